Context: an optimization exercise on an open-source flow, tuned for small area and a short achievable clock period. The choices shown serve that exercise and are no tape-out recipe. RTL that was checked went through simulation tests only; none was proved equivalent to the original. The runs stand in the order in which they began. Some may have run side by side, so a run need not build on the results above it, and the first need not be the original design. The series may have gaps, and a smaller design here may also do less where the tests do not look. No functional check of the RTL was part of runs 8 and 9.

$ cat config.mk
export PLATFORM = sky130hd
export DESIGN_NAME = fpfma
export DESIGN_NICKNAME = fpfma
export VERILOG_FILES = /design/flow/design.v
export SDC_FILE = /design/flow/constraint.sdc
export NUM_CORES = 4
export LEC_CHECK = 0
export CAP_MARGIN = 20
export CORE_MARGIN = 2
export CORE_UTILIZATION = 40
export SLEW_MARGIN = 20
$ cat constraint.sdc
create_clock -name core_clock -period 26.0 [get_ports {clk}]
set_input_delay 5.2000 -clock core_clock [delete_from_list [all_inputs] [get_ports {clk}]]
set_output_delay 5.2000 -clock core_clock [all_outputs]
set_load 0.01 [all_outputs]
$ cat design.v
module fpfma (
    input  wire        clk,
    input  wire [2:0]  op,       
    input  wire [31:0] a,
    input  wire [31:0] b,
    input  wire [31:0] c,
    output reg  [31:0] result,
    output reg  [4:0]  flags
);
    localparam [31:0] QNAN = 32'h7FC0_0000;
    localparam [31:0] ONE  = 32'h3F80_0000;
    reg [31:0] x, y, z;
    always @(*) begin
        x = a;
        y = b;
        z = c;
        case (op)
            3'd0: begin y = ONE; z = b; end
            3'd1: begin y = ONE; z = {~b[31], b[30:0]}; end
            3'd2: begin z = 32'h8000_0000; end
            3'd4: begin x = {~a[31], a[30:0]}; end
            default: ;
        endcase
    end
    wire        sx = x[31], sy = y[31], sz = z[31];
    wire [7:0]  ex = x[30:23], ey = y[30:23], ez = z[30:23];
    wire [22:0] fx = x[22:0], fy = y[22:0], fz = z[22:0];
    wire x_zero = (ex == 8'd0);
    wire y_zero = (ey == 8'd0);
    wire z_zero = (ez == 8'd0);
    wire x_inf  = (ex == 8'hFF) && (fx == 23'd0);
    wire y_inf  = (ey == 8'hFF) && (fy == 23'd0);
    wire z_inf  = (ez == 8'hFF) && (fz == 23'd0);
    wire x_nan  = (ex == 8'hFF) && (fx != 23'd0);
    wire y_nan  = (ey == 8'hFF) && (fy != 23'd0);
    wire z_nan  = (ez == 8'hFF) && (fz != 23'd0);
    wire x_snan = x_nan && !fx[22];
    wire y_snan = y_nan && !fy[22];
    wire z_snan = z_nan && !fz[22];
    wire [23:0] mx = x_zero ? 24'd0 : {1'b1, fx};
    wire [23:0] my = y_zero ? 24'd0 : {1'b1, fy};
    wire [23:0] mz = z_zero ? 24'd0 : {1'b1, fz};
    wire sp     = sx ^ sy;             
    wire p_zero = x_zero || y_zero;
    wire [47:0] prod = mx * my;
    wire [76:0] pf   = {27'd0, prod, 2'b00};
    wire signed [11:0] d  = $signed({4'd0, ez}) - $signed({4'd0, ex})
                            - $signed({4'd0, ey}) + 12'sd150;
    wire signed [11:0] sh_raw = 12'sd51 - d;
    wire        zbase  = p_zero || (!z_zero && sh_raw < 12'sd0);
    reg  [7:0]  sh;
    always @(*) begin
        if (zbase || sh_raw < 12'sd0)
            sh = 8'd0;
        else if (sh_raw > 12'sd100)
            sh = 8'd100;
        else
            sh = sh_raw[7:0];
    end
    wire [176:0] zwide   = {mz, 153'd0};
    wire [176:0] zshift  = zwide >> sh;
    wire [76:0]  zal     = zshift[176:100];
    wire         zsticky = (zshift[99:0] != 100'd0);
    wire [76:0]  zf      = {zal[76:1], zal[0] | zsticky};
    wire        sub  = sp ^ sz;
    wire [77:0] sum  = sub ? ({1'b0, pf} - {1'b0, zf}) : ({1'b0, pf} + {1'b0, zf});
    wire        neg  = sub && sum[77];
    wire [76:0] mag  = neg ? (~sum[76:0] + 77'd1) : sum[76:0];
    wire        rsign = neg ? ~sp : sp;
    reg [6:0] lead;
    integer   i;
    always @(*) begin
        lead = 7'd0;
        for (i = 0; i < 77; i = i + 1)
            if (mag[i]) lead = i[6:0];
    end
    wire [76:0] norm   = mag << (7'd76 - lead);
    wire [23:0] mant   = norm[76:53];
    wire        rbit   = norm[52];
    wire        sticky = (norm[51:0] != 52'd0);
    wire        rinc   = rbit & (sticky | mant[0]);
    wire [24:0] mant_r = {1'b0, mant} + {24'd0, rinc};
    wire signed [11:0] ebase = zbase ? ($signed({4'd0, ez}) - 12'sd76)
                                     : ($signed({4'd0, ex}) + $signed({4'd0, ey}) - 12'sd175);
    wire signed [11:0] exp_n = ebase + $signed({5'd0, lead});
    wire signed [11:0] exp_r = exp_n + (mant_r[24] ? 12'sd1 : 12'sd0);
    wire        inexact = rbit | sticky;
    reg [31:0] res;
    reg [4:0]  flg;
    always @(*) begin
        res = QNAN;
        flg = 5'd0;
        if (x_nan || y_nan || z_nan) begin
            res = QNAN;
            flg = {4'd0, x_snan | y_snan | z_snan};
        end else if (x_inf || y_inf) begin
            if (x_zero || y_zero || (z_inf && (sz != sp))) begin
                res = QNAN;
                flg = 5'b00001;
            end else begin
                res = {sp, 8'hFF, 23'd0};
            end
        end else if (z_inf) begin
            res = {sz, 8'hFF, 23'd0};
        end else if (mag == 77'd0) begin
            res = {p_zero && z_zero && sp && sz, 31'd0};
        end else if (exp_n <= 12'sd0) begin
            res = {rsign, 31'd0};
            flg = 5'b11000;
        end else if (exp_r >= 12'sd255) begin
            res = {rsign, 8'hFF, 23'd0};
            flg = 5'b10100;
        end else begin
            res = {rsign, exp_r[7:0], (mant_r[24] ? 23'd0 : mant_r[22:0])};
            flg = {inexact, 4'd0};
        end
    end
    always @(posedge clk) begin
        result <= res;
        flags  <= flg;
    end
endmodule
$ cat run.sh
#!/bin/bash
# synth_recipe.tcl (not shown) runs the flow's synth.tcl, then flattens the netlist and writes it again
# the make line also repeats each setting of config.mk as NAME=value (left out here)
make -C /OpenROAD-flow-scripts/flow DESIGN_CONFIG=/design/flow/config.mk WORK_HOME=/design/flow/orfs CLKGATE_MAP_FILE= SYNTH_SCRIPT=/design/flow/synth_recipe.tcl finish
==> flow_summary_export.csv, run 1 <==
group,metric,value,unit
sta,report.final.hold_viol_count,0,
worst_setup_path,crit_path_end_kind,"flip-flop",
cts,clk_path_buf_depth,2,
route,drt_pass1_iterations,8,
die,core_area,0.117,mm²
die,initial_utilization,40.5,%
sta,fmax,39.8,MHz
worst_setup_path,crit_fanout,8,
sta,worst_slack,0.845,ns
sta,min_period_over_period,96.8,%
die,row_count,125,
worst_setup_path,crit_path_top_delay_cell,"or4_4",
cts,cts_root_buffer,"clkbuf_16",
synthesis,yosys_warnings,1,
sta,period_minus_slack,25.16,ns
cts,cts_sinks,36,
grt,grt_first_pass_wirelength,351,mm
route,routed_wl,236,mm
cts,cts_buffers,5,
worst_setup_path,cp-start-kind,"primary input",
sta,slew_viol_final,0,
worst_setup_path,criticalPathCategory,"in -> reg",
worst_setup_path,slowest_delay,0.56,ns
route,ant_nets,0,
sta,setup_violations,0,
placement,hpwl,200,mm
cts,path_clk_slew,0.05,ns
sta,slew_headroom,23.0,%
grt,grt_max_degree,62,
placement,place_ws,-1.59,ns
synthesis,syn_inst,6447,
sta,tightest_slew,1.15,ns
final_layout,drive_above_1_share,24.0,%
grt,antenna_found_initial,3,
route,drtIter0Drc,6177,
worst_setup_path,cp_data_required_time,26.20,ns
route,avgViaCountPerCell,6.10,
placement,io_buffers,135,
synthesis,synth-edff-count,0,
route,via_count,55700,
worst_hold_path,min_path_type,"in -> reg",
route,wire_per_inst,25.8,µm
synthesis,synthFlopType,"dfxtp_1",
final_layout,final_nets,8521,
placement,routabilityCongestion,1.03,
outcome,status,"no timing/DRC/antenna violations",
cts,cts_tree,"built",
synthesis,synthArstFlopShare,0,%
cts,h-tree-depth,2,
synthesis,syn_nets,7359,
grt,grt_usage,38.0,%
worst_setup_path,worst_ep_arrival_time,25.36,ns
synthesis,ys_ff_latch,36,
synthesis,syn_area_per_cell,7.32,µm²
final_layout,synthToLayoutAreaGrowth,28.9,%
die,ioPinCount,137,
route,drc_errors,0,
die,die_w,347,µm
worst_setup_path,cp_common_cell,"o21ai_2",
synthesis,ys_types,129,
die,design.die.area,0.121,mm²
die,die_h,347,µm
grt,grt_pass1_vias,54500,
grt,grt-ovfl-total,0,
synthesis,syn_area,0.0472,mm²
job,maxCapViolCount,0,
synthesis,ys_seq_area_share,1.53,%
-- critical path, delay by kind of cell --
kind | cells | cell delay, ns
AOI/OAI and AO/OA | 43 | 6.91
xor gates and xnor gates | 1 | 0.13
buffers and inverters | 17 | 2.28
muxes | 2 | 0.74
adders and majority gates | 12 | 4.44
and+or+nand+nor | 31 | 5.58
-- synthesized netlist by cell type, types with 79 or more instances --
library cell  number  area share, %
inv_1            793            6.3
nand2_1          717            5.7
nor2_1           548            4.4
fa_1             488             21
a21oi_1          325            3.4
ha_1             324            8.6
o21ai_0          267            2.8
clkbuf_1         247            2.0
and2_1           241            3.2
nand3_1          184            2.0
xnor2_1          176            3.3
nor3_1           161            1.7
mux2i_1          142            3.0
nand4_1           81            1.1
nor4_1            79            1.0
-- routing by layer --
| layer | up-vias | GRT usage [%] | share of wire, % |
|---|---|---|---|
| met5 | - | 0 | 0.0047 |
| met4 | 2 | 13.5 | 4.4 |
| met3 | 491 | 6.76 | 9.6 |
| met2 | 2859 | 59.5 | 44 |
| met1 | 27400 | 52.5 | 42 |
| li1 | 24900 | - | - |
-- timing repair --
| action | CTS | global route |
|---|---|---|
| setup endpoints to repair | 33 | 33 |
| setup buffers | 7 | 37 |
| hold buffers | 0 | 0 |
| pin swaps | 17 | 121 |
| gates cloned | 0 | 2 |
| endpoints found under the hold margin | 0 | 0 |
| gates resized for setup | 55 | 196 |
-- cell families (layout without fill, tap and decap cells) --
| family | after synthesis | after routing | share of synthesized area [%] |
|---|---|---|---|
| other | 1 | 4 | 0.00795 |
| muxes | 231 | 231 | 6.37 |
| DFF | 36 | 36 | 1.53 |
| AOI/OAI and AO/OA | 1570 | 1570 | 23.5 |
| and+or+nand+nor | 2383 | 2383 | 24.9 |
| buffers and inverters | 1172 | 2335 | 9.95 |
| adders and majority gates | 812 | 812 | 29.3 |
| xor gates and xnor gates | 242 | 242 | 4.51 |
-- final timing paths --
kind	from	end	slack, ns	depth (start not counted)
max	op[1]	result[11]	0.84	106
min	a[28]	result[24]	5.90	6
-- placed cells by master, fill, tap and decap left out, types with 36 or more instances in the layout --
cell type / netlist / final
o21ai_0: 267 / 237
a22oi_1: 54 / 52
o22ai_1: 45 / 45
mux2i_1: 142 / 139
inv_1: 793 / 790
o31ai_1: 45 / 36
nand2b_1: 46 / 45
nand3_1: 184 / 181
xnor2_1: 176 / 164
and2_1: 241 / 239
mux4_2: 51 / 51
a211oi_1: 77 / 66
buf_4: 25 / 1362
a21o_1: 50 / 50
a31oi_1: 68 / 68
fa_1: 488 / 483
o211ai_1: 73 / 73
nor2_1: 548 / 540
xor2_1: 65 / 63
nand2_1: 717 / 716
nand4_1: 81 / 81
nor4_1: 79 / 68
a21oi_1: 325 / 300
and3_1: 69 / 62
or3_1: 54 / 52
ha_1: 324 / 314
dfxtp_1: 36 / 36
o21bai_1: 47 / 46
clkdlybuf4s50_1: 0 / 133
nor3_1: 161 / 153
o21a_1: 40 / 40
-- registers in the layout, indices dropped and copies added (netlist names) --
| name | cells |
|---|---|
| result | 32 |
| flags | 4 |
-- area by class of cell --
class | instances | area [µm²]
inverter | 800 | 3010
sequential | 36 | 721
timing repair buffer | 1527 | 12100
clock buffer | 6 | 139
fill | 11600 | 55700
multi-input combinational | 5239 | 42900
clock inverter | 2 | 13.8
tap | 1524 | 1910
antenna | 3 | 7.51
-- stage by stage --
stage,cells,setup TNS (ns),utilization [%],area [µm²],hold slack [ns]
floorplan,6447,0,-,47300,5.49
global placement,9079,-35.63,50.8,59200,5.93
detailed placement,9080,-48.04,50.8,59200,5.93
CTS,9095,0,51.2,59600,6.02
global route,9134,-5.03,52.2,60800,5.95
finish,9137,0,52.2,60800,5.90
Power of run 1 is left out: the tool's default activity adds up to more than one toggle a clock period on the data nets, which glitch-free logic cannot reach.
--- run 2: outline of the changes from run 1 ---
design.v: 122 -> 3128 lines; modules unchanged: 0
  fpfma: edited, 122 -> 3128 lines, shown in part
==> module fpfma, changes in run 2, first 48 of 3204 lines <==
@@ -2,3 +2,3 @@
     input  wire        clk,
-    input  wire [2:0]  op,       
+    input  wire [2:0]  op,
     input  wire [31:0] a,
@@ -9,20 +9,16 @@
 );
-    localparam [31:0] QNAN = 32'h7FC0_0000;
-    localparam [31:0] ONE  = 32'h3F80_0000;
-    reg [31:0] x, y, z;
-    always @(*) begin
-        x = a;
-        y = b;
-        z = c;
-        case (op)
-            3'd0: begin y = ONE; z = b; end
-            3'd1: begin y = ONE; z = {~b[31], b[30:0]}; end
-            3'd2: begin z = 32'h8000_0000; end
-            3'd4: begin x = {~a[31], a[30:0]}; end
-            default: ;
-        endcase
-    end
-    wire        sx = x[31], sy = y[31], sz = z[31];
-    wire [7:0]  ex = x[30:23], ey = y[30:23], ez = z[30:23];
-    wire [22:0] fx = x[22:0], fy = y[22:0], fz = z[22:0];
+    wire is_add = ~op[2] & ~op[1];           
+    wire is_sub = is_add & op[0];
+    wire is_mul = ~op[2] & op[1] & ~op[0];
+    wire is_nms = op[2];
+    wire        sx = a[31] ^ is_nms;
+    wire [7:0]  ex = a[30:23];
+    wire [22:0] fx = a[22:0];
+    wire        sy = is_add ? 1'b0 : b[31];
+    wire [7:0]  ey = is_add ? 8'd127 : b[30:23];
+    wire [22:0] fy = is_add ? 23'd0 : b[22:0];
+    wire [31:0] zsel = is_add ? {b[31] ^ is_sub, b[30:0]} : c;
+    wire        sz = zsel[31] | is_mul;
+    wire [7:0]  ez = is_mul ? 8'd0 : zsel[30:23];
+    wire [22:0] fz = is_mul ? 23'd0 : zsel[22:0];
     wire x_zero = (ex == 8'd0);
@@ -30,59 +26,3070 @@
     wire z_zero = (ez == 8'd0);
-    wire x_inf  = (ex == 8'hFF) && (fx == 23'd0);
-    wire y_inf  = (ey == 8'hFF) && (fy == 23'd0);
-    wire z_inf  = (ez == 8'hFF) && (fz == 23'd0);
-    wire x_nan  = (ex == 8'hFF) && (fx != 23'd0);
-    wire y_nan  = (ey == 8'hFF) && (fy != 23'd0);
-    wire z_nan  = (ez == 8'hFF) && (fz != 23'd0);
==> flow_summary_export.csv, run 2 <==
group,metric,value,unit
outcome,status,"no timing/DRC/antenna violations",
worst_setup_path,critPathTopFamily,"compound AO/OA/AOI/OAI gates",
worst_setup_path,cp.buffers_inverters,11,
synthesis,synth_common_cells,"nand2_1, fa_1, inv_1, nor2_1, and3_1",
synthesis,syn_inst,4282,
placement,dpl_cell_area,0.0362,mm²
grt,busiest_layer,"met2",
cts,clk_path_buf_depth,2,
worst_setup_path,slowest_delay,0.86,ns
synthesis,synth.most_common_cell,"nand2_1",
sta,slew_viol_final,0,
synthesis,ys_seq_area_share,2.14,%
synthesis,syn_nets,5029,
cts,path_clk_slew,0.05,ns
grt,grt_use_met3,6.99,%
synthesis,synthArstFlopShare,0,%
die,die_h,294,µm
die,design.die.area,0.0864,mm²
die,core_area,0.0834,mm²
grt,grt_pass1_vias,34000,
die,row_count,106,
synthesis,yosysTopAreaCell,"fa_1",
final_layout,final_nets,5033,
worst_setup_path,worst-path-stages,79,
sta,min_period_over_period,94.5,%
die,die_w,294,µm
cts,cts_tree,"built",
grt,grt_usage,34.8,%
sta,rsz0062_at_grt,"false",
worst_setup_path,cp_data_required_time,26.16,ns
route,wire_per_inst,28.4,µm
worst_setup_path,crit_path_end_kind,"flip-flop",
grt,grt_max_degree,161,
route,avgViaCountPerCell,6.49,
final_layout,largest_reg_flops,32,
cts,cts_root_buffer,"clkbuf_16",
synthesis,ys_ff_latch,36,
worst_setup_path,cp-start-kind,"primary input",
synthesis,ys_types,134,
grt,grt_first_pass_wirelength,226,mm
grt,met1_usage,48.1,%
sta,tightest_slew,1.15,ns
worst_setup_path,criticalPathCategory,"in -> reg",
synthesis,synth-edff-count,0,
synthesis,syn_area,0.0336,mm²
route,routed_wl,152,mm
final_layout,fin_util,43.7,%
worst_setup_path,worst_ep_arrival_time,24.73,ns
cts,cts_sinks,36,
final_layout,synthToLayoutAreaGrowth,8.38,%
placement,routabilityCongestion,1.05,
final_layout,top_regs,"result x32, flags x4",
sta,fmax,40.7,MHz
job,maxCapViolCount,0,
worst_setup_path,crit_path_top_delay_cell,"a22oi_1",
route,ant_nets,0,
cts,cts_buffers,5,
die,ioPinCount,137,
die,initial_utilization,40.3,%
worst_hold_path,min_path_type,"in -> reg",
grt,grt-ovfl-total,0,
final_layout,postLayoutCellArea,0.0364,mm²
route,drtIter0Drc,4664,
final_layout,largest_register,"result",
route,drt_pass1_iterations,9,
worst_setup_path,crit_fanout,31,
grt,use_met2,52.8,%
synthesis,synth.area.top_cells,"fa_1, nand2_1, inv_1, ha_1, xnor2_1",
sta,setup_violations,0,
sta,report.final.hold_viol_count,0,
worst_hold_path,min_path_cells,3,
cts,h-tree-depth,2,
placement,hpwl,119,mm
synthesis,syn_area_per_cell,7.85,µm²
final_layout,drive_above_1_share,8.14,%
synthesis,yosys_warnings,1,
final_layout,final_common_cell,"nand2_1",
synthesis,synthFlopType,"dfxtp_1",
route,via_count,34800,
grt,antenna_found_initial,7,
placement,io_buffers,135,
sta,slew_headroom,23.1,%
final_layout,final_cell_mix,"nand2_1, fa_1, inv_1",
cts,postCtsHoldBufs,0,
synthesis,yosysTopAreaCellShare,31.7,%
route,drc_errors,0,
sta,period_minus_slack,24.57,ns
sta,tns,0,ns
[run 2: final timing paths]
path / slack, ns / end / startpoint
worst min-delay path: 5.88 / result[25] / c[25]
worst max-delay path: 1.43 / result[17] / op[2]
[run 2: final cells by class]
cell class / instances / area, µm²
inverter: 430 / 1610
clock buffer: 6 / 129
clock inverter: 1 / 5.00
timing repair buffer: 296 / 2550
tap: 1080 / 1350
antenna: 4 / 10.0
multi-input combinational: 3517 / 30100
fill: 8479 / 47000
sequential: 36 / 721
[run 2: per-stage QoR]
stage / setup WS, ns / hold slack [ns] / std cells
2_1_floorplan: 3.80 / 5.39 / 4282
3_3_place_gp: 1.34 / 5.95 / 5351
3_5_place_dp: 1.17 / 5.94 / 5351
4_1_cts: 1.39 / 5.88 / 5358
5_1_grt: 0.0500 / 5.91 / 5366
6_report: 1.43 / 5.88 / 5370
[run 2: cells by family after synthesis]
| logic type | after synthesis | share of synthesized area [%] |
|---|---|---|
| simple gates | 1562 | 22.9 |
| other cells | 1 | 0.0112 |
| mux | 127 | 4.31 |
| fa+ha+maj | 648 | 36.0 |
| compound gates | 972 | 20.6 |
| buf+inv | 729 | 8.60 |
| xor+xnor | 207 | 5.48 |
| flops | 36 | 2.14 |
[run 2: what timing repair did]
item,in CTS,in global routing
gates resized for setup,0,6
setup buffers,0,7
endpoints found under the setup margin,0,14
[run 2: metal layers]
layer,vias to the layer above,part of all wire [%]
met5,-,0.030
met4,6,5.4
met3,492,12
met2,2413,43
met1,17100,40
li1,14800,-
[run 2: worst min-delay path, delay by kind of cell]
| kind | cells | cell delay [ns] |
|---|---|---|
| compound gates | 2 | 0.44 |
| buf+inv | 1 | 0.48 |
Power of run 2 is left out for the same reason.
==> run 3: changes to the inputs <==
--- a/design.v
+++ b/design.v
@@ -44,8 +44,10 @@
     wire [23:0] mz = {1'b1, fz};
-    wire signed [10:0] sh_raw = $signed({3'd0, ex}) + $signed({3'd0, ey})
-                              - $signed({3'd0, ez}) - 11'sd100;
+    wire signed [10:0] sh_add = $signed({3'd0, a[30:23]}) - $signed({3'd0, b[30:23]}) + 11'sd27;
+    wire signed [10:0] sh_oth = $signed({3'd0, a[30:23]}) + $signed({3'd0, b[30:23]})
+                              - $signed({3'd0, c[30:23]}) - 11'sd100;
+    wire signed [10:0] sh_raw = is_add ? sh_add : sh_oth;
     wire zbase = ~z_zero & sh_raw[10];
     wire zfar  = z_zero | (~sh_raw[10] & (sh_raw > 11'sd74));
-    wire [6:0] sh = zbase ? 7'd0 : (zfar ? 7'd75 : sh_raw[6:0]);
-    wire [98:0] zsh  = {mz, 75'd0} >> sh;
+    wire zmid  = ~zbase & ~zfar;
+    wire [98:0] zsh  = {mz, 75'd0} >> sh_raw[6:0];
     reg  [4:0] ztz;
@@ -57,4 +59,5 @@
     end
-    wire zstk = ~z_zero & ({1'b0, sh} >= ({3'b0, ztz} + 8'd51));
-    wire [74:0] zal = {zsh[98:25], zstk};
+    wire zstk = zfar ? ~z_zero : (zmid & ({1'b0, sh_raw[6:0]} >= ({3'b0, ztz} + 8'd51)));
+    wire [74:1] zhi = ({74{zmid}} & zsh[98:25]) | ({74{zbase}} & {mz, 50'd0});
+    wire [74:0] zal = {zhi, zstk};
   wire pp_0_0 = mx[0] & my[0];
@@ -3088,7 +3091,15 @@
     wire        rinc   = rbit & (sticky | mant[0]);
-    wire [24:0] mant_r = {1'b0, mant} + {24'd0, rinc};
+    wire [23:0] ones;    
+    assign ones[0] = 1'b1;
+    genvar q;
+    generate for (q = 1; q < 24; q = q + 1) begin : g_ones
+        assign ones[q] = &mant[q - 1:0];
+    end endgenerate
+    wire [23:0] mant_r = mant ^ ({24{rinc}} & ones);
+    wire        mcarry = rinc & ones[23] & mant[23];
     wire signed [10:0] ebase = zbase ? $signed({3'd0, ez})
                                      : ($signed({3'd0, ex}) + $signed({3'd0, ey}) - 11'sd100);
-    wire signed [10:0] exp_n = ebase - $signed({4'd0, lz});
-    wire signed [10:0] exp_r = exp_n + $signed({10'd0, mant_r[24]});
+    wire signed [10:0] exp_n  = ebase - $signed({4'd0, lz});
+    wire signed [10:0] exp_n1 = ebase + 11'sd1 - $signed({4'd0, lz});
+    wire signed [10:0] exp_r  = mcarry ? exp_n1 : exp_n;
     wire inexact = rbit | sticky;
--- a/config.mk
+++ b/config.mk
@@ -7,2 +7,3 @@
 export LEC_CHECK = 0
+export ABC_AREA = 1
 export CAP_MARGIN = 20
==> flow_summary_export.csv, run 3 <==
group,metric,value,unit
outcome,status,"no timing/DRC/antenna violations",
sta,tns,0,ns
synthesis,ys_ff_latch,36,
sta,fmax,45.6,MHz
sta,report.final.hold_viol_count,0,
cts,postCtsHoldBufs,0,
worst_setup_path,crit_path_end_kind,"flip-flop",
grt,antenna_found_initial,1,
route,wire_per_inst,21.6,µm
cts,clk_path_buf_depth,2,
worst_setup_path,crit_path_top_delay_cell,"nor2_1",
cts,cts_root_buffer,"clkbuf_16",
worst_setup_path,crit_fanout,63,
final_layout,largest_reg_flops,32,
final_layout,final_nets,5953,
cts,postCtsResizedCells,0,
worst_setup_path,crit_path_end,"result[11]",
die,row_count,105,
die,core_area,0.0822,mm²
route,avgViaCountPerCell,5.59,
job,maxCapViolCount,0,
placement,hpwl,108,mm
sta,slew_headroom,27.4,%
cts,post_cts_buffers,0,
synthesis,ys_types,62,
die,design.die.area,0.0855,mm²
sta,min_period_over_period,84.4,%
final_layout,top_regs,"result x32, flags x4",
die,initial_utilization,40.4,%
grt,grt-ovfl-total,0,
final_layout,largest_register,"result",
synthesis,synth.area.top_cells,"fa_1, nand2_1, nand3_1, inv_1, nor2_1",
synthesis,yosysTopAreaCell,"fa_1",
route,via_count,34900,
sta,rsz0062_at_grt,"false",
synthesis,syn_nets,5992,
die,die_h,292,µm
worst_setup_path,cp-start-kind,"primary input",
worst_setup_path,criticalPathCategory,"in -> reg",
synthesis,syn_inst,5211,
synthesis,yosysTopAreaCellShare,32.8,%
worst_setup_path,cp_common_cell,"nand2_1",
synthesis,syn_area,0.0333,mm²
route,drtIter0Drc,3450,
route,drc_errors,0,
cts,h-tree-depth,2,
placement,routabilityCongestion,1.05,
cts,cts_sinks,36,
cts,cts_buffers,5,
cts,cts_tree,"built",
synthesis,synth-edff-count,0,
worst_setup_path,slowest_delay,0.83,ns
sta,tightest_slew,1.08,ns
route,routed_wl,135,mm
grt,grt_pass1_vias,34700,
synthesis,yosys_warnings,1,
sta,slew_viol_final,0,
worst_setup_path,critPathLaunch,"op[1]",
die,ioPinCount,137,
worst_setup_path,worst_ep_arrival_time,22.15,ns
synthesis,synth.most_common_cell,"nand2_1",
final_layout,drive_above_1_share,3.92,%
synthesis,synthArstFlopShare,0,%
placement,io_buffers,135,
route,drt_pass1_iterations,7,
route,ant_nets,0,
worst_hold_path,min_path_type,"in -> reg",
synthesis,synth_common_cells,"nand2_1, inv_1, nand3_1, fa_1, nor2_1",
worst_setup_path,cp_data_required_time,26.21,ns
cts,path_clk_slew,0.06,ns
sta,setup_violations,0,
die,die_w,292,µm
synthesis,synthFlopType,"dfxtp_1",
sta,period_minus_slack,21.94,ns
final_layout,n_antenna_cell,0,
synthesis,ys_seq_area_share,2.17,%
final_layout,final_cell_mix,"nand2_1, inv_1, nand3_1",
synthesis,syn_area_per_cell,6.38,µm²
grt,grt_first_pass_wirelength,206,mm
final_layout,final_common_cell,"nand2_1",
grt,grt_usage,31.4,%
grt,grt_max_degree,64,
final_layout,synthToLayoutAreaGrowth,6.28,%
run 3: cell count changes in the layout (fill, tap and decap cells not counted), sizes merged, moves of 50 or more:
| cell | change |
|---|---|
| xnor2 | -153 |
| inv | +437 |
| buf | -99 |
| and2 | -70 |
| nor3 | -62 |
| and3 | -222 |
| nor2 | +236 |
| nand2 | +976 |
| mux2i | -91 |
| nand3 | +574 |
| a211oi | -50 |
run 3: critical path, delay by kind of cell:
family                   cells  cell delay, ns
XOR/XNOR                     1            0.09
AO/OA/AOI/OAI                5            1.06
adder cells (fa/ha/maj)      9            4.08
buffers and inverters       17            4.41
AND/OR/NAND/NOR             34            7.09
run 3: kinds of logic (layout without fill, tap and decap cells):
kind of cell	after synthesis	in the layout	share of synthesized area (%)
fa+ha+maj	681	681	37.9
xor+xnor	91	91	2.42
simple gates	2877	2877	36.9
flops	36	36	2.17
other cells	1	1	0.0113
compound gates	392	392	6.72
buf+inv	1133	1095	13.8
run 3: per-stage QoR:
step / cells / setup WS (ns) / utilization [%] / hold WS (ns) / instance area, µm²
final: 6243 / 4.06 / 43.0 / 5.77 / 35300
after global routing: 6243 / 2.68 / 43.0 / 5.80 / 35300
after CTS: 6243 / 4.37 / 43.0 / 5.75 / 35300
after detailed placement: 6235 / 4.13 / 42.8 / 5.94 / 35200
after global placement: 6235 / 4.55 / 42.8 / 5.94 / 35200
after floorplan: 5211 / 8.60 / - / 5.45 / 33300
run 3: layout make-up:
class	count	area, µm²
Multi-Input combinational cell	4042	28000
Timing Repair Buffer	198	1820
Clock buffer	5	125
Fill cell	8928	46900
Sequential cell	36	721
Tap cell	1070	1340
Inverter	889	3340
Clock inverter	3	42.5
run 3: how the worst min path moves through the flow:
stage	to	slack (ns)	startpoint	cells after the start
global placement	result[26]	5.94	result[26]	1
floorplan	result[31]	5.45	a[31]	3
detailed placement	result[26]	5.94	result[26]	1
finish	result[31]	5.77	a[31]	4
global route	result[31]	5.80	a[31]	4
CTS	result[31]	5.75	a[31]	4
run 3: routing by layer:
| metal | track usage (%) | part of all wire (%) |
|---|---|---|
| met5 | 0 | 0 |
| met4 | 15.9 | 6.2 |
| met3 | 4.69 | 9.0 |
| met2 | 51.1 | 45 |
| met1 | 40.7 | 40 |
Power of run 3 is left out for the same reason.
## Run 4: large edit since run 3, in outline
design.v: 3139 -> 2580 lines; modules unchanged: 0
  fpfma: edited, 3139 -> 2580 lines, shown in part
==> module fpfma, changes in run 4, first 46 of 5531 lines <==
@@ -17,4 +17,4 @@
     wire        sy = is_add ? 1'b0 : b[31];
-    wire [7:0]  ey = is_add ? 8'd127 : b[30:23];
-    wire [22:0] fy = is_add ? 23'd0 : b[22:0];
+    wire [7:0]  ey = is_add ? 8'd126 : b[30:23];
+    wire [22:0] fy = b[22:0];
     wire [31:0] zsel = is_add ? {b[31] ^ is_sub, b[30:0]} : c;
@@ -42,5 +42,5 @@
     wire [23:0] mx = {~x_zero, fx};
-    wire [23:0] my = {~y_zero, fy};
+    wire [23:0] my = {(b[30:23] != 8'd0), b[22:0]};
     wire [23:0] mz = {1'b1, fz};
-    wire signed [10:0] sh_add = $signed({3'd0, a[30:23]}) - $signed({3'd0, b[30:23]}) + 11'sd27;
+    wire signed [10:0] sh_add = $signed({3'd0, a[30:23]}) - $signed({3'd0, b[30:23]}) + 11'sd26;
     wire signed [10:0] sh_oth = $signed({3'd0, a[30:23]}) + $signed({3'd0, b[30:23]})
@@ -62,2278 +62,1713 @@
     wire [74:0] zal = {zhi, zstk};
-  wire pp_0_0 = mx[0] & my[0];
-  wire pp_0_1 = mx[1] & my[0];
-  wire pp_0_2 = mx[2] & my[0];
-  wire pp_0_3 = mx[3] & my[0];
-  wire pp_0_4 = mx[4] & my[0];
-  wire pp_0_5 = mx[5] & my[0];
-  wire pp_0_6 = mx[6] & my[0];
-  wire pp_0_7 = mx[7] & my[0];
-  wire pp_0_8 = mx[8] & my[0];
-  wire pp_0_9 = mx[9] & my[0];
-  wire pp_0_10 = mx[10] & my[0];
-  wire pp_0_11 = mx[11] & my[0];
-  wire pp_0_12 = mx[12] & my[0];
-  wire pp_0_13 = mx[13] & my[0];
-  wire pp_0_14 = mx[14] & my[0];
-  wire pp_0_15 = mx[15] & my[0];
-  wire pp_0_16 = mx[16] & my[0];
-  wire pp_0_17 = mx[17] & my[0];
-  wire pp_0_18 = mx[18] & my[0];
-  wire pp_0_19 = mx[19] & my[0];
-  wire pp_0_20 = mx[20] & my[0];
-  wire pp_0_21 = mx[21] & my[0];
-  wire pp_0_22 = mx[22] & my[0];
-  wire pp_0_23 = mx[23] & my[0];
-  wire pp_1_0 = mx[0] & my[1];
-  wire pp_1_1 = mx[1] & my[1];
-  wire pp_1_2 = mx[2] & my[1];
-  wire pp_1_3 = mx[3] & my[1];
-  wire pp_1_4 = mx[4] & my[1];
--- a/config.mk
+++ b/config.mk
@@ -10,3 +10,4 @@
 export CORE_MARGIN = 2
-export CORE_UTILIZATION = 40
+export CORE_UTILIZATION = 60
+export SETUP_SLACK_MARGIN = 5
 export SLEW_MARGIN = 20
==> flow_summary_export.csv, run 4 <==
group,metric,value,unit
worst_hold_path,holdPathEnd,"flags[0]",
worst_setup_path,cp-start-kind,"primary input",
grt,grt_pass1_vias,31400,
synthesis,yosysTopAreaCellShare,19.9,%
die,design.die.area,0.0545,mm²
die,initial_utilization,60.3,%
final_layout,top_regs,"result x32, flags x4",
synthesis,synth.area.top_cells,"fa_1, nand2_1, xor2_1, ha_1, nand3_1",
cts,postCtsResizedCells,0,
cts,cts_sinks,36,
final_layout,largest_register,"result",
sta,min_period_over_period,76.9,%
sta,period_minus_slack,20.01,ns
synthesis,synthFlopType,"dfxtp_1",
sta,report.final.hold_viol_count,0,
grt,grt-ovfl-total,0,
synthesis,ys_types,67,
final_layout,synthToLayoutAreaGrowth,5.81,%
final_layout,largest_reg_flops,32,
sta,slew_viol_final,0,
synthesis,syn_inst,4865,
job,maxCapViolCount,0,
grt,grt_first_pass_wirelength,187,mm
final_layout,fill_cells,5128,
cts,h-tree-depth,2,
synthesis,yosys_warnings,1,
synthesis,synth-edff-count,0,
final_layout,drive_above_1_share,4.69,%
worst_setup_path,cp.buffers_inverters,7,
outcome,status,"no timing/DRC/antenna violations",
cts,cts_root_buffer,"clkbuf_16",
placement,routabilityCongestion,1.10,
worst_hold_path,min_path_type,"in -> reg",
grt,antenna_found_initial,6,
synthesis,synth_common_cells,"nand2_1, inv_1, nand3_1, xor2_1, fa_1",
route,routed_wl,125,mm
cts,clk_path_buf_depth,2,
route,drtIter0Drc,4830,
synthesis,synth.area.mux_share,0.159,%
synthesis,synth_comb_area_leader,"simple AND/OR/NAND/NOR gates",
final_layout,register_area,721,µm²
final_layout,final_common_cell,"nand2_1",
synthesis,yosysTopAreaCell,"fa_1",
synthesis,ys_ff_latch,36,
grt,grt_usage,44.8,%
sta,rsz0062_at_grt,"false",
sta,fmax,50.0,MHz
placement,hpwl,96.8,mm
sta,holdWs,5.82,ns
synthesis,synthArstFlopShare,0,%
placement,io_buffers,135,
worst_setup_path,cp_common_cell,"nand2_1",
worst_hold_path,min_path_cells,4,
die,die_h,233,µm
synthesis,syn_area_per_cell,6.49,µm²
cts,postCtsHoldBufs,0,
route,avgViaCountPerCell,6.32,
grt,grt_max_degree,70,
final_layout,final_nets,5437,
synthesis,synth.most_common_cell,"nand2_1",
die,die_w,233,µm
worst_setup_path,crit_path_top_delay_cell,"nor2_8",
synthesis,synth-simple-area-share,29.7,%
worst_setup_path,critPathTopFamily,"simple AND/OR/NAND/NOR gates",
route,drc_errors,0,
cts,cts_buffers,5,
synthesis,synth_adder_area_share,28.0,%
cts,post_cts_buffers,0,
synthesis,syn_area,0.0316,mm²
route,wire_per_inst,22.7,µm
route,drt_pass1_iterations,18,
cts,path_clk_slew,0.06,ns
worst_setup_path,crit_path_end_kind,"flip-flop",
die,ioPinCount,137,
die,core_area,0.0523,mm²
sta,tns,0,ns
sta,setup_violations,0,
worst_setup_path,slowest_delay,0.70,ns
worst_hold_path,hold_start,"c[22]",
synthesis,synthXorXnorAreaFrac,13.0,%
worst_setup_path,cp_data_required_time,26.20,ns
synthesis,synth-compound-area-share,15.2,%
cts,cts_tree,"built",
worst_setup_path,crit_fanout,64,
final_layout,fin_util,63.8,%
sta,slew_headroom,19.2,%
synthesis,ys_seq_area_share,2.28,%
final_layout,final_cell_mix,"nand2_1, inv_1, nand3_1",
final_layout,multiInputGateArea,0.0273,mm²
route,ant_nets,0,
die,row_count,84,
worst_setup_path,criticalPathCategory,"in -> reg",
synthesis,syn_nets,5482,
route,via_count,34800,
worst_setup_path,worst_ep_arrival_time,20.21,ns
sta,tightest_slew,1.20,ns
run 4: worst max path at each step:
| stage | start | endpoint | slack, ns | depth (start not counted) |
|---|---|---|---|---|
| global placement | a[24] | result[2] | 5.88 | 62 |
| global route | a[24] | result[18] | 4.98 | 66 |
| finish | op[1] | result[1] | 5.99 | 52 |
| floorplan | op[2] | result[10] | 10.13 | 57 |
| detailed placement | a[24] | result[3] | 5.60 | 63 |
| CTS | a[24] | result[6] | 5.83 | 63 |
run 4: tightest hold or removal path: stages:
cell and delay [ns]:
clkdlybuf4s50_1 0.40, nor2_1 0.10, or3_4 0.17, a311o_1 0.19
run 4: cells by family after synthesis:
group	after synthesis
AND/OR/NAND/NOR	2106
buffers and inverters	924
AO/OA/AOI/OAI	810
adder cells (fa/ha/maj)	517
XOR/XNOR	466
flip-flops	36
multiplexers	5
other	1
run 4: layout make-up:
type | instances | share of cell area (%)
Sequential cell | 36 | 2.16
Clock inverter | 1 | 0.0225
Inverter | 661 | 7.44
Multi-Input combinational cell | 3905 | 81.6
Antenna cell | 2 | 0.0150
Clock buffer | 7 | 0.427
Timing Repair Buffer | 211 | 5.76
Tap cell | 688 | 2.58
run 4: per-layer routing:
layer,vias to the layer above,share of wire (%),track usage [%]
li1,15900,-,-
met1,16000,39,60.3
met2,2407,42,66.1
met3,477,14,13.5
met4,8,5.5,19.9
met5,-,0.041,0
run 4: stage by stage:
stage / cell area [µm²] / setup slack, ns / instances
floorplan: 31600 / 10.13 / 4865
global placement: 33200 / 5.88 / 5501
detailed placement: 33200 / 5.60 / 5501
CTS: 33400 / 5.83 / 5509
global route: 33400 / 4.98 / 5510
finish: 33400 / 5.99 / 5511
Power of run 4 is left out for the same reason.
==> run 5: changes to the inputs <==
--- a/config.mk
+++ b/config.mk
@@ -11,3 +11,2 @@
 export CORE_UTILIZATION = 60
-export SETUP_SLACK_MARGIN = 5
 export SLEW_MARGIN = 20
==> flow_summary_export.csv, run 5 <==
group,metric,value,unit
synthesis,syn_area,0.0316,mm²
synthesis,synth.area.top_cells,"fa_1, nand2_1, xor2_1, ha_1, nand3_1",
synthesis,synthFlopType,"dfxtp_1",
synthesis,ys_types,67,
sta,fmax,48.8,MHz
synthesis,synthArstFlopShare,0,%
synthesis,syn_area_per_cell,6.49,µm²
final_layout,synthToLayoutAreaGrowth,5.76,%
sta,min_period_over_period,78.9,%
worst_setup_path,cp_common_cell,"nand2_1",
sta,rsz0062_at_grt,"false",
synthesis,ys_seq_area_share,2.28,%
grt,grt_max_degree,70,
cts,postCtsResizedCells,0,
sta,report.final.hold_viol_count,0,
synthesis,syn_nets,5482,
cts,path_clk_slew,0.06,ns
final_layout,register_area,721,µm²
cts,clk_path_buf_depth,2,
grt,grt_first_pass_wirelength,187,mm
synthesis,yosys_warnings,1,
cts,cts_buffers,5,
sta,tightest_slew,1.18,ns
route,drc_errors,0,
synthesis,synth_common_cells,"nand2_1, inv_1, nand3_1, xor2_1, fa_1",
worst_setup_path,criticalPathCategory,"in -> reg",
cts,cts_tree,"built",
die,die_h,233,µm
synthesis,synth-simple-area-share,29.7,%
cts,postCtsHoldBufs,0,
final_layout,drive_above_1_share,4.67,%
die,row_count,84,
die,core_area,0.0523,mm²
sta,tns,0,ns
final_layout,largest_reg_flops,32,
final_layout,final_common_cell,"nand2_1",
die,ioPinCount,137,
die,initial_utilization,60.3,%
worst_setup_path,cp-start-kind,"primary input",
route,wire_per_inst,22.7,µm
sta,slew_viol_final,0,
synthesis,synth_comb_area_leader,"simple AND/OR/NAND/NOR gates",
final_layout,final_nets,5437,
worst_hold_path,holdPathEnd,"flags[0]",
synthesis,synthXorXnorAreaFrac,13.0,%
placement,io_buffers,135,
synthesis,syn_inst,4865,
job,maxCapViolCount,0,
die,design.die.area,0.0545,mm²
worst_setup_path,worst_ep_arrival_time,20.64,ns
grt,grt-ovfl-total,0,
worst_setup_path,crit_fanout,50,
die,die_w,233,µm
outcome,status,"no timing/DRC/antenna violations",
route,routed_wl,125,mm
final_layout,final_cell_mix,"nand2_1, inv_1, nand3_1",
sta,slew_headroom,20.6,%
placement,place_ws,5.60,ns
synthesis,yosysTopAreaCellShare,19.9,%
sta,setup_violations,0,
worst_hold_path,min_path_type,"in -> reg",
route,drt_pass1_iterations,7,
cts,cts_root_buffer,"clkbuf_16",
sta,period_minus_slack,20.51,ns
worst_hold_path,hold_start,"c[22]",
grt,antenna_found_initial,6,
synthesis,yosysTopAreaCell,"fa_1",
synthesis,synth-compound-area-share,15.2,%
cts,post_cts_buffers,0,
route,via_count,34700,
route,ant_nets,0,
grt,grt_pass1_vias,31400,
cts,h-tree-depth,2,
synthesis,ys_ff_latch,36,
worst_setup_path,crit_path_end_kind,"flip-flop",
placement,hpwl,96.8,mm
worst_setup_path,slowest_delay,0.72,ns
synthesis,synth.most_common_cell,"nand2_1",
final_layout,top_regs,"result x32, flags x4",
worst_setup_path,crit_path_top_delay_cell,"a211oi_1",
sta,worst_slack,5.49,ns
grt,grt_usage,44.8,%
final_layout,multiInputGateArea,0.0272,mm²
final_layout,largest_register,"result",
synthesis,synth_adder_area_share,28.0,%
synthesis,synth.area.mux_share,0.159,%
worst_hold_path,min_path_cells,4,
route,avgViaCountPerCell,6.30,
final_layout,fill_cells,5129,
worst_setup_path,cp_data_required_time,26.13,ns
cts,cts_sinks,36,
placement,routabilityCongestion,1.10,
synthesis,synth-edff-count,0,
route,drtIter0Drc,4656,
==> run 5: cell counts after synthesis <==
No cell type changed its count.
==> run 5: through the flow <==
stage / area (µm²) / utilization [%] / hold WS, ns / cells
2_1_floorplan: 31600 / - / 5.45 / 4865
3_3_place_gp: 33200 / 63.5 / 5.93 / 5501
3_5_place_dp: 33200 / 63.5 / 5.93 / 5501
4_1_cts: 33400 / 63.8 / 5.81 / 5509
5_1_grt: 33400 / 63.8 / 5.87 / 5510
6_report: 33400 / 63.8 / 5.82 / 5511
==> run 5: critical path, delay by kind of cell <==
family / cells / cell delay (ns)
xor gates and xnor gates: 2 / 0.54
buffers and inverters: 13 / 3.50
adders and majority gates: 6 / 2.50
and+or+nand+nor: 38 / 7.04
AOI/OAI and AO/OA: 6 / 1.74
==> run 5: cell type report <==
| class | instances | share of cell area (%) |
|---|---|---|
| multi-input cells | 3905 | 81.6 |
| inverters | 661 | 7.44 |
| repair buffers | 211 | 5.76 |
| well taps | 688 | 2.58 |
| flip-flops and latches | 36 | 2.16 |
| clock buffers | 7 | 0.427 |
| clock inverters | 1 | 0.0225 |
| diodes | 2 | 0.0150 |
==> run 5: how the worst max path moves through the flow <==
stage | from | slack, ns | cells after the start | endpoint
finish | a[24] | 5.49 | 65 | result[6]
global route | a[24] | 4.26 | 63 | result[18]
CTS | a[24] | 5.83 | 63 | result[6]
detailed placement | a[24] | 5.60 | 63 | result[3]
global placement | a[24] | 5.88 | 62 | result[2]
floorplan | op[2] | 10.13 | 57 | result[10]
==> run 5: kinds of logic (layout without fill, tap and decap cells) <==
group | after synthesis | in the layout
AO/OA/AOI/OAI | 810 | 810
XOR/XNOR | 466 | 466
adder cells (fa/ha/maj) | 517 | 517
buffers and inverters | 924 | 880
flip-flops | 36 | 36
multiplexers | 5 | 5
other | 1 | 3
AND/OR/NAND/NOR | 2106 | 2106
==> run 5: per-layer routing <==
layer | routed length, µm | up-vias | share of wire (%) | global-route usage (%)
li1 | - | 15900 | - | -
met5 | 51 | - | 0.041 | 0
met4 | 7080 | 8 | 5.7 | 19.9
met1 | 48800 | 15900 | 39 | 60.3
met3 | 17200 | 489 | 14 | 13.5
met2 | 52000 | 2452 | 42 | 66.1
Power of run 5 is left out for the same reason.
==> run 6: changes to the inputs <==
--- a/config.mk
+++ b/config.mk
@@ -7,3 +7,3 @@
 export LEC_CHECK = 0
-export ABC_AREA = 1
+export ABC_AREA = 0
 export CAP_MARGIN = 20
@@ -11,2 +11,3 @@
 export CORE_UTILIZATION = 60
+export SETUP_SLACK_MARGIN = 5
 export SLEW_MARGIN = 20
==> flow_summary_export.csv, run 6 <==
group,metric,value,unit
placement,routabilityCongestion,1.14,
final_layout,largest_reg_flops,32,
worst_setup_path,cp-start-kind,"primary input",
worst_hold_path,holdPathEnd,"result[3]",
sta,tightest_slew,1.33,ns
placement,hpwl,107,mm
grt,grt_pass1_vias,33600,
worst_setup_path,crit_fanout,37,
synthesis,ys_seq_area_share,2.17,%
sta,min_period_over_period,78.6,%
synthesis,yosysTopAreaCellShare,18.9,%
final_layout,fill_cells,5057,
synthesis,syn_inst,4338,
sta,rsz0062_at_grt,"false",
route,wire_per_inst,28.7,µm
die,row_count,86,
synthesis,synthFlopType,"dfxtp_1",
cts,cts_buffers,5,
cts,path_clk_slew,0.05,ns
synthesis,syn_area,0.0332,mm²
final_layout,drive_above_1_share,7.69,%
synthesis,yosysTopAreaCell,"fa_1",
sta,period_minus_slack,20.43,ns
final_layout,register_area,721,µm²
final_layout,multiInputGateArea,0.0302,mm²
worst_setup_path,worst_ep_arrival_time,20.62,ns
worst_setup_path,slowest_delay,0.65,ns
grt,grt_usage,49.5,%
placement,io_buffers,135,
worst_setup_path,crit_path_top_delay_cell,"clkdlybuf4s50_1",
worst_hold_path,min_path_cells,4,
route,drc_errors,0,
die,die_h,239,µm
sta,fmax,49.0,MHz
final_layout,final_cell_mix,"xnor2_1, nand2_1, fa_1",
final_layout,synthToLayoutAreaGrowth,7.27,%
grt,grt-ovfl-total,0,
grt,antenna_found_initial,5,
worst_setup_path,criticalPathCategory,"in -> reg",
cts,cts_tree,"built",
sta,setup_violations,0,
final_layout,top_regs,"result x32, flags x4",
route,ant_nets,0,
job,maxCapViolCount,0,
synthesis,ys_types,113,
route,drtIter0Drc,5346,
cts,cts_root_buffer,"clkbuf_16",
cts,h-tree-depth,2,
synthesis,synth-edff-count,0,
grt,grt_max_degree,70,
sta,tns,0,ns
synthesis,syn_nets,4955,
final_layout,largest_register,"result",
worst_setup_path,cp_common_cell,"nor2_1",
worst_hold_path,hold_start,"c[3]",
die,initial_utilization,60.5,%
worst_setup_path,cp_data_required_time,26.19,ns
grt,grt_first_pass_wirelength,214,mm
outcome,status,"no timing/DRC/antenna violations",
route,routed_wl,143,mm
die,core_area,0.0549,mm²
die,die_w,239,µm
cts,clk_path_buf_depth,2,
worst_setup_path,crit_path_end_kind,"flip-flop",
route,drt_pass1_iterations,10,
worst_hold_path,min_path_type,"in -> reg",
final_layout,final_common_cell,"xnor2_1",
synthesis,synth.area.top_cells,"fa_1, xnor2_1, ha_1, a22oi_1, nand2_1",
sta,slew_viol_final,0,
synthesis,synthArstFlopShare,0,%
cts,cts_sinks,36,
synthesis,ys_ff_latch,36,
die,ioPinCount,137,
route,via_count,36000,
sta,slew_headroom,10.7,%
synthesis,syn_area_per_cell,7.65,µm²
final_layout,final_nets,4898,
synthesis,synth_common_cells,"xnor2_1, nand2_1, fa_1, a22oi_1, nor2_1",
synthesis,yosys_warnings,1,
route,avgViaCountPerCell,7.20,
die,design.die.area,0.0572,mm²
synthesis,synth.most_common_cell,"xnor2_1",
sta,report.final.hold_viol_count,0,
[run 6: changes by cell type after synthesis, sizes merged, moves of 72 or more]
cell | before | now
o21ai | 228 | 156
mux2i | 5 | 101
inv | 652 | 301
xnor2 | 36 | 447
nand3 | 480 | 100
a22oi | 0 | 313
xor2 | 430 | 104
o22ai | 295 | 59
nand2 | 1080 | 321
[run 6: how the worst max path moves through the flow]
stage | startpoint | endpoint | slack [ns] | cells after the start
6_report | a[24] | result[10] | 5.57 | 53
3_5_place_dp | a[24] | result[10] | 3.06 | 50
2_1_floorplan | op[2] | result[8] | 6.59 | 60
3_3_place_gp | a[24] | result[10] | 3.22 | 49
4_1_cts | op[2] | result[10] | 5.19 | 43
5_1_grt | a[24] | result[10] | 5.03 | 47
[run 6: kinds of logic (layout without fill, tap and decap cells)]
kind of cell | Yosys count | after routing | synth area share, %
xor+xnor | 553 | 553 | 14.7
flops | 36 | 36 | 2.17
other cells | 1 | 7 | 0.0113
mux | 129 | 129 | 4.14
simple gates | 1203 | 1204 | 18.2
buf+inv | 647 | 589 | 7.67
compound gates | 1252 | 1252 | 26.6
fa+ha+maj | 517 | 517 | 26.6
[run 6: worst max-delay path: cells and delay by family]
kind / cells / cell delay [ns]
AO/OA/AOI/OAI: 15 / 4.28
XOR/XNOR: 4 / 1.08
adder cells (fa/ha/maj): 5 / 1.86
buffers and inverters: 11 / 2.90
multiplexers: 2 / 0.76
AND/OR/NAND/NOR: 16 / 4.41
[run 6: final cells by class]
class / count / area share, %
multi-input combinational: 3656 / 84.9
timing repair buffer: 277 / 6.87
inverter: 304 / 3.23
tap: 704 / 2.47
sequential: 36 / 2.02
clock buffer: 7 / 0.429
antenna: 6 / 0.0422
timing repair inverter: 1 / 0.0141
[run 6: timing repair]
action / 4_1_cts / 5_1_grt
pin swaps: 3 / 5
setup endpoints to repair: 34 / 33
hold endpoints to repair: 0 / 0
gates cloned: 2 / 0
setup buffers: 5 / 11
resized for setup: 23 / 25
hold buffers: 0 / 0
[run 6: metal layers]
layer	vias to the layer above	global-route usage, %	part of all wire [%]
li1	15400	-	-
met1	16900	62.4	36
met2	2928	71.9	41
met3	688	17.2	14
met4	6	31.8	8.3
met5	-	0	0.031
[run 6: per-stage QoR]
stage | area [µm²] | hold WS [ns] | setup WS, ns | util (%) | instances
2_1_floorplan | 33200 | 5.42 | 6.59 | - | 4338
3_3_place_gp | 35000 | 5.94 | 3.22 | 63.9 | 4956
3_5_place_dp | 35100 | 5.94 | 3.06 | 63.9 | 4958
4_1_cts | 35400 | 5.79 | 5.19 | 64.4 | 4972
5_1_grt | 35600 | 5.82 | 5.03 | 64.9 | 4985
6_report | 35600 | 5.81 | 5.57 | 64.9 | 4991
Power of run 6 is left out for the same reason.
==> run 7: changes to the inputs <==
==> flow/run.sh (new file) <==
#!/bin/bash
# The standard layout (standard.sh, unchanged synthesis and
# constraints), with repair_timing asked to keep a larger setup margin so
# that it sizes up the datapath further than the 26 ns clock asks for.
set -o pipefail
bash standard.sh SETUP_SLACK_MARGIN=8 finish > standard_flow.log 2>&1
==> standard.sh (new file) <==
#!/bin/bash
# synth_recipe.tcl (not shown) runs the flow's synth.tcl, then flattens the netlist and writes it again
# the make line also repeats each setting of config.mk as NAME=value (left out here)
make -C /OpenROAD-flow-scripts/flow DESIGN_CONFIG=/design/flow/config.mk WORK_HOME=/design/flow/orfs CLKGATE_MAP_FILE= SYNTH_SCRIPT=/design/flow/synth_recipe.tcl "${@:-finish}"
--- a/config.mk
+++ b/config.mk
@@ -7,3 +7,3 @@
 export LEC_CHECK = 0
-export ABC_AREA = 0
+export ABC_AREA = 1
 export CAP_MARGIN = 20
@@ -11,3 +11,2 @@
 export CORE_UTILIZATION = 60
-export SETUP_SLACK_MARGIN = 5
 export SLEW_MARGIN = 20
removed: run.sh
==> flow_summary_export.csv, run 7 <==
group,metric,value,unit
outcome,status,"no timing/DRC/antenna violations",
cts,h-tree-depth,2,
cts,cts_root_buffer,"clkbuf_16",
die,initial_utilization,60.3,%
die,die_w,233,µm
worst_setup_path,crit_path_top_delay_cell,"fa_2",
sta,report.final.hold_viol_count,0,
sta,slew_headroom,21.8,%
final_layout,fill_cells,4993,
placement,hpwl,96.8,mm
grt,grt_usage,46.2,%
synthesis,synthArstFlopShare,0,%
grt,grt_first_pass_wirelength,191,mm
synthesis,synth-edff-count,0,
final_layout,drive_above_1_share,7.61,%
route,dr_wl_met3,18.7,mm
final_layout,final_nets,5530,
route,dr_wl_met2,53.6,mm
synthesis,ys_seq_area_share,2.28,%
sta,slew_viol_final,0,
sta,tightest_slew,1.16,ns
synthesis,ys_ff_latch,36,
worst_setup_path,slowest_delay,0.65,ns
placement,io_buffers,135,
synthesis,yosys_warnings,1,
route,drtIter0Drc,5083,
grt,grt_max_degree,70,
job,maxCapViolCount,0,
sta,setup_violations,0,
synthesis,syn_nets,5482,
synthesis,yosysTopAreaCellShare,19.9,%
worst_setup_path,worst_ep_arrival_time,17.84,ns
sta,min_period_over_period,67.8,%
synthesis,ys_types,67,
route,met1_length,49.5,mm
cts,path_clk_slew,0.05,ns
placement,dpl_cell_area,0.0332,mm²
synthesis,synthFlopType,"dfxtp_1",
synthesis,syn_area,0.0316,mm²
final_layout,final_cell_mix,"nand2_1, inv_1, nand3_1",
die,design.die.area,0.0545,mm²
grt,antenna_found_initial,4,
route,via_count,35600,
sta,rsz0062_at_grt,"false",
route,avgViaCountPerCell,6.35,
grt,grt-ovfl-total,0,
final_layout,final_common_cell,"nand2_1",
route,top_layer,"met5",
synthesis,yosysTopAreaCell,"fa_1",
grt,grt_pass1_vias,32000,
cts,clk_path_buf_depth,2,
sta,fmax,56.8,MHz
final_layout,largest_reg_flops,32,
worst_setup_path,cp_common_cell,"nand2_1",
route,drt_pass1_iterations,9,
placement,routabilityCongestion,1.10,
worst_setup_path,cp_data_required_time,26.22,ns
route,ant_nets,0,
final_layout,postLayoutCellArea,0.0347,mm²
die,die_h,233,µm
cts,postCtsHoldBufs,0,
die,row_count,84,
die,core_area,0.0523,mm²
worst_setup_path,crit_path_end_kind,"flip-flop",
worst_setup_path,criticalPathCategory,"in -> reg",
worst_setup_path,crit_fanout,60,
die,ioPinCount,137,
synthesis,syn_area_per_cell,6.49,µm²
cts,cts_sinks,36,
route,drc_errors,0,
sta,period_minus_slack,17.62,ns
synthesis,syn_inst,4865,
final_layout,synthToLayoutAreaGrowth,9.98,%
worst_setup_path,cp-start-kind,"primary input",
worst_hold_path,min_path_type,"in -> reg",
synthesis,synth.area.top_cells,"fa_1, nand2_1, xor2_1, ha_1, nand3_1",
final_layout,largest_register,"result",
synthesis,synth.most_common_cell,"nand2_1",
cts,cts_tree,"built",
sta,tns,0,ns
final_layout,top_regs,"result x32, flags x4",
route,wire_per_inst,23.2,µm
route,routed_wl,130,mm
synthesis,synth_common_cells,"nand2_1, inv_1, nand3_1, xor2_1, fa_1",
cts,cts_buffers,5,
==> run 7: changes by cell type after synthesis, moves of 38 or more <==
cell	delta
nand2_1	+739
nand3_1	+372
inv_1	+324
a21oi_1	-67
mux2i_1	-96
a31oi_1	-38
clkbuf_1	-70
a22oi_1	-312
o21ai_0	+67
xnor2_1	-411
xor2_1	+323
and2_1	-59
o22ai_1	+236
==> run 7: worst paths after layout <==
path	from	endpoint	slack [ns]	depth (start not counted)
worst max-delay path	op[1]	result[25]	8.38	56
worst min-delay path	b[30]	result[31]	5.83	7
==> run 7: cell type report <==
type                            count  area (µm²)  area share, %
Timing Repair Buffer              288        2710           7.79
Clock buffer                        7         143          0.411
Inverter                          661        2530           7.29
Multi-Input combinational cell   3921       27700           79.9
Sequential cell                    36         721           2.08
Tap cell                          688         861           2.48
Antenna cell                        2        5.00         0.0144
Clock inverter                      1        7.51         0.0216
==> run 7: cells by family after synthesis <==
kind of cell	count (synthesis)	synth area share [%]
simple gates	2106	29.7
buf+inv	924	11.6
compound gates	810	15.2
fa+ha+maj	517	28.0
xor+xnor	466	13.0
flops	36	2.28
mux	5	0.159
other cells	1	0.0119
==> run 7: per-stage QoR <==
stage | setup slack, ns | utilization [%] | hold slack, ns | std cells
2_1_floorplan | 10.13 | - | 5.45 | 4865
3_3_place_gp | 5.88 | 63.5 | 5.93 | 5501
3_5_place_dp | 5.60 | 63.5 | 5.93 | 5501
4_1_cts | 7.98 | 64.8 | 5.81 | 5545
5_1_grt | 7.89 | 66.3 | 5.87 | 5603
6_report | 8.38 | 66.3 | 5.83 | 5604
==> run 7: what timing repair did <==
action                                  CTS  global route
setup buffers                            25            51
endpoints found under the hold margin     0             0
endpoints found under the setup margin   35            35
pin swaps                                14            31
cloned                                   11             6
resized for setup                        36            96
==> run 7: critical path, delay by kind of cell <==
kind / cells / cell delay, ns
buffers and inverters: 10 / 2.58
AND/OR/NAND/NOR: 29 / 4.44
AO/OA/AOI/OAI: 8 / 1.80
XOR/XNOR: 2 / 0.31
adder cells (fa/ha/maj): 7 / 3.36
==> run 7: per-layer routing <==
metal / track usage [%] / up-vias
li1: - / 16100
met1: 61.3 / 16300
met2: 67.3 / 2580
met3: 14.9 / 574
met4: 22.5 / 4
met5: 0 / -
Power of run 7 is left out for the same reason.
==> run 8: changes to the inputs <==
--- a/design.v
+++ b/design.v
@@ -41,4 +41,4 @@
     wire p_zero = x_zero | y_zero;
-    wire [23:0] mx = {~x_zero, fx};
-    wire [23:0] my = {(b[30:23] != 8'd0), b[22:0]};
+    wire [23:0] mx = {1'b1, fx};
+    wire [23:0] my = {1'b1, b[22:0]};    
     wire [23:0] mz = {1'b1, fz};
@@ -411,26 +411,26 @@
   wire pn_11 = ~bn11;
-  wire pp_12_0 = (my[23] | is_add) & mx[0];
-  wire pp_12_1 = (my[23] | is_add) & mx[1];
-  wire pp_12_2 = (my[23] | is_add) & mx[2];
-  wire pp_12_3 = (my[23] | is_add) & mx[3];
-  wire pp_12_4 = (my[23] | is_add) & mx[4];
-  wire pp_12_5 = (my[23] | is_add) & mx[5];
-  wire pp_12_6 = (my[23] | is_add) & mx[6];
-  wire pp_12_7 = (my[23] | is_add) & mx[7];
-  wire pp_12_8 = (my[23] | is_add) & mx[8];
-  wire pp_12_9 = (my[23] | is_add) & mx[9];
-  wire pp_12_10 = (my[23] | is_add) & mx[10];
-  wire pp_12_11 = (my[23] | is_add) & mx[11];
-  wire pp_12_12 = (my[23] | is_add) & mx[12];
-  wire pp_12_13 = (my[23] | is_add) & mx[13];
-  wire pp_12_14 = (my[23] | is_add) & mx[14];
-  wire pp_12_15 = (my[23] | is_add) & mx[15];
-  wire pp_12_16 = (my[23] | is_add) & mx[16];
-  wire pp_12_17 = (my[23] | is_add) & mx[17];
-  wire pp_12_18 = (my[23] | is_add) & mx[18];
-  wire pp_12_19 = (my[23] | is_add) & mx[19];
-  wire pp_12_20 = (my[23] | is_add) & mx[20];
-  wire pp_12_21 = (my[23] | is_add) & mx[21];
-  wire pp_12_22 = (my[23] | is_add) & mx[22];
-  wire pp_12_23 = (my[23] | is_add) & mx[23];
+  wire pp_12_0 = mx[0];
+  wire pp_12_1 = mx[1];
+  wire pp_12_2 = mx[2];
+  wire pp_12_3 = mx[3];
+  wire pp_12_4 = mx[4];
+  wire pp_12_5 = mx[5];
+  wire pp_12_6 = mx[6];
+  wire pp_12_7 = mx[7];
+  wire pp_12_8 = mx[8];
+  wire pp_12_9 = mx[9];
+  wire pp_12_10 = mx[10];
+  wire pp_12_11 = mx[11];
+  wire pp_12_12 = mx[12];
+  wire pp_12_13 = mx[13];
+  wire pp_12_14 = mx[14];
+  wire pp_12_15 = mx[15];
+  wire pp_12_16 = mx[16];
+  wire pp_12_17 = mx[17];
+  wire pp_12_18 = mx[18];
+  wire pp_12_19 = mx[19];
+  wire pp_12_20 = mx[20];
+  wire pp_12_21 = mx[21];
+  wire pp_12_22 = mx[22];
+  wire pp_12_23 = mx[23];
   wire hs1 = pp_0_16 ^ pp_1_14;
@@ -1027,3 +1027,3 @@
   wire fc592 = (pn_11 & pp_12_23) | (hc500 & (pn_11 ^ pp_12_23));
-    wire [75:0] zx = {1'b0, zal} ^ {76{sub}};
+        wire [75:0] zx = {1'b0, zal} ^ {76{sub}};
   wire ts593 = pp_0_0 ^ bn0 ^ zx[1];
@@ -1774,77 +1774,154 @@
   wire [74:0] mag;
-  assign mag[0] = ap0 ^ eac ^ neg;
-  assign mag[1] = ap1 ^ (ag0 | (ap0 & eac)) ^ neg;
-  assign mag[2] = ap2 ^ (pg743 | (pp744 & eac)) ^ neg;
-  assign mag[3] = ap3 ^ (pg817 | (pp818 & eac)) ^ neg;
-  assign mag[4] = ap4 ^ (pg819 | (pp820 & eac)) ^ neg;
-  assign mag[5] = ap5 ^ (pg891 | (pp892 & eac)) ^ neg;
-  assign mag[6] = ap6 ^ (pg893 | (pp894 & eac)) ^ neg;
-  assign mag[7] = ap7 ^ (pg895 | (pp896 & eac)) ^ neg;
-  assign mag[8] = ap8 ^ (pg897 | (pp898 & eac)) ^ neg;
-  assign mag[9] = ap9 ^ (pg963 | (pp964 & eac)) ^ neg;
-  assign mag[10] = ap10 ^ (pg965 | (pp966 & eac)) ^ neg;
-  assign mag[11] = ap11 ^ (pg967 | (pp968 & eac)) ^ neg;
-  assign mag[12] = ap12 ^ (pg969 | (pp970 & eac)) ^ neg;
-  assign mag[13] = ap13 ^ (pg971 | (pp972 & eac)) ^ neg;
-  assign mag[14] = ap14 ^ (pg973 | (pp974 & eac)) ^ neg;
-  assign mag[15] = ap15 ^ (pg975 | (pp976 & eac)) ^ neg;
-  assign mag[16] = ap16 ^ (pg977 | (pp978 & eac)) ^ neg;
-  assign mag[17] = ap17 ^ (pg1033 | (pp1034 & eac)) ^ neg;
-  assign mag[18] = ap18 ^ (pg1035 | (pp1036 & eac)) ^ neg;
-  assign mag[19] = ap19 ^ (pg1037 | (pp1038 & eac)) ^ neg;
-  assign mag[20] = ap20 ^ (pg1039 | (pp1040 & eac)) ^ neg;
-  assign mag[21] = ap21 ^ (pg1041 | (pp1042 & eac)) ^ neg;
-  assign mag[22] = ap22 ^ (pg1043 | (pp1044 & eac)) ^ neg;
-  assign mag[23] = ap23 ^ (pg1045 | (pp1046 & eac)) ^ neg;
-  assign mag[24] = ap24 ^ (pg1047 | (pp1048 & eac)) ^ neg;
-  assign mag[25] = ap25 ^ (pg1049 | (pp1050 & eac)) ^ neg;
-  assign mag[26] = ap26 ^ (pg1051 | (pp1052 & eac)) ^ neg;
-  assign mag[27] = ap27 ^ (pg1053 | (pp1054 & eac)) ^ neg;
-  assign mag[28] = ap28 ^ (pg1055 | (pp1056 & eac)) ^ neg;
-  assign mag[29] = ap29 ^ (pg1057 | (pp1058 & eac)) ^ neg;
-  assign mag[30] = ap30 ^ (pg1059 | (pp1060 & eac)) ^ neg;
-  assign mag[31] = ap31 ^ (pg1061 | (pp1062 & eac)) ^ neg;
-  assign mag[32] = ap32 ^ (pg1063 | (pp1064 & eac)) ^ neg;
-  assign mag[33] = ap33 ^ (pg1097 | (pp1098 & eac)) ^ neg;
-  assign mag[34] = ap34 ^ (pg1099 | (pp1100 & eac)) ^ neg;
-  assign mag[35] = ap35 ^ (pg1101 | (pp1102 & eac)) ^ neg;
-  assign mag[36] = ap36 ^ (pg1103 | (pp1104 & eac)) ^ neg;
-  assign mag[37] = ap37 ^ (pg1105 | (pp1106 & eac)) ^ neg;
-  assign mag[38] = ap38 ^ (pg1107 | (pp1108 & eac)) ^ neg;
-  assign mag[39] = ap39 ^ (pg1109 | (pp1110 & eac)) ^ neg;
-  assign mag[40] = ap40 ^ (pg1111 | (pp1112 & eac)) ^ neg;
-  assign mag[41] = ap41 ^ (pg1113 | (pp1114 & eac)) ^ neg;
-  assign mag[42] = ap42 ^ (pg1115 | (pp1116 & eac)) ^ neg;
-  assign mag[43] = ap43 ^ (pg1117 | (pp1118 & eac)) ^ neg;
-  assign mag[44] = ap44 ^ (pg1119 | (pp1120 & eac)) ^ neg;
-  assign mag[45] = ap45 ^ (pg1121 | (pp1122 & eac)) ^ neg;
-  assign mag[46] = ap46 ^ (pg1123 | (pp1124 & eac)) ^ neg;
-  assign mag[47] = ap47 ^ (pg1125 | (pp1126 & eac)) ^ neg;
-  assign mag[48] = ap48 ^ (pg1127 | (pp1128 & eac)) ^ neg;
-  assign mag[49] = ap49 ^ (pg1129 | (pp1130 & eac)) ^ neg;
-  assign mag[50] = ap50 ^ (pg1131 | (pp1132 & eac)) ^ neg;
-  assign mag[51] = ap51 ^ (pg1133 | (pp1134 & eac)) ^ neg;
-  assign mag[52] = ap52 ^ (pg1135 | (pp1136 & eac)) ^ neg;
-  assign mag[53] = ap53 ^ (pg1137 | (pp1138 & eac)) ^ neg;
-  assign mag[54] = ap54 ^ (pg1139 | (pp1140 & eac)) ^ neg;
-  assign mag[55] = ap55 ^ (pg1141 | (pp1142 & eac)) ^ neg;
-  assign mag[56] = ap56 ^ (pg1143 | (pp1144 & eac)) ^ neg;
-  assign mag[57] = ap57 ^ (pg1145 | (pp1146 & eac)) ^ neg;
-  assign mag[58] = ap58 ^ (pg1147 | (pp1148 & eac)) ^ neg;
-  assign mag[59] = ap59 ^ (pg1149 | (pp1150 & eac)) ^ neg;
-  assign mag[60] = ap60 ^ (pg1151 | (pp1152 & eac)) ^ neg;
-  assign mag[61] = ap61 ^ (pg1153 | (pp1154 & eac)) ^ neg;
-  assign mag[62] = ap62 ^ (pg1155 | (pp1156 & eac)) ^ neg;
-  assign mag[63] = ap63 ^ (pg1157 | (pp1158 & eac)) ^ neg;
-  assign mag[64] = ap64 ^ (pg1159 | (pp1160 & eac)) ^ neg;
-  assign mag[65] = ap65 ^ (pg1161 | (pp1162 & eac)) ^ neg;
-  assign mag[66] = ap66 ^ (pg1163 | (pp1164 & eac)) ^ neg;
-  assign mag[67] = ap67 ^ (pg1165 | (pp1166 & eac)) ^ neg;
-  assign mag[68] = ap68 ^ (pg1167 | (pp1168 & eac)) ^ neg;
-  assign mag[69] = ap69 ^ (pg1169 | (pp1170 & eac)) ^ neg;
-  assign mag[70] = ap70 ^ (pg1171 | (pp1172 & eac)) ^ neg;
-  assign mag[71] = ap71 ^ (pg1173 | (pp1174 & eac)) ^ neg;
-  assign mag[72] = ap72 ^ (pg1175 | (pp1176 & eac)) ^ neg;
-  assign mag[73] = ap73 ^ (pg1177 | (pp1178 & eac)) ^ neg;
-  assign mag[74] = ap74 ^ (pg1179 | (pp1180 & eac)) ^ neg;
+  wire [74:0] xs0, xs1;
+  assign xs0[0] = ap0;
+  assign xs1[0] = ~ap0;
+  assign xs0[1] = ap1 ^ ag0;
+  assign xs1[1] = ap1 ^ (ag0 | ap0);
+  assign xs0[2] = ap2 ^ pg743;
+  assign xs1[2] = ap2 ^ (pg743 | pp744);
+  assign xs0[3] = ap3 ^ pg817;
+  assign xs1[3] = ap3 ^ (pg817 | pp818);
+  assign xs0[4] = ap4 ^ pg819;
+  assign xs1[4] = ap4 ^ (pg819 | pp820);
+  assign xs0[5] = ap5 ^ pg891;
+  assign xs1[5] = ap5 ^ (pg891 | pp892);
+  assign xs0[6] = ap6 ^ pg893;
+  assign xs1[6] = ap6 ^ (pg893 | pp894);
+  assign xs0[7] = ap7 ^ pg895;
+  assign xs1[7] = ap7 ^ (pg895 | pp896);
+  assign xs0[8] = ap8 ^ pg897;
+  assign xs1[8] = ap8 ^ (pg897 | pp898);
+  assign xs0[9] = ap9 ^ pg963;
+  assign xs1[9] = ap9 ^ (pg963 | pp964);
+  assign xs0[10] = ap10 ^ pg965;
+  assign xs1[10] = ap10 ^ (pg965 | pp966);
+  assign xs0[11] = ap11 ^ pg967;
+  assign xs1[11] = ap11 ^ (pg967 | pp968);
+  assign xs0[12] = ap12 ^ pg969;
+  assign xs1[12] = ap12 ^ (pg969 | pp970);
+  assign xs0[13] = ap13 ^ pg971;
+  assign xs1[13] = ap13 ^ (pg971 | pp972);
+  assign xs0[14] = ap14 ^ pg973;
+  assign xs1[14] = ap14 ^ (pg973 | pp974);
+  assign xs0[15] = ap15 ^ pg975;
+  assign xs1[15] = ap15 ^ (pg975 | pp976);
+  assign xs0[16] = ap16 ^ pg977;
+  assign xs1[16] = ap16 ^ (pg977 | pp978);
+  assign xs0[17] = ap17 ^ pg1033;
+  assign xs1[17] = ap17 ^ (pg1033 | pp1034);
+  assign xs0[18] = ap18 ^ pg1035;
+  assign xs1[18] = ap18 ^ (pg1035 | pp1036);
+  assign xs0[19] = ap19 ^ pg1037;
+  assign xs1[19] = ap19 ^ (pg1037 | pp1038);
+  assign xs0[20] = ap20 ^ pg1039;
+  assign xs1[20] = ap20 ^ (pg1039 | pp1040);
+  assign xs0[21] = ap21 ^ pg1041;
+  assign xs1[21] = ap21 ^ (pg1041 | pp1042);
+  assign xs0[22] = ap22 ^ pg1043;
+  assign xs1[22] = ap22 ^ (pg1043 | pp1044);
+  assign xs0[23] = ap23 ^ pg1045;
+  assign xs1[23] = ap23 ^ (pg1045 | pp1046);
+  assign xs0[24] = ap24 ^ pg1047;
+  assign xs1[24] = ap24 ^ (pg1047 | pp1048);
+  assign xs0[25] = ap25 ^ pg1049;
+  assign xs1[25] = ap25 ^ (pg1049 | pp1050);
+  assign xs0[26] = ap26 ^ pg1051;
+  assign xs1[26] = ap26 ^ (pg1051 | pp1052);
+  assign xs0[27] = ap27 ^ pg1053;
+  assign xs1[27] = ap27 ^ (pg1053 | pp1054);
+  assign xs0[28] = ap28 ^ pg1055;
+  assign xs1[28] = ap28 ^ (pg1055 | pp1056);
+  assign xs0[29] = ap29 ^ pg1057;
+  assign xs1[29] = ap29 ^ (pg1057 | pp1058);
+  assign xs0[30] = ap30 ^ pg1059;
+  assign xs1[30] = ap30 ^ (pg1059 | pp1060);
+  assign xs0[31] = ap31 ^ pg1061;
+  assign xs1[31] = ap31 ^ (pg1061 | pp1062);
+  assign xs0[32] = ap32 ^ pg1063;
+  assign xs1[32] = ap32 ^ (pg1063 | pp1064);
+  assign xs0[33] = ap33 ^ pg1097;
+  assign xs1[33] = ap33 ^ (pg1097 | pp1098);
+  assign xs0[34] = ap34 ^ pg1099;
+  assign xs1[34] = ap34 ^ (pg1099 | pp1100);
+  assign xs0[35] = ap35 ^ pg1101;
+  assign xs1[35] = ap35 ^ (pg1101 | pp1102);
+  assign xs0[36] = ap36 ^ pg1103;
+  assign xs1[36] = ap36 ^ (pg1103 | pp1104);
+  assign xs0[37] = ap37 ^ pg1105;
+  assign xs1[37] = ap37 ^ (pg1105 | pp1106);
+  assign xs0[38] = ap38 ^ pg1107;
+  assign xs1[38] = ap38 ^ (pg1107 | pp1108);
+  assign xs0[39] = ap39 ^ pg1109;
+  assign xs1[39] = ap39 ^ (pg1109 | pp1110);
+  assign xs0[40] = ap40 ^ pg1111;
+  assign xs1[40] = ap40 ^ (pg1111 | pp1112);
+  assign xs0[41] = ap41 ^ pg1113;
+  assign xs1[41] = ap41 ^ (pg1113 | pp1114);
+  assign xs0[42] = ap42 ^ pg1115;
+  assign xs1[42] = ap42 ^ (pg1115 | pp1116);
+  assign xs0[43] = ap43 ^ pg1117;
+  assign xs1[43] = ap43 ^ (pg1117 | pp1118);
+  assign xs0[44] = ap44 ^ pg1119;
+  assign xs1[44] = ap44 ^ (pg1119 | pp1120);
+  assign xs0[45] = ap45 ^ pg1121;
+  assign xs1[45] = ap45 ^ (pg1121 | pp1122);
+  assign xs0[46] = ap46 ^ pg1123;
+  assign xs1[46] = ap46 ^ (pg1123 | pp1124);
+  assign xs0[47] = ap47 ^ pg1125;
+  assign xs1[47] = ap47 ^ (pg1125 | pp1126);
+  assign xs0[48] = ap48 ^ pg1127;
+  assign xs1[48] = ap48 ^ (pg1127 | pp1128);
+  assign xs0[49] = ap49 ^ pg1129;
+  assign xs1[49] = ap49 ^ (pg1129 | pp1130);
+  assign xs0[50] = ap50 ^ pg1131;
+  assign xs1[50] = ap50 ^ (pg1131 | pp1132);
+  assign xs0[51] = ap51 ^ pg1133;
+  assign xs1[51] = ap51 ^ (pg1133 | pp1134);
+  assign xs0[52] = ap52 ^ pg1135;
+  assign xs1[52] = ap52 ^ (pg1135 | pp1136);
+  assign xs0[53] = ap53 ^ pg1137;
+  assign xs1[53] = ap53 ^ (pg1137 | pp1138);
+  assign xs0[54] = ap54 ^ pg1139;
+  assign xs1[54] = ap54 ^ (pg1139 | pp1140);
+  assign xs0[55] = ap55 ^ pg1141;
+  assign xs1[55] = ap55 ^ (pg1141 | pp1142);
+  assign xs0[56] = ap56 ^ pg1143;
+  assign xs1[56] = ap56 ^ (pg1143 | pp1144);
+  assign xs0[57] = ap57 ^ pg1145;
+  assign xs1[57] = ap57 ^ (pg1145 | pp1146);
+  assign xs0[58] = ap58 ^ pg1147;
+  assign xs1[58] = ap58 ^ (pg1147 | pp1148);
+  assign xs0[59] = ap59 ^ pg1149;
+  assign xs1[59] = ap59 ^ (pg1149 | pp1150);
+  assign xs0[60] = ap60 ^ pg1151;
+  assign xs1[60] = ap60 ^ (pg1151 | pp1152);
+  assign xs0[61] = ap61 ^ pg1153;
+  assign xs1[61] = ap61 ^ (pg1153 | pp1154);
+  assign xs0[62] = ap62 ^ pg1155;
+  assign xs1[62] = ap62 ^ (pg1155 | pp1156);
+  assign xs0[63] = ap63 ^ pg1157;
+  assign xs1[63] = ap63 ^ (pg1157 | pp1158);
+  assign xs0[64] = ap64 ^ pg1159;
+  assign xs1[64] = ap64 ^ (pg1159 | pp1160);
+  assign xs0[65] = ap65 ^ pg1161;
+  assign xs1[65] = ap65 ^ (pg1161 | pp1162);
+  assign xs0[66] = ap66 ^ pg1163;
+  assign xs1[66] = ap66 ^ (pg1163 | pp1164);
+  assign xs0[67] = ap67 ^ pg1165;
+  assign xs1[67] = ap67 ^ (pg1165 | pp1166);
+  assign xs0[68] = ap68 ^ pg1167;
+  assign xs1[68] = ap68 ^ (pg1167 | pp1168);
+  assign xs0[69] = ap69 ^ pg1169;
+  assign xs1[69] = ap69 ^ (pg1169 | pp1170);
+  assign xs0[70] = ap70 ^ pg1171;
+  assign xs1[70] = ap70 ^ (pg1171 | pp1172);
+  assign xs0[71] = ap71 ^ pg1173;
+  assign xs1[71] = ap71 ^ (pg1173 | pp1174);
+  assign xs0[72] = ap72 ^ pg1175;
+  assign xs1[72] = ap72 ^ (pg1175 | pp1176);
+  assign xs0[73] = ap73 ^ pg1177;
+  assign xs1[73] = ap73 ^ (pg1177 | pp1178);
+  assign xs0[74] = ap74 ^ pg1179;
+  assign xs1[74] = ap74 ^ (pg1179 | pp1180);
+  assign mag = ({75{eac}} & xs1) | ({75{~eac}} & (xs0 ^ {75{neg}}));
     wire rsign = sp ^ neg;
==> flow/run.sh (replaced) <==
#!/bin/bash
# The standard layout (standard.sh: its synthesis, floorplan, power
# grid and constraints unchanged), with repair_timing asked to keep a larger
# setup margin, so that it sizes up the datapath beyond what the 26 ns clock
# asks for. The whole make output goes to standard_flow.log.
set -o pipefail
bash standard.sh SETUP_SLACK_MARGIN=8 finish > standard_flow.log 2>&1
==> flow_summary_export.csv, run 8 <==
group,metric,value,unit
sta,slew_headroom,19.6,%
die,design.die.area,0.0575,mm²
sta,fmax,56.6,MHz
die,die_h,240,µm
synthesis,synth.most_common_cell,"nand2_1",
synthesis,yosysTopAreaCell,"fa_1",
cts,cts_tree,"built",
worst_setup_path,criticalPathCategory,"in -> reg",
synthesis,syn_inst,5198,
route,drt_pass1_iterations,8,
placement,dpl_cell_area,0.0349,mm²
synthesis,synth_common_cells,"nand2_1, inv_1, nand3_1, xor2_1, nor2_1",
placement,io_buffers,135,
synthesis,ys_seq_area_share,2.16,%
route,wire_per_inst,23.3,µm
synthesis,synth_comb_area_leader,"simple AND/OR/NAND/NOR gates",
job,maxCapViolCount,0,
synthesis,synth.area.mux_share,0.210,%
route,avgViaCountPerCell,6.29,
die,row_count,86,
outcome,status,"no timing/DRC/antenna violations",
final_layout,largest_reg_flops,32,
grt,grt_first_pass_wirelength,203,mm
synthesis,synthFlopType,"dfxtp_1",
final_layout,largest_register,"result",
die,die_w,240,µm
die,ioPinCount,137,
placement,routabilityCongestion,1.08,
sta,setup_violations,0,
cts,clk_path_buf_depth,2,
synthesis,syn_area,0.0333,mm²
grt,antenna_found_initial,4,
worst_setup_path,crit_path_top_delay_cell,"clkdlybuf4s50_1",
route,routed_wl,138,mm
worst_setup_path,worst_ep_arrival_time,17.89,ns
cts,h-tree-depth,2,
sta,report.final.hold_viol_count,0,
final_layout,postLayoutCellArea,0.0359,mm²
cts,cts_root_buffer,"clkbuf_16",
cts,cts_buffers,5,
synthesis,syn_nets,5824,
final_layout,final_cell_mix,"nand2_1, inv_1, nand3_1",
sta,holdWs,5.79,ns
sta,tightest_slew,1.19,ns
synthesis,synthArstFlopShare,0,%
placement,placedCellCount,5870,
worst_setup_path,cp-start-kind,"primary input",
sta,tns,0,ns
grt,grt_usage,46.6,%
sta,slew_viol_final,0,
final_layout,top_regs,"result x32, flags x4",
grt,grt_pass1_vias,33400,
worst_setup_path,slowest_delay,0.57,ns
sta,min_period_over_period,68.0,%
final_layout,final_cells,5934,
final_layout,final_nets,5807,
worst_setup_path,cp_data_required_time,26.22,ns
synthesis,synthXorXnorAreaFrac,12.5,%
route,via_count,37300,
synthesis,ys_ff_latch,36,
grt,grt-ovfl-total,0,
final_layout,drive_above_1_share,7.33,%
worst_hold_path,min_path_type,"in -> reg",
synthesis,synth_adder_area_share,26.9,%
synthesis,ys_types,71,
grt,grt_max_degree,72,
synthesis,syn_area_per_cell,6.41,µm²
cts,path_clk_slew,0.05,ns
cts,cts_sinks,36,
synthesis,yosys_warnings,1,
worst_setup_path,crit_path_end_kind,"flip-flop",
synthesis,synth-simple-area-share,31.5,%
route,drc_errors,0,
route,ant_nets,0,
placement,hpwl,104,mm
synthesis,synth-edff-count,0,
final_layout,synthToLayoutAreaGrowth,7.64,%
route,drtIter0Drc,5357,
die,initial_utilization,60.6,%
sta,rsz0062_at_grt,"false",
die,core_area,0.0550,mm²
worst_setup_path,crit_fanout,52,
synthesis,yosysTopAreaCellShare,19.2,%
synthesis,synth.area.top_cells,"fa_1, nand2_1, xor2_1, ha_1, nand3_1",
synthesis,synth-compound-area-share,15.0,%
sta,period_minus_slack,17.67,ns
final_layout,final_common_cell,"nand2_1",
==> run 8: changes by cell type in the layout (fill, tap and decap cells not counted), sizes merged, moves of 30 or more <==
cell   delta
nor2    +121
nand2    +73
buf      -60
nand3    +51
inv      +39
nand4    -33
or2      +33
a21oi    +31
o22ai    -30
==> run 8: path summary, 6_finish.rpt <==
path  start  slack [ns]         end  depth (start not counted)
min   a[31]        5.79  result[31]                          4
max   op[2]        8.33  result[26]                         54
==> run 8: logic make-up after synthesis <==
logic type | Yosys count
flops | 36
compound gates | 836
buf+inv | 973
other cells | 1
fa+ha+maj | 526
simple gates | 2343
xor+xnor | 476
mux | 7
==> run 8: stage by stage <==
stage               util, %  worst slack (ns)
floorplan                 -             10.28
global placement       63.5              6.56
detailed placement     63.5              6.49
CTS                    64.2              8.01
global route           65.3              7.89
finish                 65.3              8.33
==> run 8: layout make-up <==
type                            instances  area, µm²
Antenna cell                            4       10.0
Clock buffer                            7        143
Clock inverter                          1       7.51
Fill cell                            5241      19100
Inverter                              710       2710
Multi-Input combinational cell       4200      29200
Sequential cell                        36        721
Tap cell                              748        936
Timing Repair Buffer                  226       2120
Timing Repair inverter                  2       12.5
==> run 8: per-layer routing <==
metal  wire [µm]  track usage [%]  vias up
li1            -                -    17000
met1       53500             62.4    17000
met2       55100             66.6     2770
met3       19000             13.2      597
met4       10700             27.1        0
met5           0                0        -
==> run 8: critical path, delay by kind of cell <==
family | cells | cell delay, ns
buf+inv | 9 | 2.06
fa+ha+maj | 7 | 3.24
simple gates | 30 | 4.93
compound gates | 8 | 2.34
==> run 8: timing repair <==
item,CTS,global route
resized for setup,29,63
cloned,9,4
endpoints found under the setup margin,34,34
setup buffers,5,33
hold buffers,0,0
pin swaps,7,11
Power of run 8 is left out for the same reason.
==> run 9: changes to the inputs <==
==> flow/run.sh (replaced) <==
#!/bin/bash
# The standard layout (standard.sh: its synthesis, floorplan, power
# grid and constraints unchanged) with two changes to how it optimises:
#  - repair_timing is asked to keep a larger setup margin, so that it sizes
#    up the datapath beyond what the 26 ns clock asks for;
#  - every input and output port still gets its own buffer, but a buf_4
#    instead of the delay buffer buffer_ports picks by default.
# The whole make output goes to standard_flow.log.
set -o pipefail
bash standard.sh "BUFFER_PORTS_ARGS=-buffer_cell sky130_fd_sc_hd__buf_4" SETUP_SLACK_MARGIN=8 finish > standard_flow.log 2>&1
==> flow_summary_export.csv, run 9 <==
group,metric,value,unit
synthesis,synth_adder_area_share,26.9,%
synthesis,syn_area_per_cell,6.41,µm²
final_layout,final_common_cell,"nand2_1",
grt,antenna_found_initial,2,
die,initial_utilization,60.6,%
synthesis,syn_nets,5824,
route,drc_errors,0,
grt,grt_use_met3,14.1,%
final_layout,final_cell_mix,"nand2_1, inv_1, nand3_1",
worst_hold_path,min_path_cells,3,
synthesis,yosysTopAreaCellShare,19.2,%
placement,hpwl,106,mm
synthesis,synth-compound-area-share,15.0,%
sta,holdWs,5.39,ns
sta,slew_viol_final,0,
worst_setup_path,slowest_delay,0.60,ns
cts,h-tree-depth,2,
final_layout,top_regs,"result x32, flags x4",
cts,path_clk_slew,0.05,ns
grt,grt_usage,46.5,%
synthesis,ys_ff_latch,36,
synthesis,synthXorXnorAreaFrac,12.5,%
sta,period_minus_slack,17.44,ns
synthesis,synth.area.mux_share,0.210,%
worst_setup_path,worst_ep_arrival_time,17.66,ns
route,routed_wl,137,mm
cts,clk_path_buf_depth,2,
synthesis,synth-simple-area-share,31.5,%
synthesis,syn_inst,5198,
cts,cts_tree,"built",
synthesis,syn_area,0.0333,mm²
cts,cts_buffers,5,
synthesis,yosysTopAreaCell,"fa_1",
outcome,status,"no timing/DRC/antenna violations",
placement,io_buffers,135,
synthesis,synthFlopType,"dfxtp_1",
sta,fmax,57.3,MHz
final_layout,postLayoutCellArea,0.0351,mm²
grt,grt_max_degree,66,
worst_hold_path,hold_start,"b[22]",
route,ant_nets,0,
grt,use_met2,67.4,%
synthesis,synthArstFlopShare,0,%
sta,min_period_over_period,67.1,%
final_layout,largest_register,"result",
sta,tns,0,ns
synthesis,synth.most_common_cell,"nand2_1",
worst_setup_path,cp-start-kind,"primary input",
route,via_count,37100,
route,wire_per_inst,23.3,µm
die,die_h,240,µm
sta,slew_headroom,21.0,%
final_layout,synthToLayoutAreaGrowth,5.33,%
sta,tightest_slew,1.17,ns
grt,grt_first_pass_wirelength,203,mm
grt,grt-ovfl-total,0,
worst_setup_path,crit_fanout,34,
synthesis,ys_types,71,
synthesis,synth-edff-count,0,
placement,dpl_cell_area,0.0345,mm²
cts,postCtsHoldBufs,0,
placement,place_ws,7.28,ns
sta,rsz0062_at_grt,"false",
synthesis,synth_common_cells,"nand2_1, inv_1, nand3_1, xor2_1, nor2_1",
final_layout,drive_above_1_share,9.13,%
final_layout,largest_reg_flops,32,
worst_setup_path,cp_data_required_time,26.22,ns
synthesis,synth.area.top_cells,"fa_1, nand2_1, xor2_1, ha_1, nand3_1",
worst_setup_path,crit_path_top_delay_cell,"fa_1",
cts,cts_sinks,36,
synthesis,synth_comb_area_leader,"simple AND/OR/NAND/NOR gates",
synthesis,ys_seq_area_share,2.16,%
route,drt_pass1_iterations,7,
worst_setup_path,critPathLaunch,"op[2]",
job,maxCapViolCount,0,
worst_setup_path,criticalPathCategory,"in -> reg",
sta,worst_slack,8.56,ns
sta,setup_violations,0,
sta,report.final.hold_viol_count,0,
die,row_count,86,
route,avgViaCountPerCell,6.29,
die,ioPinCount,137,
grt,met1_usage,61.2,%
grt,busiest_layer,"met2",
route,drtIter0Drc,5123,
worst_hold_path,min_path_type,"in -> reg",
final_layout,final_nets,5773,
synthesis,yosys_warnings,1,
worst_setup_path,crit_path_end_kind,"flip-flop",
worst_setup_path,cp_common_cell,"nand2_1",
die,core_area,0.0550,mm²
grt,grt_pass1_vias,33600,
placement,routabilityCongestion,1.11,
cts,cts_root_buffer,"clkbuf_16",
die,die_w,240,µm
die,design.die.area,0.0575,mm²
-- run 9: cell counts after synthesis --
No cell type changed its count.
-- run 9: final timing paths --
kind | end | slack, ns
worst max-delay path | result[29] | 8.56
worst min-delay path | flags[0] | 5.39
-- run 9: logic make-up after synthesis --
logic type / after synthesis
xor gates and xnor gates: 476
and+or+nand+nor: 2343
AOI/OAI and AO/OA: 836
muxes: 7
other: 1
DFF: 36
adders and majority gates: 526
buffers and inverters: 973
-- run 9: worst max-delay path, delay by kind of cell --
kind	cells	cell delay [ns]
fa+ha+maj	9	4.24
xor+xnor	2	0.42
compound gates	10	1.86
buf+inv	12	1.88
simple gates	23	3.99
-- run 9: layout make-up --
cell class / instances / area (µm²)
antenna: 2 / 5.00
clock buffer: 7 / 143
clock inverter: 1 / 7.51
fill: 5392 / 19900
inverter: 710 / 2700
multi-input combinational: 4196 / 29100
sequential: 36 / 721
tap: 748 / 936
timing repair buffer: 196 / 1500
timing repair inverter: 2 / 12.5
-- run 9: through the flow --
stage / util, % / std cells
6_report: 63.9 / 5898
5_1_grt: 63.9 / 5897
4_1_cts: 63.1 / 5870
3_5_place_dp: 62.8 / 5860
3_3_place_gp: 62.8 / 5860
2_1_floorplan: - / 5198
-- run 9: repair_timing --
item	CTS	global route
resized for setup	12	47
setup buffers	0	19
setup endpoints to repair	32	34
pin swaps	3	9
cloned	2	7
-- run 9: layer usage --
metal,wire length (µm),vias to the layer above
met2,56200,2540
met5,0,-
met4,10100,0
met1,52500,17100
met3,18500,533
li1,-,16900
Power of run 9 is left out for the same reason.
==> run 10: too many edits to list; what changed since run 9 <==
design.v: 2657 -> 3348 lines; modules unchanged: 0
  fpfma: edited, 2657 -> 3348 lines, shown in part
==> module fpfma, changes in run 10, first 51 of 5030 lines <==
@@ -44,5 +44,336 @@
     wire [23:0] mz = {1'b1, fz};
-    wire signed [10:0] sh_add = $signed({3'd0, a[30:23]}) - $signed({3'd0, b[30:23]}) + 11'sd26;
-    wire signed [10:0] sh_oth = $signed({3'd0, a[30:23]}) + $signed({3'd0, b[30:23]})
-                              - $signed({3'd0, c[30:23]}) - 11'sd100;
+  wire hs1 = a[23] ^ ~b[23];
+  wire hc2 = a[23] & ~b[23];
+  wire fs3 = a[24] ^ ~b[24] ^ 1'b1;
+  wire fc4 = (a[24] & ~b[24]) | (1'b1 & (a[24] ^ ~b[24]));
+  wire hs5 = a[25] ^ ~b[25];
+  wire hc6 = a[25] & ~b[25];
+  wire fs7 = a[26] ^ ~b[26] ^ 1'b1;
+  wire fc8 = (a[26] & ~b[26]) | (1'b1 & (a[26] ^ ~b[26]));
+  wire fs9 = a[27] ^ ~b[27] ^ 1'b1;
+  wire fc10 = (a[27] & ~b[27]) | (1'b1 & (a[27] ^ ~b[27]));
+  wire hs11 = a[28] ^ ~b[28];
+  wire hc12 = a[28] & ~b[28];
+  wire hs13 = a[29] ^ ~b[29];
+  wire hc14 = a[29] & ~b[29];
+  wire hs15 = a[30] ^ ~b[30];
+  wire hc16 = a[30] & ~b[30];
+  wire xg17 = hs1 & 1'b1;
+  wire xp18 = hs1 ^ 1'b1;
+  wire xg19 = fs3 & hc2;
+  wire xp20 = fs3 ^ hc2;
+  wire xg21 = hs5 & fc4;
+  wire xp22 = hs5 ^ fc4;
+  wire xg23 = fs7 & hc6;
+  wire xp24 = fs7 ^ hc6;
+  wire xg25 = fs9 & fc8;
+  wire xp26 = fs9 ^ fc8;
+  wire xg27 = hs11 & fc10;
+  wire xp28 = hs11 ^ fc10;
+  wire xg29 = hs13 & hc12;
+  wire xp30 = hs13 ^ hc12;
+  wire xg31 = hs15 & hc14;
+  wire xp32 = hs15 ^ hc14;
+  wire xg33 = 1'b1 & hc16;
+  wire xp34 = 1'b1 ^ hc16;
+  wire xg35 = 1'b1 & 1'b0;
+  wire xp36 = 1'b1 ^ 1'b0;
+  wire xg37 = 1'b1 & 1'b0;
+  wire xp38 = 1'b1 ^ 1'b0;
+  wire pg39 = xg19 | (xp20 & xg17);
+  wire pp40 = xp20 & xp18;
+  wire pg41 = xg23 | (xp24 & xg21);
+  wire pp42 = xp24 & xp22;
+  wire pg43 = xg27 | (xp28 & xg25);
+  wire pp44 = xp28 & xp26;
+  wire pg45 = xg31 | (xp32 & xg29);
+  wire pp46 = xp32 & xp30;
--- a/flow/run.sh
+++ b/flow/run.sh
@@ -9,2 +9,2 @@
 set -o pipefail
-bash standard.sh "BUFFER_PORTS_ARGS=-buffer_cell sky130_fd_sc_hd__buf_4" SETUP_SLACK_MARGIN=8 finish > standard_flow.log 2>&1
+bash standard.sh "BUFFER_PORTS_ARGS=-buffer_cell sky130_fd_sc_hd__buf_4" SETUP_SLACK_MARGIN=9 finish > standard_flow.log 2>&1
==> flow_summary_export.csv, run 10 <==
group,metric,value,unit
sta,setup_violations,0,
final_layout,fin_util,65.8,%
placement,hpwl,103,mm
cts,cts_buffers,5,
job,maxCapViolCount,0,
cts,path_clk_slew,0.05,ns
final_layout,largest_reg_flops,32,
sta,slew_viol_final,0,
worst_hold_path,min_path_type,"in -> reg",
synthesis,ys_types,67,
route,dr_wl_met3,19.6,mm
sta,rsz0062_at_grt,"false",
synthesis,yosysTopAreaCellShare,19.7,%
synthesis,synthArstFlopShare,0,%
synthesis,syn_inst,5187,
grt,antenna_found_initial,5,
die,die_w,238,µm
final_layout,drive_above_1_share,9.71,%
synthesis,yosysTopAreaCell,"fa_1",
sta,report.final.hold_viol_count,0,
synthesis,synth.most_common_cell,"nand2_1",
grt,grt_first_pass_wirelength,202,mm
final_layout,synthToLayoutAreaGrowth,8.17,%
worst_setup_path,worst_ep_arrival_time,16.85,ns
cts,clk_path_buf_depth,2,
synthesis,syn_area_per_cell,6.32,µm²
worst_setup_path,cp_data_required_time,26.22,ns
sta,min_period_over_period,63.9,%
cts,postCtsHoldBufs,0,
synthesis,ys_ff_latch,36,
worst_setup_path,criticalPathCategory,"in -> reg",
synthesis,synthFlopType,"dfxtp_1",
placement,io_buffers,135,
route,routed_wl,136,mm
worst_hold_path,min_path_cells,4,
grt,grt_pass1_vias,34100,
die,initial_utilization,60.8,%
cts,cts_root_buffer,"clkbuf_16",
worst_hold_path,hold_start,"b[22]",
placement,routabilityCongestion,1.07,
sta,period_minus_slack,16.62,ns
synthesis,ys_seq_area_share,2.20,%
placement,dpl_cell_area,0.0341,mm²
worst_setup_path,critPathLaunch,"op[1]",
synthesis,synth.area.top_cells,"fa_1, nand2_1, xor2_1, inv_1, ha_1",
die,row_count,85,
worst_setup_path,crit_fanout,37,
cts,h-tree-depth,2,
route,top_layer,"met5",
worst_setup_path,crit_path_end_kind,"flip-flop",
synthesis,syn_nets,5825,
route,wire_per_inst,23.1,µm
final_layout,final_nets,5819,
synthesis,yosys_warnings,1,
route,dr_wl_met2,55.6,mm
outcome,status,"no timing/DRC/antenna violations",
worst_setup_path,crit_path_top_delay_cell,"fa_1",
final_layout,postLayoutCellArea,0.0355,mm²
route,drc_errors,0,
final_layout,final_cell_mix,"nand2_1, inv_1, nand3_1",
sta,tightest_slew,1.20,ns
die,core_area,0.0539,mm²
final_layout,final_common_cell,"nand2_1",
worst_setup_path,cp-start-kind,"primary input",
die,design.die.area,0.0566,mm²
synthesis,synth-edff-count,0,
route,ant_nets,0,
sta,fmax,60.2,MHz
sta,tns,0,ns
route,via_count,36900,
final_layout,top_regs,"result x32, flags x4",
synthesis,syn_area,0.0328,mm²
grt,grt_max_degree,57,
die,ioPinCount,137,
route,avgViaCountPerCell,6.27,
die,die_h,238,µm
final_layout,largest_register,"result",
worst_setup_path,slowest_delay,0.57,ns
sta,slew_headroom,19.2,%
route,met1_length,52.0,mm
grt,grt_usage,46.1,%
route,drt_pass1_iterations,7,
grt,grt-ovfl-total,0,
synthesis,synth_common_cells,"nand2_1, inv_1, nand3_1, xor2_1, nor2_1",
route,drtIter0Drc,5384,
cts,cts_sinks,36,
worst_setup_path,cp_common_cell,"nand2_1",
cts,cts_tree,"built",
-- run 10: kinds of logic after synthesis --
group | synth area share, %
mux | 0.519
fa+ha+maj | 27.9
flops | 2.20
xor+xnor | 12.5
other cells | 0.0114
compound gates | 14.0
simple gates | 30.1
buf+inv | 12.8
-- run 10: through the flow --
stage,hold WS (ns),setup slack (ns),std cells
3_3_place_gp,5.59,6.07,5818
2_1_floorplan,5.40,9.76,5187
3_5_place_dp,5.59,6.17,5819
6_report,5.46,9.38,5880
4_1_cts,5.43,9.01,5846
5_1_grt,5.46,8.96,5879
-- run 10: cell type report --
| type | count | area, µm² |
|---|---|---|
| timing repair buffer | 239 | 2000 |
| fill | 5167 | 18400 |
| timing repair inverter | 5 | 32.5 |
| multi-input combinational | 4105 | 28700 |
| clock buffer | 6 | 139 |
| antenna | 2 | 5.00 |
| clock inverter | 2 | 10.0 |
| sequential | 36 | 721 |
| inverter | 789 | 3030 |
| tap | 696 | 871 |
-- run 10: final timing paths --
check | to | slack (ns)
min | flags[0] | 5.46
max | result[26] | 9.38
-- run 10: layer usage --
metal / track usage, % / up-vias
met4: 21.5 / 2
li1: - / 16700
met2: 67.8 / 2749
met3: 14.7 / 617
met1: 61.5 / 16800
met5: 0 / -
-- run 10: worst max-delay path, delay by kind of cell --
kind / cells / cell delay (ns)
buffers and inverters: 8 / 1.54
and+or+nand+nor: 30 / 4.30
adders and majority gates: 8 / 4.05
xor gates and xnor gates: 1 / 0.21
AOI/OAI and AO/OA: 5 / 1.46
-- run 10: what timing repair did --
| item | in CTS | in global routing |
|---|---|---|
| gates resized for setup | 53 | 114 |
| setup buffers | 12 | 20 |
| hold endpoints to repair | 0 | 0 |
| gates cloned | 7 | 10 |
| endpoints found under the setup margin | 34 | 34 |
| pin swaps | 10 | 18 |
Power of run 10 is left out for the same reason.
==> run 11: changes to the inputs <==
==> design.v: back to that of run 4 <==
==> flow_summary_export.csv, run 11 <==
group,metric,value,unit
sta,period_minus_slack,16.78,ns
worst_setup_path,slowest_delay,0.64,ns
final_layout,final_nets,5554,
synthesis,synth_comb_area_leader,"simple AND/OR/NAND/NOR gates",
final_layout,largest_reg_flops,32,
worst_setup_path,cp-start-kind,"primary input",
grt,antenna_found_initial,1,
worst_hold_path,min_path_cells,4,
synthesis,synthArstFlopShare,0,%
worst_setup_path,cp_common_cell,"nand2_1",
sta,report.final.hold_viol_count,0,
grt,grt_max_degree,70,
sta,slew_viol_final,0,
sta,fmax,59.6,MHz
route,avgViaCountPerCell,6.41,
sta,holdWs,5.47,ns
final_layout,drive_above_1_share,11.9,%
cts,path_clk_slew,0.06,ns
cts,h-tree-depth,2,
synthesis,synth-compound-area-share,15.2,%
synthesis,synth-edff-count,0,
synthesis,synth_adder_area_share,28.0,%
grt,grt_pass1_vias,32700,
synthesis,ys_types,67,
sta,min_period_over_period,64.5,%
route,routed_wl,134,mm
route,drtIter0Drc,5059,
synthesis,synth-simple-area-share,29.7,%
route,drt_pass1_iterations,9,
synthesis,synth.area.top_cells,"fa_1, nand2_1, xor2_1, ha_1, nand3_1",
worst_hold_path,holdPathEnd,"result[31]",
cts,cts_tree,"built",
job,maxCapViolCount,0,
cts,cts_sinks,36,
final_layout,fin_util,67.0,%
placement,placedCellCount,5496,
sta,setup_violations,0,
synthesis,syn_area,0.0316,mm²
route,via_count,36100,
final_layout,largest_register,"result",
die,die_h,233,µm
sta,rsz0062_at_grt,"true",
synthesis,yosysTopAreaCellShare,19.9,%
synthesis,synthFlopType,"dfxtp_1",
synthesis,ys_ff_latch,36,
die,die_w,233,µm
route,drc_errors,0,
cts,cts_buffers,5,
die,design.die.area,0.0545,mm²
outcome,status,"no timing/DRC/antenna violations",
synthesis,synth.most_common_cell,"nand2_1",
synthesis,ys_seq_area_share,2.28,%
placement,hpwl,99.0,mm
worst_hold_path,min_path_type,"in -> reg",
synthesis,synthXorXnorAreaFrac,13.0,%
final_layout,final_common_cell,"nand2_1",
worst_setup_path,worst_ep_arrival_time,16.92,ns
final_layout,final_cells,5628,
synthesis,yosysTopAreaCell,"fa_1",
synthesis,synth_common_cells,"nand2_1, inv_1, nand3_1, xor2_1, fa_1",
final_layout,synthToLayoutAreaGrowth,11.0,%
worst_setup_path,criticalPathCategory,"in -> reg",
grt,grt_first_pass_wirelength,197,mm
synthesis,syn_inst,4865,
worst_setup_path,crit_fanout,32,
die,core_area,0.0523,mm²
sta,tns,0,ns
worst_setup_path,crit_path_top_delay_cell,"fa_2",
placement,io_buffers,135,
cts,clk_path_buf_depth,2,
route,wire_per_inst,23.8,µm
worst_hold_path,hold_start,"a[31]",
grt,grt_usage,47.6,%
die,ioPinCount,137,
synthesis,syn_nets,5482,
sta,tightest_slew,1.17,ns
synthesis,synth.area.mux_share,0.159,%
final_layout,final_cell_mix,"nand2_1, inv_1, nand3_1",
sta,slew_headroom,20.9,%
final_layout,top_regs,"result x32, flags x4",
cts,cts_root_buffer,"clkbuf_16",
worst_setup_path,crit_path_end_kind,"flip-flop",
route,ant_nets,0,
placement,routabilityCongestion,1.06,
synthesis,yosys_warnings,1,
die,initial_utilization,60.3,%
grt,grt-ovfl-total,0,
die,row_count,84,
worst_setup_path,cp_data_required_time,26.14,ns
synthesis,syn_area_per_cell,6.49,µm²
run 11: how the worst max path moves through the flow:
stage | startpoint | end | slack, ns | depth (start not counted)
after floorplan | op[2] | result[10] | 10.13 | 57
after global placement | a[24] | result[2] | 6.07 | 62
after detailed placement | a[24] | result[18] | 5.83 | 62
after CTS | b[29] | result[0] | 9.00 | 64
after global routing | b[28] | result[22] | 8.78 | 69
final | b[27] | result[10] | 9.22 | 62
run 11: final cells by class:
class	count	area (µm²)
diodes	2	5.00
inverters	661	2550
well taps	688	861
multi-input cells	3920	28100
clock inverters	3	23.8
clock buffers	5	125
flip-flops and latches	36	721
repair buffers	313	2690
fillers	4912	17300
run 11: kinds of logic (layout without fill, tap and decap cells):
family                   Yosys count  count (layout)
adder cells (fa/ha/maj)          517             517
XOR/XNOR                         466             466
buffers and inverters            924             982
other                              1               3
flip-flops                        36              36
multiplexers                       5               5
AND/OR/NAND/NOR                 2106            2121
AO/OA/AOI/OAI                    810             810
run 11: through the flow:
stage | area (µm²) | worst slack [ns]
after global placement | 32900 | 6.07
after floorplan | 31600 | 10.13
final | 35000 | 9.22
after detailed placement | 32900 | 5.83
after global routing | 35000 | 8.78
after CTS | 33900 | 9.00
run 11: per-layer routing:
layer / track usage [%] / wire length [µm] / part of all wire (%) / up-vias
li1: - / - / - / 16200
met1: 62.9 / 50700 / 38 / 16600
met2: 70.1 / 54700 / 41 / 2647
met3: 13.2 / 18300 / 14 / 632
met4: 26.1 / 10100 / 7.6 / 0
met5: 0 / 0 / 0 / -
run 11: critical path, delay by kind of cell:
family          cells  cell delay (ns)
compound gates      9             1.57
xor+xnor            3             0.63
fa+ha+maj           7             3.44
buf+inv            11             1.53
simple gates       32             4.44
run 11: repair_timing:
| item | in CTS | in global routing |
|---|---|---|
| pin swaps | 25 | 40 |
| endpoints found under the hold margin | 0 | 0 |
| cloned | 13 | 7 |
| endpoints found under the setup margin | 35 | 35 |
| resized for setup | 67 | 157 |
| setup buffers | 42 | 60 |
| hold buffers | 0 | 0 |
Power of run 11 is left out for the same reason.
==> run 12: too many edits to list; what changed since run 11 <==
design.v: 2580 -> 3109 lines; modules unchanged: 0
  fpfma: edited, 2580 -> 3109 lines, shown in part
==> module fpfma, changes in run 12, first 50 of 4777 lines <==
@@ -41,8 +41,339 @@
     wire p_zero = x_zero | y_zero;
-    wire [23:0] mx = {~x_zero, fx};
-    wire [23:0] my = {(b[30:23] != 8'd0), b[22:0]};
+    wire [23:0] mx = {1'b1, fx};
+    wire [23:0] my = {1'b1, b[22:0]};    
     wire [23:0] mz = {1'b1, fz};
-    wire signed [10:0] sh_add = $signed({3'd0, a[30:23]}) - $signed({3'd0, b[30:23]}) + 11'sd26;
-    wire signed [10:0] sh_oth = $signed({3'd0, a[30:23]}) + $signed({3'd0, b[30:23]})
-                              - $signed({3'd0, c[30:23]}) - 11'sd100;
+  wire hs1 = a[23] ^ ~b[23];
+  wire hc2 = a[23] & ~b[23];
+  wire fs3 = a[24] ^ ~b[24] ^ 1'b1;
+  wire fc4 = (a[24] & ~b[24]) | (1'b1 & (a[24] ^ ~b[24]));
+  wire hs5 = a[25] ^ ~b[25];
+  wire hc6 = a[25] & ~b[25];
+  wire fs7 = a[26] ^ ~b[26] ^ 1'b1;
+  wire fc8 = (a[26] & ~b[26]) | (1'b1 & (a[26] ^ ~b[26]));
+  wire fs9 = a[27] ^ ~b[27] ^ 1'b1;
+  wire fc10 = (a[27] & ~b[27]) | (1'b1 & (a[27] ^ ~b[27]));
+  wire hs11 = a[28] ^ ~b[28];
+  wire hc12 = a[28] & ~b[28];
+  wire hs13 = a[29] ^ ~b[29];
+  wire hc14 = a[29] & ~b[29];
+  wire hs15 = a[30] ^ ~b[30];
+  wire hc16 = a[30] & ~b[30];
+  wire xg17 = hs1 & 1'b1;
+  wire xp18 = hs1 ^ 1'b1;
+  wire xg19 = fs3 & hc2;
+  wire xp20 = fs3 ^ hc2;
+  wire xg21 = hs5 & fc4;
+  wire xp22 = hs5 ^ fc4;
+  wire xg23 = fs7 & hc6;
+  wire xp24 = fs7 ^ hc6;
+  wire xg25 = fs9 & fc8;
+  wire xp26 = fs9 ^ fc8;
+  wire xg27 = hs11 & fc10;
+  wire xp28 = hs11 ^ fc10;
+  wire xg29 = hs13 & hc12;
+  wire xp30 = hs13 ^ hc12;
+  wire xg31 = hs15 & hc14;
+  wire xp32 = hs15 ^ hc14;
+  wire xg33 = 1'b1 & hc16;
+  wire xp34 = 1'b1 ^ hc16;
+  wire xg35 = 1'b1 & 1'b0;
+  wire xp36 = 1'b1 ^ 1'b0;
+  wire xg37 = 1'b1 & 1'b0;
+  wire xp38 = 1'b1 ^ 1'b0;
+  wire pg39 = xg19 | (xp20 & xg17);
+  wire pp40 = xp20 & xp18;
==> flow_summary_export.csv, run 12 <==
group,metric,value,unit
cts,cts_sinks,36,
route,avgViaCountPerCell,6.46,
cts,cts_buffers,5,
grt,grt-ovfl-total,0,
sta,period_minus_slack,16.61,ns
route,via_count,34700,
placement,io_buffers,135,
die,die_w,229,µm
grt,grt_pass1_vias,32200,
sta,slew_headroom,16.5,%
worst_hold_path,min_path_type,"in -> reg",
synthesis,synth.most_common_cell,"nand2_1",
worst_setup_path,slowest_delay,0.57,ns
worst_setup_path,cp_common_cell,"nand2_1",
cts,cts_tree,"built",
synthesis,synthArstFlopShare,0,%
synthesis,ys_types,63,
placement,dpl_cell_area,0.0316,mm²
sta,tightest_slew,1.24,ns
die,core_area,0.0500,mm²
final_layout,largest_reg_flops,32,
final_layout,largest_register,"result",
worst_setup_path,criticalPathCategory,"in -> reg",
worst_setup_path,crit_fanout,33,
final_layout,final_common_cell,"nand2_1",
sta,rsz0062_at_grt,"false",
worst_setup_path,worst_ep_arrival_time,16.74,ns
final_layout,synthToLayoutAreaGrowth,11.7,%
final_layout,final_nets,5329,
synthesis,syn_area_per_cell,6.54,µm²
grt,grt_usage,47.5,%
sta,fmax,60.2,MHz
cts,postCtsHoldBufs,0,
worst_hold_path,hold_start,"a[31]",
die,die_h,229,µm
synthesis,syn_inst,4632,
final_layout,postLayoutCellArea,0.0338,mm²
grt,grt_first_pass_wirelength,193,mm
worst_setup_path,crit_path_end_kind,"flip-flop",
synthesis,synth_common_cells,"nand2_1, inv_1, nand3_1, xor2_1, fa_1",
route,wire_per_inst,24.1,µm
route,ant_nets,0,
grt,antenna_found_initial,2,
worst_hold_path,min_path_cells,4,
synthesis,synth.area.top_cells,"fa_1, nand2_1, xor2_1, ha_1, nand3_1",
synthesis,synthFlopType,"dfxtp_1",
cts,clk_path_buf_depth,2,
worst_hold_path,holdPathEnd,"result[31]",
route,routed_wl,130,mm
synthesis,ys_ff_latch,36,
worst_setup_path,cp-start-kind,"primary input",
sta,slew_viol_final,0,
route,drc_errors,0,
route,drt_pass1_iterations,10,
outcome,status,"no timing/DRC/antenna violations",
synthesis,synth-edff-count,0,
cts,path_clk_slew,0.06,ns
synthesis,yosys_warnings,1,
route,drtIter0Drc,5521,
die,ioPinCount,137,
final_layout,top_regs,"result x32, flags x4",
synthesis,syn_area,0.0303,mm²
sta,min_period_over_period,63.9,%
cts,h-tree-depth,2,
placement,routabilityCongestion,1.10,
sta,tns,0,ns
die,row_count,82,
grt,grt_max_degree,76,
job,maxCapViolCount,0,
synthesis,syn_nets,5262,
sta,setup_violations,0,
die,initial_utilization,60.7,%
final_layout,drive_above_1_share,11.9,%
final_layout,final_cell_mix,"nand2_1, inv_1, nand3_1",
synthesis,yosysTopAreaCell,"fa_1",
die,design.die.area,0.0523,mm²
sta,report.final.hold_viol_count,0,
synthesis,yosysTopAreaCellShare,20.8,%
worst_setup_path,crit_path_top_delay_cell,"fa_1",
placement,hpwl,95.0,mm
worst_setup_path,cp_data_required_time,26.13,ns
synthesis,ys_seq_area_share,2.38,%
cts,cts_root_buffer,"clkbuf_16",
run 12: changes by cell type after synthesis, moves of 24 or more:
cell	delta
nand4_1	-24
o22ai_1	-36
nor2_1	-44
xor2_1	-32
inv_1	-68
nand3_1	+27
run 12: layout make-up:
cell class / instances / area (µm²)
multi-input combinational: 3784 / 27400
fill: 4665 / 16100
timing repair buffer: 294 / 2500
inverter: 571 / 2220
tap: 672 / 841
sequential: 36 / 721
clock buffer: 5 / 125
timing repair inverter: 7 / 55.1
clock inverter: 3 / 18.8
antenna: 5 / 12.5
run 12: kinds of logic (layout without fill, tap and decap cells):
group,count (synthesis),after routing,synth area share [%]
mux,8,8,0.264
xor+xnor,431,431,12.5
compound gates,751,753,14.5
other cells,1,6,0.0124
simple gates,2050,2061,29.8
flops,36,36,2.38
buf+inv,825,880,10.9
fa+ha+maj,530,530,29.7
run 12: worst max path at each step:
stage / to / startpoint / slack, ns / depth (start not counted)
2_1_floorplan: result[18] / op[2] / 9.90 / 64
3_3_place_gp: result[4] / b[23] / 5.27 / 68
3_5_place_dp: result[17] / b[23] / 5.12 / 68
4_1_cts: result[7] / b[23] / 9.00 / 70
5_1_grt: result[18] / a[26] / 8.83 / 69
6_report: result[7] / b[3] / 9.39 / 61
run 12: metrics by stage:
stage	instances	hold slack, ns	worst slack, ns	util [%]
after floorplan	4632	5.44	9.90	-
after global placement	5248	5.60	5.27	63.2
after detailed placement	5248	5.59	5.12	63.2
after CTS	5300	5.30	9.00	65.0
after global routing	5372	5.31	8.83	67.7
final	5377	5.32	9.39	67.7
run 12: layer usage:
layer | up-vias | track usage, % | share of wire (%)
li1 | 15400 | - | -
met1 | 16000 | 64.7 | 38
met2 | 2746 | 66.9 | 39
met3 | 620 | 18.2 | 16
met4 | 4 | 19.8 | 5.9
met5 | - | 0.0919 | 0.10
run 12: critical path, delay by kind of cell:
kind	cells	cell delay, ns
buf+inv	12	2.08
simple gates	31	3.72
xor+xnor	1	0.23
fa+ha+maj	9	4.10
compound gates	8	1.32
run 12: repair_timing:
action / CTS / global route
cloned: 14 / 11
pin swaps: 19 / 30
resized for setup: 83 / 180
endpoints found under the setup margin: 35 / 35
hold endpoints to repair: 0 / 0
setup buffers: 30 / 60
Power of run 12 is left out for the same reason.
==> run 13: changes to the inputs <==
--- a/flow/run.sh
+++ b/flow/run.sh
@@ -9,2 +9,2 @@
 set -o pipefail
-bash standard.sh "BUFFER_PORTS_ARGS=-buffer_cell sky130_fd_sc_hd__buf_4" SETUP_SLACK_MARGIN=9 finish > standard_flow.log 2>&1
+bash standard.sh "BUFFER_PORTS_ARGS=-buffer_cell sky130_fd_sc_hd__buf_4" SETUP_SLACK_MARGIN=8.5 finish > standard_flow.log 2>&1
==> flow_summary_export.csv, run 13 <==
group,metric,value,unit
sta,fmax,59.2,MHz
cts,clk_path_buf_depth,2,
sta,period_minus_slack,16.88,ns
worst_setup_path,worst_ep_arrival_time,17.09,ns
sta,slew_viol_final,0,
final_layout,top_regs,"result x32, flags x4",
final_layout,final_nets,5304,
worst_setup_path,slowest_delay,0.50,ns
grt,antenna_found_initial,3,
cts,path_clk_slew,0.05,ns
worst_setup_path,criticalPathCategory,"in -> reg",
synthesis,synth-edff-count,0,
route,drt_pass1_iterations,12,
synthesis,syn_inst,4632,
synthesis,ys_types,63,
die,initial_utilization,60.7,%
sta,slew_headroom,16.1,%
final_layout,final_cell_mix,"nand2_1, inv_1, nand3_1",
route,via_count,34500,
grt,grt_usage,47.3,%
final_layout,synthToLayoutAreaGrowth,9.80,%
grt,grt_first_pass_wirelength,192,mm
grt,grt_pass1_vias,32000,
sta,min_period_over_period,64.9,%
worst_setup_path,crit_path_end_kind,"flip-flop",
placement,io_buffers,135,
route,wire_per_inst,23.9,µm
worst_setup_path,crit_path_top_delay_cell,"fa_1",
sta,setup_violations,0,
cts,h-tree-depth,2,
synthesis,ys_ff_latch,36,
die,ioPinCount,137,
final_layout,largest_reg_flops,32,
die,core_area,0.0500,mm²
synthesis,syn_nets,5262,
synthesis,synth_common_cells,"nand2_1, inv_1, nand3_1, xor2_1, fa_1",
cts,cts_buffers,5,
job,maxCapViolCount,0,
worst_setup_path,cp_data_required_time,26.20,ns
route,drtIter0Drc,5428,
worst_setup_path,cp_common_cell,"nand2_1",
outcome,status,"no timing/DRC/antenna violations",
final_layout,largest_register,"result",
synthesis,synthArstFlopShare,0,%
worst_setup_path,cp-start-kind,"primary input",
sta,tightest_slew,1.24,ns
synthesis,synth.area.top_cells,"fa_1, nand2_1, xor2_1, ha_1, nand3_1",
placement,routabilityCongestion,1.10,
grt,grt_max_degree,76,
cts,cts_root_buffer,"clkbuf_16",
final_layout,final_common_cell,"nand2_1",
synthesis,yosysTopAreaCellShare,20.8,%
synthesis,synth.most_common_cell,"nand2_1",
route,routed_wl,128,mm
route,drc_errors,0,
final_layout,drive_above_1_share,10.3,%
synthesis,syn_area,0.0303,mm²
worst_setup_path,crit_fanout,44,
die,design.die.area,0.0523,mm²
route,ant_nets,0,
die,die_h,229,µm
sta,tns,0,ns
sta,report.final.hold_viol_count,0,
sta,rsz0062_at_grt,"false",
synthesis,yosys_warnings,1,
route,avgViaCountPerCell,6.44,
cts,cts_sinks,36,
synthesis,ys_seq_area_share,2.38,%
placement,hpwl,95.0,mm
die,row_count,82,
synthesis,synthFlopType,"dfxtp_1",
synthesis,yosysTopAreaCell,"fa_1",
worst_hold_path,min_path_type,"in -> reg",
die,die_w,229,µm
synthesis,syn_area_per_cell,6.54,µm²
grt,grt-ovfl-total,0,
cts,cts_tree,"built",
[run 13: cell counts after synthesis]
No cell type changed its count.
[run 13: per-stage QoR]
step                      instance area [µm²]  setup slack (ns)  instances  util [%]  hold WS (ns)
after detailed placement                31600              5.12       5248      63.2          5.59
after CTS                               32300              8.51       5293      64.6          5.30
after floorplan                         30300              9.90       4632         -          5.44
after global routing                    33300              8.39       5347      66.6          5.31
after global placement                  31600              5.27       5248      63.2          5.60
final                                   33300              9.12       5349      66.6          5.31
[run 13: worst paths after layout]
kind              start         end  slack, ns  cells after the start
setup / recovery  a[24]   result[9]       9.12                     65
hold / removal    a[31]  result[31]       5.31                      4
[run 13: cell families (layout without fill, tap and decap cells)]
family                   count (synthesis)  count (layout)  share of synthesized area (%)
AO/OA/AOI/OAI                          751             753                           14.5
other                                    1               3                         0.0124
flip-flops                              36              36                           2.38
multiplexers                             8               8                          0.264
buffers and inverters                  825             858                           10.9
adder cells (fa/ha/maj)                530             530                           29.7
AND/OR/NAND/NOR                       2050            2058                           29.8
XOR/XNOR                               431             431                           12.5
[run 13: per-layer routing]
metal	part of all wire [%]	vias up	track usage, %
met1	39	15800	64.3
li1	-	15300	-
met5	0.012	-	0.0919
met4	5.5	2	19.9
met2	40	2765	66.6
met3	16	589	18.0
[run 13: worst max-delay path, delay by kind of cell]
family / cells / cell delay [ns]
AOI/OAI and AO/OA: 5 / 1.00
xor gates and xnor gates: 2 / 0.51
adders and majority gates: 6 / 2.60
buffers and inverters: 11 / 1.84
and+or+nand+nor: 41 / 5.86
[run 13: timing repair]
action                     in CTS  in global routing
gates resized for setup        57                111
gates cloned                   10                  9
hold endpoints to repair        0                  0
setup buffers                  27                 44
hold buffers                    0                  0
setup endpoints to repair      35                 35
pin swaps                      15                 15
[run 13: layout make-up]
type,instances,area [µm²]
Antenna cell,2,5.00
Timing Repair Buffer,273,2320
Sequential cell,36,721
Tap cell,672,841
Fill cell,4720,16700
Timing Repair inverter,6,46.3
Clock inverter,3,18.8
Inverter,571,2200
Clock buffer,5,125
Multi-Input combinational cell,3781,27000
Power of run 13 is left out for the same reason.
==> run 14: changes to the inputs <==
--- a/flow/run.sh
+++ b/flow/run.sh
@@ -9,2 +9,2 @@
 set -o pipefail
-bash standard.sh "BUFFER_PORTS_ARGS=-buffer_cell sky130_fd_sc_hd__buf_4" SETUP_SLACK_MARGIN=8.5 finish > standard_flow.log 2>&1
+bash standard.sh "BUFFER_PORTS_ARGS=-buffer_cell sky130_fd_sc_hd__buf_4" SETUP_SLACK_MARGIN=9 finish > standard_flow.log 2>&1
--- a/config.mk
+++ b/config.mk
@@ -10,3 +10,3 @@
 export CORE_MARGIN = 2
-export CORE_UTILIZATION = 60
+export CORE_UTILIZATION = 65
 export SLEW_MARGIN = 20
==> flow_summary_export.csv, run 14 <==
group,metric,value,unit
sta,tns,0,ns
final_layout,final_cells,5282,
synthesis,ys_ff_latch,36,
job,maxCapViolCount,0,
grt,grt_use_met3,22.7,%
die,initial_utilization,65.5,%
outcome,status,"no timing/DRC/antenna violations",
cts,cts_tree,"built",
die,ioPinCount,137,
worst_setup_path,cp_common_cell,"nand2_1",
sta,setup_violations,0,
route,drtIter0Drc,6186,
route,drt_pass1_iterations,13,
synthesis,ys_types,63,
final_layout,final_cell_mix,"nand2_1, inv_1, nand3_1",
final_layout,drive_above_1_share,11.0,%
synthesis,synth-edff-count,0,
sta,slew_headroom,13.2,%
grt,grt_max_degree,69,
synthesis,ys_seq_area_share,2.38,%
synthesis,synth.area.top_cells,"fa_1, nand2_1, xor2_1, ha_1, nand3_1",
sta,report.final.hold_viol_count,0,
grt,grt_first_pass_wirelength,190,mm
placement,io_buffers,135,
worst_setup_path,crit_path_end_kind,"flip-flop",
cts,cts_buffers,5,
final_layout,top_regs,"result x32, flags x4",
grt,grt-ovfl-total,0,
synthesis,syn_inst,4632,
sta,min_period_over_period,64.0,%
grt,met1_usage,66.6,%
route,wire_per_inst,24.6,µm
grt,grt_pass1_vias,32700,
route,routed_wl,130,mm
die,design.die.area,0.0484,mm²
synthesis,syn_area,0.0303,mm²
worst_setup_path,crit_path_top_delay_cell,"fa_1",
synthesis,yosys_warnings,1,
sta,period_minus_slack,16.64,ns
sta,slew_viol_final,0,
sta,tightest_slew,1.30,ns
route,avgViaCountPerCell,6.70,
grt,antenna_found_initial,1,
die,row_count,79,
final_layout,final_nets,5304,
worst_hold_path,min_path_type,"in -> reg",
cts,cts_sinks,36,
final_layout,n_antenna_cell,0,
synthesis,syn_area_per_cell,6.54,µm²
synthesis,synthFlopType,"dfxtp_1",
final_layout,largest_reg_flops,32,
worst_setup_path,slowest_delay,0.74,ns
route,via_count,35400,
route,drc_errors,0,
synthesis,synthArstFlopShare,0,%
synthesis,synth.most_common_cell,"nand2_1",
placement,placedCellCount,5176,
cts,cts_root_buffer,"clkbuf_16",
die,die_w,220,µm
grt,busiest_layer,"met2",
final_layout,largest_register,"result",
final_layout,multiInputGateArea,0.0272,mm²
worst_setup_path,worst_ep_arrival_time,16.77,ns
cts,path_clk_slew,0.06,ns
die,die_h,220,µm
synthesis,yosysTopAreaCell,"fa_1",
synthesis,synth_common_cells,"nand2_1, inv_1, nand3_1, xor2_1, fa_1",
worst_setup_path,critPathTopFamily,"simple AND/OR/NAND/NOR gates",
placement,routabilityCongestion,1.08,
cts,h-tree-depth,2,
final_layout,fill_cells,3846,
synthesis,syn_nets,5262,
placement,hpwl,95.5,mm
synthesis,yosysTopAreaCellShare,20.8,%
route,ant_nets,0,
final_layout,final_common_cell,"nand2_1",
final_layout,register_area,721,µm²
worst_setup_path,criticalPathCategory,"in -> reg",
sta,holdWs,5.36,ns
worst_setup_path,cp-start-kind,"primary input",
cts,clk_path_buf_depth,2,
worst_setup_path,cp.buffers_inverters,9,
sta,fmax,60.1,MHz
worst_setup_path,cp_data_required_time,26.13,ns
grt,use_met2,72.7,%
grt,grt_usage,51.6,%
sta,rsz0062_at_grt,"false",
worst_setup_path,crit_fanout,28,
die,core_area,0.0463,mm²
final_layout,synthToLayoutAreaGrowth,10.3,%
[run 14: cell types whose count changed in the layout (fill, tap and decap cells not counted), moves of 5 or more]
cell / before / now
nor2_1: 248 / 239
o21ai_1: 20 / 35
nand3_2: 4 / 9
nand2_4: 6 / 11
buf_4: 246 / 237
o21ai_0: 212 / 196
nor2_4: 23 / 29
nand2_1: 1049 / 1042
[run 14: worst paths after layout]
path	start	to	slack, ns	cells after the start
max	op[1]	result[7]	9.36	64
min	a[31]	result[31]	5.36	4
[run 14: timing repair]
action                     in CTS  in global routing
setup endpoints to repair      35                 35
hold buffers                    0                  0
setup buffers                  20                 52
gates resized for setup        92                164
cloned                         11                 15
pin swaps                      13                 21
[run 14: logic make-up after synthesis]
logic type / count (synthesis) / share of synthesized area, %
adders and majority gates: 530 / 29.7
and+or+nand+nor: 2050 / 29.8
buffers and inverters: 825 / 10.9
xor gates and xnor gates: 431 / 12.5
muxes: 8 / 0.264
DFF: 36 / 2.38
AOI/OAI and AO/OA: 751 / 14.5
other: 1 / 0.0124
[run 14: area by class of cell]
cell class / instances / area share (%)
multi-input combinational: 3784 / 81.3
timing repair buffer: 269 / 6.99
inverter: 571 / 6.64
tap: 607 / 2.27
sequential: 36 / 2.15
clock buffer: 6 / 0.385
timing repair inverter: 7 / 0.150
clock inverter: 2 / 0.105
[run 14: per-stage QoR]
step	area [µm²]	utilization [%]	worst slack (ns)
after floorplan	30300	-	9.90
after global placement	31400	68.0	5.46
after detailed placement	31400	68.0	5.24
after CTS	32200	69.6	9.01
after global routing	33400	72.3	8.81
final	33400	72.3	9.36
[run 14: worst min-delay path: cells and delay by family]
| family | cells | cell delay [ns] |
|---|---|---|
| AOI/OAI and AO/OA | 1 | 0.09 |
| xor gates and xnor gates | 1 | 0.10 |
| buffers and inverters | 1 | 0.10 |
| and+or+nand+nor | 1 | 0.09 |
[run 14: routing by layer]
metal  vias up  part of all wire [%]  wire length (µm)
li1      15300                     -                 -
met1     16000                    36             46400
met2      3185                    39             50900
met3       860                    18             22900
met4         4                   7.3              9510
met5         -                 0.069                90
Power of run 14 is left out for the same reason.
==> run 15: changes to the inputs <==
--- a/config.mk
+++ b/config.mk
@@ -10,3 +10,3 @@
 export CORE_MARGIN = 2
-export CORE_UTILIZATION = 65
+export CORE_UTILIZATION = 55
 export SLEW_MARGIN = 20
==> flow_summary_export.csv, run 15 <==
group,metric,value,unit
route,routed_wl,129,mm
sta,rsz0062_at_grt,"false",
cts,h-tree-depth,2,
grt,antenna_found_initial,4,
synthesis,ys_ff_latch,36,
die,ioPinCount,137,
synthesis,syn_inst,4632,
die,design.die.area,0.0570,mm²
final_layout,final_common_cell,"nand2_1",
synthesis,synthFlopType,"dfxtp_1",
cts,cts_sinks,36,
sta,report.final.hold_viol_count,0,
synthesis,yosysTopAreaCellShare,20.8,%
cts,cts_root_buffer,"clkbuf_16",
route,avgViaCountPerCell,6.32,
die,initial_utilization,55.3,%
synthesis,synthArstFlopShare,0,%
die,row_count,86,
synthesis,ys_types,63,
synthesis,syn_area,0.0303,mm²
worst_setup_path,cp_data_required_time,26.12,ns
placement,io_buffers,135,
worst_hold_path,min_path_type,"in -> reg",
sta,slew_headroom,20.5,%
final_layout,top_regs,"result x32, flags x4",
job,maxCapViolCount,0,
synthesis,syn_nets,5262,
placement,hpwl,96.9,mm
worst_setup_path,crit_path_top_delay_cell,"fa_1",
cts,clk_path_buf_depth,2,
cts,postCtsHoldBufs,0,
synthesis,synth.area.top_cells,"fa_1, nand2_1, xor2_1, ha_1, nand3_1",
route,drtIter0Drc,4793,
final_layout,largest_reg_flops,32,
worst_setup_path,crit_path_end_kind,"flip-flop",
worst_setup_path,cp-start-kind,"primary input",
sta,fmax,60.4,MHz
worst_setup_path,worst_ep_arrival_time,16.68,ns
sta,min_period_over_period,63.7,%
placement,routabilityCongestion,1.07,
synthesis,yosysTopAreaCell,"fa_1",
synthesis,synth.most_common_cell,"nand2_1",
synthesis,synth_common_cells,"nand2_1, inv_1, nand3_1, xor2_1, fa_1",
synthesis,yosys_warnings,1,
sta,tightest_slew,1.19,ns
die,die_w,239,µm
route,drc_errors,0,
final_layout,final_nets,5304,
grt,grt-ovfl-total,0,
route,wire_per_inst,24.0,µm
sta,tns,0,ns
sta,setup_violations,0,
route,ant_nets,0,
worst_setup_path,slowest_delay,0.67,ns
grt,grt_max_degree,76,
sta,period_minus_slack,16.56,ns
final_layout,largest_register,"result",
sta,slew_viol_final,0,
grt,grt_usage,43.5,%
synthesis,synth-edff-count,0,
final_layout,drive_above_1_share,10.7,%
grt,grt_pass1_vias,31400,
final_layout,final_cell_mix,"nand2_1, inv_1, nand3_1",
worst_setup_path,criticalPathCategory,"in -> reg",
route,drt_pass1_iterations,10,
synthesis,syn_area_per_cell,6.54,µm²
die,core_area,0.0548,mm²
final_layout,synthToLayoutAreaGrowth,10.5,%
cts,cts_tree,"built",
die,die_h,239,µm
grt,grt_first_pass_wirelength,190,mm
outcome,status,"no timing/DRC/antenna violations",
route,via_count,34000,
cts,path_clk_slew,0.06,ns
synthesis,ys_seq_area_share,2.38,%
cts,cts_buffers,5,
worst_setup_path,cp_common_cell,"nand2_1",
worst_setup_path,crit_fanout,33,
[run 15: cell counts after synthesis]
Identical to the previous run, type by type.
[run 15: through the flow]
step	hold WS, ns	util, %	cells	worst slack, ns	area (µm²)
final	5.34	61.1	5381	9.44	33500
after global routing	5.36	61.1	5379	8.94	33500
after CTS	5.33	59.2	5321	9.01	32400
after detailed placement	5.60	57.8	5283	5.59	31600
after global placement	5.59	57.8	5283	5.66	31600
after floorplan	5.44	-	4632	9.90	30300
[run 15: timing repair]
item                                   in CTS  in global routing
pin swaps                                  14                 22
setup endpoints to repair                  35                 35
gates cloned                               10                 10
endpoints found under the hold margin       0                  0
resized for setup                          89                135
setup buffers                              20                 48
[run 15: cell type report]
class,instances,area [µm²]
Fill cell,5367,21300
Tap cell,704,881
Inverter,571,2230
Clock inverter,2,35.0
Timing Repair inverter,5,36.3
Multi-Input combinational cell,3781,27100
Timing Repair Buffer,274,2350
Sequential cell,36,721
Clock buffer,6,129
Antenna cell,2,5.00
[run 15: worst paths after layout]
kind              startpoint         end  slack [ns]  depth (start not counted)
setup / recovery        b[5]   result[3]        9.44                         57
hold / removal         a[31]  result[31]        5.34                          4
[run 15: cells by family after synthesis]
kind of cell | Yosys count | synth area share, %
buf+inv | 825 | 10.9
mux | 8 | 0.264
simple gates | 2050 | 29.8
compound gates | 751 | 14.5
xor+xnor | 431 | 12.5
other cells | 1 | 0.0124
fa+ha+maj | 530 | 29.7
flops | 36 | 2.38
[run 15: metal layers]
metal / up-vias / share of wire [%] / GRT usage [%]
li1: 15300 / - / -
met1: 15900 / 41 / 60.8
met2: 2375 / 41 / 63.4
met3: 407 / 14 / 12.9
met4: 2 / 4.5 / 14.8
met5: - / 0.010 / 2.86
[run 15: worst max-delay path: cells and delay by family]
kind / cells / cell delay (ns)
adder cells (fa/ha/maj): 9 / 3.83
AND/OR/NAND/NOR: 27 / 3.43
buffers and inverters: 11 / 2.14
AO/OA/AOI/OAI: 7 / 1.05
XOR/XNOR: 3 / 0.95
Power of run 15 is left out for the same reason.
==> run 16: changes to the inputs <==
--- a/config.mk
+++ b/config.mk
@@ -10,3 +10,3 @@
 export CORE_MARGIN = 2
-export CORE_UTILIZATION = 55
+export CORE_UTILIZATION = 50
 export SLEW_MARGIN = 20
==> flow_summary_export.csv, run 16 <==
group,metric,value,unit
outcome,status,"no timing/DRC/antenna violations",
grt,grt_max_degree,78,
synthesis,ys_types,63,
final_layout,largest_register,"result",
route,via_count,34100,
worst_setup_path,crit_path_end_kind,"flip-flop",
route,drc_errors,0,
cts,cts_root_buffer,"clkbuf_16",
sta,tns,0,ns
synthesis,syn_area,0.0303,mm²
die,die_h,250,µm
route,routed_wl,136,mm
synthesis,synth_common_cells,"nand2_1, inv_1, nand3_1, xor2_1, fa_1",
sta,report.final.hold_viol_count,0,
placement,hpwl,99.7,mm
worst_hold_path,min_path_type,"in -> reg",
worst_setup_path,crit_fanout,23,
final_layout,drive_above_1_share,12.4,%
grt,grt_first_pass_wirelength,198,mm
grt,grt-ovfl-total,0,
route,wire_per_inst,24.7,µm
synthesis,yosysTopAreaCellShare,20.8,%
synthesis,synth-edff-count,0,
worst_setup_path,critPathLaunch,"a[20]",
synthesis,synthFlopType,"dfxtp_1",
sta,min_period_over_period,64.3,%
cts,path_clk_slew,0.05,ns
synthesis,syn_nets,5262,
die,row_count,90,
worst_setup_path,cp_data_required_time,26.22,ns
route,avgViaCountPerCell,6.20,
route,drtIter0Drc,4787,
grt,grt_usage,41.2,%
worst_setup_path,slowest_delay,0.75,ns
worst_setup_path,crit_path_top_delay_cell,"inv_1",
job,maxCapViolCount,0,
cts,h-tree-depth,2,
cts,clk_path_buf_depth,2,
synthesis,yosys_warnings,1,
sta,period_minus_slack,16.73,ns
sta,setup_violations,0,
final_layout,largest_reg_flops,32,
placement,routabilityCongestion,1.04,
synthesis,syn_area_per_cell,6.54,µm²
worst_hold_path,min_path_cells,4,
grt,grt_pass1_vias,31600,
final_layout,synthToLayoutAreaGrowth,13.8,%
synthesis,yosysTopAreaCell,"fa_1",
synthesis,ys_seq_area_share,2.38,%
cts,cts_tree,"built",
worst_setup_path,cp-start-kind,"primary input",
die,die_w,250,µm
sta,rsz0062_at_grt,"false",
worst_hold_path,hold_start,"a[31]",
die,initial_utilization,50.4,%
die,ioPinCount,137,
final_layout,final_common_cell,"nand2_1",
cts,cts_sinks,36,
synthesis,synthArstFlopShare,0,%
sta,tightest_slew,1.10,ns
synthesis,syn_inst,4632,
die,core_area,0.0601,mm²
worst_setup_path,cp_common_cell,"nand2_1",
placement,io_buffers,135,
grt,antenna_found_initial,0,
route,ant_nets,0,
die,design.die.area,0.0626,mm²
sta,slew_headroom,25.6,%
final_layout,final_cell_mix,"nand2_1, inv_1, nand3_1",
worst_setup_path,criticalPathCategory,"in -> reg",
final_layout,top_regs,"result x32, flags x4",
synthesis,synth.most_common_cell,"nand2_1",
worst_setup_path,worst_ep_arrival_time,16.94,ns
sta,slew_viol_final,0,
synthesis,ys_ff_latch,36,
cts,postCtsHoldBufs,0,
final_layout,final_nets,5349,
route,drt_pass1_iterations,8,
sta,fmax,59.8,MHz
cts,cts_buffers,5,
synthesis,synth.area.top_cells,"fa_1, nand2_1, xor2_1, ha_1, nand3_1",
==> run 16: cell types whose count changed in the layout (fill, tap and decap cells not counted), moves of 9 or more <==
cell     previous run  this run
o21ai_0           205       194
xor2_2             15        27
buf_4             245       262
o21ai_1            28        39
xor2_1            381       369
buf_12              9        18
nand2_1          1047      1036
==> run 16: area by class of cell <==
type / instances / area, µm²
Multi-Input combinational cell: 3789 / 27500
Timing Repair inverter: 4 / 30.0
Clock inverter: 2 / 35.0
Sequential cell: 36 / 721
Timing Repair Buffer: 312 / 2860
Tap cell: 782 / 978
Clock buffer: 6 / 129
Fill cell: 6069 / 25600
Antenna cell: 2 / 5.00
Inverter: 571 / 2210
==> run 16: metal layers <==
layer | track usage (%) | vias up | part of all wire, %
met2 | 59.3 | 2194 | 41
met5 | 0.154 | - | 0.049
met3 | 10.6 | 428 | 13
li1 | - | 15400 | -
met1 | 59.5 | 16100 | 42
met4 | 13.8 | 2 | 4.7
==> run 16: metrics by stage <==
| stage | std cells | cell area [µm²] | hold WS (ns) | setup slack [ns] | util, % |
|---|---|---|---|---|---|
| global route | 5502 | 34500 | 5.41 | 8.88 | 57.4 |
| CTS | 5416 | 32800 | 5.39 | 9.00 | 54.5 |
| detailed placement | 5363 | 31800 | 5.60 | 4.70 | 52.8 |
| floorplan | 4632 | 30300 | 5.44 | 9.90 | - |
| finish | 5504 | 34500 | 5.40 | 9.27 | 57.4 |
| global placement | 5363 | 31800 | 5.60 | 4.88 | 52.8 |
==> run 16: cells by family after synthesis <==
kind of cell / count (synthesis) / synth area share (%)
AO/OA/AOI/OAI: 751 / 14.5
multiplexers: 8 / 0.264
adder cells (fa/ha/maj): 530 / 29.7
buffers and inverters: 825 / 10.9
XOR/XNOR: 431 / 12.5
flip-flops: 36 / 2.38
other: 1 / 0.0124
AND/OR/NAND/NOR: 2050 / 29.8
==> run 16: final timing paths <==
kind / endpoint / slack, ns
worst max-delay path: result[26] / 9.27
worst min-delay path: result[31] / 5.40
==> run 16: timing repair <==
action,CTS,global route
pin swaps,16,40
resized for setup,120,203
setup endpoints to repair,35,35
cloned,15,18
setup buffers,30,68
==> run 16: critical path: cells and delay by family <==
family / cells / cell delay, ns
AO/OA/AOI/OAI: 4 / 1.13
XOR/XNOR: 1 / 0.21
adder cells (fa/ha/maj): 7 / 3.64
buffers and inverters: 8 / 1.69
AND/OR/NAND/NOR: 42 / 5.02
Power of run 16 is left out for the same reason.
==> run 17: changes to the inputs <==
--- a/flow/run.sh
+++ b/flow/run.sh
@@ -9,2 +9,2 @@
 set -o pipefail
-bash standard.sh "BUFFER_PORTS_ARGS=-buffer_cell sky130_fd_sc_hd__buf_4" SETUP_SLACK_MARGIN=9 finish > standard_flow.log 2>&1
+bash standard.sh "BUFFER_PORTS_ARGS=-buffer_cell sky130_fd_sc_hd__buf_2" SETUP_SLACK_MARGIN=9 finish > standard_flow.log 2>&1
--- a/config.mk
+++ b/config.mk
@@ -10,3 +10,3 @@
 export CORE_MARGIN = 2
-export CORE_UTILIZATION = 50
+export CORE_UTILIZATION = 55
 export SLEW_MARGIN = 20
==> flow_summary_export.csv, run 17 <==
group,metric,value,unit
synthesis,syn_nets,5262,
placement,placedCellCount,5280,
worst_hold_path,min_path_cells,4,
route,avgViaCountPerCell,6.33,
sta,rsz0062_at_grt,"false",
grt,grt_usage,43.3,%
die,initial_utilization,55.3,%
synthesis,synthArstFlopShare,0,%
worst_setup_path,cp-start-kind,"primary input",
synthesis,synth_common_cells,"nand2_1, inv_1, nand3_1, xor2_1, fa_1",
final_layout,final_nets,5316,
worst_setup_path,crit_fanout,28,
route,drc_errors,0,
cts,cts_sinks,36,
sta,min_period_over_period,63.8,%
worst_hold_path,hold_start,"a[31]",
sta,worst_slack,9.42,ns
synthesis,syn_area_per_cell,6.54,µm²
worst_setup_path,critPathLaunch,"b[9]",
final_layout,largest_reg_flops,32,
sta,tns,0,ns
cts,cts_tree,"built",
grt,grt-ovfl-total,0,
grt,grt_max_degree,75,
route,wire_per_inst,24.0,µm
grt,antenna_found_initial,3,
worst_setup_path,criticalPathCategory,"in -> reg",
final_layout,top_regs,"result x32, flags x4",
synthesis,syn_inst,4632,
cts,cts_buffers,5,
sta,fmax,60.3,MHz
sta,setup_violations,0,
synthesis,synth-edff-count,0,
synthesis,syn_area,0.0303,mm²
synthesis,ys_types,63,
synthesis,ys_seq_area_share,2.38,%
die,row_count,86,
die,die_h,239,µm
final_layout,largest_register,"result",
outcome,status,"no timing/DRC/antenna violations",
route,drtIter0Drc,4812,
grt,grt_pass1_vias,31300,
final_layout,final_common_cell,"nand2_1",
route,ant_nets,0,
grt,grt_first_pass_wirelength,190,mm
placement,hpwl,97.2,mm
synthesis,synthFlopType,"dfxtp_1",
cts,path_clk_slew,0.06,ns
job,maxCapViolCount,0,
die,ioPinCount,137,
route,drt_pass1_iterations,10,
placement,io_buffers,135,
route,via_count,34200,
synthesis,yosysTopAreaCellShare,20.8,%
cts,cts_root_buffer,"clkbuf_16",
worst_setup_path,crit_path_end_kind,"flip-flop",
cts,h-tree-depth,2,
sta,holdWs,5.35,ns
worst_setup_path,crit_path_top_delay_cell,"fa_1",
sta,slew_viol_final,0,
final_layout,drive_above_1_share,11.5,%
worst_setup_path,cp_data_required_time,26.20,ns
synthesis,synth.most_common_cell,"nand2_1",
cts,postCtsHoldBufs,0,
worst_hold_path,min_path_type,"in -> reg",
sta,tightest_slew,1.20,ns
sta,slew_headroom,19.8,%
route,routed_wl,129,mm
placement,routabilityCongestion,1.08,
worst_setup_path,slowest_delay,0.67,ns
synthesis,yosys_warnings,1,
worst_setup_path,worst_ep_arrival_time,16.78,ns
die,die_w,239,µm
die,core_area,0.0548,mm²
synthesis,synth.area.top_cells,"fa_1, nand2_1, xor2_1, ha_1, nand3_1",
final_layout,final_cells,5392,
worst_setup_path,cp_common_cell,"nand2_1",
die,design.die.area,0.0570,mm²
final_layout,final_cell_mix,"nand2_1, inv_1, nand3_1",
synthesis,ys_ff_latch,36,
final_layout,synthToLayoutAreaGrowth,10.4,%
sta,report.final.hold_viol_count,0,
sta,period_minus_slack,16.58,ns
cts,clk_path_buf_depth,2,
synthesis,yosysTopAreaCell,"fa_1",
placement,place_ws,5.46,ns
run 17: per-stage QoR:
| stage | area [µm²] | utilization [%] |
|---|---|---|
| finish | 33500 | 61.1 |
| global route | 33500 | 61.1 |
| floorplan | 30300 | - |
| detailed placement | 31300 | 57.1 |
| global placement | 31300 | 57.1 |
| CTS | 32100 | 58.5 |
run 17: path summary, 6_finish.rpt:
path / to / slack (ns)
worst max-delay path: result[15] / 9.42
worst min-delay path: result[31] / 5.35
run 17: timing repair:
item | in CTS | in global routing
endpoints found under the setup margin | 35 | 35
pin swaps | 14 | 28
setup buffers | 24 | 53
gates resized for setup | 90 | 183
cloned | 8 | 16
run 17: area by class of cell:
type | instances | area, µm²
Multi-Input combinational cell | 3781 | 27300
Inverter | 571 | 2230
Fill cell | 5402 | 21300
Timing Repair inverter | 7 | 47.5
Timing Repair Buffer | 284 | 2150
Clock buffer | 5 | 125
Clock inverter | 3 | 18.8
Antenna cell | 1 | 2.50
Sequential cell | 36 | 721
Tap cell | 704 | 881
run 17: cell families (layout without fill, tap and decap cells):
| logic type | Yosys count | in the layout | share of synthesized area, % |
|---|---|---|---|
| buffers and inverters | 825 | 870 | 10.9 |
| adders and majority gates | 530 | 530 | 29.7 |
| muxes | 8 | 8 | 0.264 |
| other | 1 | 2 | 0.0124 |
| AOI/OAI and AO/OA | 751 | 753 | 14.5 |
| xor gates and xnor gates | 431 | 431 | 12.5 |
| and+or+nand+nor | 2050 | 2058 | 29.8 |
| DFF | 36 | 36 | 2.38 |
run 17: routing by layer:
metal / vias to the layer above / part of all wire [%] / GRT usage, %
li1: 15300 / - / -
met1: 16100 / 41 / 61.6
met2: 2348 / 41 / 61.6
met3: 425 / 14 / 12.9
met4: 4 / 4.6 / 15.6
met5: - / 0.021 / 0
run 17: worst max-delay path, delay by kind of cell:
family	cells	cell delay, ns
xor gates and xnor gates	3	0.86
and+or+nand+nor	26	3.80
AOI/OAI and AO/OA	9	1.78
buffers and inverters	9	1.32
adders and majority gates	8	3.78
Power of run 17 is left out for the same reason.

## afterwards: timing with drivers on the ports
In the flow no input, the clock included, has a driving cell. The finished layouts below were timed again as built, in two steps. Step 1 assumes that a clkbuf_16 drives the clock port and a buf_2 every other input. Step 2, shift: input delay + t, output delay - t, t = (earliest + latest rising clock arrival at the registers) / 2. This alone moves slack from input paths to output paths. Slacks: no drivers / after step 1 / after step 2; pairs: no drivers / after step 1.
run | shift t [ns] | slack for setup (ns) | worst setup path at the end | slew at the worst register clock pin (ns)
run 1 | 0.304 | 0.845 / 0.852 / 0.548 | input to register | 0.06 / 0.06
run 2 | 0.303 | 1.430 / 1.436 / 1.133 | input to register | 0.05 / 0.05
run 3 | 0.315 | 4.057 / 4.065 / 3.751 | input to register | 0.06 / 0.06
run 4 | 0.310 | 5.994 / 6.004 / 5.694 | input to register | 0.06 / 0.06
run 5 | 0.312 | 5.489 / 5.479 / 5.167 | input to register | 0.06 / 0.06
run 6 | 0.306 | 5.573 / 5.575 / 5.269 | input to register | 0.05 / 0.05
run 7 | 0.312 | 8.383 / 8.393 / 8.081 | input to register | 0.06 / 0.06
run 8 | 0.311 | 8.329 / 8.338 / 8.027 | input to register | 0.06 / 0.06
run 9 | 0.311 | 8.563 / 8.572 / 8.260 | input to register | 0.06 / 0.06
run 10 | 0.318 | 9.376 / 9.377 / 9.060 | input to register | 0.06 / 0.06
run 11 | 0.316 | 9.224 / 9.212 / 8.896 | input to register | 0.06 / 0.06
run 12 | 0.307 | 9.391 / 9.395 / 9.088 | input to register | 0.06 / 0.06
run 13 | 0.306 | 9.117 / 9.104 / 8.797 | input to register | 0.06 / 0.06
run 14 | 0.309 | 9.358 / 9.368 / 9.058 | input to register | 0.06 / 0.06
run 15 | 0.306 | 9.436 / 9.438 / 9.132 | input to register | 0.06 / 0.06
run 16 | 0.304 | 9.272 / 9.278 / 8.974 | input to register | 0.06 / 0.06
run 17 | 0.309 | 9.420 / 9.430 / 9.121 | input to register | 0.06 / 0.06
After both steps setup and hold are still met in every run listed. The setup slack of run 11, which loses most, moves by -0.012 ns with the drivers and by -0.328 ns with both steps.
